Background: an optimization exercise with open tools, aiming at small area, a short achievable clock period and few clock cycles per item. Do not read the settings as production practice.
Function was checked by simulation only, so behaviour that the tests miss may differ from the original.
Runs are listed by start time; runs that overlapped did not see each other's results, and the first one shown may already differ from the original design.
The series may have gaps, and a smaller design here may also do less where the tests do not look.
Power figures rest on the tool's default switching activity, not on a simulated workload.

[flow/design.v]
module lat_cell (
    input  wire               clk,
    input  wire               rst,
    input  wire               start,
    output wire               ready,
    output reg                done,
    input  wire               cfg_invert,
    input  wire               cfg_dsrc,
    input  wire               cfg_aw,
    input  wire        [15:0] in_offset,
    input  wire signed [31:0] in_gain,
    input  wire signed [31:0] kp,
    input  wire signed [31:0] ki,
    input  wire signed [31:0] kd,
    input  wire        [15:0] alpha,
    input  wire signed [31:0] kt,
    input  wire signed [31:0] umin,
    input  wire signed [31:0] umax,
    input  wire signed [31:0] bias,
    input  wire signed [31:0] i_init,
    input  wire               hold,
    input  wire        [15:0] value,
    input  wire signed [31:0] tau,
    input  wire        [30:0] rate,
    input  wire               casc,
    input  wire signed [31:0] rho_src,
    input  wire               st_init,
    input  wire               st_done,
    input  wire signed [31:0] st_rho,
    input  wire signed [31:0] st_i,
    input  wire signed [31:0] st_dterm,
    input  wire signed [31:0] st_dprev,
    input  wire signed [31:0] st_u,
    output reg                o_init,
    output reg                o_done,
    output reg                o_ramping,
    output reg                o_event,
    output reg                o_satout,
    output reg          [4:0] o_sat,
    output reg  signed [31:0] o_rho,
    output reg  signed [31:0] o_i,
    output reg  signed [31:0] o_dterm,
    output reg  signed [31:0] o_dprev,
    output reg  signed [31:0] o_u
);
    localparam signed [31:0] QMAX = 32'sh7FFF_FFFF;
    localparam signed [31:0] QMIN = 32'sh8000_0000;
    localparam [3:0] S_IDLE = 4'd0,
                     S_Y    = 4'd1,    
                     S_E    = 4'd2,    
                     S_P    = 4'd3,    
                     S_A    = 4'd4,    
                     S_D    = 4'd5,    
                     S_V    = 4'd6,    
                     S_I    = 4'd7,    
                     S_T    = 4'd8,    
                     S_W    = 4'd9;    
    reg [3:0] state;
    function automatic [32:0] sat33(input signed [32:0] x);
        begin
            if (x > 33'sd2147483647)
                sat33 = {1'b1, QMAX};
            else if (x < -33'sd2147483648)
                sat33 = {1'b1, QMIN};
            else
                sat33 = {1'b0, x[31:0]};
        end
    endfunction
    function automatic [32:0] add_sat(input signed [31:0] a, input signed [31:0] b);
        add_sat = sat33({a[31], a} + {b[31], b});
    endfunction
    function automatic [32:0] sub_sat(input signed [31:0] a, input signed [31:0] b);
        sub_sat = sat33({a[31], a} - {b[31], b});
    endfunction
    function automatic signed [31:0] clamp(input signed [31:0] x,
                                           input signed [31:0] lo,
                                           input signed [31:0] hi);
        clamp = (x < lo) ? lo : ((x > hi) ? hi : x);
    endfunction
    function automatic signed [31:0] ramp(input signed [31:0] rho,
                                          input signed [31:0] tgt,
                                          input        [30:0] r);
        reg signed [32:0] diff;
        reg        [32:0] mag;
        begin
            diff = {tgt[31], tgt} - {rho[31], rho};
            mag  = diff[32] ? -diff : diff;
            if (r == 31'd0 || mag <= {2'b00, r})
                ramp = tgt;
            else if (diff[32])
                ramp = rho - $signed({1'b0, r});
            else
                ramp = rho + $signed({1'b0, r});
        end
    endfunction
    reg  signed [31:0] mul_a;
    reg  signed [31:0] mul_b;
    reg                mul_q16;    
    wire signed [63:0] mul_p   = mul_a * mul_b;
    wire signed [63:0] mul_r   = mul_q16 ? ((mul_p + 64'sd32768) >>> 16)
                                         : ((mul_p + 64'sd4194304) >>> 23);
    wire               mul_hi  = (mul_r > 64'sd2147483647);
    wire               mul_lo  = (mul_r < -64'sd2147483648);
    wire signed [31:0] mul_q   = mul_hi ? QMAX : (mul_lo ? QMIN : mul_r[31:0]);
    wire               mul_s   = mul_hi | mul_lo;
    reg  signed [31:0] y_r, rho_r, e_r, d_r, dprev_r, p_r, adt_r, kdd_r;
    reg  signed [31:0] v_r, u_r, kie_r, ktt_r, dterm_r, uv_r;
    reg          [4:0] sat_r;
    wire               first     = ~st_init;
    wire signed [31:0] i_prev    = first ? i_init : st_i;
    wire signed [31:0] dterm_prv = first ? 32'sd0 : st_dterm;
    wire signed [31:0] rho_n = casc ? rho_src : (first ? y_r : ramp(st_rho, tau, rate));
    wire        [32:0] e_s   = cfg_invert ? sub_sat(y_r, rho_n) : sub_sat(rho_n, y_r);
    wire        [32:0] d_s   = cfg_invert ? add_sat(e_s[31:0], rho_n)
                                          : sub_sat(e_s[31:0], rho_n);
    wire signed [31:0] d_n   = cfg_dsrc ? d_s[31:0] : e_s[31:0];
    wire               d_sat = cfg_dsrc & d_s[32];
    wire        [32:0] dd_s  = sub_sat(d_r, dprev_r);
    wire        [32:0] dt_s  = add_sat(adt_r, kdd_r);
    wire        [32:0] v1_s  = add_sat(p_r, i_prev);
    wire        [32:0] v2_s  = add_sat(v1_s[31:0], dt_s[31:0]);
    wire        [32:0] v3_s  = add_sat(v2_s[31:0], bias);
    wire signed [31:0] v_n   = v3_s[31:0];
    wire signed [31:0] u_n   = clamp(v_n, umin, umax);
    wire        [32:0] uv_s  = sub_sat(u_r, v_r);
    wire               inc_stop = ((v_r > umax) && (kie_r > 0)) || ((v_r < umin) && (kie_r < 0));
    wire signed [31:0] inc0     = inc_stop ? 32'sd0 : kie_r;
    wire        [32:0] i1_s     = add_sat(i_prev, cfg_aw ? kie_r : inc0);
    wire        [32:0] i2_s     = add_sat(i1_s[31:0], ktt_r);
    wire signed [31:0] i_n      = cfg_aw ? i2_s[31:0] : i1_s[31:0];
    wire         [1:0] i_sat    = cfg_aw ? {1'b0, i1_s[32]} + {1'b0, i2_s[32]}
                                         : {1'b0, i1_s[32]};
    wire        [32:0] ib_s     = add_sat(i_init, bias);
    wire signed [31:0] rho_h    = casc ? rho_src : (st_init ? ramp(st_rho, tau, rate) : st_rho);
    wire               own_h    = ~casc & st_init;
    wire               own_e    = ~casc;
    wire signed [31:0] val_d    = $signed({15'd0, value}) - $signed({15'd0, in_offset});
    always @(*) begin
        mul_a   = 32'sd0;
        mul_b   = 32'sd0;
        mul_q16 = 1'b0;
        case (state)
            S_Y: begin mul_a = val_d;                    mul_b = in_gain;   mul_q16 = 1'b1; end
            S_P: begin mul_a = kp;                       mul_b = e_r;                       end
            S_A: begin mul_a = $signed({16'd0, alpha});  mul_b = dterm_prv; mul_q16 = 1'b1; end
            S_D: begin mul_a = kd;                       mul_b = dd_s[31:0];                end
            S_I: begin mul_a = ki;                       mul_b = e_r;                       end
            S_T: begin mul_a = kt;                       mul_b = uv_s[31:0];                end
            default: ;
        endcase
    end
    assign ready = (state == S_IDLE);
    always @(posedge clk) begin
        if (rst) begin
            state <= S_IDLE;
            done  <= 1'b0;
        end else begin
            done <= 1'b0;
            case (state)
                S_IDLE: if (start) begin
                    sat_r <= 5'd0;
                    state <= S_Y;
                end
                S_Y: begin
                    if (hold) begin
                        o_init    <= st_init;
                        o_rho     <= rho_h;
                        o_i       <= st_i;
                        o_dterm   <= st_dterm;
                        o_dprev   <= st_dprev;
                        o_u       <= st_init ? st_u : clamp(ib_s[31:0], umin, umax);
                        o_satout  <= 1'b0;
                        o_sat     <= 5'd0;
                        o_ramping <= own_h & (rho_h != tau);
                        o_event   <= own_h & (rho_h == tau) & ~st_done;
                        o_done    <= st_done | (own_h & (rho_h == tau));
                        done      <= 1'b1;
                        state     <= S_IDLE;
                    end else begin
                        y_r   <= mul_q;
                        sat_r <= sat_r + {4'd0, mul_s};
                        state <= S_E;
                    end
                end
                S_E: begin
                    rho_r   <= rho_n;
                    e_r     <= e_s[31:0];
                    d_r     <= d_n;
                    dprev_r <= first ? d_n : st_dprev;
                    sat_r   <= sat_r + {4'd0, e_s[32]} + {4'd0, d_sat};
                    state   <= S_P;
                end
                S_P: begin
                    p_r   <= mul_q;
                    sat_r <= sat_r + {4'd0, mul_s};
                    state <= S_A;
                end
                S_A: begin
                    adt_r <= mul_q;
                    sat_r <= sat_r + {4'd0, mul_s};
                    state <= S_D;
                end
                S_D: begin
                    kdd_r <= mul_q;
                    sat_r <= sat_r + {4'd0, dd_s[32]} + {4'd0, mul_s};
                    state <= S_V;
                end
                S_V: begin
                    dterm_r <= dt_s[31:0];
                    v_r     <= v_n;
                    u_r     <= u_n;
                    sat_r   <= sat_r + {4'd0, dt_s[32]} + {4'd0, v1_s[32]}
                                     + {4'd0, v2_s[32]} + {4'd0, v3_s[32]};
                    state   <= S_I;
                end
                S_I: begin
                    kie_r <= mul_q;
                    sat_r <= sat_r + {4'd0, mul_s};
                    state <= cfg_aw ? S_T : S_W;
                    ktt_r <= 32'sd0;
                end
                S_T: begin
                    ktt_r <= mul_q;
                    sat_r <= sat_r + {4'd0, uv_s[32]} + {4'd0, mul_s};
                    state <= S_W;
                end
                S_W: begin
                    o_init    <= 1'b1;
                    o_rho     <= rho_r;
                    o_i       <= clamp(i_n, umin, umax);
                    o_dterm   <= dterm_r;
                    o_dprev   <= d_r;
                    o_u       <= u_r;
                    o_satout  <= (v_r < umin) || (v_r > umax);
                    o_sat     <= sat_r + {3'd0, i_sat};
                    o_ramping <= own_e & (rho_r != tau);
                    o_event   <= own_e & (rho_r == tau) & ~st_done;
                    o_done    <= st_done | (own_e & (rho_r == tau));
                    done      <= 1'b1;
                    state     <= S_IDLE;
                end
                default: state <= S_IDLE;
            endcase
        end
    end
endmodule
[flow/run.sh]
#!/bin/bash
# synth_recipe.tcl (not shown) runs the flow's synth.tcl, then flattens the netlist and writes it again
# the make line also repeats each setting of config.mk as NAME=value (left out here)
make -C /OpenROAD-flow-scripts/flow DESIGN_CONFIG=/design/flow/config.mk WORK_HOME=/design/flow/orfs CLKGATE_MAP_FILE= SYNTH_SCRIPT=/design/flow/synth_recipe.tcl finish
[flow/config.mk]
export PLATFORM = sky130hd
export DESIGN_NAME = lat_cell
export DESIGN_NICKNAME = lat_cell
export VERILOG_FILES = /design/flow/design.v
export SDC_FILE = /design/flow/constraint.sdc
export NUM_CORES = 4
export LEC_CHECK = 0
export CAP_MARGIN = 20
export CORE_MARGIN = 2
export CORE_UTILIZATION = 40
export SLEW_MARGIN = 20
[flow/constraint.sdc]
create_clock -name core_clock -period 24.0 [get_ports {clk}]
set_input_delay 4.8000 -clock core_clock [delete_from_list [all_inputs] [get_ports {clk}]]
set_output_delay 4.8000 -clock core_clock [all_outputs]
set_load 0.01 [all_outputs]
==> impl_results.md, run 1 <==
* Nets@finish at around 16000
* Post-layout min period at 22.97 ns
* Gr ovfl total at 0
* Critical path class: input pin to flip-flop
* Pre-CTS WS at between 0.1 and 0.15 ns
* Ratio of cells with drive above 1 in the final layout at 0.0586
* Pwr dens at approximately 90 nW/um2
* HPWL after DPL at 361 mm
* Die H at 512 um
* Status: no timing/DRC/antenna violations
* Tcrit/Tclk final at 0.957
* Seq cells post-synth at 596
* Clk root buf: clkbuf_16
* Clk Latency, worst-skew pair at 0.69 ns
* Initial Utilization at 0.402
* CP Max Fanout at 32
* Post-synth top flop: edfxtp_1
* Total track usage at 0.327
* Clock Skew at 0.0503 ns
* Post-synthesis simple-gate area fraction at 0.166
* Initial antenna violation count at 37
* Buf/Inv on CP at 5
* CTS HTree Levels at 3
* Sequential share of the synthesized area at 0.173
* Grt met1 use at 0.445
* Vias at 95700
* Final setup violation count at 0
* Die Area at about 260000 um2
* Vias in the first global route at around 92000
* First-pass GRT wire length at 632 mm
* Peak supply drop at 0.000100 V
* Largest stage delay on the critical path at between 0.6 and 0.7 ns
* Fmax at 43.5 MHz
* 1st-iter DRT viols at 10800
* Worst Path Arrival at 23.36 ns
* Critical path's top delay family: compound AO/OA/AOI/OAI gates
* I/O pin total at 773
* Max-Cap Viols at 0
* CTS tree: done
* DRC viols at 0
* Max clock buf depth at 3
* Rows at ~190
* Post-synth ARST share at 0
* Mux cell area share after synthesis at 0.0222
* RSZ-0062 raised after global routing: no
* Crit path launch type: input pin
* Main combinational cell family by area after synthesis: adder cells
* Slowest stage cell on the critical path: o41ai_1
* Fillers at 25300
* Setup WS post-layout at 1.03 ns
* Number of port buffers at a little under 800
* Syn_nets at 14900
* M2 GR Usage at 0.496
* Register Area at 17900 um2
* Adder-Cell Fraction of Synth Area at 0.332
* Leakage power at 53.1 nW
* Hold Buf Count CTS at 0
* Fin Setup TNS at 0 ns
* Post-synth EDFFs at 591
* Xor-xnor portion of the synthesized cell area at 0.0495
* Worst Tran Pin Value at around 1.3 ns
* Core area at around 260000 um2
* Clock Sinks at 596
* Hold Vio Cnt, Final at 0
* Relative slew slack at 0.113
* Most used cell, CP: a21o_1
* Total CTS buffers at 66
* Largest net degree at the start of global routing at roughly 120
* Ys Warns at 1
* Clk slew on worst S/H paths at 0.10 ns
* HP Class: flip-flop to flip-flop
* Final max-slew violation count at 0
* DRT Wirelength at 439 mm
* WL per Instance at 27.0 um
* Routing usage on met3 at 0.0602
* Die Span X at 512 um
* Compound-Gate Fraction of Synth Area at 0.174
* Via density at approximately 5.9
* Multi-input gate area at about 77000 um2
* Syn Inst Count at 12200
* Synthesized cell area at 103000 um2
* Antenna Violating Nets Remaining at 0
* Area grow syn2layout at 14.8%
* GPL Wtd Cong at 1.02
* Crit. End Element: flip-flop
* Syn Area/Cell at 8.44 um2
* DRT Pass-1 Iters at 12
* Gr busiest metal: met2
* Number of distinct library cells after synthesis at slightly above 100
* Req. time, crit path at 24.39 ns
cell type report:
class / count / share of cell area
Antenna cell: 10 / 0.000211
Tap cell: 3384 / 0.0358
Timing Repair Buffer: 1091 / 0.0860
Clock inverter: 47 / 0.00435
Sequential cell: 596 / 0.151
Clock buffer: 72 / 0.0145
Multi-Input combinational cell: 9359 / 0.654
Inverter: 1720 / 0.0546
per-stage QoR:
stage	util	instance area [um2]	cells	hold slack, ns	power [mW]
CTS	0.461	118000	16300	0.468	10.7
finish	0.461	118000	16300	0.470	10.9
detailed placement	0.452	116000	16100	0.495	9.59
floorplan	-	103000	12200	0.484	6.61
global placement	0.452	116000	16100	0.489	9.61
global route	0.461	118000	16300	0.495	11.6
path summary, 6_finish.rpt:
kind,slack [ns],startpoint,endpoint,cells past startpoint
worst max-delay path,1.03,umin[1],o_i[3],77
worst min-delay path,0.47,dterm_r[23],o_dterm[23],2
worst max register to register,5.39,v_r[1],o_i[3],75
worst min register to register,0.47,dterm_r[23],o_dterm[23],2
worst min-delay path: cells and delay by family, from the launching register on:
kind | cells | cell delay [ns]
flops | 1 | 0.32
simple gates | 2 | 0.10
cell families (layout without fill, tap and decap cells):
group,Yosys count,in the layout
compound gates,2772,2773
xor+xnor,582,582
fa+ha+maj,2078,2078
buf+inv,2275,2930
flops,596,596
mux,215,215
other cells,0,10
simple gates,3711,3711
cell usage after synthesis, types with 183 or more instances:
library cell,n,area share
nand2_1,1275,0.046
xor2_1,231,0.020
clkbuf_1,506,0.018
nor2_1,1081,0.039
ha_1,970,0.12
inv_1,1718,0.062
edfxtp_1,591,0.17
o21ai_0,621,0.030
xnor2_1,350,0.030
nor3_1,183,0.0089
a21oi_1,782,0.038
nand3_1,192,0.0093
fa_1,1105,0.21
a21o_1,235,0.017
power breakdown:
part / leakage, nW / total, mW / switching, mW / internal (mW)
Sequential: 5.38 / 1.54 / 0.0412 / 1.50
Clock: 1.08 / 1.12 / 0.504 / 0.612
Combinational: 46.6 / 8.25 / 5.39 / 2.86
Total: 53.1 / 10.9 / 5.94 / 4.97
cells in the final DEF (no fill, tap or decap), types with 25 or more instances in the layout:
cell	n
nor4_1	59
nand2_1	1272
a21oi_1	772
o21ai_0	610
o211ai_1	54
o21ai_1	49
a222oi_1	27
inv_1	1717
o21bai_1	102
or2_2	55
a21o_1	235
clkdlybuf4s50_1	769
mux2_2	101
a31oi_1	74
nor2_1	1071
xor2_1	231
nand2b_1	172
xnor2_1	350
a221oi_1	70
a221o_1	25
clkbuf_16	68
a2111oi_0	27
nor3_1	176
a22oi_1	26
nand4_1	135
fa_1	1105
mux2i_1	111
a21boi_0	59
or3_1	73
buf_4	307
edfxtp_1	591
o31ai_1	85
a211o_1	29
ha_1	970
o21a_1	93
and3_1	104
nor2b_1	152
nand3_1	191
and2_1	96
a211oi_1	88
routing by layer:
metal / wire length (um) / share of wire
met5: 50 / 0.00011
met4: 26300 / 0.060
met3: 41400 / 0.094
met2: 189000 / 0.43
met1: 182000 / 0.41
what timing repair did:
item                                    4_1_cts  5_1_grt
resized for setup                             0       32
endpoints found under the setup margin        0       94
setup buffers                                 0        5
Testbench counts, summed over its fixed seeds: cycles 28,701, items 3,200.
==> inputs of run 2 (changes only) <==
==> flow/design.v (replaced) <==
module lat_cell (
    input  wire               clk,
    input  wire               rst,
    input  wire               start,
    output wire               ready,
    output reg                done,
    input  wire               cfg_invert,
    input  wire               cfg_dsrc,
    input  wire               cfg_aw,
    input  wire        [15:0] in_offset,
    input  wire signed [31:0] in_gain,
    input  wire signed [31:0] kp,
    input  wire signed [31:0] ki,
    input  wire signed [31:0] kd,
    input  wire        [15:0] alpha,
    input  wire signed [31:0] kt,
    input  wire signed [31:0] umin,
    input  wire signed [31:0] umax,
    input  wire signed [31:0] bias,
    input  wire signed [31:0] i_init,
    input  wire               hold,
    input  wire        [15:0] value,
    input  wire signed [31:0] tau,
    input  wire        [30:0] rate,
    input  wire               casc,
    input  wire signed [31:0] rho_src,
    input  wire               st_init,
    input  wire               st_done,
    input  wire signed [31:0] st_rho,
    input  wire signed [31:0] st_i,
    input  wire signed [31:0] st_dterm,
    input  wire signed [31:0] st_dprev,
    input  wire signed [31:0] st_u,
    output reg                o_init,
    output reg                o_done,
    output reg                o_ramping,
    output reg                o_event,
    output reg                o_satout,
    output reg          [4:0] o_sat,
    output reg  signed [31:0] o_rho,
    output reg  signed [31:0] o_i,
    output reg  signed [31:0] o_dterm,
    output reg  signed [31:0] o_dprev,
    output reg  signed [31:0] o_u
);
    localparam [31:0] QMAX = 32'h7FFF_FFFF;
    localparam [31:0] QMIN = 32'h8000_0000;
    function automatic [32:0] sat33(input [32:0] x);
        sat33 = (x[32] != x[31]) ? {1'b1, x[32] ? QMIN : QMAX} : {1'b0, x[31:0]};
    endfunction
    function automatic [32:0] add_sat(input [31:0] a, input [31:0] b);
        add_sat = sat33({a[31], a} + {b[31], b});
    endfunction
    function automatic [32:0] sub_sat(input [31:0] a, input [31:0] b);
        sub_sat = sat33({a[31], a} - {b[31], b});
    endfunction
    function automatic [31:0] clamp(input [31:0] x, input [31:0] lo, input [31:0] hi,
                                    input is_lo, input is_hi);
        clamp = is_lo ? lo : (is_hi ? hi : x);
    endfunction
    reg s0, s1, s2, s3, s4, s5, s6, s7, s8;
    assign ready = s0;
    reg c_casc, c_first, c_inv, c_dsrc, c_aw;
    reg r_neg;
    reg [2:0] f_r;
    reg  signed [31:0] opa, opb;
    reg         [63:0] mul_p;
    reg         [33:0] pp_sel, pp_row;
    reg                pp_one, pp_two, pp_neg;
    integer            j;
    wire        [32:0] bx = {opb, 1'b0};
    always @(*) begin
        mul_p = 64'h5555_5556_0040_0000;    
        for (j = 0; j < 16; j = j + 1) begin
            pp_one = bx[2*j] ^ bx[2*j+1];
            pp_two = (bx[2*j+2] & ~bx[2*j+1] & ~bx[2*j]) | (~bx[2*j+2] & bx[2*j+1] & bx[2*j]);
            pp_neg = bx[2*j+2];
            pp_sel = pp_one ? {{2{opa[31]}}, opa} : (pp_two ? {opa[31], opa, 1'b0} : 34'd0);
            pp_row = pp_neg ? ~pp_sel : pp_sel;
            pp_row[33] = ~pp_row[33];
            mul_p = mul_p + ({30'd0, pp_row} << (2*j)) + ({63'd0, pp_neg} << (2*j));
        end
    end
    wire               mul_ovf = ~(&mul_p[63:54]) & (|mul_p[63:54]);
    wire        [31:0] mul_q   = mul_ovf ? (mul_p[63] ? QMIN : QMAX) : mul_p[54:23];
    reg         [31:0] m_r;       
    reg                ms_r;      
    reg         [31:0] v_r;       
    wire        [16:0] val_d  = {1'b0, value} - {1'b0, in_offset};
    wire        [32:0] rp_dif = {tau[31], tau} - {st_rho[31], st_rho};
    wire        [32:0] ib_s   = add_sat(i_init, bias);
    wire        [33:0] rp_cmp = {r_neg, r_neg, v_r} + (r_neg ? {3'd0, rate} : ~{3'd0, rate})
                              + {33'd0, ~r_neg};
    wire               rp_hit = (rate == 31'd0) |
                                (r_neg ? ~rp_cmp[33] : (rp_cmp[33] | (rp_cmp == 34'd0)));
    wire        [31:0] rp_mv  = st_rho + (r_neg ? ~{1'b0, rate} : {1'b0, rate}) + {31'd0, r_neg};
    wire        [31:0] rho_1  = c_casc ? rho_src
                              : c_first ? st_rho
                              : rp_hit ? tau : rp_mv;
    wire               own_h  = ~c_casc & ~c_first;
    wire        [31:0] rho_n = (~c_casc & c_first) ? m_r : o_rho;
    wire        [31:0] e_x   = c_inv ? m_r : rho_n;
    wire        [31:0] e_z   = c_inv ? rho_n : m_r;
    wire        [32:0] e_s   = sub_sat(e_x, e_z);
    wire        [32:0] d_s   = sat33({e_s[31], e_s[31:0]}
                                   + (c_inv ? {rho_n[31], rho_n} : ~{rho_n[31], rho_n})
                                   + {32'd0, ~c_inv});
    wire        [31:0] d_n   = c_dsrc ? d_s[31:0] : e_s[31:0];
    wire               d_sat = c_dsrc & d_s[32];
    wire        [32:0] dd_s  = c_first ? 33'd0 : sub_sat(o_dprev, st_dprev);
    wire        [32:0] v1_s  = add_sat(m_r, o_i);
    wire        [32:0] dt_s  = add_sat(o_dterm, m_r);
    wire        [32:0] v2_s  = add_sat(v_r, dt_s[31:0]);
    wire        [32:0] v3_s  = add_sat(v2_s[31:0], bias);
    wire        [31:0] cl_x  = s6 ? v_r : o_i;
    wire        [32:0] cl_dl = {umin[31], umin} - {cl_x[31], cl_x};
    wire        [32:0] cl_dh = {umax[31], umax} - {cl_x[31], cl_x};
    wire               cl_lo = ~cl_dl[32] & (|cl_dl);
    wire               cl_hi = cl_dh[32];
    wire        [31:0] cl_q  = clamp(cl_x, umin, umax, cl_lo, cl_hi);
    wire        [32:0] uv_s  = cl_hi ? sat33(cl_dh) : (cl_lo ? sat33(cl_dl) : 33'd0);
    wire        [32:0] ia_s  = add_sat(o_i, m_r);
    wire               ia_lo = $signed(ia_s[31:0]) < $signed(umin);
    wire               ia_hi = $signed(ia_s[31:0]) > $signed(umax);
    wire        [31:0] ia_q  = clamp(ia_s[31:0], umin, umax, ia_lo, ia_hi);
    wire               stop  = (cl_hi & ~m_r[31] & (|m_r[30:0])) | (cl_lo & m_r[31]);
    wire         [4:0] sat_acc = o_sat + {4'd0, ms_r & ~s7} + {4'd0, f_r[0]} + {4'd0, f_r[1]} + {4'd0, f_r[2]};
    wire               at_tau = (o_rho == tau);
    always @(posedge clk) begin
        if (rst) begin
            s0 <= 1'b1;
            {s1, s2, s3, s4, s5, s6, s7, s8} <= 8'd0;
            done <= 1'b0;
        end else begin
            done <= 1'b0;
            {s1, s2, s3, s4, s5, s6, s7, s8} <= 8'd0;
            s0 <= 1'b0;
            if (s0) begin
                if (start) s1 <= 1'b1; else s0 <= 1'b1;
            end
            if (s1) begin
                if (hold) begin done <= 1'b1; s0 <= 1'b1; end
                else s2 <= 1'b1;
            end
            if (s2) s3 <= 1'b1;
            if (s3) s4 <= 1'b1;
            if (s4) s5 <= 1'b1;
            if (s5) s6 <= 1'b1;
            if (s6) begin
                if (c_aw) s7 <= 1'b1;
                else begin done <= 1'b1; s0 <= 1'b1; end
            end
            if (s7) s8 <= 1'b1;
            if (s8) begin done <= 1'b1; s0 <= 1'b1; end
        end
    end
    always @(posedge clk) begin
        ms_r <= mul_ovf;
        if (s0) begin
            opa     <= in_gain;
            opb     <= {{8{val_d[16]}}, val_d, 7'd0};
            c_casc  <= casc;
            c_first <= ~st_init;
            c_inv   <= cfg_invert;
            c_dsrc  <= cfg_dsrc;
            c_aw    <= cfg_aw;
            r_neg   <= rp_dif[32];
            v_r     <= rp_dif[31:0];
            o_i     <= ib_s[31:0];
            o_sat   <= 5'd0;
            f_r     <= 3'd0;
        end
        if (s1) begin
            m_r   <= mul_q;
            opa   <= c_first ? 32'd0 : st_dterm;
            opb   <= {9'd0, alpha, 7'd0};
            o_rho <= rho_1;
            if (hold) begin
                o_init    <= ~c_first;
                o_i       <= st_i;
                o_dterm   <= st_dterm;
                o_dprev   <= st_dprev;
                o_u       <= c_first ? cl_q : st_u;
                o_satout  <= 1'b0;
                o_ramping <= own_h & ~rp_hit;
                o_event   <= own_h & rp_hit & ~st_done;
                o_done    <= st_done | (own_h & rp_hit);
            end
        end
        if (s2) begin
            o_rho   <= rho_n;
            o_dprev <= d_n;
            o_u     <= e_s[31:0];
            opa     <= kp;
            opb     <= e_s[31:0];
            o_dterm <= mul_q;
            f_r     <= {1'b0, e_s[32], d_sat};
        end
        if (s3) begin
            m_r   <= mul_q;
            opa   <= kd;
            opb   <= dd_s[31:0];
            o_i   <= c_first ? i_init : st_i;
            f_r   <= {2'b0, dd_s[32]};
        end
        if (s4) begin
            m_r   <= mul_q;
            v_r   <= v1_s[31:0];
            opa   <= ki;
            opb   <= o_u;
            o_u   <= cl_q;
            f_r   <= {2'b0, v1_s[32]};
        end
        if (s5) begin
            m_r     <= mul_q;
            o_dterm <= dt_s[31:0];
            v_r     <= v3_s[31:0];
            f_r     <= {dt_s[32], v2_s[32], v3_s[32]};
        end
        if (s6) begin
            o_u      <= cl_q;
            o_satout <= cl_lo | cl_hi;
            opa      <= kt;
            opb      <= uv_s[31:0];
            if (c_aw) begin
                o_i   <= ia_s[31:0];
                f_r   <= {1'b0, uv_s[32], ia_s[32]};
            end else begin
                o_i   <= stop ? o_u : ia_q;
                o_sat <= sat_acc + {4'd0, ~stop & ia_s[32]};
            end
        end
        if (s7) begin
            m_r <= mul_q;
            f_r <= 3'd0;
        end
        if (s8) begin
            o_i   <= ia_q;
            o_sat <= sat_acc + {4'd0, ia_s[32]};
        end
        if (s2 | s3 | s4 | s5 | (s6 & c_aw) | s7)
            o_sat <= sat_acc;
        if (s6 | s8) begin
            o_init    <= 1'b1;
            o_ramping <= ~c_casc & ~at_tau;
            o_event   <= ~c_casc & at_tau & ~st_done;
            o_done    <= st_done | (~c_casc & at_tau);
        end
    end
endmodule
--- a/flow/config.mk
+++ b/flow/config.mk
@@ -7,2 +7,3 @@
 export LEC_CHECK = 0
+export ABC_AREA = 1
 export CAP_MARGIN = 20
==> run 2 against run 1 <==
  * Still clean
  * Final cell count decreased by 14%
  * Via count shrank 10%
  * Register-to-register slack better by 7.7 ns
  * Non-clock buffer count down 142
  * Setup slack gained 12 ns
  * Synthesized cell count shrank 10%
  * Routed wire length increased by 1.9%
  * Clock skew down 0.013 ns
  * Fmax grew 110%
  * Cell area down 27%
  * Largest cell class unchanged
  * Highest routed layer unchanged
==> impl_results.md, run 2 <==
* Placed cells at 13800 (was 16100)
* Post-route non-filler standard cell count at 13900 (was 16300)
* GPL Wtd Cong at 1.13 (was 1.02)
* CTS tree: done (unchanged)
* DRT Pass-1 Iters at 8 (was 12)
* Tcrit/Tclk final at 0.454 (was 0.957)
* Clk slew on worst S/H paths at 0.06 ns (was 0.10 ns)
* Post-layout min period at 10.90 ns (was 22.97 ns)
* Ys Warns at 1 (unchanged)
* I/O pin total at 773 (unchanged)
* Rows at 158 (was 186)
* Post-synth top flop: edfxtp_1 (unchanged)
* CP Max Fanout at 30 (was 32)
* DRC viols at 0 (unchanged)
* Relative slew slack at 0.0928 (was 0.113)
* Max-Cap Viols at 0 (unchanged)
* Syn Area/Cell at 6.79 um2 (was 8.44 um2)
* Max clock buf depth at 3 (unchanged)
* Worst Path Arrival at 11.29 ns (was 23.36 ns)
* Clk root buf: clkbuf_16 (unchanged)
* Syn_nets at 12700 (was 14900)
* Post-synth top cells: 1961 x nand2_1, 1510 x inv_1, 1148 x a21oi_1 (was 1718 x inv_1, 1275 x nand2_1, 1105 x fa_1)
* Post-synth ARST share at 0 (unchanged)
* Ratio of cells with drive above 1 in the final layout at 0.0417 (was 0.0586)
* Number of port buffers at 772 (unchanged)
* Slowest stage cell on the critical path: inv_1 (was o41ai_1)
* Initial Utilization at 0.402 (about the same)
* Req. time, crit path at 24.39 ns (about the same)
* Fmax at 91.7 MHz (was 43.5 MHz)
* Vias at 85700 (was 95700)
* Seq cells post-synth at 318 (was 596)
* 1st-iter DRT viols at 12300 (was 10800)
* CTS HTree Levels at 2 (was 3)
* Leading post-synthesis cells by cell area: fa_1 12%, ha_1 12%, edfxtp_1 11% (was fa_1 21%, edfxtp_1 17%, ha_1 12%)
* Final max-slew violation count at 0 (unchanged)
* Setup Fix Bufs, Post-CTS at 0 (unchanged)
* Initial antenna violation count at 43 (was 37)
* Fin Setup TNS at 0 ns (unchanged)
* Critical path class: flip-flop to flip-flop (was input pin to flip-flop)
* Core area at 185000 um2 (was 257000 um2)
* Crit path launch type: flip-flop (was input pin)
* Yosys top cell area share at 0.120 (was 0.214)
* Worst Tran Pin Value at 1.35 ns (was 1.33 ns)
* Area grow syn2layout at 15.7% (was 14.8%)
* HP Class: flip-flop to flip-flop (unchanged)
* Vias in the first global route at 80900 (was 91900)
* HPWL after DPL at 369 mm (was 361 mm)
* Final setup violation count at 0 (unchanged)
* Largest net degree at the start of global routing at 82 (was 122)
* Die H at 436 um (was 512 um)
* Status: no timing/DRC/antenna violations (unchanged)
* Clock Skew at 0.0378 ns (was 0.0503 ns)
* Antenna Violating Nets Remaining at 0 (unchanged)
* Number of cells on the worst hold path at 1 (was 2)
* Most common cell in the netlist: nand2_1 (was inv_1)
* Largest stage delay on the critical path at 0.77 ns (was 0.67 ns)
* DRT Wirelength at 448 mm (was 439 mm)
* First-pass GRT wire length at 619 mm (was 632 mm)
* Clk Latency, worst-skew pair at 0.68 ns (was 0.69 ns)
* Clock Sinks at 318 (was 596)
* Post-synth top area cell: fa_1 (unchanged)
* Most used cell, CP: nand2_1 (was a21o_1)
* Die Span X at 436 um (was 512 um)
* Most common cell after layout, fill and taps aside: nand2_1 (was inv_1)
* Hold slack final at 0.519 ns (was 0.470 ns)
* Die Area at 190000 um2 (was 262000 um2)
* Number of distinct library cells after synthesis at 77 (was 103)
* WL per Instance at 32.1 um (was 27.0 um)
* Synthesized cell area at 74500 um2 (was 103000 um2)
* Hold Buf Count CTS at 0 (unchanged)
* Total CTS buffers at 47 (was 66)
* Syn Inst Count at 11000 (was 12200)
* Gr ovfl total at 0 (unchanged)
* RSZ-0062 raised after global routing: no (unchanged)
* Commonest non-fill, non-tap cells in the layout: 1957 x nand2_1, 1503 x inv_1, 1147 x a21oi_1, 1012 x o21ai_0, 772 x clkdlybuf4s50_1 (was 1717 x inv_1, 1272 x nand2_1, 1105 x fa_1, 1071 x nor2_1, 970 x ha_1)
* Crit. End Element: flip-flop (unchanged)
* Post-synth EDFFs at 266 (was 591)
* Hold Vio Cnt, Final at 0 (unchanged)
* CTS resizes at 0 (unchanged)
* Reg2reg path depth at 56 (was 75)
* Sequential share of the synthesized area at 0.121 (was 0.173)
* Nets@finish at 13100 (was 15500)
* Total track usage at 0.454 (was 0.327)
* Via density at 6.15 (was 5.88)
run 2: cell count changes in the layout (fill, tap and decap cells not counted), moves of 222 or more:
cell,previous run,this run
edfxtp_1,591,266
o22ai_1,20,242
fa_1,1105,447
nor2_1,1071,656
xor2_1,231,755
o21ai_0,610,1012
a21oi_1,772,1147
nand2_1,1272,1957
nand3_1,191,424
ha_1,970,714
run 2: path summary, 6_finish.rpt:
| path | slack [ns] | to | from |
|---|---|---|---|
| max reg2reg | 13.10 | v_r[6] | m_r[0] |
| max | 13.10 | v_r[6] | m_r[0] |
| min reg2reg | 0.52 | f_r[0] | s7 |
| min | 0.52 | f_r[0] | s7 |
run 2: kinds of logic after synthesis:
family | after synthesis | synth area share
compound gates | 3039 | 0.228
xor+xnor | 955 | 0.113
fa+ha+maj | 1161 | 0.240
buf+inv | 2129 | 0.110
flops | 318 | 0.121
mux | 8 | 0.00108
simple gates | 3354 | 0.186
run 2: per-stage QoR:
step | setup slack, ns | util | instance area, um2
detailed placement | 13.31 | 0.456 | 84500
finish | 13.10 | 0.465 | 86100
global route | 12.11 | 0.465 | 86100
floorplan | 15.57 | - | 74500
global placement | 13.34 | 0.456 | 84400
CTS | 13.27 | 0.465 | 86100
run 2: final cells by class:
| type | instances | area (um2) |
|---|---|---|
| Multi-Input combinational cell | 8517 | 57400 |
| Clock buffer | 59 | 1330 |
| Inverter | 1554 | 5840 |
| Timing Repair Buffer | 949 | 9080 |
| Tap cell | 2480 | 3100 |
| Sequential cell | 318 | 9040 |
| Clock inverter | 27 | 284 |
| Fill cell | 19200 | 99100 |
| Antenna cell | 28 | 70.1 |
run 2: worst max-delay path, delay by kind of cell (launching register included):
family                     cells  cell delay [ns]
AOI/OAI and AO/OA             22             3.74
adders and majority gates      4             1.43
xor gates and xnor gates       3             0.64
DFF                            1             0.52
buffers and inverters          4             1.39
and+or+nand+nor               23             2.88
run 2: metal layers:
metal	vias to the layer above	global-route usage	routed length, um
met5	-	0	150
met3	1262	0.116	52100
met2	6031	0.677	187000
li1	37400	-	-
met4	22	0.299	36500
met1	40900	0.579	172000
Testbench counts for the RTL of run 2, summed over its fixed seeds: cycles 24,228, items 3,200.
Power of run 2 is left out: the tool's default activity adds up to more than one toggle a clock period on the data nets, which glitch-free logic cannot reach.
==> inputs of run 3 (changes only) <==
--- a/flow/design.v
+++ b/flow/design.v
@@ -89,13 +89,2 @@
     wire        [16:0] val_d  = {1'b0, value} - {1'b0, in_offset};
-    wire        [32:0] rp_dif = {tau[31], tau} - {st_rho[31], st_rho};
-    wire        [32:0] ib_s   = add_sat(i_init, bias);
-    wire        [33:0] rp_cmp = {r_neg, r_neg, v_r} + (r_neg ? {3'd0, rate} : ~{3'd0, rate})
-                              + {33'd0, ~r_neg};
-    wire               rp_hit = (rate == 31'd0) |
-                                (r_neg ? ~rp_cmp[33] : (rp_cmp[33] | (rp_cmp == 34'd0)));
-    wire        [31:0] rp_mv  = st_rho + (r_neg ? ~{1'b0, rate} : {1'b0, rate}) + {31'd0, r_neg};
-    wire        [31:0] rho_1  = c_casc ? rho_src
-                              : c_first ? st_rho
-                              : rp_hit ? tau : rp_mv;
-    wire               own_h  = ~c_casc & ~c_first;
     wire        [31:0] rho_n = (~c_casc & c_first) ? m_r : o_rho;
@@ -103,13 +92,42 @@
     wire        [31:0] e_z   = c_inv ? rho_n : m_r;
-    wire        [32:0] e_s   = sub_sat(e_x, e_z);
-    wire        [32:0] d_s   = sat33({e_s[31], e_s[31:0]}
-                                   + (c_inv ? {rho_n[31], rho_n} : ~{rho_n[31], rho_n})
-                                   + {32'd0, ~c_inv});
+    wire        [32:0] ra = s0 ? {tau[31], tau} : s5 ? {v_r[31], v_r} : {r_neg, v_r};
+    wire        [32:0] rb = s0 ? {st_rho[31], st_rho} : s5 ? {v_s[31], v_s[31:0]} : {2'b00, rate};
+    wire               rsub = s0 | (s1 & ~r_neg);
+    wire        [33:0] r_sum = {ra[32], ra} + ({rb[32], rb} ^ {34{rsub}}) + {33'd0, rsub};
+    wire        [31:0] va = s5 ? o_dterm : o_i;
+    wire        [32:0] v_sum = {va[31], va} + {m_r[31], m_r};
+    wire        [32:0] v_s   = sat33(v_sum);
+    wire        [32:0] e_sum = {e_x[31], e_x} - {e_z[31], e_z};
+    wire        [32:0] e_s   = sat33(e_sum);
+    wire        [33:0] t_a = {{2{v_r[31]}}, v_r};
+    wire        [33:0] t_b = {{2{v_s[31]}}, v_s[31:0]};
+    wire        [33:0] t_c = {{2{bias[31]}}, bias};
+    wire        [33:0] t_s = t_a ^ t_b ^ t_c;
+    wire        [33:0] t_k = {(t_a[32:0] & t_b[32:0]) | (t_a[32:0] & t_c[32:0]) | (t_b[32:0] & t_c[32:0]), 1'b0};
+    wire        [33:0] da = ({34{s0}} & {{2{i_init[31]}}, i_init}) | ({34{s1}} & {{2{st_rho[31]}}, st_rho})
+                          | ({34{s2}} & {e_s[31], e_s[31], e_s[31:0]}) | ({34{s3}} & {{2{o_dprev[31]}}, o_dprev})
+                          | ({34{s5}} & t_s);
+    wire        [33:0] db = ({34{s0}} & {{2{bias[31]}}, bias}) | ({34{s1}} & {3'd0, rate})
+                          | ({34{s2}} & {{2{rho_n[31]}}, rho_n}) | ({34{s3}} & {{2{st_dprev[31]}}, st_dprev})
+                          | ({34{s5}} & t_k);
+    wire               dsub = (s1 & r_neg) | (s2 & ~c_inv) | s3;
+    wire        [33:0] d_sum = da + (db ^ {34{dsub}}) + {33'd0, dsub};
+    wire        [32:0] d_s   = sat33(d_sum[32:0]);
+    wire        [31:0] b_dec = {1'b0, bias[30:0]} - 32'd1;           
+    wire               v2_hi = ~r_sum[32] & r_sum[31];
+    wire               v2_lo = r_sum[32] & ~r_sum[31];
+    wire               t_ov  = (d_sum[33] != d_sum[32]) | (d_sum[32] != d_sum[31]);
+    wire        [32:0] v3_s  = v2_hi ? (bias[31] ? {1'b0, b_dec} : {|bias[30:0], QMAX})
+                             : v2_lo ? (bias[31] ? {1'b1, QMIN} : {1'b0, 1'b1, bias[30:0]})
+                             : t_ov  ? {1'b1, d_sum[33] ? QMIN : QMAX}
+                             :         {1'b0, d_sum[31:0]};
+    wire               rp_hit = (rate == 31'd0) |
+                                (r_neg ? ~r_sum[33] : (r_sum[33] | (r_sum == 34'd0)));
+    wire        [31:0] rho_1  = c_casc ? rho_src
+                              : c_first ? st_rho
+                              : rp_hit ? tau : d_sum[31:0];
+    wire               own_h  = ~c_casc & ~c_first;
     wire        [31:0] d_n   = c_dsrc ? d_s[31:0] : e_s[31:0];
     wire               d_sat = c_dsrc & d_s[32];
-    wire        [32:0] dd_s  = c_first ? 33'd0 : sub_sat(o_dprev, st_dprev);
-    wire        [32:0] v1_s  = add_sat(m_r, o_i);
-    wire        [32:0] dt_s  = add_sat(o_dterm, m_r);
-    wire        [32:0] v2_s  = add_sat(v_r, dt_s[31:0]);
-    wire        [32:0] v3_s  = add_sat(v2_s[31:0], bias);
+    wire        [32:0] dd_s  = c_first ? 33'd0 : d_s;
     wire        [31:0] cl_x  = s6 ? v_r : o_i;
@@ -121,3 +139,3 @@
     wire        [32:0] uv_s  = cl_hi ? sat33(cl_dh) : (cl_lo ? sat33(cl_dl) : 33'd0);
-    wire        [32:0] ia_s  = add_sat(o_i, m_r);
+    wire        [32:0] ia_s  = v_s;
     wire               ia_lo = $signed(ia_s[31:0]) < $signed(umin);
@@ -166,5 +184,5 @@
             c_aw    <= cfg_aw;
-            r_neg   <= rp_dif[32];
-            v_r     <= rp_dif[31:0];
-            o_i     <= ib_s[31:0];
+            r_neg   <= r_sum[32];
+            v_r     <= r_sum[31:0];
+            o_i     <= d_s[31:0];
             o_sat   <= 5'd0;
@@ -207,3 +225,3 @@
             m_r   <= mul_q;
-            v_r   <= v1_s[31:0];
+            v_r   <= v_s[31:0];
             opa   <= ki;
@@ -211,3 +229,3 @@
             o_u   <= cl_q;
-            f_r   <= {2'b0, v1_s[32]};
+            f_r   <= {2'b0, v_s[32]};
         end
@@ -215,5 +233,5 @@
             m_r     <= mul_q;
-            o_dterm <= dt_s[31:0];
+            o_dterm <= v_s[31:0];
             v_r     <= v3_s[31:0];
-            f_r     <= {dt_s[32], v2_s[32], v3_s[32]};
+            f_r     <= {v_s[32], v2_hi | v2_lo, v3_s[32]};
         end
==> flow/flow/run.sh (new file) <==
#!/bin/bash
set -o pipefail
export SETUP_SLACK_MARGIN=16
bash standard.sh > standard.log 2>&1
==> flow/standard.sh (new file) <==
#!/bin/bash
# synth_recipe.tcl (not shown) runs the flow's synth.tcl, then flattens the netlist and writes it again
# the make line also repeats each setting of config.mk as NAME=value (left out here)
make -C /OpenROAD-flow-scripts/flow DESIGN_CONFIG=/design/flow/config.mk WORK_HOME=/design/flow/orfs CLKGATE_MAP_FILE= SYNTH_SCRIPT=/design/flow/synth_recipe.tcl "${@:-finish}"
--- a/flow/config.mk
+++ b/flow/config.mk
@@ -10,3 +10,3 @@
 export CORE_MARGIN = 2
-export CORE_UTILIZATION = 40
+export CORE_UTILIZATION = 55
 export SLEW_MARGIN = 20
removed: flow/run.sh
==> run 3 against run 2 <==
  * Synthesized cell count shrank 5.1%
  * The run now fails in 5_1_grt
  * Synthesized area shrank 6.5%
==> impl_results.md, run 3 <==
* Status: stopped before the end (was no timing/DRC/antenna violations)
* Ys Warns at 1 (unchanged)
* Post-synth top cells: 2172 x nand2_1, 1523 x inv_1, 991 x o21ai_0 (was 1961 x nand2_1, 1510 x inv_1, 1148 x a21oi_1)
* HPWL after DPL at 331 mm (was 369 mm)
* Number of port buffers at 772 (unchanged)
* Post-synth EDFFs at 266 (unchanged)
* First-pass GRT wire length at just over 700 mm
* Dpl cell area at 78700 um2 (was 84500 um2)
* Clk root buf: clkbuf_16 (unchanged)
* Total track usage at 0.779
* Syn_nets at 12000 (was 12700)
* GPL Wtd Cong at 1.25 (was 1.13)
* Die H at 360 um (was 436 um)
* Failed at: 5_1_grt
* Max clock buf depth at 3 (unchanged)
* Number of distinct library cells after synthesis at 70 (was 77)
* Post-synth top area cell: fa_1 (unchanged)
* Log Error: [ERROR GRT-0116] Global routing finished with congestion. Check the congestion regions in the DRC Viewer.
* Total CTS buffers at 45 (was 47)
* Seq cells post-synth at 318 (unchanged)
* CTS HTree Levels at 2 (unchanged)
* Leading post-synthesis cells by cell area: fa_1 14%, nand2_1 12%, edfxtp_1 11% (was fa_1 12%, ha_1 12%, edfxtp_1 11%)
* Post-synth top flop: edfxtp_1 (unchanged)
* Yosys top cell area share at 0.136 (was 0.120)
* Syn Inst Count at 10400 (was 11000)
* Die Span X at 360 um (was 436 um)
* Most common cell in the netlist: nand2_1 (unchanged)
* Post-synth ARST share at 0 (unchanged)
* Placed cells at 12400 (was 13800)
* Syn Area/Cell at 6.69 um2 (was 6.79 um2)
* Rows at 130 (was 158)
* Hold Buf Count CTS at 0 (unchanged)
* Sequential share of the synthesized area at 0.130 (was 0.121)
* Vias in the first global route at 95300
* Gr ovfl total at 95
* Largest net degree at the start of global routing at 145
* I/O pin total at 773 (unchanged)
* Clock Sinks at 318 (unchanged)
* Initial Utilization at 0.554 (was 0.402)
* Synthesized cell area at 69600 um2 (was 74500 um2)
-- run 3: timing repair --
action | 4_1_cts
setup buffers | 333
gates resized for setup | 1365
gates cloned | 67
pin swaps | 330
endpoints found under the setup margin | 269
-- run 3: how the worst max path moves through the flow --
stage                 start      end  cells past startpoint
CTS                 bias[0]  opb[10]                     30
detailed placement       s5   opb[9]                     46
global placement         s5   opb[9]                     46
floorplan           bias[0]  v_r[25]                     28
-- run 3: logic make-up after synthesis --
group,share of synthesized area
AO/OA/AOI/OAI,0.226
XOR/XNOR,0.0936
adder cells (fa/ha/maj),0.225
buffers and inverters,0.122
flip-flops,0.130
multiplexers,0.00316
AND/OR/NAND/NOR,0.200
-- run 3: metal layers --
layer	GRT overflow	GRT usage
met3	1	0.636
met5	0	0.408
met1	4	0.786
met2	38	0.921
met4	52	0.773
-- run 3: metrics by stage --
step                 util  setup slack, ns
CTS                 0.709            14.82
detailed placement  0.626            11.68
global placement    0.626            11.66
floorplan               -            15.08
Testbench counts for the RTL of run 3, summed over its fixed seeds: cycles 24,228, items 3,200.
==> inputs of run 4 (changes only) <==
--- a/flow/design.v
+++ b/flow/design.v
@@ -66,5 +66,6 @@
     reg  signed [31:0] opa, opb;
-    reg         [63:0] mul_p;
+    reg        [543:0] pp_r;      
+    reg         [15:0] pp_n;      
     reg         [33:0] pp_sel, pp_row;
-    reg                pp_one, pp_two, pp_neg;
+    reg                pp_one, pp_two;
     integer            j;
@@ -72,3 +73,2 @@
     always @(*) begin
-        mul_p = 64'h5555_5556_0040_0000;    
         for (j = 0; j < 16; j = j + 1) begin
@@ -76,9 +76,508 @@
             pp_two = (bx[2*j+2] & ~bx[2*j+1] & ~bx[2*j]) | (~bx[2*j+2] & bx[2*j+1] & bx[2*j]);
-            pp_neg = bx[2*j+2];
+            pp_n[j] = bx[2*j+2];
             pp_sel = pp_one ? {{2{opa[31]}}, opa} : (pp_two ? {opa[31], opa, 1'b0} : 34'd0);
-            pp_row = pp_neg ? ~pp_sel : pp_sel;
+            pp_row = pp_n[j] ? ~pp_sel : pp_sel;
             pp_row[33] = ~pp_row[33];
-            mul_p = mul_p + ({30'd0, pp_row} << (2*j)) + ({63'd0, pp_neg} << (2*j));
+            pp_r[34*j +: 34] = pp_row;
         end
     end
+    wire t1 = pp_r[22] ^ pp_r[54], t2 = pp_r[22] & pp_r[54];
+    wire t3 = pp_r[24] ^ pp_r[56], t4 = pp_r[24] & pp_r[56];
+    wire t5 = pp_r[25] ^ pp_r[57], t6 = pp_r[25] & pp_r[57];
+    wire t7 = pp_r[26] ^ pp_r[58] ^ pp_r[90], t8 = (pp_r[26] & pp_r[58]) | (pp_r[26] & pp_r[90]) | (pp_r[58] & pp_r[90]);
+    wire t9 = pp_r[122] ^ pp_r[154], t10 = pp_r[122] & pp_r[154];
+    wire t11 = pp_r[27] ^ pp_r[59] ^ pp_r[91], t12 = (pp_r[27] & pp_r[59]) | (pp_r[27] & pp_r[91]) | (pp_r[59] & pp_r[91]);
+    wire t13 = pp_r[123] ^ pp_r[155], t14 = pp_r[123] & pp_r[155];
+    wire t15 = pp_r[28] ^ pp_r[60] ^ pp_r[92], t16 = (pp_r[28] & pp_r[60]) | (pp_r[28] & pp_r[92]) | (pp_r[60] & pp_r[92]);
+    wire t17 = pp_r[124] ^ pp_r[156] ^ pp_r[188], t18 = (pp_r[124] & pp_r[156]) | (pp_r[124] & pp_r[188]) | (pp_r[156] & pp_r[188]);
+    wire t19 = pp_r[220] ^ pp_r[252], t20 = pp_r[220] & pp_r[252];
+    wire t21 = pp_r[29] ^ pp_r[61] ^ pp_r[93], t22 = (pp_r[29] & pp_r[61]) | (pp_r[29] & pp_r[93]) | (pp_r[61] & pp_r[93]);
+    wire t23 = pp_r[125] ^ pp_r[157] ^ pp_r[189], t24 = (pp_r[125] & pp_r[157]) | (pp_r[125] & pp_r[189]) | (pp_r[157] & pp_r[189]);
+    wire t25 = pp_r[221] ^ pp_r[253], t26 = pp_r[221] & pp_r[253];
+    wire t27 = pp_r[30] ^ pp_r[62] ^ pp_r[94], t28 = (pp_r[30] & pp_r[62]) | (pp_r[30] & pp_r[94]) | (pp_r[62] & pp_r[94]);
+    wire t29 = pp_r[126] ^ pp_r[158] ^ pp_r[190], t30 = (pp_r[126] & pp_r[158]) | (pp_r[126] & pp_r[190]) | (pp_r[158] & pp_r[190]);
+    wire t31 = pp_r[222] ^ pp_r[254] ^ pp_r[286], t32 = (pp_r[222] & pp_r[254]) | (pp_r[222] & pp_r[286]) | (pp_r[254] & pp_r[286]);
+    wire t33 = pp_r[318] ^ pp_r[350], t34 = pp_r[318] & pp_r[350];
+    wire t35 = pp_r[31] ^ pp_r[63] ^ pp_r[95], t36 = (pp_r[31] & pp_r[63]) | (pp_r[31] & pp_r[95]) | (pp_r[63] & pp_r[95]);
+    wire t37 = pp_r[127] ^ pp_r[159] ^ pp_r[191], t38 = (pp_r[127] & pp_r[159]) | (pp_r[127] & pp_r[191]) | (pp_r[159] & pp_r[191]);
+    wire t39 = pp_r[223] ^ pp_r[255] ^ pp_r[287], t40 = (pp_r[223] & pp_r[255]) | (pp_r[223] & pp_r[287]) | (pp_r[255] & pp_r[287]);
+    wire t41 = pp_r[319] ^ pp_r[351], t42 = pp_r[319] & pp_r[351];
+    wire t43 = pp_r[32] ^ pp_r[64] ^ pp_r[96], t44 = (pp_r[32] & pp_r[64]) | (pp_r[32] & pp_r[96]) | (pp_r[64] & pp_r[96]);
+    wire t45 = pp_r[128] ^ pp_r[160] ^ pp_r[192], t46 = (pp_r[128] & pp_r[160]) | (pp_r[128] & pp_r[192]) | (pp_r[160] & pp_r[192]);
+    wire t47 = pp_r[224] ^ pp_r[256] ^ pp_r[288], t48 = (pp_r[224] & pp_r[256]) | (pp_r[224] & pp_r[288]) | (pp_r[256] & pp_r[288]);
+    wire t49 = pp_r[320] ^ pp_r[352], t50 = pp_r[320] & pp_r[352];
+    wire t51 = pp_r[33] ^ pp_r[65] ^ pp_r[97], t52 = (pp_r[33] & pp_r[65]) | (pp_r[33] & pp_r[97]) | (pp_r[65] & pp_r[97]);
+    wire t53 = pp_r[129] ^ pp_r[161] ^ pp_r[193], t54 = (pp_r[129] & pp_r[161]) | (pp_r[129] & pp_r[193]) | (pp_r[161] & pp_r[193]);
+    wire t55 = pp_r[225] ^ pp_r[257] ^ pp_r[289], t56 = (pp_r[225] & pp_r[257]) | (pp_r[225] & pp_r[289]) | (pp_r[257] & pp_r[289]);
+    wire t57 = pp_r[321] ^ pp_r[353] ^ pp_r[385], t58 = (pp_r[321] & pp_r[353]) | (pp_r[321] & pp_r[385]) | (pp_r[353] & pp_r[385]);
+    wire t59 = pp_r[66] ^ pp_r[98] ^ pp_r[130], t60 = (pp_r[66] & pp_r[98]) | (pp_r[66] & pp_r[130]) | (pp_r[98] & pp_r[130]);
+    wire t61 = pp_r[162] ^ pp_r[194] ^ pp_r[226], t62 = (pp_r[162] & pp_r[194]) | (pp_r[162] & pp_r[226]) | (pp_r[194] & pp_r[226]);
+    wire t63 = pp_r[258] ^ pp_r[290] ^ pp_r[322], t64 = (pp_r[258] & pp_r[290]) | (pp_r[258] & pp_r[322]) | (pp_r[290] & pp_r[322]);
+    wire t65 = pp_r[354] ^ pp_r[386], t66 = pp_r[354] & pp_r[386];
+    wire t67 = pp_r[67] ^ pp_r[99] ^ pp_r[131], t68 = (pp_r[67] & pp_r[99]) | (pp_r[67] & pp_r[131]) | (pp_r[99] & pp_r[131]);
+    wire t69 = pp_r[163] ^ pp_r[195] ^ pp_r[227], t70 = (pp_r[163] & pp_r[195]) | (pp_r[163] & pp_r[227]) | (pp_r[195] & pp_r[227]);
+    wire t71 = pp_r[259] ^ pp_r[291] ^ pp_r[323], t72 = (pp_r[259] & pp_r[291]) | (pp_r[259] & pp_r[323]) | (pp_r[291] & pp_r[323]);
+    wire t73 = pp_r[100] ^ pp_r[132] ^ pp_r[164], t74 = (pp_r[100] & pp_r[132]) | (pp_r[100] & pp_r[164]) | (pp_r[132] & pp_r[164]);
+    wire t75 = pp_r[196] ^ pp_r[228] ^ pp_r[260], t76 = (pp_r[196] & pp_r[228]) | (pp_r[196] & pp_r[260]) | (pp_r[228] & pp_r[260]);
+    wire t77 = pp_r[292] ^ pp_r[324], t78 = pp_r[292] & pp_r[324];
+    wire t79 = pp_r[101] ^ pp_r[133] ^ pp_r[165], t80 = (pp_r[101] & pp_r[133]) | (pp_r[101] & pp_r[165]) | (pp_r[133] & pp_r[165]);
+    wire t81 = pp_r[197] ^ pp_r[229] ^ pp_r[261], t82 = (pp_r[197] & pp_r[229]) | (pp_r[197] & pp_r[261]) | (pp_r[229] & pp_r[261]);
+    wire t83 = pp_r[134] ^ pp_r[166] ^ pp_r[198], t84 = (pp_r[134] & pp_r[166]) | (pp_r[134] & pp_r[198]) | (pp_r[166] & pp_r[198]);
+    wire t85 = pp_r[230] ^ pp_r[262], t86 = pp_r[230] & pp_r[262];
+    wire t87 = pp_r[135] ^ pp_r[167] ^ pp_r[199], t88 = (pp_r[135] & pp_r[167]) | (pp_r[135] & pp_r[199]) | (pp_r[167] & pp_r[199]);
+    wire t89 = pp_r[168] ^ pp_r[200], t90 = pp_r[168] & pp_r[200];
+    wire t91 = pp_r[16] ^ pp_r[48], t92 = pp_r[16] & pp_r[48];
+    wire t93 = pp_r[17] ^ pp_r[49], t94 = pp_r[17] & pp_r[49];
+    wire t95 = pp_r[18] ^ pp_r[50] ^ pp_r[82], t96 = (pp_r[18] & pp_r[50]) | (pp_r[18] & pp_r[82]) | (pp_r[50] & pp_r[82]);
+    wire t97 = pp_r[114] ^ pp_r[146], t98 = pp_r[114] & pp_r[146];
+    wire t99 = pp_r[19] ^ pp_r[51] ^ pp_r[83], t100 = (pp_r[19] & pp_r[51]) | (pp_r[19] & pp_r[83]) | (pp_r[51] & pp_r[83]);
+    wire t101 = pp_r[115] ^ pp_r[147], t102 = pp_r[115] & pp_r[147];
+    wire t103 = pp_r[20] ^ pp_r[52] ^ pp_r[84], t104 = (pp_r[20] & pp_r[52]) | (pp_r[20] & pp_r[84]) | (pp_r[52] & pp_r[84]);
+    wire t105 = pp_r[116] ^ pp_r[148] ^ pp_r[180], t106 = (pp_r[116] & pp_r[148]) | (pp_r[116] & pp_r[180]) | (pp_r[148] & pp_r[180]);
+    wire t107 = pp_r[212] ^ pp_r[244], t108 = pp_r[212] & pp_r[244];
+    wire t109 = pp_r[21] ^ pp_r[53] ^ pp_r[85], t110 = (pp_r[21] & pp_r[53]) | (pp_r[21] & pp_r[85]) | (pp_r[53] & pp_r[85]);
+    wire t111 = pp_r[117] ^ pp_r[149] ^ pp_r[181], t112 = (pp_r[117] & pp_r[149]) | (pp_r[117] & pp_r[181]) | (pp_r[149] & pp_r[181]);
+    wire t113 = pp_r[213] ^ pp_r[245], t114 = pp_r[213] & pp_r[245];
+    wire t115 = t1 ^ pp_r[86] ^ pp_r[118], t116 = (t1 & pp_r[86]) | (t1 & pp_r[118]) | (pp_r[86] & pp_r[118]);
+    wire t117 = pp_r[150] ^ pp_r[182] ^ pp_r[214], t118 = (pp_r[150] & pp_r[182]) | (pp_r[150] & pp_r[214]) | (pp_r[182] & pp_r[214]);
+    wire t119 = pp_r[246] ^ pp_r[278] ^ pp_r[310], t120 = (pp_r[246] & pp_r[278]) | (pp_r[246] & pp_r[310]) | (pp_r[278] & pp_r[310]);
+    wire t121 = pp_r[342] ^ pp_r[374], t122 = pp_r[342] & pp_r[374];
+    wire t123 = t2 ^ pp_r[23] ^ pp_r[55], t124 = (t2 & pp_r[23]) | (t2 & pp_r[55]) | (pp_r[23] & pp_r[55]);
+    wire t125 = pp_r[87] ^ pp_r[119] ^ pp_r[151], t126 = (pp_r[87] & pp_r[119]) | (pp_r[87] & pp_r[151]) | (pp_r[119] & pp_r[151]);
+    wire t127 = pp_r[183] ^ pp_r[215] ^ pp_r[247], t128 = (pp_r[183] & pp_r[215]) | (pp_r[183] & pp_r[247]) | (pp_r[215] & pp_r[247]);
+    wire t129 = pp_r[279] ^ pp_r[311] ^ pp_r[343], t130 = (pp_r[279] & pp_r[311]) | (pp_r[279] & pp_r[343]) | (pp_r[311] & pp_r[343]);
+    wire t131 = t3 ^ pp_r[88] ^ pp_r[120], t132 = (t3 & pp_r[88]) | (t3 & pp_r[120]) | (pp_r[88] & pp_r[120]);
+    wire t133 = pp_r[152] ^ pp_r[184] ^ pp_r[216], t134 = (pp_r[152] & pp_r[184]) | (pp_r[152] & pp_r[216]) | (pp_r[184] & pp_r[216]);
+    wire t135 = pp_r[248] ^ pp_r[280] ^ pp_r[312], t136 = (pp_r[248] & pp_r[280]) | (pp_r[248] & pp_r[312]) | (pp_r[280] & pp_r[312]);
+    wire t137 = pp_r[344] ^ pp_r[376] ^ pp_r[408], t138 = (pp_r[344] & pp_r[376]) | (pp_r[344] & pp_r[408]) | (pp_r[376] & pp_r[408]);
+    wire t139 = t4 ^ t5 ^ pp_r[89], t140 = (t4 & t5) | (t4 & pp_r[89]) | (t5 & pp_r[89]);
+    wire t141 = pp_r[121] ^ pp_r[153] ^ pp_r[185], t142 = (pp_r[121] & pp_r[153]) | (pp_r[121] & pp_r[185]) | (pp_r[153] & pp_r[185]);
+    wire t143 = pp_r[217] ^ pp_r[249] ^ pp_r[281], t144 = (pp_r[217] & pp_r[249]) | (pp_r[217] & pp_r[281]) | (pp_r[249] & pp_r[281]);
+    wire t145 = pp_r[313] ^ pp_r[345] ^ pp_r[377], t146 = (pp_r[313] & pp_r[345]) | (pp_r[313] & pp_r[377]) | (pp_r[345] & pp_r[377]);
+    wire t147 = t6 ^ t7 ^ t9, t148 = (t6 & t7) | (t6 & t9) | (t7 & t9);
+    wire t149 = pp_r[186] ^ pp_r[218] ^ pp_r[250], t150 = (pp_r[186] & pp_r[218]) | (pp_r[186] & pp_r[250]) | (pp_r[218] & pp_r[250]);
+    wire t151 = pp_r[282] ^ pp_r[314] ^ pp_r[346], t152 = (pp_r[282] & pp_r[314]) | (pp_r[282] & pp_r[346]) | (pp_r[314] & pp_r[346]);
+    wire t153 = pp_r[378] ^ pp_r[410] ^ pp_r[442], t154 = (pp_r[378] & pp_r[410]) | (pp_r[378] & pp_r[442]) | (pp_r[410] & pp_r[442]);
+    wire t155 = t8 ^ t10 ^ t11, t156 = (t8 & t10) | (t8 & t11) | (t10 & t11);
+    wire t157 = t13 ^ pp_r[187] ^ pp_r[219], t158 = (t13 & pp_r[187]) | (t13 & pp_r[219]) | (pp_r[187] & pp_r[219]);
+    wire t159 = pp_r[251] ^ pp_r[283] ^ pp_r[315], t160 = (pp_r[251] & pp_r[283]) | (pp_r[251] & pp_r[315]) | (pp_r[283] & pp_r[315]);
+    wire t161 = pp_r[347] ^ pp_r[379] ^ pp_r[411], t162 = (pp_r[347] & pp_r[379]) | (pp_r[347] & pp_r[411]) | (pp_r[379] & pp_r[411]);
+    wire t163 = t12 ^ t14 ^ t15, t164 = (t12 & t14) | (t12 & t15) | (t14 & t15);
+    wire t165 = t17 ^ t19 ^ pp_r[284], t166 = (t17 & t19) | (t17 & pp_r[284]) | (t19 & pp_r[284]);
+    wire t167 = pp_r[316] ^ pp_r[348] ^ pp_r[380], t168 = (pp_r[316] & pp_r[348]) | (pp_r[316] & pp_r[380]) | (pp_r[348] & pp_r[380]);
+    wire t169 = pp_r[412] ^ pp_r[444] ^ pp_r[476], t170 = (pp_r[412] & pp_r[444]) | (pp_r[412] & pp_r[476]) | (pp_r[444] & pp_r[476]);
+    wire t171 = t16 ^ t18 ^ t20, t172 = (t16 & t18) | (t16 & t20) | (t18 & t20);
+    wire t173 = t21 ^ t23 ^ t25, t174 = (t21 & t23) | (t21 & t25) | (t23 & t25);
+    wire t175 = pp_r[285] ^ pp_r[317] ^ pp_r[349], t176 = (pp_r[285] & pp_r[317]) | (pp_r[285] & pp_r[349]) | (pp_r[317] & pp_r[349]);
+    wire t177 = pp_r[381] ^ pp_r[413] ^ pp_r[445], t178 = (pp_r[381] & pp_r[413]) | (pp_r[381] & pp_r[445]) | (pp_r[413] & pp_r[445]);
+    wire t179 = t22 ^ t24 ^ t26, t180 = (t22 & t24) | (t22 & t26) | (t24 & t26);
+    wire t181 = t27 ^ t29 ^ t31, t182 = (t27 & t29) | (t27 & t31) | (t29 & t31);
+    wire t183 = t33 ^ pp_r[382] ^ pp_r[414], t184 = (t33 & pp_r[382]) | (t33 & pp_r[414]) | (pp_r[382] & pp_r[414]);
+    wire t185 = pp_r[446] ^ pp_r[478] ^ pp_r[510], t186 = (pp_r[446] & pp_r[478]) | (pp_r[446] & pp_r[510]) | (pp_r[478] & pp_r[510]);
+    wire t187 = t28 ^ t30 ^ t32, t188 = (t28 & t30) | (t28 & t32) | (t30 & t32);
+    wire t189 = t34 ^ t35 ^ t37, t190 = (t34 & t35) | (t34 & t37) | (t35 & t37);
+    wire t191 = t39 ^ t41 ^ pp_r[383], t192 = (t39 & t41) | (t39 & pp_r[383]) | (t41 & pp_r[383]);
+    wire t193 = pp_r[415] ^ pp_r[447] ^ pp_r[479], t194 = (pp_r[415] & pp_r[447]) | (pp_r[415] & pp_r[479]) | (pp_r[447] & pp_r[479]);
+    wire t195 = t36 ^ t38 ^ t40, t196 = (t36 & t38) | (t36 & t40) | (t38 & t40);
+    wire t197 = t42 ^ t43 ^ t45, t198 = (t42 & t43) | (t42 & t45) | (t43 & t45);
+    wire t199 = t47 ^ t49 ^ pp_r[384], t200 = (t47 & t49) | (t47 & pp_r[384]) | (t49 & pp_r[384]);
+    wire t201 = pp_r[416] ^ pp_r[448] ^ pp_r[480], t202 = (pp_r[416] & pp_r[448]) | (pp_r[416] & pp_r[480]) | (pp_r[448] & pp_r[480]);
+    wire t203 = t44 ^ t46 ^ t48, t204 = (t44 & t46) | (t44 & t48) | (t46 & t48);
+    wire t205 = t50 ^ t51 ^ t53, t206 = (t50 & t51) | (t50 & t53) | (t51 & t53);
+    wire t207 = t55 ^ t57 ^ pp_r[417], t208 = (t55 & t57) | (t55 & pp_r[417]) | (t57 & pp_r[417]);
+    wire t209 = pp_r[449] ^ pp_r[481] ^ pp_r[513], t210 = (pp_r[449] & pp_r[481]) | (pp_r[449] & pp_r[513]) | (pp_r[481] & pp_r[513]);
+    wire t211 = t52 ^ t54 ^ t56, t212 = (t52 & t54) | (t52 & t56) | (t54 & t56);
+    wire t213 = t58 ^ t59 ^ t61, t214 = (t58 & t59) | (t58 & t61) | (t59 & t61);
+    wire t215 = t63 ^ t65 ^ pp_r[418], t216 = (t63 & t65) | (t63 & pp_r[418]) | (t65 & pp_r[418]);
+    wire t217 = pp_r[450] ^ pp_r[482] ^ pp_r[514], t218 = (pp_r[450] & pp_r[482]) | (pp_r[450] & pp_r[514]) | (pp_r[482] & pp_r[514]);
+    wire t219 = t60 ^ t62 ^ t64, t220 = (t60 & t62) | (t60 & t64) | (t62 & t64);
+    wire t221 = t66 ^ t67 ^ t69, t222 = (t66 & t67) | (t66 & t69) | (t67 & t69);
+    wire t223 = t71 ^ pp_r[355] ^ pp_r[387], t224 = (t71 & pp_r[355]) | (t71 & pp_r[387]) | (pp_r[355] & pp_r[387]);
+    wire t225 = pp_r[419] ^ pp_r[451] ^ pp_r[483], t226 = (pp_r[419] & pp_r[451]) | (pp_r[419] & pp_r[483]) | (pp_r[451] & pp_r[483]);
+    wire t227 = t68 ^ t70 ^ t72, t228 = (t68 & t70) | (t68 & t72) | (t70 & t72);
+    wire t229 = t73 ^ t75 ^ t77, t230 = (t73 & t75) | (t73 & t77) | (t75 & t77);
+    wire t231 = pp_r[356] ^ pp_r[388] ^ pp_r[420], t232 = (pp_r[356] & pp_r[388]) | (pp_r[356] & pp_r[420]) | (pp_r[388] & pp_r[420]);
+    wire t233 = pp_r[452] ^ pp_r[484] ^ pp_r[516], t234 = (pp_r[452] & pp_r[484]) | (pp_r[452] & pp_r[516]) | (pp_r[484] & pp_r[516]);
+    wire t235 = t74 ^ t76 ^ t78, t236 = (t74 & t76) | (t74 & t78) | (t76 & t78);
+    wire t237 = t79 ^ t81 ^ pp_r[293], t238 = (t79 & t81) | (t79 & pp_r[293]) | (t81 & pp_r[293]);
+    wire t239 = pp_r[325] ^ pp_r[357] ^ pp_r[389], t240 = (pp_r[325] & pp_r[357]) | (pp_r[325] & pp_r[389]) | (pp_r[357] & pp_r[389]);
+    wire t241 = pp_r[421] ^ pp_r[453] ^ pp_r[485], t242 = (pp_r[421] & pp_r[453]) | (pp_r[421] & pp_r[485]) | (pp_r[453] & pp_r[485]);
+    wire t243 = t80 ^ t82 ^ t83, t244 = (t80 & t82) | (t80 & t83) | (t82 & t83);
+    wire t245 = t85 ^ pp_r[294] ^ pp_r[326], t246 = (t85 & pp_r[294]) | (t85 & pp_r[326]) | (pp_r[294] & pp_r[326]);
+    wire t247 = pp_r[358] ^ pp_r[390] ^ pp_r[422], t248 = (pp_r[358] & pp_r[390]) | (pp_r[358] & pp_r[422]) | (pp_r[390] & pp_r[422]);
+    wire t249 = pp_r[454] ^ pp_r[486] ^ pp_r[518], t250 = (pp_r[454] & pp_r[486]) | (pp_r[454] & pp_r[518]) | (pp_r[486] & pp_r[518]);
+    wire t251 = t84 ^ t86 ^ t87, t252 = (t84 & t86) | (t84 & t87) | (t86 & t87);
+    wire t253 = pp_r[231] ^ pp_r[263] ^ pp_r[295], t254 = (pp_r[231] & pp_r[263]) | (pp_r[231] & pp_r[295]) | (pp_r[263] & pp_r[295]);
+    wire t255 = pp_r[327] ^ pp_r[359] ^ pp_r[391], t256 = (pp_r[327] & pp_r[359]) | (pp_r[327] & pp_r[391]) | (pp_r[359] & pp_r[391]);
+    wire t257 = pp_r[423] ^ pp_r[455] ^ pp_r[487], t258 = (pp_r[423] & pp_r[455]) | (pp_r[423] & pp_r[487]) | (pp_r[455] & pp_r[487]);
+    wire t259 = t88 ^ t89 ^ pp_r[232], t260 = (t88 & t89) | (t88 & pp_r[232]) | (t89 & pp_r[232]);
+    wire t261 = pp_r[264] ^ pp_r[296] ^ pp_r[328], t262 = (pp_r[264] & pp_r[296]) | (pp_r[264] & pp_r[328]) | (pp_r[296] & pp_r[328]);
+    wire t263 = pp_r[360] ^ pp_r[392] ^ pp_r[424], t264 = (pp_r[360] & pp_r[392]) | (pp_r[360] & pp_r[424]) | (pp_r[392] & pp_r[424]);
+    wire t265 = pp_r[456] ^ pp_r[488] ^ pp_r[520], t266 = (pp_r[456] & pp_r[488]) | (pp_r[456] & pp_r[520]) | (pp_r[488] & pp_r[520]);
+    wire t267 = t90 ^ pp_r[169] ^ pp_r[201], t268 = (t90 & pp_r[169]) | (t90 & pp_r[201]) | (pp_r[169] & pp_r[201]);
+    wire t269 = pp_r[233] ^ pp_r[265] ^ pp_r[297], t270 = (pp_r[233] & pp_r[265]) | (pp_r[233] & pp_r[297]) | (pp_r[265] & pp_r[297]);
+    wire t271 = pp_r[329] ^ pp_r[361] ^ pp_r[393], t272 = (pp_r[329] & pp_r[361]) | (pp_r[329] & pp_r[393]) | (pp_r[361] & pp_r[393]);
+    wire t273 = pp_r[425] ^ pp_r[457] ^ pp_r[489], t274 = (pp_r[425] & pp_r[457]) | (pp_r[425] & pp_r[489]) | (pp_r[457] & pp_r[489]);
+    wire t275 = pp_r[202] ^ pp_r[234] ^ pp_r[266], t276 = (pp_r[202] & pp_r[234]) | (pp_r[202] & pp_r[266]) | (pp_r[234] & pp_r[266]);
+    wire t277 = pp_r[298] ^ pp_r[330] ^ pp_r[362], t278 = (pp_r[298] & pp_r[330]) | (pp_r[298] & pp_r[362]) | (pp_r[330] & pp_r[362]);
+    wire t279 = pp_r[394] ^ pp_r[426] ^ pp_r[458], t280 = (pp_r[394] & pp_r[426]) | (pp_r[394] & pp_r[458]) | (pp_r[426] & pp_r[458]);
+    wire t281 = pp_r[490] ^ pp_r[522], t282 = pp_r[490] & pp_r[522];
+    wire t283 = pp_r[203] ^ pp_r[235] ^ pp_r[267], t284 = (pp_r[203] & pp_r[235]) | (pp_r[203] & pp_r[267]) | (pp_r[235] & pp_r[267]);
+    wire t285 = pp_r[299] ^ pp_r[331] ^ pp_r[363], t286 = (pp_r[299] & pp_r[331]) | (pp_r[299] & pp_r[363]) | (pp_r[331] & pp_r[363]);
+    wire t287 = pp_r[395] ^ pp_r[427] ^ pp_r[459], t288 = (pp_r[395] & pp_r[427]) | (pp_r[395] & pp_r[459]) | (pp_r[427] & pp_r[459]);
+    wire t289 = pp_r[236] ^ pp_r[268] ^ pp_r[300], t290 = (pp_r[236] & pp_r[268]) | (pp_r[236] & pp_r[300]) | (pp_r[268] & pp_r[300]);
+    wire t291 = pp_r[332] ^ pp_r[364] ^ pp_r[396], t292 = (pp_r[332] & pp_r[364]) | (pp_r[332] & pp_r[396]) | (pp_r[364] & pp_r[396]);
+    wire t293 = pp_r[428] ^ pp_r[460], t294 = pp_r[428] & pp_r[460];
+    wire t295 = pp_r[237] ^ pp_r[269] ^ pp_r[301], t296 = (pp_r[237] & pp_r[269]) | (pp_r[237] & pp_r[301]) | (pp_r[269] & pp_r[301]);
+    wire t297 = pp_r[333] ^ pp_r[365] ^ pp_r[397], t298 = (pp_r[333] & pp_r[365]) | (pp_r[333] & pp_r[397]) | (pp_r[365] & pp_r[397]);
+    wire t299 = pp_r[270] ^ pp_r[302] ^ pp_r[334], t300 = (pp_r[270] & pp_r[302]) | (pp_r[270] & pp_r[334]) | (pp_r[302] & pp_r[334]);
+    wire t301 = pp_r[366] ^ pp_r[398], t302 = pp_r[366] & pp_r[398];
+    wire t303 = pp_r[271] ^ pp_r[303] ^ pp_r[335], t304 = (pp_r[271] & pp_r[303]) | (pp_r[271] & pp_r[335]) | (pp_r[303] & pp_r[335]);
+    wire t305 = pp_r[304] ^ pp_r[336], t306 = pp_r[304] & pp_r[336];
+    wire t307 = pp_r[10] ^ pp_r[42], t308 = pp_r[10] & pp_r[42];
+    wire t309 = pp_r[11] ^ pp_r[43], t310 = pp_r[11] & pp_r[43];
+    wire t311 = pp_r[12] ^ pp_r[44] ^ pp_r[76], t312 = (pp_r[12] & pp_r[44]) | (pp_r[12] & pp_r[76]) | (pp_r[44] & pp_r[76]);
+    wire t313 = pp_r[108] ^ pp_r[140], t314 = pp_r[108] & pp_r[140];
+    wire t315 = pp_r[13] ^ pp_r[45] ^ pp_r[77], t316 = (pp_r[13] & pp_r[45]) | (pp_r[13] & pp_r[77]) | (pp_r[45] & pp_r[77]);
+    wire t317 = pp_r[109] ^ pp_r[141], t318 = pp_r[109] & pp_r[141];
+    wire t319 = pp_r[14] ^ pp_r[46] ^ pp_r[78], t320 = (pp_r[14] & pp_r[46]) | (pp_r[14] & pp_r[78]) | (pp_r[46] & pp_r[78]);
+    wire t321 = pp_r[110] ^ pp_r[142] ^ pp_r[174], t322 = (pp_r[110] & pp_r[142]) | (pp_r[110] & pp_r[174]) | (pp_r[142] & pp_r[174]);
+    wire t323 = pp_r[206] ^ pp_r[238], t324 = pp_r[206] & pp_r[238];
+    wire t325 = pp_r[15] ^ pp_r[47] ^ pp_r[79], t326 = (pp_r[15] & pp_r[47]) | (pp_r[15] & pp_r[79]) | (pp_r[47] & pp_r[79]);
+    wire t327 = pp_r[111] ^ pp_r[143] ^ pp_r[175], t328 = (pp_r[111] & pp_r[143]) | (pp_r[111] & pp_r[175]) | (pp_r[143] & pp_r[175]);
+    wire t329 = pp_r[207] ^ pp_r[239], t330 = pp_r[207] & pp_r[239];
+    wire t331 = t91 ^ pp_r[80] ^ pp_r[112], t332 = (t91 & pp_r[80]) | (t91 & pp_r[112]) | (pp_r[80] & pp_r[112]);
+    wire t333 = pp_r[144] ^ pp_r[176] ^ pp_r[208], t334 = (pp_r[144] & pp_r[176]) | (pp_r[144] & pp_r[208]) | (pp_r[176] & pp_r[208]);
+    wire t335 = pp_r[240] ^ pp_r[272] ^ pp_n[8], t336 = (pp_r[240] & pp_r[272]) | (pp_r[240] & pp_n[8]) | (pp_r[272] & pp_n[8]);
+    wire t337 = t92 ^ t93 ^ pp_r[81], t338 = (t92 & t93) | (t92 & pp_r[81]) | (t93 & pp_r[81]);
+    wire t339 = pp_r[113] ^ pp_r[145] ^ pp_r[177], t340 = (pp_r[113] & pp_r[145]) | (pp_r[113] & pp_r[177]) | (pp_r[145] & pp_r[177]);
+    wire t341 = pp_r[209] ^ pp_r[241] ^ pp_r[273], t342 = (pp_r[209] & pp_r[241]) | (pp_r[209] & pp_r[273]) | (pp_r[241] & pp_r[273]);
+    wire t343 = t94 ^ t95 ^ t97, t344 = (t94 & t95) | (t94 & t97) | (t95 & t97);
+    wire t345 = pp_r[178] ^ pp_r[210] ^ pp_r[242], t346 = (pp_r[178] & pp_r[210]) | (pp_r[178] & pp_r[242]) | (pp_r[210] & pp_r[242]);
+    wire t347 = pp_r[274] ^ pp_r[306] ^ pp_n[9], t348 = (pp_r[274] & pp_r[306]) | (pp_r[274] & pp_n[9]) | (pp_r[306] & pp_n[9]);
+    wire t349 = t96 ^ t98 ^ t99, t350 = (t96 & t98) | (t96 & t99) | (t98 & t99);
+    wire t351 = t101 ^ pp_r[179] ^ pp_r[211], t352 = (t101 & pp_r[179]) | (t101 & pp_r[211]) | (pp_r[179] & pp_r[211]);
+    wire t353 = pp_r[243] ^ pp_r[275] ^ pp_r[307], t354 = (pp_r[243] & pp_r[275]) | (pp_r[243] & pp_r[307]) | (pp_r[275] & pp_r[307]);
+    wire t355 = t100 ^ t102 ^ t103, t356 = (t100 & t102) | (t100 & t103) | (t102 & t103);
+    wire t357 = t105 ^ t107 ^ pp_r[276], t358 = (t105 & t107) | (t105 & pp_r[276]) | (t107 & pp_r[276]);
+    wire t359 = pp_r[308] ^ pp_r[340] ^ pp_n[10], t360 = (pp_r[308] & pp_r[340]) | (pp_r[308] & pp_n[10]) | (pp_r[340] & pp_n[10]);
+    wire t361 = t104 ^ t106 ^ t108, t362 = (t104 & t106) | (t104 & t108) | (t106 & t108);
+    wire t363 = t109 ^ t111 ^ t113, t364 = (t109 & t111) | (t109 & t113) | (t111 & t113);
+    wire t365 = pp_r[277] ^ pp_r[309] ^ pp_r[341], t366 = (pp_r[277] & pp_r[309]) | (pp_r[277] & pp_r[341]) | (pp_r[309] & pp_r[341]);
+    wire t367 = t110 ^ t112 ^ t114, t368 = (t110 & t112) | (t110 & t114) | (t112 & t114);
+    wire t369 = t115 ^ t117 ^ t119, t370 = (t115 & t117) | (t115 & t119) | (t117 & t119);
+    wire t371 = t121 ^ pp_n[11] ^ 1'b1, t372 = (t121 & pp_n[11]) | (t121 & 1'b1) | (pp_n[11] & 1'b1);
+    wire t373 = t116 ^ t118 ^ t120, t374 = (t116 & t118) | (t116 & t120) | (t118 & t120);
+    wire t375 = t122 ^ t123 ^ t125, t376 = (t122 & t123) | (t122 & t125) | (t123 & t125);
+    wire t377 = t127 ^ t129 ^ pp_r[375], t378 = (t127 & t129) | (t127 & pp_r[375]) | (t129 & pp_r[375]);
+    wire t379 = t124 ^ t126 ^ t128, t380 = (t124 & t126) | (t124 & t128) | (t126 & t128);
+    wire t381 = t130 ^ t131 ^ t133, t382 = (t130 & t131) | (t130 & t133) | (t131 & t133);
+    wire t383 = t135 ^ t137 ^ pp_n[12], t384 = (t135 & t137) | (t135 & pp_n[12]) | (t137 & pp_n[12]);
+    wire t385 = t132 ^ t134 ^ t136, t386 = (t132 & t134) | (t132 & t136) | (t134 & t136);
+    wire t387 = t138 ^ t139 ^ t141, t388 = (t138 & t139) | (t138 & t141) | (t139 & t141);
+    wire t389 = t143 ^ t145 ^ pp_r[409], t390 = (t143 & t145) | (t143 & pp_r[409]) | (t145 & pp_r[409]);
+    wire t391 = t140 ^ t142 ^ t144, t392 = (t140 & t142) | (t140 & t144) | (t142 & t144);
+    wire t393 = t146 ^ t147 ^ t149, t394 = (t146 & t147) | (t146 & t149) | (t147 & t149);
+    wire t395 = t151 ^ t153 ^ pp_n[13], t396 = (t151 & t153) | (t151 & pp_n[13]) | (t153 & pp_n[13]);
+    wire t397 = t148 ^ t150 ^ t152, t398 = (t148 & t150) | (t148 & t152) | (t150 & t152);
+    wire t399 = t154 ^ t155 ^ t157, t400 = (t154 & t155) | (t154 & t157) | (t155 & t157);
+    wire t401 = t159 ^ t161 ^ pp_r[443], t402 = (t159 & t161) | (t159 & pp_r[443]) | (t161 & pp_r[443]);
+    wire t403 = t156 ^ t158 ^ t160, t404 = (t156 & t158) | (t156 & t160) | (t158 & t160);
+    wire t405 = t162 ^ t163 ^ t165, t406 = (t162 & t163) | (t162 & t165) | (t163 & t165);
+    wire t407 = t167 ^ t169 ^ pp_n[14], t408 = (t167 & t169) | (t167 & pp_n[14]) | (t169 & pp_n[14]);
+    wire t409 = t164 ^ t166 ^ t168, t410 = (t164 & t166) | (t164 & t168) | (t166 & t168);
+    wire t411 = t170 ^ t171 ^ t173, t412 = (t170 & t171) | (t170 & t173) | (t171 & t173);
+    wire t413 = t175 ^ t177 ^ pp_r[477], t414 = (t175 & t177) | (t175 & pp_r[477]) | (t177 & pp_r[477]);
+    wire t415 = t172 ^ t174 ^ t176, t416 = (t172 & t174) | (t172 & t176) | (t174 & t176);
+    wire t417 = t178 ^ t179 ^ t181, t418 = (t178 & t179) | (t178 & t181) | (t179 & t181);
+    wire t419 = t183 ^ t185 ^ pp_n[15], t420 = (t183 & t185) | (t183 & pp_n[15]) | (t185 & pp_n[15]);
+    wire t421 = t180 ^ t182 ^ t184, t422 = (t180 & t182) | (t180 & t184) | (t182 & t184);
+    wire t423 = t186 ^ t187 ^ t189, t424 = (t186 & t187) | (t186 & t189) | (t187 & t189);
+    wire t425 = t191 ^ t193 ^ pp_r[511], t426 = (t191 & t193) | (t191 & pp_r[511]) | (t193 & pp_r[511]);
+    wire t427 = t188 ^ t190 ^ t192, t428 = (t188 & t190) | (t188 & t192) | (t190 & t192);
+    wire t429 = t194 ^ t195 ^ t197, t430 = (t194 & t195) | (t194 & t197) | (t195 & t197);
+    wire t431 = t199 ^ t201 ^ pp_r[512], t432 = (t199 & t201) | (t199 & pp_r[512]) | (t201 & pp_r[512]);
+    wire t433 = t196 ^ t198 ^ t200, t434 = (t196 & t198) | (t196 & t200) | (t198 & t200);
+    wire t435 = t202 ^ t203 ^ t205, t436 = (t202 & t203) | (t202 & t205) | (t203 & t205);
+    wire t437 = t207 ^ t209 ^ 1'b1, t438 = (t207 & t209) | (t207 & 1'b1) | (t209 & 1'b1);
+    wire t439 = t204 ^ t206 ^ t208, t440 = (t204 & t206) | (t204 & t208) | (t206 & t208);
+    wire t441 = t210 ^ t211 ^ t213, t442 = (t210 & t211) | (t210 & t213) | (t211 & t213);
+    wire t443 = t215 ^ t217 ^ 1'b1, t444 = (t215 & t217) | (t215 & 1'b1) | (t217 & 1'b1);
+    wire t445 = t212 ^ t214 ^ t216, t446 = (t212 & t214) | (t212 & t216) | (t214 & t216);
+    wire t447 = t218 ^ t219 ^ t221, t448 = (t218 & t219) | (t218 & t221) | (t219 & t221);
+    wire t449 = t223 ^ t225 ^ pp_r[515], t450 = (t223 & t225) | (t223 & pp_r[515]) | (t225 & pp_r[515]);
+    wire t451 = t220 ^ t222 ^ t224, t452 = (t220 & t222) | (t220 & t224) | (t222 & t224);
+    wire t453 = t226 ^ t227 ^ t229, t454 = (t226 & t227) | (t226 & t229) | (t227 & t229);
+    wire t455 = t231 ^ t233 ^ 1'b1, t456 = (t231 & t233) | (t231 & 1'b1) | (t233 & 1'b1);
+    wire t457 = t228 ^ t230 ^ t232, t458 = (t228 & t230) | (t228 & t232) | (t230 & t232);
+    wire t459 = t234 ^ t235 ^ t237, t460 = (t234 & t235) | (t234 & t237) | (t235 & t237);
+    wire t461 = t239 ^ t241 ^ pp_r[517], t462 = (t239 & t241) | (t239 & pp_r[517]) | (t241 & pp_r[517]);
+    wire t463 = t236 ^ t238 ^ t240, t464 = (t236 & t238) | (t236 & t240) | (t238 & t240);
+    wire t465 = t242 ^ t243 ^ t245, t466 = (t242 & t243) | (t242 & t245) | (t243 & t245);
+    wire t467 = t247 ^ t249 ^ 1'b1, t468 = (t247 & t249) | (t247 & 1'b1) | (t249 & 1'b1);
+    wire t469 = t244 ^ t246 ^ t248, t470 = (t244 & t246) | (t244 & t248) | (t246 & t248);
+    wire t471 = t250 ^ t251 ^ t253, t472 = (t250 & t251) | (t250 & t253) | (t251 & t253);
+    wire t473 = t255 ^ t257 ^ pp_r[519], t474 = (t255 & t257) | (t255 & pp_r[519]) | (t257 & pp_r[519]);
+    wire t475 = t252 ^ t254 ^ t256, t476 = (t252 & t254) | (t252 & t256) | (t254 & t256);
+    wire t477 = t258 ^ t259 ^ t261, t478 = (t258 & t259) | (t258 & t261) | (t259 & t261);
+    wire t479 = t263 ^ t265 ^ 1'b1, t480 = (t263 & t265) | (t263 & 1'b1) | (t265 & 1'b1);
+    wire t481 = t260 ^ t262 ^ t264, t482 = (t260 & t262) | (t260 & t264) | (t262 & t264);
+    wire t483 = t266 ^ t267 ^ t269, t484 = (t266 & t267) | (t266 & t269) | (t267 & t269);
+    wire t485 = t271 ^ t273 ^ pp_r[521], t486 = (t271 & t273) | (t271 & pp_r[521]) | (t273 & pp_r[521]);
+    wire t487 = t268 ^ t270 ^ t272, t488 = (t268 & t270) | (t268 & t272) | (t270 & t272);
+    wire t489 = t274 ^ t275 ^ t277, t490 = (t274 & t275) | (t274 & t277) | (t275 & t277);
+    wire t491 = t279 ^ t281 ^ 1'b1, t492 = (t279 & t281) | (t279 & 1'b1) | (t281 & 1'b1);
+    wire t493 = t276 ^ t278 ^ t280, t494 = (t276 & t278) | (t276 & t280) | (t278 & t280);
+    wire t495 = t282 ^ t283 ^ t285, t496 = (t282 & t283) | (t282 & t285) | (t283 & t285);
+    wire t497 = t287 ^ pp_r[491] ^ pp_r[523], t498 = (t287 & pp_r[491]) | (t287 & pp_r[523]) | (pp_r[491] & pp_r[523]);
+    wire t499 = t284 ^ t286 ^ t288, t500 = (t284 & t286) | (t284 & t288) | (t286 & t288);
+    wire t501 = t289 ^ t291 ^ t293, t502 = (t289 & t291) | (t289 & t293) | (t291 & t293);
+    wire t503 = pp_r[492] ^ pp_r[524] ^ 1'b1, t504 = (pp_r[492] & pp_r[524]) | (pp_r[492] & 1'b1) | (pp_r[524] & 1'b1);
+    wire t505 = t290 ^ t292 ^ t294, t506 = (t290 & t292) | (t290 & t294) | (t292 & t294);
+    wire t507 = t295 ^ t297 ^ pp_r[429], t508 = (t295 & t297) | (t295 & pp_r[429]) | (t297 & pp_r[429]);
+    wire t509 = pp_r[461] ^ pp_r[493] ^ pp_r[525], t510 = (pp_r[461] & pp_r[493]) | (pp_r[461] & pp_r[525]) | (pp_r[493] & pp_r[525]);
+    wire t511 = t296 ^ t298 ^ t299, t512 = (t296 & t298) | (t296 & t299) | (t298 & t299);
+    wire t513 = t301 ^ pp_r[430] ^ pp_r[462], t514 = (t301 & pp_r[430]) | (t301 & pp_r[462]) | (pp_r[430] & pp_r[462]);
+    wire t515 = pp_r[494] ^ pp_r[526] ^ 1'b1, t516 = (pp_r[494] & pp_r[526]) | (pp_r[494] & 1'b1) | (pp_r[526] & 1'b1);
+    wire t517 = t300 ^ t302 ^ t303, t518 = (t300 & t302) | (t300 & t303) | (t302 & t303);
+    wire t519 = pp_r[367] ^ pp_r[399] ^ pp_r[431], t520 = (pp_r[367] & pp_r[399]) | (pp_r[367] & pp_r[431]) | (pp_r[399] & pp_r[431]);
+    wire t521 = pp_r[463] ^ pp_r[495] ^ pp_r[527], t522 = (pp_r[463] & pp_r[495]) | (pp_r[463] & pp_r[527]) | (pp_r[495] & pp_r[527]);
+    wire t523 = t304 ^ t305 ^ pp_r[368], t524 = (t304 & t305) | (t304 & pp_r[368]) | (t305 & pp_r[368]);
+    wire t525 = pp_r[400] ^ pp_r[432] ^ pp_r[464], t526 = (pp_r[400] & pp_r[432]) | (pp_r[400] & pp_r[464]) | (pp_r[432] & pp_r[464]);
+    wire t527 = pp_r[496] ^ pp_r[528] ^ 1'b1, t528 = (pp_r[496] & pp_r[528]) | (pp_r[496] & 1'b1) | (pp_r[528] & 1'b1);
+    wire t529 = t306 ^ pp_r[305] ^ pp_r[337], t530 = (t306 & pp_r[305]) | (t306 & pp_r[337]) | (pp_r[305] & pp_r[337]);
+    wire t531 = pp_r[369] ^ pp_r[401] ^ pp_r[433], t532 = (pp_r[369] & pp_r[401]) | (pp_r[369] & pp_r[433]) | (pp_r[401] & pp_r[433]);
+    wire t533 = pp_r[465] ^ pp_r[497] ^ pp_r[529], t534 = (pp_r[465] & pp_r[497]) | (pp_r[465] & pp_r[529]) | (pp_r[497] & pp_r[529]);
+    wire t535 = pp_r[338] ^ pp_r[370] ^ pp_r[402], t536 = (pp_r[338] & pp_r[370]) | (pp_r[338] & pp_r[402]) | (pp_r[370] & pp_r[402]);
+    wire t537 = pp_r[434] ^ pp_r[466] ^ pp_r[498], t538 = (pp_r[434] & pp_r[466]) | (pp_r[434] & pp_r[498]) | (pp_r[466] & pp_r[498]);
+    wire t539 = pp_r[530] ^ 1'b1, t540 = pp_r[530] & 1'b1;
+    wire t541 = pp_r[339] ^ pp_r[371] ^ pp_r[403], t542 = (pp_r[339] & pp_r[371]) | (pp_r[339] & pp_r[403]) | (pp_r[371] & pp_r[403]);
+    wire t543 = pp_r[435] ^ pp_r[467] ^ pp_r[499], t544 = (pp_r[435] & pp_r[467]) | (pp_r[435] & pp_r[499]) | (pp_r[467] & pp_r[499]);
+    wire t545 = pp_r[372] ^ pp_r[404] ^ pp_r[436], t546 = (pp_r[372] & pp_r[404]) | (pp_r[372] & pp_r[436]) | (pp_r[404] & pp_r[436]);
+    wire t547 = pp_r[468] ^ pp_r[500], t548 = pp_r[468] & pp_r[500];
+    wire t549 = pp_r[373] ^ pp_r[405] ^ pp_r[437], t550 = (pp_r[373] & pp_r[405]) | (pp_r[373] & pp_r[437]) | (pp_r[405] & pp_r[437]);
+    wire t551 = pp_r[406] ^ pp_r[438], t552 = pp_r[406] & pp_r[438];
+    wire t553 = pp_r[6] ^ pp_r[38], t554 = pp_r[6] & pp_r[38];
+    wire t555 = pp_r[7] ^ pp_r[39], t556 = pp_r[7] & pp_r[39];
+    wire t557 = pp_r[8] ^ pp_r[40] ^ pp_r[72], t558 = (pp_r[8] & pp_r[40]) | (pp_r[8] & pp_r[72]) | (pp_r[40] & pp_r[72]);
+    wire t559 = pp_r[104] ^ pp_r[136], t560 = pp_r[104] & pp_r[136];
+    wire t561 = pp_r[9] ^ pp_r[41] ^ pp_r[73], t562 = (pp_r[9] & pp_r[41]) | (pp_r[9] & pp_r[73]) | (pp_r[41] & pp_r[73]);
+    wire t563 = pp_r[105] ^ pp_r[137], t564 = pp_r[105] & pp_r[137];
+    wire t565 = t307 ^ pp_r[74] ^ pp_r[106], t566 = (t307 & pp_r[74]) | (t307 & pp_r[106]) | (pp_r[74] & pp_r[106]);
+    wire t567 = pp_r[138] ^ pp_r[170] ^ pp_n[5], t568 = (pp_r[138] & pp_r[170]) | (pp_r[138] & pp_n[5]) | (pp_r[170] & pp_n[5]);
+    wire t569 = t308 ^ t309 ^ pp_r[75], t570 = (t308 & t309) | (t308 & pp_r[75]) | (t309 & pp_r[75]);
+    wire t571 = pp_r[107] ^ pp_r[139] ^ pp_r[171], t572 = (pp_r[107] & pp_r[139]) | (pp_r[107] & pp_r[171]) | (pp_r[139] & pp_r[171]);
+    wire t573 = t310 ^ t311 ^ t313, t574 = (t310 & t311) | (t310 & t313) | (t311 & t313);
+    wire t575 = pp_r[172] ^ pp_r[204] ^ pp_n[6], t576 = (pp_r[172] & pp_r[204]) | (pp_r[172] & pp_n[6]) | (pp_r[204] & pp_n[6]);
+    wire t577 = t312 ^ t314 ^ t315, t578 = (t312 & t314) | (t312 & t315) | (t314 & t315);
+    wire t579 = t317 ^ pp_r[173] ^ pp_r[205], t580 = (t317 & pp_r[173]) | (t317 & pp_r[205]) | (pp_r[173] & pp_r[205]);
+    wire t581 = t316 ^ t318 ^ t319, t582 = (t316 & t318) | (t316 & t319) | (t318 & t319);
+    wire t583 = t321 ^ t323 ^ pp_n[7], t584 = (t321 & t323) | (t321 & pp_n[7]) | (t323 & pp_n[7]);
+    wire t585 = t320 ^ t322 ^ t324, t586 = (t320 & t322) | (t320 & t324) | (t322 & t324);
+    wire t587 = t325 ^ t327 ^ t329, t588 = (t325 & t327) | (t325 & t329) | (t327 & t329);
+    wire t589 = t326 ^ t328 ^ t330, t590 = (t326 & t328) | (t326 & t330) | (t328 & t330);
+    wire t591 = t331 ^ t333 ^ t335, t592 = (t331 & t333) | (t331 & t335) | (t333 & t335);
+    wire t593 = t332 ^ t334 ^ t336, t594 = (t332 & t334) | (t332 & t336) | (t334 & t336);
+    wire t595 = t337 ^ t339 ^ t341, t596 = (t337 & t339) | (t337 & t341) | (t339 & t341);
+    wire t597 = t338 ^ t340 ^ t342, t598 = (t338 & t340) | (t338 & t342) | (t340 & t342);
+    wire t599 = t343 ^ t345 ^ t347, t600 = (t343 & t345) | (t343 & t347) | (t345 & t347);
+    wire t601 = t344 ^ t346 ^ t348, t602 = (t344 & t346) | (t344 & t348) | (t346 & t348);
+    wire t603 = t349 ^ t351 ^ t353, t604 = (t349 & t351) | (t349 & t353) | (t351 & t353);
+    wire t605 = t350 ^ t352 ^ t354, t606 = (t350 & t352) | (t350 & t354) | (t352 & t354);
+    wire t607 = t355 ^ t357 ^ t359, t608 = (t355 & t357) | (t355 & t359) | (t357 & t359);
+    wire t609 = t356 ^ t358 ^ t360, t610 = (t356 & t358) | (t356 & t360) | (t358 & t360);
+    wire t611 = t361 ^ t363 ^ t365, t612 = (t361 & t363) | (t361 & t365) | (t363 & t365);
+    wire t613 = t362 ^ t364 ^ t366, t614 = (t362 & t364) | (t362 & t366) | (t364 & t366);
+    wire t615 = t367 ^ t369 ^ t371, t616 = (t367 & t369) | (t367 & t371) | (t369 & t371);
+    wire t617 = t368 ^ t370 ^ t372, t618 = (t368 & t370) | (t368 & t372) | (t370 & t372);
+    wire t619 = t373 ^ t375 ^ t377, t620 = (t373 & t375) | (t373 & t377) | (t375 & t377);
+    wire t621 = t374 ^ t376 ^ t378, t622 = (t374 & t376) | (t374 & t378) | (t376 & t378);
+    wire t623 = t379 ^ t381 ^ t383, t624 = (t379 & t381) | (t379 & t383) | (t381 & t383);
+    wire t625 = t380 ^ t382 ^ t384, t626 = (t380 & t382) | (t380 & t384) | (t382 & t384);
+    wire t627 = t385 ^ t387 ^ t389, t628 = (t385 & t387) | (t385 & t389) | (t387 & t389);
+    wire t629 = t386 ^ t388 ^ t390, t630 = (t386 & t388) | (t386 & t390) | (t388 & t390);
+    wire t631 = t391 ^ t393 ^ t395, t632 = (t391 & t393) | (t391 & t395) | (t393 & t395);
+    wire t633 = t392 ^ t394 ^ t396, t634 = (t392 & t394) | (t392 & t396) | (t394 & t396);
+    wire t635 = t397 ^ t399 ^ t401, t636 = (t397 & t399) | (t397 & t401) | (t399 & t401);
+    wire t637 = t398 ^ t400 ^ t402, t638 = (t398 & t400) | (t398 & t402) | (t400 & t402);
+    wire t639 = t403 ^ t405 ^ t407, t640 = (t403 & t405) | (t403 & t407) | (t405 & t407);
+    wire t641 = t404 ^ t406 ^ t408, t642 = (t404 & t406) | (t404 & t408) | (t406 & t408);
+    wire t643 = t409 ^ t411 ^ t413, t644 = (t409 & t411) | (t409 & t413) | (t411 & t413);
+    wire t645 = t410 ^ t412 ^ t414, t646 = (t410 & t412) | (t410 & t414) | (t412 & t414);
+    wire t647 = t415 ^ t417 ^ t419, t648 = (t415 & t417) | (t415 & t419) | (t417 & t419);
+    wire t649 = t416 ^ t418 ^ t420, t650 = (t416 & t418) | (t416 & t420) | (t418 & t420);
+    wire t651 = t421 ^ t423 ^ t425, t652 = (t421 & t423) | (t421 & t425) | (t423 & t425);
+    wire t653 = t422 ^ t424 ^ t426, t654 = (t422 & t424) | (t422 & t426) | (t424 & t426);
+    wire t655 = t427 ^ t429 ^ t431, t656 = (t427 & t429) | (t427 & t431) | (t429 & t431);
+    wire t657 = t428 ^ t430 ^ t432, t658 = (t428 & t430) | (t428 & t432) | (t430 & t432);
+    wire t659 = t433 ^ t435 ^ t437, t660 = (t433 & t435) | (t433 & t437) | (t435 & t437);
+    wire t661 = t434 ^ t436 ^ t438, t662 = (t434 & t436) | (t434 & t438) | (t436 & t438);
+    wire t663 = t439 ^ t441 ^ t443, t664 = (t439 & t441) | (t439 & t443) | (t441 & t443);
+    wire t665 = t440 ^ t442 ^ t444, t666 = (t440 & t442) | (t440 & t444) | (t442 & t444);
+    wire t667 = t445 ^ t447 ^ t449, t668 = (t445 & t447) | (t445 & t449) | (t447 & t449);
+    wire t669 = t446 ^ t448 ^ t450, t670 = (t446 & t448) | (t446 & t450) | (t448 & t450);
+    wire t671 = t451 ^ t453 ^ t455, t672 = (t451 & t453) | (t451 & t455) | (t453 & t455);
+    wire t673 = t452 ^ t454 ^ t456, t674 = (t452 & t454) | (t452 & t456) | (t454 & t456);
+    wire t675 = t457 ^ t459 ^ t461, t676 = (t457 & t459) | (t457 & t461) | (t459 & t461);
+    wire t677 = t458 ^ t460 ^ t462, t678 = (t458 & t460) | (t458 & t462) | (t460 & t462);
+    wire t679 = t463 ^ t465 ^ t467, t680 = (t463 & t465) | (t463 & t467) | (t465 & t467);
+    wire t681 = t464 ^ t466 ^ t468, t682 = (t464 & t466) | (t464 & t468) | (t466 & t468);
+    wire t683 = t469 ^ t471 ^ t473, t684 = (t469 & t471) | (t469 & t473) | (t471 & t473);
+    wire t685 = t470 ^ t472 ^ t474, t686 = (t470 & t472) | (t470 & t474) | (t472 & t474);
+    wire t687 = t475 ^ t477 ^ t479, t688 = (t475 & t477) | (t475 & t479) | (t477 & t479);
+    wire t689 = t476 ^ t478 ^ t480, t690 = (t476 & t478) | (t476 & t480) | (t478 & t480);
+    wire t691 = t481 ^ t483 ^ t485, t692 = (t481 & t483) | (t481 & t485) | (t483 & t485);
+    wire t693 = t482 ^ t484 ^ t486, t694 = (t482 & t484) | (t482 & t486) | (t484 & t486);
+    wire t695 = t487 ^ t489 ^ t491, t696 = (t487 & t489) | (t487 & t491) | (t489 & t491);
+    wire t697 = t488 ^ t490 ^ t492, t698 = (t488 & t490) | (t488 & t492) | (t490 & t492);
+    wire t699 = t493 ^ t495 ^ t497, t700 = (t493 & t495) | (t493 & t497) | (t495 & t497);
+    wire t701 = t494 ^ t496 ^ t498, t702 = (t494 & t496) | (t494 & t498) | (t496 & t498);
+    wire t703 = t499 ^ t501 ^ t503, t704 = (t499 & t501) | (t499 & t503) | (t501 & t503);
+    wire t705 = t500 ^ t502 ^ t504, t706 = (t500 & t502) | (t500 & t504) | (t502 & t504);
+    wire t707 = t505 ^ t507 ^ t509, t708 = (t505 & t507) | (t505 & t509) | (t507 & t509);
+    wire t709 = t506 ^ t508 ^ t510, t710 = (t506 & t508) | (t506 & t510) | (t508 & t510);
+    wire t711 = t511 ^ t513 ^ t515, t712 = (t511 & t513) | (t511 & t515) | (t513 & t515);
+    wire t713 = t512 ^ t514 ^ t516, t714 = (t512 & t514) | (t512 & t516) | (t514 & t516);
+    wire t715 = t517 ^ t519 ^ t521, t716 = (t517 & t519) | (t517 & t521) | (t519 & t521);
+    wire t717 = t518 ^ t520 ^ t522, t718 = (t518 & t520) | (t518 & t522) | (t520 & t522);
+    wire t719 = t523 ^ t525 ^ t527, t720 = (t523 & t525) | (t523 & t527) | (t525 & t527);
+    wire t721 = t524 ^ t526 ^ t528, t722 = (t524 & t526) | (t524 & t528) | (t526 & t528);
+    wire t723 = t529 ^ t531 ^ t533, t724 = (t529 & t531) | (t529 & t533) | (t531 & t533);
+    wire t725 = t530 ^ t532 ^ t534, t726 = (t530 & t532) | (t530 & t534) | (t532 & t534);
+    wire t727 = t535 ^ t537 ^ t539, t728 = (t535 & t537) | (t535 & t539) | (t537 & t539);
+    wire t729 = t536 ^ t538 ^ t540, t730 = (t536 & t538) | (t536 & t540) | (t538 & t540);
+    wire t731 = t541 ^ t543 ^ pp_r[531], t732 = (t541 & t543) | (t541 & pp_r[531]) | (t543 & pp_r[531]);
+    wire t733 = t542 ^ t544 ^ t545, t734 = (t542 & t544) | (t542 & t545) | (t544 & t545);
+    wire t735 = t547 ^ pp_r[532] ^ 1'b1, t736 = (t547 & pp_r[532]) | (t547 & 1'b1) | (pp_r[532] & 1'b1);
+    wire t737 = t546 ^ t548 ^ t549, t738 = (t546 & t548) | (t546 & t549) | (t548 & t549);
+    wire t739 = pp_r[469] ^ pp_r[501] ^ pp_r[533], t740 = (pp_r[469] & pp_r[501]) | (pp_r[469] & pp_r[533]) | (pp_r[501] & pp_r[533]);
+    wire t741 = t550 ^ t551 ^ pp_r[470], t742 = (t550 & t551) | (t550 & pp_r[470]) | (t551 & pp_r[470]);
+    wire t743 = pp_r[502] ^ pp_r[534] ^ 1'b1, t744 = (pp_r[502] & pp_r[534]) | (pp_r[502] & 1'b1) | (pp_r[534] & 1'b1);
+    wire t745 = t552 ^ pp_r[407] ^ pp_r[439], t746 = (t552 & pp_r[407]) | (t552 & pp_r[439]) | (pp_r[407] & pp_r[439]);
+    wire t747 = pp_r[471] ^ pp_r[503] ^ pp_r[535], t748 = (pp_r[471] & pp_r[503]) | (pp_r[471] & pp_r[535]) | (pp_r[503] & pp_r[535]);
+    wire t749 = pp_r[440] ^ pp_r[472] ^ pp_r[504], t750 = (pp_r[440] & pp_r[472]) | (pp_r[440] & pp_r[504]) | (pp_r[472] & pp_r[504]);
+    wire t751 = pp_r[536] ^ 1'b1, t752 = pp_r[536] & 1'b1;
+    wire t753 = pp_r[441] ^ pp_r[473] ^ pp_r[505], t754 = (pp_r[441] & pp_r[473]) | (pp_r[441] & pp_r[505]) | (pp_r[473] & pp_r[505]);
+    wire t755 = pp_r[474] ^ pp_r[506], t756 = pp_r[474] & pp_r[506];
+    wire t757 = pp_r[4] ^ pp_r[36], t758 = pp_r[4] & pp_r[36];
+    wire t759 = pp_r[5] ^ pp_r[37], t760 = pp_r[5] & pp_r[37];
+    wire t761 = t553 ^ pp_r[70] ^ pp_r[102], t762 = (t553 & pp_r[70]) | (t553 & pp_r[102]) | (pp_r[70] & pp_r[102]);
+    wire t763 = t554 ^ t555 ^ pp_r[71], t764 = (t554 & t555) | (t554 & pp_r[71]) | (t555 & pp_r[71]);
+    wire t765 = t556 ^ t557 ^ t559, t766 = (t556 & t557) | (t556 & t559) | (t557 & t559);
+    wire t767 = t558 ^ t560 ^ t561, t768 = (t558 & t560) | (t558 & t561) | (t560 & t561);
+    wire t769 = t562 ^ t564 ^ t565, t770 = (t562 & t564) | (t562 & t565) | (t564 & t565);
+    wire t771 = t566 ^ t568 ^ t569, t772 = (t566 & t568) | (t566 & t569) | (t568 & t569);
+    wire t773 = t570 ^ t572 ^ t573, t774 = (t570 & t572) | (t570 & t573) | (t572 & t573);
+    wire t775 = t574 ^ t576 ^ t577, t776 = (t574 & t576) | (t574 & t577) | (t576 & t577);
+    wire t777 = t578 ^ t580 ^ t581, t778 = (t578 & t580) | (t578 & t581) | (t580 & t581);
+    wire t779 = t582 ^ t584 ^ t585, t780 = (t582 & t584) | (t582 & t585) | (t584 & t585);
+    wire t781 = t586 ^ t588 ^ t589, t782 = (t586 & t588) | (t586 & t589) | (t588 & t589);
+    wire t783 = t590 ^ t592 ^ t593, t784 = (t590 & t592) | (t590 & t593) | (t592 & t593);
+    wire t785 = t594 ^ t596 ^ t597, t786 = (t594 & t596) | (t594 & t597) | (t596 & t597);
+    wire t787 = t598 ^ t600 ^ t601, t788 = (t598 & t600) | (t598 & t601) | (t600 & t601);
+    wire t789 = t602 ^ t604 ^ t605, t790 = (t602 & t604) | (t602 & t605) | (t604 & t605);
+    wire t791 = t606 ^ t608 ^ t609, t792 = (t606 & t608) | (t606 & t609) | (t608 & t609);
+    wire t793 = t610 ^ t612 ^ t613, t794 = (t610 & t612) | (t610 & t613) | (t612 & t613);
+    wire t795 = t614 ^ t616 ^ t617, t796 = (t614 & t616) | (t614 & t617) | (t616 & t617);
+    wire t797 = t618 ^ t620 ^ t621, t798 = (t618 & t620) | (t618 & t621) | (t620 & t621);
+    wire t799 = t622 ^ t624 ^ t625, t800 = (t622 & t624) | (t622 & t625) | (t624 & t625);
+    wire t801 = t626 ^ t628 ^ t629, t802 = (t626 & t628) | (t626 & t629) | (t628 & t629);
+    wire t803 = t630 ^ t632 ^ t633, t804 = (t630 & t632) | (t630 & t633) | (t632 & t633);
+    wire t805 = t634 ^ t636 ^ t637, t806 = (t634 & t636) | (t634 & t637) | (t636 & t637);
+    wire t807 = t638 ^ t640 ^ t641, t808 = (t638 & t640) | (t638 & t641) | (t640 & t641);
+    wire t809 = t642 ^ t644 ^ t645, t810 = (t642 & t644) | (t642 & t645) | (t644 & t645);
+    wire t811 = t646 ^ t648 ^ t649, t812 = (t646 & t648) | (t646 & t649) | (t648 & t649);
+    wire t813 = t650 ^ t652 ^ t653, t814 = (t650 & t652) | (t650 & t653) | (t652 & t653);
+    wire t815 = t654 ^ t656 ^ t657, t816 = (t654 & t656) | (t654 & t657) | (t656 & t657);
+    wire t817 = t658 ^ t660 ^ t661, t818 = (t658 & t660) | (t658 & t661) | (t660 & t661);
+    wire t819 = t662 ^ t664 ^ t665, t820 = (t662 & t664) | (t662 & t665) | (t664 & t665);
+    wire t821 = t666 ^ t668 ^ t669, t822 = (t666 & t668) | (t666 & t669) | (t668 & t669);
+    wire t823 = t670 ^ t672 ^ t673, t824 = (t670 & t672) | (t670 & t673) | (t672 & t673);
+    wire t825 = t674 ^ t676 ^ t677, t826 = (t674 & t676) | (t674 & t677) | (t676 & t677);
+    wire t827 = t678 ^ t680 ^ t681, t828 = (t678 & t680) | (t678 & t681) | (t680 & t681);
+    wire t829 = t682 ^ t684 ^ t685, t830 = (t682 & t684) | (t682 & t685) | (t684 & t685);
+    wire t831 = t686 ^ t688 ^ t689, t832 = (t686 & t688) | (t686 & t689) | (t688 & t689);
+    wire t833 = t690 ^ t692 ^ t693, t834 = (t690 & t692) | (t690 & t693) | (t692 & t693);
+    wire t835 = t694 ^ t696 ^ t697, t836 = (t694 & t696) | (t694 & t697) | (t696 & t697);
+    wire t837 = t698 ^ t700 ^ t701, t838 = (t698 & t700) | (t698 & t701) | (t700 & t701);
+    wire t839 = t702 ^ t704 ^ t705, t840 = (t702 & t704) | (t702 & t705) | (t704 & t705);
+    wire t841 = t706 ^ t708 ^ t709, t842 = (t706 & t708) | (t706 & t709) | (t708 & t709);
+    wire t843 = t710 ^ t712 ^ t713, t844 = (t710 & t712) | (t710 & t713) | (t712 & t713);
+    wire t845 = t714 ^ t716 ^ t717, t846 = (t714 & t716) | (t714 & t717) | (t716 & t717);
+    wire t847 = t718 ^ t720 ^ t721, t848 = (t718 & t720) | (t718 & t721) | (t720 & t721);
+    wire t849 = t722 ^ t724 ^ t725, t850 = (t722 & t724) | (t722 & t725) | (t724 & t725);
+    wire t851 = t726 ^ t728 ^ t729, t852 = (t726 & t728) | (t726 & t729) | (t728 & t729);
+    wire t853 = t730 ^ t732 ^ t733, t854 = (t730 & t732) | (t730 & t733) | (t732 & t733);
+    wire t855 = t734 ^ t736 ^ t737, t856 = (t734 & t736) | (t734 & t737) | (t736 & t737);
+    wire t857 = t738 ^ t740 ^ t741, t858 = (t738 & t740) | (t738 & t741) | (t740 & t741);
+    wire t859 = t742 ^ t744 ^ t745, t860 = (t742 & t744) | (t742 & t745) | (t744 & t745);
+    wire t861 = t746 ^ t748 ^ t749, t862 = (t746 & t748) | (t746 & t749) | (t748 & t749);
+    wire t863 = t750 ^ t752 ^ t753, t864 = (t750 & t752) | (t750 & t753) | (t752 & t753);
+    wire t865 = t754 ^ t755 ^ pp_r[538], t866 = (t754 & t755) | (t754 & pp_r[538]) | (t755 & pp_r[538]);
+    wire t867 = t756 ^ pp_r[475] ^ pp_r[507], t868 = (t756 & pp_r[475]) | (t756 & pp_r[507]) | (pp_r[475] & pp_r[507]);
+    wire t869 = pp_r[508] ^ pp_r[540], t870 = pp_r[508] & pp_r[540];
+    wire t871 = pp_r[2] ^ pp_r[34], t872 = pp_r[2] & pp_r[34];
+    wire t873 = pp_r[3] ^ pp_r[35], t874 = pp_r[3] & pp_r[35];
+    wire t875 = t757 ^ pp_r[68] ^ pp_n[2], t876 = (t757 & pp_r[68]) | (t757 & pp_n[2]) | (pp_r[68] & pp_n[2]);
+    wire t877 = t758 ^ t759 ^ pp_r[69], t878 = (t758 & t759) | (t758 & pp_r[69]) | (t759 & pp_r[69]);
+    wire t879 = t760 ^ t761 ^ pp_n[3], t880 = (t760 & t761) | (t760 & pp_n[3]) | (t761 & pp_n[3]);
+    wire t881 = t762 ^ t763 ^ pp_r[103], t882 = (t762 & t763) | (t762 & pp_r[103]) | (t763 & pp_r[103]);
+    wire t883 = t764 ^ t765 ^ pp_n[4], t884 = (t764 & t765) | (t764 & pp_n[4]) | (t765 & pp_n[4]);
+    wire t885 = t766 ^ t767 ^ t563, t886 = (t766 & t767) | (t766 & t563) | (t767 & t563);
+    wire t887 = t768 ^ t769 ^ t567, t888 = (t768 & t769) | (t768 & t567) | (t769 & t567);
+    wire t889 = t770 ^ t771 ^ t571, t890 = (t770 & t771) | (t770 & t571) | (t771 & t571);
+    wire t891 = t772 ^ t773 ^ t575, t892 = (t772 & t773) | (t772 & t575) | (t773 & t575);
+    wire t893 = t774 ^ t775 ^ t579, t894 = (t774 & t775) | (t774 & t579) | (t775 & t579);
+    wire t895 = t776 ^ t777 ^ t583, t896 = (t776 & t777) | (t776 & t583) | (t777 & t583);
+    wire t897 = t778 ^ t779 ^ t587, t898 = (t778 & t779) | (t778 & t587) | (t779 & t587);
+    wire t899 = t780 ^ t781 ^ t591, t900 = (t780 & t781) | (t780 & t591) | (t781 & t591);
+    wire t901 = t782 ^ t783 ^ t595, t902 = (t782 & t783) | (t782 & t595) | (t783 & t595);
+    wire t903 = t784 ^ t785 ^ t599, t904 = (t784 & t785) | (t784 & t599) | (t785 & t599);
+    wire t905 = t786 ^ t787 ^ t603, t906 = (t786 & t787) | (t786 & t603) | (t787 & t603);
+    wire t907 = t788 ^ t789 ^ t607, t908 = (t788 & t789) | (t788 & t607) | (t789 & t607);
+    wire t909 = t790 ^ t791 ^ t611, t910 = (t790 & t791) | (t790 & t611) | (t791 & t611);
+    wire t911 = t792 ^ t793 ^ t615, t912 = (t792 & t793) | (t792 & t615) | (t793 & t615);
+    wire t913 = t794 ^ t795 ^ t619, t914 = (t794 & t795) | (t794 & t619) | (t795 & t619);
+    wire t915 = t796 ^ t797 ^ t623, t916 = (t796 & t797) | (t796 & t623) | (t797 & t623);
+    wire t917 = t798 ^ t799 ^ t627, t918 = (t798 & t799) | (t798 & t627) | (t799 & t627);
+    wire t919 = t800 ^ t801 ^ t631, t920 = (t800 & t801) | (t800 & t631) | (t801 & t631);
+    wire t921 = t802 ^ t803 ^ t635, t922 = (t802 & t803) | (t802 & t635) | (t803 & t635);
+    wire t923 = t804 ^ t805 ^ t639, t924 = (t804 & t805) | (t804 & t639) | (t805 & t639);
+    wire t925 = t806 ^ t807 ^ t643, t926 = (t806 & t807) | (t806 & t643) | (t807 & t643);
+    wire t927 = t808 ^ t809 ^ t647, t928 = (t808 & t809) | (t808 & t647) | (t809 & t647);
+    wire t929 = t810 ^ t811 ^ t651, t930 = (t810 & t811) | (t810 & t651) | (t811 & t651);
+    wire t931 = t812 ^ t813 ^ t655, t932 = (t812 & t813) | (t812 & t655) | (t813 & t655);
+    wire t933 = t814 ^ t815 ^ t659, t934 = (t814 & t815) | (t814 & t659) | (t815 & t659);
+    wire t935 = t816 ^ t817 ^ t663, t936 = (t816 & t817) | (t816 & t663) | (t817 & t663);
+    wire t937 = t818 ^ t819 ^ t667, t938 = (t818 & t819) | (t818 & t667) | (t819 & t667);
+    wire t939 = t820 ^ t821 ^ t671, t940 = (t820 & t821) | (t820 & t671) | (t821 & t671);
+    wire t941 = t822 ^ t823 ^ t675, t942 = (t822 & t823) | (t822 & t675) | (t823 & t675);
+    wire t943 = t824 ^ t825 ^ t679, t944 = (t824 & t825) | (t824 & t679) | (t825 & t679);
+    wire t945 = t826 ^ t827 ^ t683, t946 = (t826 & t827) | (t826 & t683) | (t827 & t683);
+    wire t947 = t828 ^ t829 ^ t687, t948 = (t828 & t829) | (t828 & t687) | (t829 & t687);
+    wire t949 = t830 ^ t831 ^ t691, t950 = (t830 & t831) | (t830 & t691) | (t831 & t691);
+    wire t951 = t832 ^ t833 ^ t695, t952 = (t832 & t833) | (t832 & t695) | (t833 & t695);
+    wire t953 = t834 ^ t835 ^ t699, t954 = (t834 & t835) | (t834 & t699) | (t835 & t699);
+    wire t955 = t836 ^ t837 ^ t703, t956 = (t836 & t837) | (t836 & t703) | (t837 & t703);
+    wire t957 = t838 ^ t839 ^ t707, t958 = (t838 & t839) | (t838 & t707) | (t839 & t707);
+    wire t959 = t840 ^ t841 ^ t711, t960 = (t840 & t841) | (t840 & t711) | (t841 & t711);
+    wire t961 = t842 ^ t843 ^ t715, t962 = (t842 & t843) | (t842 & t715) | (t843 & t715);
+    wire t963 = t844 ^ t845 ^ t719, t964 = (t844 & t845) | (t844 & t719) | (t845 & t719);
+    wire t965 = t846 ^ t847 ^ t723, t966 = (t846 & t847) | (t846 & t723) | (t847 & t723);
+    wire t967 = t848 ^ t849 ^ t727, t968 = (t848 & t849) | (t848 & t727) | (t849 & t727);
+    wire t969 = t850 ^ t851 ^ t731, t970 = (t850 & t851) | (t850 & t731) | (t851 & t731);
+    wire t971 = t852 ^ t853 ^ t735, t972 = (t852 & t853) | (t852 & t735) | (t853 & t735);
+    wire t973 = t854 ^ t855 ^ t739, t974 = (t854 & t855) | (t854 & t739) | (t855 & t739);
+    wire t975 = t856 ^ t857 ^ t743, t976 = (t856 & t857) | (t856 & t743) | (t857 & t743);
+    wire t977 = t858 ^ t859 ^ t747, t978 = (t858 & t859) | (t858 & t747) | (t859 & t747);
+    wire t979 = t860 ^ t861 ^ t751, t980 = (t860 & t861) | (t860 & t751) | (t861 & t751);
+    wire t981 = t862 ^ t863 ^ pp_r[537], t982 = (t862 & t863) | (t862 & pp_r[537]) | (t863 & pp_r[537]);
+    wire t983 = t864 ^ t865 ^ 1'b1, t984 = (t864 & t865) | (t864 & 1'b1) | (t865 & 1'b1);
+    wire t985 = t866 ^ t867 ^ pp_r[539], t986 = (t866 & t867) | (t866 & pp_r[539]) | (t867 & pp_r[539]);
+    wire t987 = t868 ^ t869 ^ 1'b1, t988 = (t868 & t869) | (t868 & 1'b1) | (t869 & 1'b1);
+    wire t989 = t870 ^ pp_r[509] ^ pp_r[541], t990 = (t870 & pp_r[509]) | (t870 & pp_r[541]) | (pp_r[509] & pp_r[541]);
+    wire t991 = pp_r[542] ^ 1'b1, t992 = pp_r[542] & 1'b1;
+    wire [63:0] tree_a = {t992, t990, t988, t986, t984, t982, t980, t978, t976, t974, t972, t970, t968, t966, t964, t962, t960, t958, t956, t954, t952, t950, t948, t946, t944, t942, t940, t938, t936, t934, t932, t930, t928, t926, t924, t922, t920, t918, t916, t914, t912, t910, t908, t906, t904, t902, t900, t898, t896, t894, t892, t890, t888, t886, t884, t882, t880, t878, t876, t874, t872, t871, pp_r[1], pp_r[0]};
+    wire [63:0] tree_b = {pp_r[543], t991, t989, t987, t985, t983, t981, t979, t977, t975, t973, t971, t969, t967, t965, t963, t961, t959, t957, t955, t953, t951, t949, t947, t945, t943, t941, t939, t937, t935, t933, t931, t929, t927, t925, t923, t921, t919, t917, t915, t913, t911, t909, t907, t905, t903, t901, t899, t897, t895, t893, t891, t889, t887, t885, t883, t881, t879, t877, t875, t873, pp_n[1], 1'b0, pp_n[0]};
+    wire        [63:0] mul_p = tree_a + tree_b;
     wire               mul_ovf = ~(&mul_p[63:54]) & (|mul_p[63:54]);
@@ -176,5 +675,17 @@
         ms_r <= mul_ovf;
+        m_r  <= mul_q;
+        opa  <= s0 ? in_gain
+              : s1 ? (c_first ? 32'd0 : st_dterm)
+              : s2 ? kp
+              : s3 ? kd
+              : s4 ? ki : kt;
+        opb  <= s0 ? {{8{val_d[16]}}, val_d, 7'd0}
+              : s1 ? {9'd0, alpha, 7'd0}
+              : s2 ? e_s[31:0]
+              : s3 ? dd_s[31:0]
+              : s4 ? o_u : uv_s[31:0];
+        v_r  <= s0 ? r_sum[31:0] : s4 ? v_s[31:0] : v3_s[31:0];
+    end
+    always @(posedge clk) begin
         if (s0) begin
-            opa     <= in_gain;
-            opb     <= {{8{val_d[16]}}, val_d, 7'd0};
             c_casc  <= casc;
@@ -185,3 +696,2 @@
             r_neg   <= r_sum[32];
-            v_r     <= r_sum[31:0];
             o_i     <= d_s[31:0];
@@ -191,5 +701,2 @@
         if (s1) begin
-            m_r   <= mul_q;
-            opa   <= c_first ? 32'd0 : st_dterm;
-            opb   <= {9'd0, alpha, 7'd0};
             o_rho <= rho_1;
@@ -211,4 +718,2 @@
             o_u     <= e_s[31:0];
-            opa     <= kp;
-            opb     <= e_s[31:0];
             o_dterm <= mul_q;
@@ -217,5 +722,2 @@
         if (s3) begin
-            m_r   <= mul_q;
-            opa   <= kd;
-            opb   <= dd_s[31:0];
             o_i   <= c_first ? i_init : st_i;
@@ -224,6 +726,2 @@
         if (s4) begin
-            m_r   <= mul_q;
-            v_r   <= v_s[31:0];
-            opa   <= ki;
-            opb   <= o_u;
             o_u   <= cl_q;
@@ -232,5 +730,3 @@
         if (s5) begin
-            m_r     <= mul_q;
             o_dterm <= v_s[31:0];
-            v_r     <= v3_s[31:0];
             f_r     <= {v_s[32], v2_hi | v2_lo, v3_s[32]};
@@ -240,4 +736,2 @@
             o_satout <= cl_lo | cl_hi;
-            opa      <= kt;
-            opb      <= uv_s[31:0];
             if (c_aw) begin
@@ -251,3 +745,2 @@
         if (s7) begin
-            m_r <= mul_q;
             f_r <= 3'd0;
--- a/flow/config.mk
+++ b/flow/config.mk
@@ -8,5 +8,5 @@
 export ABC_AREA = 1
-export CAP_MARGIN = 20
+export CAP_MARGIN = 40
 export CORE_MARGIN = 2
-export CORE_UTILIZATION = 55
-export SLEW_MARGIN = 20
+export CORE_UTILIZATION = 45
+export SLEW_MARGIN = 30
==> run 4 against run 3 <==
  * The run again fails in 5_1_grt
  * Synthesized area down 3.1%
  * Synthesized cell count up 0.35%
==> impl_results.md, run 4 <==
* Initial Utilization at 0.452 (was 0.554)
* Total track usage at 0.764
* Syn Inst Count at 10400 (about the same)
* Synthesized cell area at 67500 um2 (was 69600 um2)
* Sequential share of the synthesized area at 0.115 (was 0.130)
* Seq cells post-synth at 318 (unchanged)
* Post-synth top area cell: fa_1 (unchanged)
* Max clock buf depth at 3 (unchanged)
* CTS HTree Levels at 2 (unchanged)
* I/O pin total at 773 (unchanged)
* Placed cells at 12800 (was 12400)
* Failed at: 5_1_grt (unchanged)
* Post-synth top flop: dfxtp_1 (was edfxtp_1)
* Syn_nets at 11900 (was 12000)
* GPL Wtd Cong at 1.18 (was 1.25)
* Most common cell in the netlist: nand2_1 (unchanged)
* Log Error: [ERROR GRT-0232] Routing congestion too high. Check the congestion heatmap in the GUI. (was [ERROR GRT-0116] Global routing finished with congestion. Check the congestion regions in the DRC Viewer.)
* Ys Warns at 1 (unchanged)
* Status: stopped before the end (unchanged)
* Gr ovfl total at 137
* HPWL after DPL at 369 mm (was 331 mm)
* Die H at 391 um (was 360 um)
* Number of port buffers at 772 (unchanged)
* Post-synth top cells: 2110 x nand2_1, 1581 x inv_1, 924 x o21ai_0 (was 2172 x nand2_1, 1523 x inv_1, 991 x o21ai_0)
* Post-synth EDFFs at 138 (was 266)
* Clock Sinks at 318 (unchanged)
* Number of distinct library cells after synthesis at 71 (was 70)
* Leading post-synthesis cells by cell area: fa_1 14%, nand2_1 12%, inv_1 8.8% (was fa_1 14%, nand2_1 12%, edfxtp_1 11%)
* Rows at 142 (was 130)
* Hold Buf Count CTS at 0 (unchanged)
* Total CTS buffers at 47 (was 45)
* Syn Area/Cell at 6.46 um2 (was 6.69 um2)
* Post-synth ARST share at 0 (unchanged)
* Clk root buf: clkbuf_16 (unchanged)
* Largest net degree at the start of global routing at 147
* Yosys top cell area share at 0.138 (was 0.136)
* Die Span X at 391 um (was 360 um)
-- run 4: cell count changes after synthesis, sizes merged, moves of 35 or more --
cell,delta
edfxtp,-128
ha,-87
inv,+72
dfxtp,+128
o21ai,-138
clkbuf,-45
nor2,+84
nand3,+124
nand2,-66
or2,+35
o22ai,+64
-- run 4: cells by family after synthesis --
family | Yosys count | synth area share
XOR/XNOR | 705 | 0.0919
buffers and inverters | 2240 | 0.128
AO/OA/AOI/OAI | 2687 | 0.227
adder cells (fa/ha/maj) | 879 | 0.215
multiplexers | 17 | 0.00252
flip-flops | 318 | 0.115
AND/OR/NAND/NOR | 3599 | 0.222
-- run 4: routing by layer --
metal,track usage,overflow
met5,0.388,2
met4,0.718,65
met3,0.635,4
met2,0.904,65
met1,0.777,1
-- run 4: repair_timing --
action	CTS
endpoints found under the hold margin	0
gates cloned	72
pin swaps	287
setup buffers	385
gates resized for setup	1553
endpoints found under the setup margin	269
-- run 4: how the worst max path moves through the flow --
stage                       start      end  cells past startpoint
after floorplan           bias[0]  v_r[23]                     27
after global placement     c_casc  opb[15]                     57
after detailed placement   c_casc  opb[15]                     57
after CTS                 bias[0]  opb[12]                     27
-- run 4: stage by stage --
stage / setup slack [ns] / instance area, um2
global placement: 11.43 / 77100
CTS: 15.49 / 89100
floorplan: 15.38 / 67700
detailed placement: 11.20 / 77500
Testbench counts for the RTL of run 4, summed over its fixed seeds: cycles 24,228, items 3,200.
==> inputs of run 5 (changes only) <==
--- a/flow/design.v
+++ b/flow/design.v
@@ -585,2 +585,3 @@
     reg         [31:0] m_r;       
+    reg         [31:0] umin_r, umax_r, bias_r;
     reg                ms_r;      
@@ -602,3 +603,3 @@
     wire        [33:0] t_b = {{2{v_s[31]}}, v_s[31:0]};
-    wire        [33:0] t_c = {{2{bias[31]}}, bias};
+    wire        [33:0] t_c = {{2{bias_r[31]}}, bias_r};
     wire        [33:0] t_s = t_a ^ t_b ^ t_c;
@@ -614,3 +615,3 @@
     wire        [32:0] d_s   = sat33(d_sum[32:0]);
-    wire        [31:0] b_dec = {1'b0, bias[30:0]} - 32'd1;           
+    wire        [31:0] b_dec = {1'b0, bias_r[30:0]} - 32'd1;           
     wire               v2_hi = ~r_sum[32] & r_sum[31];
@@ -618,4 +619,4 @@
     wire               t_ov  = (d_sum[33] != d_sum[32]) | (d_sum[32] != d_sum[31]);
-    wire        [32:0] v3_s  = v2_hi ? (bias[31] ? {1'b0, b_dec} : {|bias[30:0], QMAX})
-                             : v2_lo ? (bias[31] ? {1'b1, QMIN} : {1'b0, 1'b1, bias[30:0]})
+    wire        [32:0] v3_s  = v2_hi ? (bias_r[31] ? {1'b0, b_dec} : {|bias_r[30:0], QMAX})
+                             : v2_lo ? (bias_r[31] ? {1'b1, QMIN} : {1'b0, 1'b1, bias_r[30:0]})
                              : t_ov  ? {1'b1, d_sum[33] ? QMIN : QMAX}
@@ -632,12 +633,12 @@
     wire        [31:0] cl_x  = s6 ? v_r : o_i;
-    wire        [32:0] cl_dl = {umin[31], umin} - {cl_x[31], cl_x};
-    wire        [32:0] cl_dh = {umax[31], umax} - {cl_x[31], cl_x};
+    wire        [32:0] cl_dl = {umin_r[31], umin_r} - {cl_x[31], cl_x};
+    wire        [32:0] cl_dh = {umax_r[31], umax_r} - {cl_x[31], cl_x};
     wire               cl_lo = ~cl_dl[32] & (|cl_dl);
     wire               cl_hi = cl_dh[32];
-    wire        [31:0] cl_q  = clamp(cl_x, umin, umax, cl_lo, cl_hi);
+    wire        [31:0] cl_q  = clamp(cl_x, umin_r, umax_r, cl_lo, cl_hi);
     wire        [32:0] uv_s  = cl_hi ? sat33(cl_dh) : (cl_lo ? sat33(cl_dl) : 33'd0);
     wire        [32:0] ia_s  = v_s;
-    wire               ia_lo = $signed(ia_s[31:0]) < $signed(umin);
-    wire               ia_hi = $signed(ia_s[31:0]) > $signed(umax);
-    wire        [31:0] ia_q  = clamp(ia_s[31:0], umin, umax, ia_lo, ia_hi);
+    wire               ia_lo = $signed(ia_s[31:0]) < $signed(umin_r);
+    wire               ia_hi = $signed(ia_s[31:0]) > $signed(umax_r);
+    wire        [31:0] ia_q  = clamp(ia_s[31:0], umin_r, umax_r, ia_lo, ia_hi);
     wire               stop  = (cl_hi & ~m_r[31] & (|m_r[30:0])) | (cl_lo & m_r[31]);
@@ -676,2 +677,5 @@
         m_r  <= mul_q;
+        umin_r <= umin;
+        umax_r <= umax;
+        bias_r <= bias;
         opa  <= s0 ? in_gain
==> flow/flow/run.sh (replaced) <==
#!/bin/bash
set -o pipefail
export SETUP_SLACK_MARGIN=15
export BUFFER_PORTS_ARGS="-buffer_cell sky130_fd_sc_hd__buf_1"
bash standard.sh > standard.log 2>&1
--- a/flow/config.mk
+++ b/flow/config.mk
@@ -8,5 +8,5 @@
 export ABC_AREA = 1
-export CAP_MARGIN = 40
+export CAP_MARGIN = 25
 export CORE_MARGIN = 2
-export CORE_UTILIZATION = 45
-export SLEW_MARGIN = 30
+export CORE_UTILIZATION = 40
+export SLEW_MARGIN = 20
==> run 5 against run 4 <==
  * Now clean on timing, DRC and antenna
  * Synthesized area grew 2.8%
  * Synthesized cell count increased by 1.2%
==> impl_results.md, run 5 <==
* Status: no timing/DRC/antenna violations (was stopped before the end)
* Req. time, crit path at 24.59 ns
* Post-synth top flop: dfxtp_1 (unchanged)
* Max clock buf depth at 3 (unchanged)
* Fmax at 109 MHz
* Crit. End Element: flip-flop
* Relative slew slack at 0.205
* Clk root buf: clkbuf_16 (unchanged)
* Hold Buf Count CTS at 0 (unchanged)
* Finished layout cell area at 82700 um2
* CP Max Fanout at 15
* Dpl cell area at 74700 um2 (was 77500 um2)
* Syn Inst Count at 10600 (was 10400)
* WL per Instance at between 30 and 40 um
* 1st-iter DRT viols at 13500
* Worst Tran Pin Value at 1.19 ns
* Number of port buffers at 772 (unchanged)
* Initial Utilization at 0.403 (was 0.452)
* Post-synth ARST share at 0 (unchanged)
* Clk Latency, worst-skew pair at 0.74 ns
* Die Area at approximately 180000 um2
* Vias in the first global route at around 80000
* Clock Skew at 0.0536 ns
* Sequential share of the synthesized area at 0.139 (was 0.115)
* Post-layout min period at 9.14 ns
* Final setup violation count at 0
* DRT Wirelength at 492 mm
* Synthesized cell area at 69300 um2 (was 67500 um2)
* Clock Sinks at 414 (was 318)
* Leading post-synthesis cells by cell area: fa_1 13%, nand2_1 12%, inv_1 8.5% (was fa_1 14%, nand2_1 12%, inv_1 8.8%)
* GPL Wtd Cong at 1.14 (was 1.18)
* Hold slack final at 0.494 ns
* Crit path launch type: flip-flop
* Initial antenna violation count at 50
* Area grow syn2layout at 19.4%
* CTS HTree Levels at 2 (unchanged)
* Via density at about 6.4
* Commonest non-fill, non-tap cells in the layout: 2067 x nand2_1, 1517 x inv_1, 833 x o21ai_0, 768 x a21oi_1, 762 x buf_1
* Most common cell after layout, fill and taps aside: nand2_1
* First-pass GRT wire length at around 650 mm
* Post-synth EDFFs at 138 (unchanged)
* Number of distinct library cells after synthesis at 65 (was 71)
* Ys Warns at 1 (unchanged)
* Multi-input gate area at 54000 um2
* Yosys top cell area share at 0.134 (was 0.138)
* Die H at 420 um (was 391 um)
* HPWL after DPL at 380 mm (was 369 mm)
* Critical path class: flip-flop to flip-flop
* Total track usage at 0.527
* Most common cell in the netlist: nand2_1 (unchanged)
* Most used cell, CP: nand2_1
* Seq cells post-synth at 414 (was 318)
* Rows at 152 (was 142)
* Post-route non-filler standard cell count at approximately 14000
* Vias at 87700
* Antenna Violating Nets Remaining at 0
* Clk slew on worst S/H paths at around 0.07 ns
* Fin Setup TNS at 0 ns
* Syn_nets at 12000 (was 11900)
* Fillers at 18100
* Slowest stage cell on the critical path: mux2i_1
* Ratio of cells with drive above 1 in the final layout at 0.111
* Hold Vio Cnt, Final at 0
* Syn Area/Cell at 6.56 um2 (was 6.46 um2)
* Post-synth top area cell: fa_1 (unchanged)
* Total CTS buffers at 55 (was 47)
* Tcrit/Tclk final at 0.381
* RSZ-0062 raised after global routing: yes
* Worst Path Arrival at 9.73 ns
* Largest stage delay on the critical path at 0.79 ns
* Core area at 172000 um2
* Post-synth top cells: 2209 x nand2_1, 1579 x inv_1, 908 x o21ai_0 (was 2110 x nand2_1, 1581 x inv_1, 924 x o21ai_0)
* Max-Cap Viols at 0
* Nets@finish at 12800
* CTS tree: done
* Final max-slew violation count at 0
* I/O pin total at 773 (unchanged)
* DRC viols at 0
* Die Span X at 420 um (was 391 um)
* Largest net degree at the start of global routing at about 100
* Register Area at 9720 um2
* HP Class: flip-flop to flip-flop
* Placed cells at 13300 (was 12800)
* Gr ovfl total at 0
* DRT Pass-1 Iters at 18
## run 5: through the flow
| step | setup WS, ns | utilization |
|---|---|---|
| 4_1_cts | 14.92 | 0.461 |
| 5_1_grt | 14.91 | 0.481 |
| 3_3_place_gp | 10.97 | 0.434 |
| 3_5_place_dp | 10.84 | 0.434 |
| 6_report | 14.86 | 0.481 |
| 2_1_floorplan | 15.49 | - |
## run 5: area by class of cell
cell class | instances | share of cell area
multi-input combinational | 7943 | 0.652
inverter | 1637 | 0.0768
antenna | 33 | 0.000998
timing repair buffer | 1240 | 0.0944
tap | 2310 | 0.0349
clock inverter | 38 | 0.00426
timing repair inverter | 5 | 0.000499
clock buffer | 66 | 0.0185
sequential | 414 | 0.118
## run 5: routing by layer
metal | share of wire | wire length (um) | vias to the layer above | GRT usage
met3 | 0.12 | 61400 | 2440 | 0.156
met2 | 0.41 | 201000 | 7510 | 0.775
met1 | 0.33 | 165000 | 41600 | 0.594
met5 | 0.000075 | 37 | - | 0.000834
met4 | 0.13 | 65300 | 4 | 0.541
li1 | - | - | 36200 | -
## run 5: kinds of logic after synthesis
| kind of cell | count (synthesis) | synth area share |
|---|---|---|
| xor gates and xnor gates | 719 | 0.0910 |
| buffers and inverters | 2228 | 0.122 |
| AOI/OAI and AO/OA | 2661 | 0.219 |
| DFF | 414 | 0.139 |
| adders and majority gates | 879 | 0.209 |
| and+or+nand+nor | 3640 | 0.216 |
| muxes | 29 | 0.00419 |
## run 5: worst paths after layout
kind,slack (ns),cells past startpoint,from,end
worst min register to register,0.49,2,o_init,o_init
worst max-delay path,14.86,44,c_first,opb[16]
worst min-delay path,0.49,2,o_init,o_init
worst max register to register,14.86,44,c_first,opb[16]
## run 5: critical path: cells and delay by family, from the launching register on
family                   cells  cell delay [ns]
multiplexers                 1             0.79
flip-flops                   1             0.49
XOR/XNOR                     2             0.41
AO/OA/AOI/OAI               10             2.29
adder cells (fa/ha/maj)      3             1.19
buffers and inverters        8             1.24
AND/OR/NAND/NOR             20             2.49
## run 5: timing repair
action                                  in CTS  in global routing
pin swaps                                   54                120
setup buffers                              110                127
resized for setup                          406                468
endpoints found under the setup margin     234                227
cloned                                      18                 25
Testbench counts for the RTL of run 5, summed over its fixed seeds: cycles 24,228, items 3,200.
Power of run 5 is left out for the same reason.
==> inputs of run 6 (changes only) <==
==> flow/design.v: back to that of run 4 <==
==> run 6 against run 5 <==
  * Critical path type is now input pin to flip-flop
  * Largest cell class unchanged
  * Cell area decreased by 1.9%
  * Die area decreased by 2.7%
  * Flip-flop and latch count fell by 96
  * Non-clock buffer count is 55 higher
  * First-iteration DRC count rose by 14%
  * Register-to-register slack improved by 0.05 ns
  * Setup slack lost 0.034 ns
  * Hold slack gained 0.029 ns
  * Fmax down 0.37%
  * Via count up 1.8%
==> impl_results.md, run 6 <==
* Sequential share of the synthesized area at 0.115 (was 0.139)
* Slowest stage cell on the critical path: a221oi_1 (was mux2i_1)
* Largest stage delay on the critical path at 1.11 ns (was 0.79 ns)
* Req. time, crit path at 24.63 ns (was 24.59 ns)
* Clock Sinks at 318 (was 414)
* Nets@finish at 12700 (was 12800)
* Total CTS buffers at 45 (was 55)
* Leading post-synthesis cells by cell area: fa_1 14%, nand2_1 12%, inv_1 8.8% (was fa_1 13%, nand2_1 12%, inv_1 8.5%)
* Setup WS post-layout at 14.82 ns (was 14.86 ns)
* Most common cell after layout, fill and taps aside: nand2_1 (unchanged)
* Hold Vio Cnt, Final at 0 (unchanged)
* DRT Wirelength at 504 mm (was 492 mm)
* DRC viols at 0 (unchanged)
* Mux cell area share after synthesis at 0.00252 (was 0.00419)
* Post-synth ARST share at 0 (unchanged)
* Fin Setup TNS at 0 ns (unchanged)
* Gr ovfl total at 0 (unchanged)
* WL per Instance at 37.3 um (was 36.0 um)
* Clk Latency, worst-skew pair at 0.74 ns (about the same)
* Vias at 89400 (was 87700)
* Total track usage at 0.552 (was 0.527)
* Vias in the first global route at 81900 (was 81300)
* I/O pin total at 773 (unchanged)
* Die Span X at 415 um (was 420 um)
* Initial Utilization at 0.403 (about the same)
* Relative slew slack at 0.0934 (was 0.205)
* Via density at 6.62 (was 6.41)
* Post-synth top flop: dfxtp_1 (unchanged)
* Initial antenna violation count at 65 (was 50)
* Post-synth top cells: 2110 x nand2_1, 1581 x inv_1, 924 x o21ai_0 (was 2209 x nand2_1, 1579 x inv_1, 908 x o21ai_0)
* Seq cells post-synth at 318 (was 414)
* Worst Path Arrival at 9.80 ns (was 9.73 ns)
* Buf/Inv on CP at 3 (was 8)
* Die H at 415 um (was 420 um)
* Xor-xnor portion of the synthesized cell area at 0.0919 (was 0.0910)
* HPWL after DPL at 383 mm (was 380 mm)
* Ys Warns at 1 (unchanged)
* RSZ-0062 raised after global routing: no (was yes)
* Clk root buf: clkbuf_16 (unchanged)
* Synthesized cell area at 67500 um2 (was 69300 um2)
* Syn_nets at 11900 (was 12000)
* Clk slew on worst S/H paths at 0.07 ns (about the same)
* Syn Area/Cell at 6.46 um2 (was 6.56 um2)
* Antenna Violating Nets Remaining at 0 (unchanged)
* Syn Inst Count at 10400 (was 10600)
* Core area at 167000 um2 (was 172000 um2)
* Rows at 150 (was 152)
* Max-Cap Viols at 0 (unchanged)
* Fmax at 109 MHz (about the same)
* Commonest non-fill, non-tap cells in the layout: 1944 x nand2_1, 1520 x inv_1, 839 x o21ai_0, 754 x a21oi_1, 750 x buf_1 (was 2067 x nand2_1, 1517 x inv_1, 833 x o21ai_0, 768 x a21oi_1, 762 x buf_1)
* Pre-CTS WS at 10.97 ns (was 10.84 ns)
* Post-synth top area cell: fa_1 (unchanged)
* Critical path's top delay family: compound AO/OA/AOI/OAI gates (was simple AND/OR/NAND/NOR gates)
* Ratio of cells with drive above 1 in the final layout at 0.123 (was 0.111)
* Post-synthesis simple-gate area fraction at 0.222 (was 0.216)
* Final setup violation count at 0 (unchanged)
* Max clock buf depth at 3 (unchanged)
* DRT Pass-1 Iters at 13 (was 18)
* Worst Tran Pin Value at 1.36 ns (was 1.19 ns)
* CTS tree: done (unchanged)
* Clock Skew at 0.0413 ns (was 0.0536 ns)
* Post-synth EDFFs at 138 (unchanged)
* Critical path class: input pin to flip-flop (was flip-flop to flip-flop)
* Fillers at 17600 (was 18100)
* Multi-input gate area at 54200 um2 (was 54000 um2)
* First-pass GRT wire length at 665 mm (was 647 mm)
* Compound-Gate Fraction of Synth Area at 0.227 (was 0.219)
* Crit. End Element: flip-flop (unchanged)
* Area grow syn2layout at 20.3% (was 19.4%)
* GPL Wtd Cong at 1.17 (was 1.14)
* Number of distinct library cells after synthesis at 71 (was 65)
* Tcrit/Tclk final at 0.382 (was 0.381)
* Largest net degree at the start of global routing at 117 (was 104)
* 1st-iter DRT viols at 15300 (was 13500)
* Final max-slew violation count at 0 (unchanged)
* Crit path launch type: input pin (was flip-flop)
* CP cell instances: buf_1 -> a221oi_1 -> o221ai_1 -> xor2_1 -> ha_2 -> a21oi_1 -> inv_1 -> a31oi_1 -> inv_1 -> a21oi_2 -> o221a_2 -> nand3_2 -> nand2_4 -> nand2_8 -> a21oi_2 -> nand2_1 -> o21ai_4 -> nand2_1 -> a21oi_4
* HP Class: flip-flop to flip-flop (unchanged)
* Number of port buffers at 772 (unchanged)
* Adder-Cell Fraction of Synth Area at 0.215 (was 0.209)
* CTS HTree Levels at 2 (unchanged)
* Status: no timing/DRC/antenna violations (unchanged)
* Main combinational cell family by area after synthesis: compound AO/OA/AOI/OAI gates (unchanged)
* Die Area at 172000 um2 (was 177000 um2)
* Most common cell in the netlist: nand2_1 (unchanged)
* Post-layout min period at 9.18 ns (was 9.14 ns)
* CP Max Fanout at 25 (was 15)
* Yosys top cell area share at 0.138 (was 0.134)
* Register Area at 7800 um2 (was 9720 um2)
-- run 6: cell types whose count changed in the layout (fill, tap and decap cells not counted), sizes merged, moves of 14 or more --
cell | before | now
dfxtp | 276 | 180
nand2 | 2249 | 2161
nand3 | 437 | 490
buf | 1204 | 1249
o21ai | 947 | 973
nor3 | 56 | 75
diode | 33 | 50
nand4 | 69 | 54
a31oi | 109 | 95
nor2 | 735 | 721
-- run 6: logic make-up (layout without fill, tap and decap cells) --
group	Yosys count	count (layout)
AOI/OAI and AO/OA	2687	2688
xor gates and xnor gates	705	705
adders and majority gates	879	879
buffers and inverters	2240	3023
DFF	318	318
muxes	17	17
other	0	50
and+or+nand+nor	3599	3613
-- run 6: worst register-to-register path, delay by kind of cell, from the launching register on --
kind | cells | cell delay (ns)
compound gates | 13 | 2.90
fa+ha+maj | 3 | 0.97
buf+inv | 7 | 1.40
flops | 1 | 0.43
simple gates | 15 | 3.30
-- run 6: per-layer routing --
layer  wire [um]  track usage  vias up
met5         754       0.0108        -
met2      199000        0.786     8527
met4       69900        0.568       32
li1            -            -    36000
met3       72500        0.228     2990
met1      162000        0.601    41900
-- run 6: timing repair --
action,in CTS,in global routing
endpoints found under the hold margin,0,0
setup buffers,120,179
endpoints found under the setup margin,246,232
cloned,21,24
hold buffers,0,0
resized for setup,452,565
pin swaps,69,167
-- run 6: worst paths after layout --
kind	startpoint	end	slack, ns	cells after the start
setup / recovery	rate[18]	opb[22]	14.82	19
hold / removal	s7	f_r[2]	0.52	1
setup reg to reg	c_first	opb[22]	14.91	38
hold reg to reg	s7	f_r[2]	0.52	1
-- run 6: layout make-up --
| cell class | instances | share of cell area |
|---|---|---|
| clock inverter | 24 | 0.00291 |
| timing repair inverter | 2 | 0.000185 |
| sequential | 318 | 0.0962 |
| timing repair buffer | 1295 | 0.102 |
| clock buffer | 60 | 0.0161 |
| inverter | 1642 | 0.0791 |
| multi-input combinational | 7902 | 0.668 |
| tap | 2204 | 0.0340 |
| antenna | 50 | 0.00154 |
-- run 6: through the flow --
| step | cell area [um2] | cells | hold slack (ns) | utilization |
|---|---|---|---|---|
| 6_report | 81100 | 13500 | 0.523 | 0.485 |
| 5_1_grt | 81000 | 13500 | 0.522 | 0.484 |
| 4_1_cts | 77000 | 13200 | 0.472 | 0.460 |
| 3_5_place_dp | 72400 | 13000 | 0.463 | 0.432 |
| 3_3_place_gp | 72300 | 13000 | 0.459 | 0.432 |
| 2_1_floorplan | 67500 | 10400 | 0.424 | - |
Testbench counts for the RTL of run 6, summed over its fixed seeds: cycles 24,228, items 3,200.
Power of run 6 is left out for the same reason.
==> inputs of run 7 (changes only) <==
==> flow/design.v: back to that of run 5 <==
==> flow/flow/run.sh (replaced) <==
#!/bin/bash
set -o pipefail
export SETUP_SLACK_MARGIN=14.5
export BUFFER_PORTS_ARGS="-buffer_cell sky130_fd_sc_hd__buf_1"
bash standard.sh > standard.log 2>&1
==> run 7 against run 6 <==
  * Still clean
  * Clock skew rose by 0.021 ns
  * Synthesized cell count rose by 1.2%
  * Critical path depth rose by 16
  * Hold slack got worse by 0.033 ns
  * Critical endpoint is now o_dprev[24]
==> impl_results.md, run 7 <==
* Seq cells post-synth at 414 (was 318)
* Routing usage on met3 at 0.145 (was 0.228)
* Rows at 152 (was 150)
* Req. time, crit path at 24.44 ns (was 24.63 ns)
* Final max-slew violation count at 0 (unchanged)
* Post-synth top area cell: fa_1 (unchanged)
* Die H at 420 um (was 415 um)
* CP Max Fanout at 51 (was 25)
* Area grow syn2layout at 15.1% (was 20.3%)
* Placed cells at 13300 (was 13000)
* Total CTS buffers at 55 (was 45)
* M2 GR Usage at 0.772 (was 0.786)
* Critical path's top delay family: compound AO/OA/AOI/OAI gates (unchanged)
* Crit. End Element: flip-flop (unchanged)
* Crit path launch type: flip-flop (was input pin)
* Clk slew on worst S/H paths at 0.07 ns (about the same)
* Fmax at 102 MHz (was 109 MHz)
* Pre-CTS WS at 10.84 ns (was 10.97 ns)
* Critical path class: flip-flop to flip-flop (was input pin to flip-flop)
* Yosys top cell area share at 0.134 (was 0.138)
* Vias in the first global route at 80700 (was 81900)
* Gr busiest metal: met2 (unchanged)
* Die Span X at 420 um (was 415 um)
* Ys Warns at 1 (unchanged)
* DRT Wirelength at 482 mm (was 504 mm)
* Worst Tran Pin Value at 1.26 ns (was 1.36 ns)
* Total track usage at 0.523 (was 0.552)
* I/O pin total at 773 (unchanged)
* Post-synth ARST share at 0 (unchanged)
* Tcrit/Tclk final at 0.407 (was 0.382)
* Leading post-synthesis cells by cell area: fa_1 13%, nand2_1 12%, inv_1 8.5% (was fa_1 14%, nand2_1 12%, inv_1 8.8%)
* Antenna Violating Nets Remaining at 0 (unchanged)
* Hold Buf Count CTS at 0 (unchanged)
* Clock Sinks at 414 (was 318)
* RSZ-0062 raised after global routing: no (unchanged)
* Most common cell in the netlist: nand2_1 (unchanged)
* Mux cell area share after synthesis at 0.00419 (was 0.00252)
* Largest net degree at the start of global routing at 104 (was 117)
* Clk Latency, worst-skew pair at 0.75 ns (was 0.74 ns)
* Hold Vio Cnt, Final at 0 (unchanged)
* Syn Area/Cell at 6.56 um2 (was 6.46 um2)
* DRC viols at 0 (unchanged)
* Number of distinct library cells after synthesis at 65 (was 71)
* 1st-iter DRT viols at 13000 (was 15300)
* Vias at 86300 (was 89400)
* DRT Pass-1 Iters at 16 (was 13)
* Clock Skew at 0.0624 ns (was 0.0413 ns)
* Most common cell after layout, fill and taps aside: nand2_1 (unchanged)
* Commonest non-fill, non-tap cells in the layout: 2124 x nand2_1, 1539 x inv_1, 865 x o21ai_0, 790 x a21oi_1, 772 x buf_1 (was 1944 x nand2_1, 1520 x inv_1, 839 x o21ai_0, 754 x a21oi_1, 750 x buf_1)
* Post-synthesis simple-gate area fraction at 0.216 (was 0.222)
* Main combinational cell family by area after synthesis: compound AO/OA/AOI/OAI gates (unchanged)
* Status: no timing/DRC/antenna violations (unchanged)
* Synthesized cell area at 69300 um2 (was 67500 um2)
* Final setup violation count at 0 (unchanged)
* Post-synth top cells: 2209 x nand2_1, 1579 x inv_1, 908 x o21ai_0 (was 2110 x nand2_1, 1581 x inv_1, 924 x o21ai_0)
* HP Class: flip-flop to flip-flop (unchanged)
* Relative slew slack at 0.160 (was 0.0934)
* Core area at 172000 um2 (was 167000 um2)
* Slowest stage cell on the critical path: a21oi_1 (was a221oi_1)
* Max-Cap Viols at 0 (unchanged)
* Adder-Cell Fraction of Synth Area at 0.209 (was 0.215)
* Xor-xnor portion of the synthesized cell area at 0.0910 (was 0.0919)
* Max clock buf depth at 3 (unchanged)
* Initial Utilization at 0.403 (about the same)
* Nets@finish at 12600 (was 12700)
* GPL Wtd Cong at 1.14 (was 1.17)
* Largest stage delay on the critical path at 0.98 ns (was 1.11 ns)
* Fin Setup TNS at 0 ns (unchanged)
* Grt met1 use at 0.593 (was 0.601)
* Post-synth EDFFs at 138 (unchanged)
* Compound-Gate Fraction of Synth Area at 0.219 (was 0.227)
* Syn Inst Count at 10600 (was 10400)
* Sequential share of the synthesized area at 0.139 (was 0.115)
* CTS HTree Levels at 2 (unchanged)
* Gr ovfl total at 0 (unchanged)
* Most used cell, CP: nand2_1
* Util after Layout at 0.464 (was 0.485)
* HPWL after DPL at 380 mm (was 383 mm)
* WL per Instance at 35.6 um (was 37.3 um)
* CTS tree: done (unchanged)
* Post-route non-filler standard cell count at 13600 (was 13500)
* Syn_nets at 12000 (was 11900)
* Post-synth top flop: dfxtp_1 (unchanged)
* Ratio of cells with drive above 1 in the final layout at 0.0830 (was 0.123)
* Number of port buffers at 772 (unchanged)
* Die Area at 177000 um2 (was 172000 um2)
* Clk root buf: clkbuf_16 (unchanged)
* Via density at 6.37 (was 6.62)
* Setup WS post-layout at 14.22 ns (was 14.82 ns)
* Initial antenna violation count at 49 (was 65)
* Buf/Inv on CP at 8 (was 3)
* Worst Path Arrival at 10.22 ns (was 9.80 ns)
* Post-layout min period at 9.78 ns (was 9.18 ns)
* First-pass GRT wire length at 641 mm (was 665 mm)
-- run 7: cell types whose count changed in the layout (fill, tap and decap cells not counted), moves of 28 or more --
cell     change
dfxtp_1    +105
nor2_1      +28
nand2_1    +180
a21oi_2     -30
nand2_4     -39
o21ai_1     -30
nand2_2     -43
buf_4      -117
nand3_1     -45
a21oi_1     +36
-- run 7: layout make-up --
cell class	instances	area (um2)
repair inverters	3	23.8
fillers	18400	92100
multi-input cells	7940	52800
diodes	26	65.1
well taps	2310	2890
clock buffers	66	1530
repair buffers	1119	6110
inverters	1637	6310
clock inverters	38	353
flip-flops and latches	414	9710
-- run 7: final timing paths --
check,from,slack [ns],cells after the start,end
setup / recovery,s5,14.22,35,o_dprev[24]
hold / removal,o_init,0.49,2,o_init
setup reg to reg,s5,14.22,35,o_dprev[24]
hold reg to reg,o_init,0.49,2,o_init
-- run 7: per-layer routing --
metal	vias to the layer above	wire, um
li1	35900	-
met1	40800	163000
met2	7254	198000
met3	2314	57800
met4	14	63000
met5	-	92
-- run 7: per-stage QoR --
stage,hold WS (ns),area (um2)
2_1_floorplan,0.424,69300
3_3_place_gp,0.455,74500
5_1_grt,0.503,79700
4_1_cts,0.474,78000
3_5_place_dp,0.471,74700
6_report,0.489,79800
-- run 7: cell families (layout without fill, tap and decap cells) --
logic type	Yosys count	in the layout
compound gates	2661	2662
buf+inv	2228	2863
other cells	0	26
mux	29	29
xor+xnor	719	719
simple gates	3640	3651
flops	414	414
fa+ha+maj	879	879
-- run 7: what timing repair did --
item / in CTS / in global routing
setup endpoints to repair: 230 / 226
endpoints found under the hold margin: 0 / 0
gates cloned: 9 / 10
resized for setup: 222 / 235
pin swaps: 17 / 48
setup buffers: 43 / 95
-- run 7: worst reg2reg max path, delay by kind of cell (launching register included) --
family | cells | cell delay, ns
AO/OA/AOI/OAI | 10 | 2.98
AND/OR/NAND/NOR | 12 | 1.93
buffers and inverters | 8 | 1.93
adder cells (fa/ha/maj) | 4 | 1.68
XOR/XNOR | 1 | 0.58
flip-flops | 1 | 0.43
Testbench counts for the RTL of run 7, summed over its fixed seeds: cycles 24,228, items 3,200.
Power of run 7 is left out for the same reason.

==> what the ideal ports hide <==
In the flow no input, the clock included, has a driving cell. The finished layouts below were timed again as built, in two steps.
Step 1 assumes that a clkbuf_16 drives the clock port and a buf_2 every other input.
Step 2 also shifts input and output timing later by t, the mid clock arrival at the registers, as if the neighbouring blocks saw the same clock.
Three values: ideal, step 1, step 2; two values: the first two.
run | shift t [ns] | slack for setup (ns) | worst setup path at the end | worst slew at a driven data input, ns
run 1 | 0.763 | 1.026 / 1.096 / 0.333 | input to register | 0.11
run 2 | 0.747 | 13.098 / 13.098 / 13.098 | register to register | 0.32
run 5 | 0.804 | 14.858 / 14.858 / 14.278 | input to register | 0.19
run 6 | 0.807 | 14.824 / 14.888 / 14.080 | input to register | 0.20
run 7 | 0.809 | 14.221 / 14.221 / 13.669 | input to register | 0.17
After both steps setup and hold are still met in every run listed. The setup slack of run 6, which loses most, moves by +0.064 ns with the drivers and by -0.744 ns with both steps.
